Background: an optimization exercise with open tools, aiming at small area and a short achievable clock period. Do not read the settings as production practice.
At most, simulation tests tie the RTL to the original design; equivalence was not proved.
The runs stand in the order in which they began. Some may have run side by side, so a run need not build on the results above it, and the first need not be the original design.
Not every run is shown, and edits may drop behaviour that the tests do not exercise.
No functional check of the RTL was part of run 5.
Power is estimated from default activity; no workload was simulated.

==> flow/design.v <==
module bpq_secded (
    input  wire [79:0] word,
    output wire [71:0] payload,    
    output wire        corr,       
    output wire        uncorr      
);
    function automatic integer pos_of(input integer i);
        integer p, n;
        begin
            n = -1;
            pos_of = 0;
            for (p = 3; p < 80; p = p + 1) begin
                if ((p & (p - 1)) != 0) begin
                    n = n + 1;
                    if (n == i) pos_of = p;
                end
            end
        end
    endfunction
    function automatic [71:0] chk_mask(input integer j);
        integer i;
        begin
            for (i = 0; i < 72; i = i + 1)
                chk_mask[i] = ((pos_of(i) >> j) & 1) != 0;
        end
    endfunction
    wire [71:0] data = word[71:0];
    wire [6:0] chk;
    genvar j;
    generate
        for (j = 0; j < 7; j = j + 1) begin : ck
            localparam [71:0] MASK = chk_mask(j);
            assign chk[j] = ^(data & MASK);
        end
    endgenerate
    wire [6:0] syn = word[78:72] ^ chk;
    wire       q   = ^word;
    wire [71:0] fix;
    genvar i;
    generate
        for (i = 0; i < 72; i = i + 1) begin : fx
            localparam [6:0] POS = pos_of(i);
            assign fix[i] = (syn == POS);
        end
    endgenerate
    wire syn_zero  = (syn == 7'd0);
    wire syn_big   = (syn >= 7'd80);
    assign uncorr  = (!syn_zero && !q) || (q && syn_big);
    assign corr    = q && !syn_big;
    assign payload = (q && !syn_big) ? (data ^ fix) : data;
endmodule
module bp_quad (
    input  wire         clk,
    input  wire         rst,         
    input  wire         fire,        
    input  wire         boundary,    
    input  wire         cnt_clear,   
    input  wire [319:0] words,       
    input  wire [15:0]  opnd,        
    input  wire [3:0]   gsel,        
    output reg  [3:0]   out,         
    output reg          watch,       
    output reg  [3:0]   lat_we,      
    output reg  [35:0]  lat_idx,     
    output reg  [3:0]   lat_val,     
    output reg  [31:0]  lanes,       
    output reg          mem_rd,      
    output reg          mem_wr,      
    output reg          mem_slot,    
    output reg  [18:0]  mem_addr,    
    output reg  [3:0]   mem_wdata,   
    output reg  [18:0]  addr,        
    output reg  [3:0]   f_corr,      
    output reg  [3:0]   f_uncorr,    
    output reg  [15:0]  cnt_corr,    
    output reg  [15:0]  cnt_uncorr   
);
    localparam C_EVAL = 3'd0, C_LATCH = 3'd1, C_GLEAD = 3'd2, C_GMEM = 3'd3,
               C_MADDR = 3'd4, C_MREAD = 3'd5, C_MWRITE = 3'd6, C_SEND = 3'd7;
    wire [71:0] pl   [0:3];
    wire [3:0]  corr, uncorr;
    genvar g;
    generate
        for (g = 0; g < 4; g = g + 1) begin : dec
            bpq_secded u_ecc (
                .word    (words[80*g +: 80]),
                .payload (pl[g]),
                .corr    (corr[g]),
                .uncorr  (uncorr[g])
            );
        end
    endgenerate
    reg [2:0]  cls   [0:3];
    reg        hold  [0:3];
    reg        wat   [0:3];
    reg [2:0]  sub   [0:3];
    reg [15:0] tt    [0:3];
    reg [8:0]  sidx  [0:3];
    reg [3:0]  nib   [0:3];
    reg        legal [0:3];    
    integer m;
    always @* begin
        for (m = 0; m < 4; m = m + 1) begin
            cls[m]  = pl[m][7:5];
            hold[m] = pl[m][4];
            wat[m]  = pl[m][3];
            sub[m]  = pl[m][2:0];
            tt[m]   = pl[m][71:56];
            sidx[m] = pl[m][52:44];
            nib[m]  = opnd[4*m +: 4];
            case (cls[m])
                C_EVAL:   legal[m] = (sub[m] == 3'd0);
                C_LATCH:  legal[m] = (sub[m] == 3'd0);
                C_GLEAD:  legal[m] = (sub[m] <= 3'd3);
                C_GMEM:   legal[m] = (sub[m] >= 3'd1) && (sub[m] <= 3'd3);
                C_MADDR:  legal[m] = (sub[m] != 3'd7);
                C_MREAD:  legal[m] = (sub[m] <= 3'd3);
                C_MWRITE: legal[m] = (sub[m] <= 3'd1);
                default:  legal[m] = 1'b1;
            endcase
        end
    end
    wire gang_ok = !uncorr[0] && legal[0] && cls[0] == C_GLEAD &&
                   !uncorr[1] && legal[1] && cls[1] == C_GMEM && sub[1] == 3'd1 &&
                   !uncorr[2] && legal[2] && cls[2] == C_GMEM && sub[2] == 3'd2 &&
                   !uncorr[3] && legal[3] && cls[3] == C_GMEM && sub[3] == 3'd3;
    reg        act [0:3];
    always @* begin
        for (m = 0; m < 4; m = m + 1) begin
            act[m] = !uncorr[m] && legal[m] && !(cls[m] == C_EVAL && hold[m]);
            if ((cls[m] == C_GLEAD || cls[m] == C_GMEM) && !gang_ok)
                act[m] = 1'b0;
        end
    end
    wire [15:0] gdata = opnd;
    wire [3:0]  gs    = gsel;
    reg         gres;
    always @* begin
        case (sub[0][1:0])
            2'd0: gres = gdata[gs];
            2'd1: gres = &gdata;
            2'd2: gres = |gdata;
            default: gres = ^gdata;
        endcase
    end
    reg [3:0]  out_n;
    reg [3:0]  lat_we_n, lat_val_n;
    reg [35:0] lat_idx_n;
    reg [31:0] lanes_n;
    reg        watch_n;
    reg        acc_done, addr_done;
    reg        mem_rd_n, mem_wr_n, mem_slot_n;
    reg [3:0]  mem_wdata_n;
    reg [18:0] addr_n;
    reg        r;
    always @* begin
        out_n       = out;
        lat_we_n    = 4'd0;
        lat_val_n   = 4'd0;
        lat_idx_n   = 36'd0;
        lanes_n     = 32'd0;
        watch_n     = 1'b0;
        acc_done    = 1'b0;
        addr_done   = 1'b0;
        mem_rd_n    = 1'b0;
        mem_wr_n    = 1'b0;
        mem_slot_n  = 1'b0;
        mem_wdata_n = 4'd0;
        addr_n      = addr;
        for (m = 0; m < 4; m = m + 1) begin
            if (act[m]) begin
                case (cls[m])
                    C_LATCH: r = tt[m][{1'b0, nib[m][2:0]}];
                    C_GLEAD: r = gres;
                    default: r = tt[m][nib[m]];
                endcase
                if (!hold[m] && cls[m] != C_GMEM)
                    out_n[m] = r;
                case (cls[m])
                    C_LATCH: begin
                        lat_we_n[m]          = 1'b1;
                        lat_val_n[m]         = r;
                        lat_idx_n[9*m +: 9]  = sidx[m];
                    end
                    C_SEND: begin
                        lanes_n[4*sub[m] +: 4] = lanes_n[4*sub[m] +: 4] | nib[m];
                    end
                    C_MADDR: begin
                        if (!addr_done) begin
                            addr_done = 1'b1;
                            case (sub[m])
                                3'd0: addr_n[3:0]   = nib[m];
                                3'd1: addr_n[7:4]   = nib[m];
                                3'd2: addr_n[11:8]  = nib[m];
                                3'd3: addr_n[15:12] = nib[m];
                                3'd4: addr_n[18:16] = nib[m][2:0];
                                3'd5: addr_n        = addr + {15'd0, nib[m]};
                                default: addr_n     = {15'd0, nib[m]};
                            endcase
                        end
                    end
                    C_MREAD, C_MWRITE: begin
                        if (!acc_done) begin
                            acc_done = 1'b1;
                            if (cls[m] == C_MREAD) begin
                                mem_rd_n   = 1'b1;
                                mem_slot_n = sub[m][0];
                            end else begin
                                mem_wr_n    = 1'b1;
                                mem_wdata_n = nib[m];
                            end
                        end
                        if ((cls[m] == C_MREAD ? sub[m][1] : sub[m][0]) && !addr_done) begin
                            addr_done = 1'b1;
                            addr_n    = addr + 19'd1;
                        end
                    end
                    default: ;
                endcase
                if (wat[m] && out_n[m])
                    watch_n = 1'b1;
            end
        end
    end
    wire [2:0]  n_corr   = corr[0] + corr[1] + corr[2] + corr[3];
    wire [2:0]  n_uncorr = uncorr[0] + uncorr[1] + uncorr[2] + uncorr[3];
    wire [15:0] base_c   = cnt_clear ? 16'd0 : cnt_corr;
    wire [15:0] base_u   = cnt_clear ? 16'd0 : cnt_uncorr;
    wire [16:0] sum_c    = base_c + (fire && !boundary ? n_corr : 3'd0);
    wire [16:0] sum_u    = base_u + (fire && !boundary ? n_uncorr : 3'd0);
    always @(posedge clk) begin
        if (rst) begin
            out        <= 4'd0;
            watch      <= 1'b0;
            lat_we     <= 4'd0;
            lat_idx    <= 36'd0;
            lat_val    <= 4'd0;
            lanes      <= 32'd0;
            mem_rd     <= 1'b0;
            mem_wr     <= 1'b0;
            mem_slot   <= 1'b0;
            mem_addr   <= 19'd0;
            mem_wdata  <= 4'd0;
            addr       <= 19'd0;
            f_corr     <= 4'd0;
            f_uncorr   <= 4'd0;
            cnt_corr   <= 16'd0;
            cnt_uncorr <= 16'd0;
        end else begin
            cnt_corr   <= sum_c[16] ? 16'hFFFF : sum_c[15:0];
            cnt_uncorr <= sum_u[16] ? 16'hFFFF : sum_u[15:0];
            if (boundary) begin
                out      <= 4'd0;
                addr     <= 19'd0;
                watch    <= 1'b0;
                lat_we   <= 4'd0;
                lanes    <= 32'd0;
                mem_rd   <= 1'b0;
                mem_wr   <= 1'b0;
                f_corr   <= 4'd0;
                f_uncorr <= 4'd0;
            end else if (fire) begin
                out       <= out_n;
                addr      <= addr_n;
                watch     <= watch_n;
                lat_we    <= lat_we_n;
                lat_idx   <= lat_idx_n;
                lat_val   <= lat_val_n;
                lanes     <= lanes_n;
                mem_rd    <= mem_rd_n;
                mem_wr    <= mem_wr_n;
                mem_slot  <= mem_slot_n;
                mem_addr  <= addr;
                mem_wdata <= mem_wdata_n;
                f_corr    <= corr;
                f_uncorr  <= uncorr;
            end else begin
                watch    <= 1'b0;
                lat_we   <= 4'd0;
                lanes    <= 32'd0;
                mem_rd   <= 1'b0;
                mem_wr   <= 1'b0;
                f_corr   <= 4'd0;
                f_uncorr <= 4'd0;
            end
        end
    end
endmodule
==> flow/run.sh <==
#!/bin/bash
# synth_recipe.tcl (not shown) runs the flow's synth.tcl, then flattens the netlist and writes it again
# the make line also repeats each setting of config.mk as NAME=value (left out here)
make -C /OpenROAD-flow-scripts/flow DESIGN_CONFIG=/design/flow/config.mk WORK_HOME=/design/flow/orfs CLKGATE_MAP_FILE= SYNTH_SCRIPT=/design/flow/synth_recipe.tcl finish
==> flow/config.mk <==
export PLATFORM = sky130hd
export DESIGN_NAME = bp_quad
export DESIGN_NICKNAME = bp_quad
export VERILOG_FILES = /design/flow/design.v
export SDC_FILE = /design/flow/constraint.sdc
export NUM_CORES = 4
export LEC_CHECK = 0
export CAP_MARGIN = 20
export CORE_MARGIN = 2
export CORE_UTILIZATION = 40
export SLEW_MARGIN = 20
==> flow/constraint.sdc <==
create_clock -name core_clock -period 10.0 [get_ports {clk}]
set_input_delay 2.0000 -clock core_clock [delete_from_list [all_inputs] [get_ports {clk}]]
set_output_delay 2.0000 -clock core_clock [all_outputs]
set_load 0.01 [all_outputs]
==> results of run 1 <==
## state kept, by name (all words and copies together), names as in the netlist, 16 cells and up
| register | count |
|---|---|
| addr | 19 |
| lat_idx | 36 |
| cnt_uncorr | 16 |
| cnt_corr | 16 |
| mem_addr | 19 |
| lanes | 32 |
## synthesized netlist by cell type, drive strengths merged (89+ instances only)
library cell / instances
clkbuf: 139
xor2: 166
a21oi: 240
xnor2: 501
xnor3: 100
nor3: 137
nand2: 303
nand3: 91
o21ai: 168
dfxtp: 166
inv: 89
nor2: 368
## critical path, delay by kind of cell
| family | cells | cell delay, ns |
|---|---|---|
| AND/OR/NAND/NOR | 9 | 3.08 |
| AO/OA/AOI/OAI | 5 | 1.70 |
| XOR/XNOR | 5 | 1.59 |
| buffers and inverters | 4 | 1.20 |
| adder cells (fa/ha/maj) | 1 | 0.49 |
## final timing paths
path,to
max,mem_wr
min,lat_idx[17]
max reg2reg,addr[12]
min reg2reg,lat_idx[17]
## area by class of cell
type | instances | area [um^2]
inverter | 102 | 383
timing repair buffer | 674 | 6330
clock inverter | 14 | 175
multi-input combinational | 3032 | 22500
tap | 864 | 1080
fill | 6572 | 31900
clock buffer | 18 | 439
sequential | 166 | 3320
## cells by family after synthesis
kind of cell    Yosys count  share of synthesized area (%)
flops                   166                           12.4
simple gates           1203                           21.5
buf+inv                 283                           4.14
mux                      52                           2.82
xor+xnor                777                           31.5
fa+ha+maj                78                           3.86
compound gates          922                           23.8
## power groups by stage
| stage | logic, uW | registers, uW | clock network, uW |
|---|---|---|---|
| floorplan | 4030 | 728 | 0 |
| finish | 6250 | 701 | 725 |
| detailed placement | 6060 | 717 | 0 |
| global route | 6650 | 704 | 762 |
| CTS | 6090 | 701 | 741 |
| global placement | 6050 | 716 | 0 |
## timing repair
item / CTS / global route
hold buffers: 0 / 0
gates resized for setup: 0 / 1
setup endpoints to repair: 0 / 1
## cell usage in the layout (no fill, tap or decap), types with 70 or more instances in the layout
| cell | instances |
|---|---|
| xor2_1 | 159 |
| inv_1 | 83 |
| nor3_1 | 136 |
| nand3_1 | 90 |
| nor2_1 | 360 |
| a21oi_1 | 239 |
| o21ai_0 | 155 |
| dfxtp_1 | 166 |
| buf_4 | 165 |
| xnor3_1 | 96 |
| xnor2_1 | 491 |
| a22oi_1 | 88 |
| nand2_1 | 303 |
| ha_1 | 70 |
| clkdlybuf4s50_1 | 509 |
## metrics by stage
step | std cells | hold slack, ns | util, % | power, uW | instance area [um^2]
after floorplan | 3481 | 0.481 | - | 4750 | 26800
final | 4870 | 0.457 | 51.7 | 7680 | 34200
after global placement | 4838 | 0.436 | 50.8 | 6760 | 33600
after CTS | 4870 | 0.459 | 51.7 | 7530 | 34200
after detailed placement | 4838 | 0.441 | 50.8 | 6770 | 33600
after global routing | 4870 | 0.473 | 51.7 | 8120 | 34200
## metal layers
layer  wire (um)  vias up  track usage (%)
li1            -    13600                -
met2       57200     1627             57.4
met3       11300      345             6.56
met5           7        -                0
met1       52600    14100             46.3
met4        6140        2             15.2
==> metrics.csv, run 1 <==
stage,metric,value,unit
run_status,status,timing/DRC/antenna clean,
placed_design,io_buffers,510,
clock_tree,cts_root_buffer,clkbuf_16,
setup_path,r2r_slack,5.43,ns
floorplan,start_util,40.6,%
routing,viasPerCell,6.09,
setup_path,cp-start-kind,input port,
routing,wl,127000,um
setup_path,cp_slowest_stage_delay,1.02,ns
routing,dr.pass1.iters,6,
yosys,yosysSeqAreaShare,12.4,%
power_and_ir_drop,swShare,56.7,%
timing,grt_setup_unrepaired,false,
setup_path,crit_arrival,10.07,ns
yosys,synth_top_area_cell,xnor2_1,
power_and_ir_drop,power_leakage,0.0125,uW
floorplan,row_count,94,
routing,num_vias,29700,
worst_hold_path,hp-start,lat_idx[17],
yosys,syn_area_per_cell,7.71,um^2
setup_path,crit_top_cell,xnor2_1,
floorplan,ioPinCount,511,
floorplan,die_w,263,um
power_and_ir_drop,combPwrFrac,81.4,%
clock_tree,clockBufferDepth,2,
timing,timing.fmax,0.103,GHz
setup_path,crit_required,10.36,ns
placed_design,pre_cts_slack,0.104,ns
finish,area.growth.synth_to_final,27.3,%
finish,drive_above_1_share,8.44,%
timing,setup_viol,0,
grt,grt_pass1_wl,187000,um
finish,antenna_cells,0,
routing,drtIter0Drc,3900,
timing,hold_viol,0,
grt,antenna_found_initial,2,
clock_tree,cts_buffers,17,
setup_path,endpoint_kind,register,
setup_path,r2r_start,addr[9],
routing,drtAntennaViolNets,0,
yosys,syn_inst,3481,
timing,fin_skew,0.0164,ns
grt,grt_max_degree,47,
setup_path,cp_slowest_cell,nor4_1,
power_and_ir_drop,power_frac_seq,9.1,%
power_and_ir_drop,p_int,3330,uW
timing,worst_slack,0.286,ns
yosys,yosysTopAreaCellShare,16.0,%
yosys,synth_edf_count,0,
setup_path,cp-startpoint,words[40],
flow_run,drv_cap,0,
power_and_ir_drop,clkPwrFrac,9.4,%
timing,final_max_slew_viol_count,0,
timing,min_period,9.71,ns
clock_tree,cts_setup_buffers,0,
grt,grt.overflow.total,0,
clock_tree,cts_tree,built,
placed_design,gp_congestion,1.09,
floorplan,die_h,263,um
yosys,syn_nets,3904,
finish,nets,4416,
clock_tree,cts_max_level,4,
setup_path,crit_type,input port to register,
yosys,synth_area,0.0268,mm^2
clock_tree,insertion_delay,0.51,ns
power_and_ir_drop,switchingPower,4350,uW
setup_path,reg2regPathDepth,13,
power_and_ir_drop,vdd_ir_drop_max,220,uV
timing,tightestPinTransition,1.24,ns
worst_hold_path,holdPathStages,2,
power_and_ir_drop,power_density,225,mW/mm^2
timing,relSlewSlack,16.3,%
timing,fin_crit_sh,97.1,%
worst_hold_path,hold_class,register to register,
yosys,synth_cell_types,121,
yosys,ys_seq_elements,166,
setup_path,crit_path_max_fanout,12,
yosys,async_reset_ff_share,0,%
timing,setup_tns,0,ns
clock_tree,clk_pin_slew,0.07,ns
floorplan,coreArea,0.0661,mm^2
clock_tree,cts.sinks,166,
routing,drc,0,
grt,grt_usage,35.5,%
routing,wl_per_cell,26.1,um
floorplan,dieArea,0.0692,mm^2
grt,grt_pass1_vias,28600,
setup_path,cp_cell_sequence,clkdlybuf4s50_1 > xnor3_1 > xnor2_1 > xnor3_1 > xnor2_1 > xnor2_1 > nand2b_1 > o31a_1 > nor2_1 > nand2_1 > inv_2 > ha_1 > clkinv_1 > nor3_1 > a221o_1 > nand4_2 > nor4_1 > o22ai_1 > a21oi_1 > a211oi_1 > and2_1 > nor4_1 > buf_4 > nor2_1,
yosys,synth_warnings,19,
yosys,synth_ff_type,dfxtp_1,
yosys,synthTopCellsByArea,"xnor2_1, dfxtp_1, xnor3_1, xor2_1, nor2_1",
placed_design,dp_hpwl,102000,um
==> run 2, diff against run 1 <==
==> flow/design.v (replaced) <==
module bpq_dec (
    input  wire [79:0] w,
    input  wire [3:0]  n,        
    output wire        corr,
    output wire        uncorr,
    output wire [7:0]  ctrl,     
    output wire [8:0]  sidx,     
    output wire        r_eval,   
    output wire        r_lat     
);
    wire [6:0] s;
    wire       q;
    bpq_syn u_syn (.w(w), .s(s), .q(q));
    wire syn_zero = ~|s;
    wire syn_big  = s[6] & (s[5] | s[4]);
    assign corr   = q & ~syn_big;
    assign uncorr = q ? syn_big : ~syn_zero;
    wire hi0 = (s[6:4] == 3'b000);
    wire hi3 = (s[6:4] == 3'b011);
    wire hi4 = (s[6:4] == 3'b100);
    wire [7:0] cfix;
    assign cfix[0] = hi0 & (s[3:0] == 4'd3);
    assign cfix[1] = hi0 & (s[3:0] == 4'd5);
    assign cfix[2] = hi0 & (s[3:0] == 4'd6);
    assign cfix[3] = hi0 & (s[3:0] == 4'd7);
    assign cfix[4] = hi0 & (s[3:0] == 4'd9);
    assign cfix[5] = hi0 & (s[3:0] == 4'd10);
    assign cfix[6] = hi0 & (s[3:0] == 4'd11);
    assign cfix[7] = hi0 & (s[3:0] == 4'd12);
    assign ctrl = w[7:0] ^ cfix;
    wire [8:0] ofix;
    genvar i;
    generate
        for (i = 0; i < 9; i = i + 1) begin : of
            assign ofix[i] = hi3 & (s[3:0] == i + 3);
        end
    endgenerate
    assign sidx = w[52:44] ^ ofix;
    wire [15:0] tt = w[71:56];
    wire s63 = (s == 7'd63);
    wire [3:0] nl = {1'b0, n[2:0]};
    wire fe = (|n)      ? (hi4 & (s[3:0] == n))  : s63;
    wire fl = (|n[2:0]) ? (hi4 & (s[3:0] == nl)) : s63;
    assign r_eval = tt[n]  ^ fe;
    assign r_lat  = tt[nl] ^ fl;
endmodule
module bp_quad (
    input  wire         clk,
    input  wire         rst,         
    input  wire         fire,        
    input  wire         boundary,    
    input  wire         cnt_clear,   
    input  wire [319:0] words,       
    input  wire [15:0]  opnd,        
    input  wire [3:0]   gsel,        
    output reg  [3:0]   out,         
    output reg          watch,       
    output reg  [3:0]   lat_we,      
    output reg  [35:0]  lat_idx,     
    output reg  [3:0]   lat_val,     
    output reg  [31:0]  lanes,       
    output reg          mem_rd,      
    output reg          mem_wr,      
    output reg          mem_slot,    
    output reg  [18:0]  mem_addr,    
    output reg  [3:0]   mem_wdata,   
    output reg  [18:0]  addr,        
    output reg  [3:0]   f_corr,      
    output reg  [3:0]   f_uncorr,    
    output reg  [15:0]  cnt_corr,    
    output reg  [15:0]  cnt_uncorr   
);
    wire [3:0]  corr, uncorr, r_eval, r_lat;
    wire [7:0]  ctrl [0:3];
    wire [35:0] sidx;
    genvar g;
    generate
        for (g = 0; g < 4; g = g + 1) begin : dec
            bpq_dec u_dec (
                .w      (words[80*g +: 80]),
                .n      (opnd[4*g +: 4]),
                .corr   (corr[g]),
                .uncorr (uncorr[g]),
                .ctrl   (ctrl[g]),
                .sidx   (sidx[9*g +: 9]),
                .r_eval (r_eval[g]),
                .r_lat  (r_lat[g])
            );
        end
    endgenerate
    reg [3:0] is_eval, is_lat, is_glead, is_gmem, is_maddr, is_mread, is_mwrite, is_send;
    reg [3:0] hold, wat, legal, base_ok;
    reg [2:0] sub [0:3];
    integer m;
    always @* begin
        for (m = 0; m < 4; m = m + 1) begin
            hold[m]      = ctrl[m][4];
            wat[m]       = ctrl[m][3];
            sub[m]       = ctrl[m][2:0];
            is_eval[m]   = ctrl[m][7:5] == 3'd0;
            is_lat[m]    = ctrl[m][7:5] == 3'd1;
            is_glead[m]  = ctrl[m][7:5] == 3'd2;
            is_gmem[m]   = ctrl[m][7:5] == 3'd3;
            is_maddr[m]  = ctrl[m][7:5] == 3'd4;
            is_mread[m]  = ctrl[m][7:5] == 3'd5;
            is_mwrite[m] = ctrl[m][7:5] == 3'd6;
            is_send[m]   = ctrl[m][7:5] == 3'd7;
            case (ctrl[m][7:5])
                3'd0, 3'd1: legal[m] = (sub[m] == 3'd0);
                3'd2:       legal[m] = ~sub[m][2];
                3'd3:       legal[m] = ~sub[m][2] & (sub[m][1:0] != 2'd0);
                3'd4:       legal[m] = (sub[m] != 3'd7);
                3'd5:       legal[m] = ~sub[m][2];
                3'd6:       legal[m] = (sub[m][2:1] == 2'd0);
                default:    legal[m] = 1'b1;
            endcase
            base_ok[m] = ~uncorr[m] & legal[m];
        end
    end
    wire gang_ok = base_ok[0] & is_glead[0] &
                   base_ok[1] & is_gmem[1] & (sub[1] == 3'd1) &
                   base_ok[2] & is_gmem[2] & (sub[2] == 3'd2) &
                   base_ok[3] & is_gmem[3] & (sub[3] == 3'd3);
    reg [3:0] act;
    always @* begin
        for (m = 0; m < 4; m = m + 1)
            act[m] = (is_glead[m] | is_gmem[m]) ? gang_ok
                   : base_ok[m] & ~(is_eval[m] & hold[m]);
    end
    reg gres;
    always @* begin
        case (sub[0][1:0])
            2'd0:    gres = opnd[gsel];
            2'd1:    gres = &opnd;
            2'd2:    gres = |opnd;
            default: gres = ^opnd;
        endcase
    end
    reg [3:0]  r, out_n;
    reg [31:0] lanes_n;
    reg        watch_n;
    always @* begin
        for (m = 0; m < 4; m = m + 1) begin
            r[m] = is_lat[m] ? r_lat[m] : r_eval[m];
            if (m == 0 && is_glead[0]) r[m] = gres;
            out_n[m] = (act[m] & ~hold[m] & ~is_gmem[m]) ? r[m] : out[m];
        end
        watch_n = |(act & wat & out_n);
        lanes_n = 32'd0;
        for (m = 0; m < 4; m = m + 1)
            if (act[m] & is_send[m])
                lanes_n[4*sub[m] +: 4] = lanes_n[4*sub[m] +: 4] | opnd[4*m +: 4];
    end
    wire [3:0] acc = act & (is_mread | is_mwrite);
    reg        mem_rd_n, mem_wr_n, mem_slot_n;
    reg [3:0]  mem_wdata_n;
    always @* begin
        mem_rd_n    = 1'b0;
        mem_wr_n    = 1'b0;
        mem_slot_n  = sub[3][0];
        mem_wdata_n = opnd[15:12];
        for (m = 3; m >= 0; m = m - 1)
            if (acc[m]) begin
                mem_rd_n    = is_mread[m];
                mem_wr_n    = is_mwrite[m];
                mem_slot_n  = sub[m][0];
                mem_wdata_n = opnd[4*m +: 4];
            end
    end
    reg [3:0] chg;
    always @* begin
        for (m = 0; m < 4; m = m + 1)
            chg[m] = act[m] & (is_maddr[m] | (is_mread[m] & sub[m][1]) |
                               (is_mwrite[m] & sub[m][0]));
    end
    wire [14:0] hi_inc = addr[18:4] + 15'd1;
    reg  [18:0] addr_n;
    reg  [2:0]  s_w;
    reg  [3:0]  n_w;
    reg         ma_w;
    reg  [4:0]  lo_sum;
    always @* begin
        s_w  = sub[3];
        n_w  = opnd[15:12];
        ma_w = is_maddr[3];
        for (m = 3; m >= 0; m = m - 1)
            if (chg[m]) begin
                s_w  = sub[m];
                n_w  = opnd[4*m +: 4];
                ma_w = is_maddr[m];
            end
        lo_sum = {1'b0, addr[3:0]} + ((ma_w & s_w == 3'd5) ? {1'b0, n_w} : 5'd1);
        addr_n = addr;
        if (|chg) begin
            if (ma_w) begin
                case (s_w)
                    3'd0: addr_n[3:0]   = n_w;
                    3'd1: addr_n[7:4]   = n_w;
                    3'd2: addr_n[11:8]  = n_w;
                    3'd3: addr_n[15:12] = n_w;
                    3'd4: addr_n[18:16] = n_w[2:0];
                    3'd5: addr_n        = {lo_sum[4] ? hi_inc : addr[18:4], lo_sum[3:0]};
                    default: addr_n     = {15'd0, n_w};
                endcase
            end else
                addr_n = {lo_sum[4] ? hi_inc : addr[18:4], lo_sum[3:0]};
        end
    end
    wire       stroke = fire & ~boundary;
    wire [2:0] n_corr   = stroke ? corr[0] + corr[1] + corr[2] + corr[3] : 3'd0;
    wire [2:0] n_uncorr = stroke ? uncorr[0] + uncorr[1] + uncorr[2] + uncorr[3] : 3'd0;
    function automatic [15:0] cnt_next(input [15:0] c, input clr, input [2:0] n);
        reg [2:0]  lo;
        begin
            if (clr) cnt_next = {13'd0, n};
            else begin
                lo = {1'b0, c[1:0]} + n;
                if (!lo[2])          cnt_next = {c[15:2], lo[1:0]};
                else if (&c[15:2])   cnt_next = 16'hFFFF;
                else                 cnt_next = {c[15:2] + 14'd1, lo[1:0]};
            end
        end
    endfunction
    wire run = stroke & ~rst;
    always @(posedge clk) begin
        lat_idx   <= sidx;
        lat_val   <= r_lat;
        mem_slot  <= mem_slot_n;
        mem_addr  <= addr;
        mem_wdata <= mem_wdata_n;
        watch    <= run & watch_n;
        lat_we   <= {4{run}} & act & is_lat;
        lanes    <= {32{run}} & lanes_n;
        mem_rd   <= run & mem_rd_n;
        mem_wr   <= run & mem_wr_n;
        f_corr   <= {4{run}} & corr;
        f_uncorr <= {4{run}} & uncorr;
        if (rst) begin
            cnt_corr   <= 16'd0;
            cnt_uncorr <= 16'd0;
        end else begin
            cnt_corr   <= cnt_next(cnt_corr, cnt_clear, n_corr);
            cnt_uncorr <= cnt_next(cnt_uncorr, cnt_clear, n_uncorr);
        end
        if (rst | boundary) begin
            out  <= 4'd0;
            addr <= 19'd0;
        end else if (fire) begin
            out  <= out_n;
            addr <= addr_n;
        end
    end
endmodule
module bpq_syn (
    input  wire [79:0] w,
    output wire [6:0]  s,
    output wire        q
);
    wire t0 = w[79] ^ w[72];
    wire t1 = w[73] ^ w[0];
    wire t2 = t0 ^ t1;
    wire t3 = w[72] ^ w[0];
    wire t4 = w[74] ^ w[1];
    wire t5 = w[2] ^ w[3];
    wire t6 = t4 ^ t5;
    wire t7 = w[1] ^ w[3];
    wire t8 = t2 ^ t6;
    wire t9 = t3 ^ t7;
    wire t10 = t1 ^ t5;
    wire t11 = w[75] ^ w[4];
    wire t12 = w[5] ^ w[6];
    wire t13 = t11 ^ t12;
    wire t14 = w[4] ^ w[6];
    wire t15 = w[7] ^ w[8];
    wire t16 = w[9] ^ w[10];
    wire t17 = t15 ^ t16;
    wire t18 = w[8] ^ w[10];
    wire t19 = t13 ^ t17;
    wire t20 = t14 ^ t18;
    wire t21 = t12 ^ t16;
    wire t22 = t8 ^ t19;
    wire t23 = t9 ^ t20;
    wire t24 = t10 ^ t21;
    wire t25 = t6 ^ t17;
    wire t26 = w[76] ^ w[11];
    wire t27 = w[12] ^ w[13];
    wire t28 = t26 ^ t27;
    wire t29 = w[11] ^ w[13];
    wire t30 = w[14] ^ w[15];
    wire t31 = w[16] ^ w[17];
    wire t32 = t30 ^ t31;
    wire t33 = w[15] ^ w[17];
    wire t34 = t28 ^ t32;
    wire t35 = t29 ^ t33;
    wire t36 = t27 ^ t31;
    wire t37 = w[18] ^ w[19];
    wire t38 = w[20] ^ w[21];
    wire t39 = t37 ^ t38;
    wire t40 = w[19] ^ w[21];
    wire t41 = w[22] ^ w[23];
    wire t42 = w[24] ^ w[25];
    wire t43 = t41 ^ t42;
    wire t44 = w[23] ^ w[25];
    wire t45 = t39 ^ t43;
    wire t46 = t40 ^ t44;
    wire t47 = t38 ^ t42;
    wire t48 = t34 ^ t45;
    wire t49 = t35 ^ t46;
    wire t50 = t36 ^ t47;
    wire t51 = t32 ^ t43;
    wire t52 = t22 ^ t48;
    wire t53 = t23 ^ t49;
    wire t54 = t24 ^ t50;
    wire t55 = t25 ^ t51;
    wire t56 = t19 ^ t45;
    wire t57 = w[77] ^ w[26];
    wire t58 = w[27] ^ w[28];
    wire t59 = t57 ^ t58;
    wire t60 = w[26] ^ w[28];
    wire t61 = w[29] ^ w[30];
    wire t62 = w[31] ^ w[32];
    wire t63 = t61 ^ t62;
    wire t64 = w[30] ^ w[32];
    wire t65 = t59 ^ t63;
    wire t66 = t60 ^ t64;
    wire t67 = t58 ^ t62;
    wire t68 = w[33] ^ w[34];
    wire t69 = w[35] ^ w[36];
    wire t70 = t68 ^ t69;
    wire t71 = w[34] ^ w[36];
    wire t72 = w[37] ^ w[38];
    wire t73 = w[39] ^ w[40];
    wire t74 = t72 ^ t73;
    wire t75 = w[38] ^ w[40];
    wire t76 = t70 ^ t74;
    wire t77 = t71 ^ t75;
    wire t78 = t69 ^ t73;
    wire t79 = t65 ^ t76;
    wire t80 = t66 ^ t77;
    wire t81 = t67 ^ t78;
    wire t82 = t63 ^ t74;
    wire t83 = w[41] ^ w[42];
    wire t84 = w[43] ^ w[44];
    wire t85 = t83 ^ t84;
    wire t86 = w[42] ^ w[44];
    wire t87 = w[45] ^ w[46];
    wire t88 = w[47] ^ w[48];
    wire t89 = t87 ^ t88;
    wire t90 = w[46] ^ w[48];
    wire t91 = t85 ^ t89;
    wire t92 = t86 ^ t90;
    wire t93 = t84 ^ t88;
    wire t94 = w[49] ^ w[50];
    wire t95 = w[51] ^ w[52];
    wire t96 = t94 ^ t95;
    wire t97 = w[50] ^ w[52];
    wire t98 = w[53] ^ w[54];
    wire t99 = w[55] ^ w[56];
    wire t100 = t98 ^ t99;
    wire t101 = w[54] ^ w[56];
    wire t102 = t96 ^ t100;
    wire t103 = t97 ^ t101;
    wire t104 = t95 ^ t99;
    wire t105 = t91 ^ t102;
    wire t106 = t92 ^ t103;
    wire t107 = t93 ^ t104;
    wire t108 = t89 ^ t100;
    wire t109 = t79 ^ t105;
    wire t110 = t80 ^ t106;
    wire t111 = t81 ^ t107;
    wire t112 = t82 ^ t108;
    wire t113 = t76 ^ t102;
    wire t114 = t52 ^ t109;
    wire t115 = t53 ^ t110;
    wire t116 = t54 ^ t111;
    wire t117 = t55 ^ t112;
    wire t118 = t56 ^ t113;
    wire t119 = t48 ^ t105;
    wire t120 = w[78] ^ w[57];
    wire t121 = w[58] ^ w[59];
    wire t122 = t120 ^ t121;
    wire t123 = w[57] ^ w[59];
    wire t124 = w[60] ^ w[61];
    wire t125 = w[62] ^ w[63];
    wire t126 = t124 ^ t125;
    wire t127 = w[61] ^ w[63];
    wire t128 = t122 ^ t126;
    wire t129 = t123 ^ t127;
    wire t130 = t121 ^ t125;
    wire t131 = w[64] ^ w[65];
    wire t132 = w[66] ^ w[67];
    wire t133 = t131 ^ t132;
    wire t134 = w[65] ^ w[67];
    wire t135 = w[68] ^ w[69];
    wire t136 = w[70] ^ w[71];
    wire t137 = t135 ^ t136;
    wire t138 = w[69] ^ w[71];
    wire t139 = t133 ^ t137;
    wire t140 = t134 ^ t138;
    wire t141 = t132 ^ t136;
    wire t142 = t128 ^ t139;
    wire t143 = t129 ^ t140;
    wire t144 = t130 ^ t141;
    wire t145 = t126 ^ t137;
    wire t146 = t114 ^ t142;
    wire t147 = t115 ^ t143;
    wire t148 = t116 ^ t144;
    wire t149 = t117 ^ t145;
    wire t150 = t118 ^ t139;
    assign s = {t142, t109, t119, t150, t149, t148, t147};
    assign q = t146;
endmodule
==> run 2 against run 1 <==
  * Non-clock buffer count decreased by 12
  * Sequential cell count unchanged
  * Clock power is 5.4% lower
  * Area after synthesis down 27%
  * Maximum frequency up 0.97%
  * Power down 9.2%
  * Via count decreased by 29%
  * Sequential power increased by 12%
  * Wire length fell by 34%
  * Critical path type unchanged
  * Largest cell class unchanged
  * Largest power group unchanged
==> metrics.csv, run 2 <==
stage,metric,value,unit
timing,fin_skew,0.0171,ns
clock_tree,cts_tree,built,
setup_path,crit_type,input port to register,
clock_tree,cts_max_level,4,
yosys,yosysSeqAreaShare,16.9,%
grt,grt_max_degree,29,
clock_tree,insertion_delay,0.50,ns
routing,wl_per_cell,22.5,um
finish,fillers,4572,
setup_path,cp_slowest_cell,xor3_1,
flow_run,drv_cap,0,
yosys,synthTopCellsByArea,"xnor2_1, dfxtp_1, xor2_1, nand2_1, ha_1",
timing,timing.fmax,0.104,GHz
power_and_ir_drop,power_density,257,mW/mm^2
finish,largest_reg_flops,36,
timing,setup_viol,0,
floorplan,row_count,81,
setup_path,r2r_start,addr[0],
yosys,yosysTopAreaCellShare,23.9,%
routing,drtIter0Drc,1866,
clock_tree,clockBufferDepth,2,
routing,wl,83600,um
yosys,syn_inst,2444,
setup_path,crit_arrival,10.00,ns
yosys,ys_seq_elements,166,
routing,drc,0,
timing,worst_slack,0.380,ns
floorplan,ioPinCount,511,
floorplan,coreArea,0.0487,mm^2
yosys,synth_warnings,3,
placed_design,gp_congestion,0.967,
finish,top_regs,"lat_idx: 36 flops, lanes: 32 flops",
routing,viasPerCell,5.67,
grt,grt.overflow.total,0,
yosys,async_reset_ff_share,0,%
routing,drtAntennaViolNets,0,
yosys,synth_top_area_cell,xnor2_1,
setup_path,path_delay_family,simple AND/OR/NAND/NOR gates,
yosys,synth_area,0.0196,mm^2
power_and_ir_drop,vdd_ir_drop_max,196,uV
timing,hold_ws,0.395,ns
setup_path,crit_path_max_fanout,13,
yosys,synth_common_cells,"xnor2_1, nand2_1, nor2_1",
clock_tree,holdBufCountCts,0,
setup_path,crit_required,10.38,ns
yosys,yosysMostFrequentCell,xnor2_1,
setup_path,crit_cells,36,
grt,antenna_found_initial,2,
yosys,syn_area_per_cell,8.04,um^2
timing,tightestPinTransition,1.13,ns
floorplan,die_w,226,um
finish,nets,3450,
timing,final_max_slew_viol_count,0,
yosys,syn_nets,2849,
worst_hold_path,hold_class,register to register,
setup_path,r2r_end,addr[17],
finish,mostFrequentLayoutCells,"xnor2_1, clkdlybuf4s50_1, nand2_1, nor2_1, dfxtp_1",
timing,relSlewSlack,24.2,%
clock_tree,cts_buffers,17,
finish,area.growth.synth_to_final,38.1,%
yosys,synth_ff_type,dfxtp_1,
placed_design,dp_hpwl,69900,um
routing,dr.pass1.iters,6,
grt,grt_pass1_wl,125000,um
yosys,synth_edf_count,0,
clock_tree,cts_root_buffer,clkbuf_16,
finish,regMostFlops,lat_idx,
setup_path,endpoint_kind,register,
setup_path,cp_slowest_stage_delay,0.56,ns
placed_design,io_buffers,510,
floorplan,dieArea,0.0509,mm^2
setup_path,crit_end,addr[17],
setup_path,cp_num_buf_inv,5,
setup_path,reg2regPathDepth,15,
yosys,synth_cell_types,100,
finish,drive_above_1_share,9.36,%
power_and_ir_drop,power_leakage,0.00975,uW
run_status,status,timing/DRC/antenna clean,
grt,grt_pass1_vias,21000,
grt,grt_usage,32.4,%
setup_path,r2r_slack,6.84,ns
timing,fin_crit_sh,96.2,%
timing,hold_viol,0,
setup_path,cp-start-kind,input port,
clock_tree,clk_pin_slew,0.07,ns
routing,num_vias,21100,
clock_tree,cts.sinks,166,
placed_design,pre_cts_slack,-0.212,ns
floorplan,die_h,226,um
timing,min_period,9.62,ns
floorplan,start_util,40.3,%
setup_path,cp-startpoint,words[5],
finish,final_common_cell,xnor2_1,
[run 2: cell families after synthesis]
kind of cell             synth area share, %
AO/OA/AOI/OAI                           19.0
XOR/XNOR                                33.4
adder cells (fa/ha/maj)                 4.01
buffers and inverters                   3.42
flip-flops                              16.9
multiplexers                            4.38
AND/OR/NAND/NOR                         18.9
[run 2: area by class of cell]
type	instances	area [um^2]	area share [%]
repair buffers	662	6250	23.0
multi-input cells	2102	15800	58.2
clock buffers	18	439	1.62
inverters	96	360	1.33
diodes	1	2.50	0.00922
flip-flops and latches	166	3320	12.2
well taps	664	831	3.06
clock inverters	13	136	0.503
[run 2: where the power goes]
| group | switching (uW) | total (uW) | internal (uW) | leakage [uW] |
|---|---|---|---|---|
| registers | 37.4 | 784 | 747 | 0.00136 |
| logic | 3240 | 5510 | 2270 | 0.00811 |
| clock network | 329 | 686 | 356 | 0.000285 |
[run 2: per-layer routing]
| metal | track usage (%) | share of wire [%] | vias up |
|---|---|---|---|
| met5 | 0 | 0.013 | - |
| met3 | 6.97 | 7.8 | 158 |
| met1 | 39.7 | 41 | 10100 |
| li1 | - | - | 9905 |
| met4 | 11.9 | 3.5 | 2 |
| met2 | 55.5 | 48 | 975 |
[run 2: what timing repair did]
item	CTS	global route
setup endpoints to repair	0	5
resized for setup	0	23
setup buffers	0	3
[run 2: how the worst min path moves through the flow]
stage / start / to / depth (start not counted)
after CTS: addr[3] / mem_addr[3] / 0
final: addr[3] / mem_addr[3] / 0
after global placement: addr[3] / mem_addr[3] / 0
after floorplan: addr[0] / mem_addr[0] / 0
after detailed placement: addr[3] / mem_addr[3] / 0
after global routing: addr[3] / mem_addr[3] / 0
[run 2: per-stage QoR]
| stage | power (uW) | setup TNS, ns | instance area [um^2] | std cells | util [%] |
|---|---|---|---|---|---|
| floorplan | 4200 | 0 | 19700 | 2444 | - |
| global placement | 6060 | -0.0504 | 26400 | 3687 | 54.2 |
| detailed placement | 6110 | -0.464 | 26400 | 3687 | 54.2 |
| CTS | 6840 | 0 | 27000 | 3718 | 55.3 |
| global route | 7470 | -0.0740 | 27100 | 3722 | 55.7 |
| finish | 6980 | 0 | 27100 | 3722 | 55.7 |
[run 2: worst register-to-register path: cells and delay by family (launching register included)]
kind | cells | cell delay (ns)
adder cells (fa/ha/maj) | 2 | 0.60
AND/OR/NAND/NOR | 8 | 1.50
XOR/XNOR | 1 | 0.13
buffers and inverters | 1 | 0.06
AO/OA/AOI/OAI | 3 | 0.36
flip-flops | 1 | 0.41
==> run 3, diff against run 2 <==
--- a/flow/config.mk
+++ b/flow/config.mk
@@ -9,3 +9,4 @@
 export CORE_MARGIN = 2
 export CORE_UTILIZATION = 40
+export SETUP_SLACK_MARGIN = 4.5
 export SLEW_MARGIN = 20
==> run 3 against run 2 <==
  * Still clean on timing, DRC and antenna
  * Cell area up 28%
  * Count of clock-buffer cells in the layout rose by 1
  * Critical path depth decreased by 1
  * Non-clock buffer count is 333 higher
  * Worst hold slack gained 0.0067 ns
  * Die area unchanged
==> metrics.csv, run 3 <==
stage,metric,value,unit
run_status,status,timing/DRC/antenna clean,
timing,timing.fmax,0.117,GHz
timing,setup_viol,0,
clock_tree,clockBufferDepth,2,
floorplan,die_w,226,um
clock_tree,cts_root_buffer,clkbuf_16,
timing,tightestPinTransition,1.18,ns
yosys,synth_common_cells,"xnor2_1, nand2_1, nor2_1",
grt,grt_usage,35.2,%
yosys,synthTopCellsByArea,"xnor2_1, dfxtp_1, xor2_1, nand2_1, ha_1",
finish,drive_above_1_share,41.6,%
yosys,synth-simple-area-share,18.9,%
finish,mostFrequentLayoutCells,"buf_4, xnor2_1, xnor2_2, clkdlybuf4s50_1, nand2_1",
grt,grt.overflow.total,0,
setup_path,cp_slowest_cell,clkdlybuf4s50_1,
yosys,synth_area,0.0196,mm^2
clock_tree,insertion_delay,0.52,ns
power_and_ir_drop,power_density,307,mW/mm^2
power_and_ir_drop,clkPwrFrac,6.5,%
clock_tree,holdBufCountCts,0,
setup_path,endpoint_kind,register,
finish,nets,3785,
placed_design,io_buffers,510,
power_and_ir_drop,swShare,48.4,%
power_and_ir_drop,power_frac_seq,7.5,%
power_and_ir_drop,power_leakage,0.0140,uW
routing,drtAntennaViolNets,0,
placed_design,gp_congestion,0.958,
timing,grt_setup_unrepaired,true,
setup_path,cp_slowest_stage_delay,0.52,ns
routing,dr.pass1.iters,8,
yosys,synth_edf_count,0,
yosys,synth_warnings,3,
timing,final_max_slew_viol_count,0,
yosys,synth_top_area_cell,xnor2_1,
clock_tree,cts_max_level,4,
power_and_ir_drop,combPwrFrac,86.1,%
yosys,ys_seq_elements,166,
yosys,syn_nets,2849,
grt,antenna_found_initial,4,
timing,min_period,8.53,ns
timing,relSlewSlack,20.5,%
yosys,syn_area_per_cell,8.04,um^2
setup_path,crit_top_cell,xnor2_1,
timing,hold_ws,0.401,ns
yosys,synth_cell_types,100,
floorplan,die_h,226,um
yosys,yosysMostFrequentCell,xnor2_1,
clock_tree,clk_pin_slew,0.07,ns
timing,setup_tns,0,ns
power_and_ir_drop,switchingPower,5160,uW
floorplan,dieArea,0.0509,mm^2
routing,wl_per_cell,23.5,um
floorplan,coreArea,0.0487,mm^2
placed_design,dp_hpwl,68600,um
power_and_ir_drop,p_int,5500,uW
grt,grt_pass1_vias,22900,
routing,num_vias,23500,
clock_tree,cts_buffers,17,
routing,viasPerCell,5.78,
finish,fillers,3598,
grt,grt_pass1_wl,136000,um
timing,fin_skew,0.0377,ns
setup_path,crit_arrival,8.92,ns
yosys,synth_comb_area_leader,XOR/XNOR gates,
routing,drtIter0Drc,2072,
grt,grt_max_degree,29,
clock_tree,cts.sinks,166,
finish,fin_cells,4061,
yosys,synth_ff_type,dfxtp_1,
floorplan,start_util,40.3,%
setup_path,crit_required,10.39,ns
setup_path,cp-start-kind,input port,
floorplan,ioPinCount,511,
finish,top_regs,"lat_idx: 36 flops, lanes: 32 flops",
placed_design,place_inst,3637,
timing,fin_crit_sh,85.3,%
setup_path,crit_path_max_fanout,13,
yosys,yosysSeqAreaShare,16.9,%
yosys,yosysTopAreaCellShare,23.9,%
setup_path,crit_type,input port to register,
worst_hold_path,hold_class,register to register,
floorplan,row_count,81,
routing,drc,0,
finish,final_common_cell,buf_4,
flow_run,drv_cap,0,
clock_tree,cts_tree,built,
finish,regMostFlops,lat_idx,
yosys,muxShareOfSynthArea,4.38,%
power_and_ir_drop,vdd_ir_drop_max,243,uV
yosys,synth_xor_area_share,33.4,%
yosys,syn_inst,2444,
yosys,synth_compound_area_share,19.0,%
routing,wl,95400,um
finish,largest_reg_flops,36,
yosys,async_reset_ff_share,0,%
timing,hold_viol,0,
yosys,synth_fa_ha_area_share,4.01,%
finish,area.growth.synth_to_final,76.8,%
run 3: cell counts after synthesis:
No cell type changed its count.
run 3: repair_timing:
action | in CTS | in global routing
endpoints found under the hold margin | 0 | 0
setup buffers | 272 | 113
cloned | 3 | 0
gates resized for setup | 1094 | 522
pin swaps | 346 | 231
setup endpoints to repair | 99 | 99
run 3: per-stage QoR:
stage | setup slack (ns) | total power, uW | utilization [%] | cell area (um^2)
finish | 1.47 | 10700 | 71.3 | 34700
global route | 1.19 | 11100 | 71.2 | 34700
CTS | 1.58 | 9210 | 66.6 | 32500
detailed placement | 0.224 | 6240 | 54.7 | 26700
global placement | 0.295 | 6170 | 54.7 | 26700
floorplan | 0.881 | 4420 | - | 20400
run 3: path summary, 6_finish.rpt:
kind / start / end / slack [ns] / depth (start not counted)
min: addr[3] / mem_addr[3] / 0.40 / 0
max reg2reg: addr[0] / addr[17] / 7.07 / 15
max: words[81] / addr[17] / 1.47 / 35
min reg2reg: addr[3] / mem_addr[3] / 0.40 / 0
run 3: area by class of cell:
class	count	area (um^2)	area share [%]
multi-input cells	2104	21000	60.4
repair buffers	995	8590	24.7
flip-flops and latches	166	3320	9.57
well taps	664	831	2.39
clock buffers	19	443	1.28
inverters	96	413	1.19
clock inverters	13	138	0.396
diodes	4	10.0	0.0288
run 3: per-layer routing:
metal / global-route usage, % / part of all wire [%] / vias to the layer above
met5: 0 / 0.025 / -
met4: 15.2 / 4.7 / 4
met3: 6.67 / 7.8 / 278
met2: 60.2 / 49 / 1248
met1: 43.1 / 38 / 11400
li1: - / - / 10600
run 3: cells by family (layout without fill, tap and decap cells):
logic type | count (synthesis) | after routing
and+or+nand+nor | 756 | 758
xor gates and xnor gates | 707 | 707
AOI/OAI and AO/OA | 520 | 520
buffers and inverters | 176 | 1123
DFF | 166 | 166
adders and majority gates | 60 | 60
muxes | 59 | 59
other | 0 | 4
run 3: critical path: cells and delay by family:
family / cells / cell delay [ns]
AO/OA/AOI/OAI: 9 / 1.40
XOR/XNOR: 6 / 1.26
adder cells (fa/ha/maj): 1 / 0.36
buffers and inverters: 5 / 1.28
multiplexers: 1 / 0.18
AND/OR/NAND/NOR: 13 / 2.40
run 3: power groups by stage:
stage | Sequential [uW] | Combinational (uW) | Clock (uW)
after CTS | 794 | 7720 | 696
after global routing | 802 | 9600 | 727
after detailed placement | 807 | 5440 | 0
after global placement | 807 | 5360 | 0
after floorplan | 834 | 3590 | 0
final | 795 | 9180 | 688
==> run 4, diff against run 3 <==
==> flow/flow/run.sh (new file) <==
#!/bin/bash
# Standard layout, but with the smallest plain buffer on the ports.
cp standard.sh standard_sh.txt
cp config.mk config_mk.txt
export BUFFER_PORTS_ARGS="-buffer_cell sky130_fd_sc_hd__buf_1"
bash standard.sh > standard.log 2>&1
==> flow/standard.sh (new file) <==
#!/bin/bash
# synth_recipe.tcl (not shown) runs the flow's synth.tcl, then flattens the netlist and writes it again
# the make line also repeats each setting of config.mk as NAME=value (left out here)
make -C /OpenROAD-flow-scripts/flow DESIGN_CONFIG=/design/flow/config.mk WORK_HOME=/design/flow/orfs CLKGATE_MAP_FILE= SYNTH_SCRIPT=/design/flow/synth_recipe.tcl "${@:-finish}"
--- a/flow/config.mk
+++ b/flow/config.mk
@@ -9,4 +9,3 @@
 export CORE_MARGIN = 2
 export CORE_UTILIZATION = 40
-export SETUP_SLACK_MARGIN = 4.5
 export SLEW_MARGIN = 20
removed: flow/run.sh
==> run 4 against run 3 <==
  * Cell area fell by 32%
  * Maximum frequency shrank 9.3%
  * First-iteration DRC count shrank 11%
  * Still clean
  * Utilization fell by 23 points
  * Synthesized cell count unchanged
  * Register-to-register slack worse by 0.25 ns
  * Wire length decreased by 15%
  * Via count down 10%
  * Sequential power decreased by 1%
  * Setup slack lost 0.88 ns
  * Sequential cell count stayed put
==> metrics.csv, run 4 <==
stage,metric,value,unit
run_status,status,timing/DRC/antenna clean,
yosys,async_reset_ff_share,0,%
grt,grt_pass1_vias,20400,
grt,grt_pass1_wl,121000,um
routing,wl,80600,um
clock_tree,clockBufferDepth,2,
timing,min_period,9.41,ns
setup_path,reg2regPathDepth,15,
placed_design,io_buffers,510,
timing,tightestPinTransition,1.06,ns
floorplan,die_w,226,um
clock_tree,clk_pin_slew,0.07,ns
finish,mostFrequentLayoutCells,"xnor2_1, buf_1, nand2_1, nor2_1, dfxtp_1",
yosys,yosysSeqAreaShare,16.9,%
yosys,synth_cell_types,100,
timing,fin_crit_sh,94.1,%
floorplan,start_util,40.3,%
yosys,yosysTopAreaCellShare,23.9,%
routing,wl_per_cell,21.8,um
power_and_ir_drop,power.total,6720,uW
setup_path,crit_required,10.39,ns
worst_hold_path,hp-start,addr[3],
yosys,synth_warnings,3,
routing,drtIter0Drc,1847,
setup_path,cp_slowest_cell,or4_1,
finish,largest_reg_flops,36,
clock_tree,cts_max_level,4,
timing,setup_viol,0,
clock_tree,cts_tree,built,
finish,drive_above_1_share,8.48,%
timing,grt_setup_unrepaired,false,
clock_tree,cts_buffers,17,
grt,grt_max_degree,29,
finish,fillers,4958,
grt,grt.overflow.total,0,
yosys,syn_inst,2444,
clock_tree,cts.sinks,166,
floorplan,dieArea,0.0509,mm^2
setup_path,endpoint_kind,register,
setup_path,r2r_slack,6.82,ns
setup_path,crit_type,input port to register,
yosys,ys_seq_elements,166,
yosys,synth_edf_count,0,
grt,antenna_found_initial,1,
worst_hold_path,holdPathStages,0,
yosys,synth_common_cells,"xnor2_1, nand2_1, nor2_1",
timing,setup_tns,0,ns
flow_run,drv_cap,0,
setup_path,crit_arrival,9.80,ns
grt,grt_usage,31.3,%
finish,multi_input_area,0.0158,mm^2
setup_path,r2r_start,addr[0],
routing,num_vias,21100,
finish,top_regs,"lat_idx: 36 flops, lanes: 32 flops",
yosys,yosysMostFrequentCell,xnor2_1,
finish,regMostFlops,lat_idx,
routing,drc,0,
floorplan,die_h,226,um
yosys,synthTopCellsByArea,"xnor2_1, dfxtp_1, xor2_1, nand2_1, ha_1",
placed_design,place_inst,3663,
floorplan,coreArea,0.0487,mm^2
timing,fin_skew,0.0147,ns
power_and_ir_drop,power_leakage,0.00829,uW
timing,relSlewSlack,29.0,%
placed_design,gp_congestion,1.01,
yosys,syn_area_per_cell,8.04,um^2
setup_path,r2r_end,addr[18],
worst_hold_path,hold_class,register to register,
yosys,syn_nets,2849,
worst_hold_path,hold_end,mem_addr[3],
routing,viasPerCell,5.70,
routing,dr.pass1.iters,6,
finish,nets,3423,
power_and_ir_drop,power_density,283,mW/mm^2
yosys,synth_top_area_cell,xnor2_1,
clock_tree,insertion_delay,0.51,ns
finish,fin_cells,3695,
placed_design,dp_hpwl,67000,um
setup_path,cp_slowest_stage_delay,0.55,ns
routing,drtAntennaViolNets,0,
clock_tree,cts_root_buffer,clkbuf_16,
finish,final_common_cell,xnor2_1,
yosys,synth_area,0.0196,mm^2
timing,final_max_slew_viol_count,0,
power_and_ir_drop,vdd_ir_drop_max,203,uV
clock_tree,cts_setup_buffers,0,
setup_path,cp-start-kind,input port,
setup_path,crit_path_max_fanout,13,
yosys,synth_ff_type,dfxtp_1,
finish,area.growth.synth_to_final,20.9,%
timing,hold_ws,0.405,ns
finish,regArea,0.00332,mm^2
finish,antenna_cells,0,
timing,hold_viol,0,
timing,timing.fmax,0.106,GHz
floorplan,row_count,81,
floorplan,ioPinCount,511,
[run 4: cell types whose count changed in the layout (fill, tap and decap cells not counted), sizes merged, moves of 3 or more]
cell / delta
dlymetal6s2s: -22
clkinvlp: -3
dlygate4sd2: -113
inv: +5
clkdlybuf4s50: -206
diode: -4
clkbuf: -71
clkdlybuf4s15: -30
buf: +81
[run 4: repair_timing]
item / 4_1_cts / 5_1_grt
hold buffers: 0 / 0
gates resized for setup: 0 / 16
setup endpoints to repair: 0 / 4
[run 4: cells by family after synthesis]
family                     Yosys count  synth area share, %
AOI/OAI and AO/OA                  520                 19.0
adders and majority gates           60                 4.01
DFF                                166                 16.9
xor gates and xnor gates           707                 33.4
and+or+nand+nor                    756                 18.9
buffers and inverters              176                 3.42
muxes                               59                 4.38
[run 4: worst max-delay path: cells and delay by family]
family | cells | cell delay, ns
xor gates and xnor gates | 5 | 1.55
buffers and inverters | 3 | 0.49
muxes | 1 | 0.13
AOI/OAI and AO/OA | 7 | 1.20
adders and majority gates | 2 | 0.65
and+or+nand+nor | 18 | 3.75
[run 4: layer usage]
metal | vias to the layer above | track usage [%] | share of wire [%]
met1 | 10100 | 38.4 | 41
met3 | 159 | 6.21 | 7.3
li1 | 9841 | - | -
met4 | 4 | 11.5 | 3.3
met5 | - | 1.56 | 0.15
met2 | 982 | 53.7 | 48
[run 4: worst max path at each step]
stage	slack, ns	depth (start not counted)	from	end
after floorplan	0.04	35	words[5]	addr[17]
after global placement	0.24	35	words[4]	addr[17]
after detailed placement	0.05	36	words[200]	addr[18]
after CTS	0.55	36	words[200]	addr[18]
after global routing	0.02	35	words[0]	addr[17]
final	0.59	36	words[47]	addr[18]
[run 4: per-stage QoR]
stage	utilization, %	worst slack (ns)	cell area [um^2]
after floorplan	-	0.0382	19700
after global placement	47.3	0.240	23000
after detailed placement	47.3	0.0454	23000
after CTS	48.5	0.549	23600
after global routing	48.7	0.0187	23700
final	48.7	0.590	23700
[run 4: power by group]
group	switching, uW	total (uW)	internal, uW
clock	336	714	378
sequential	40.1	787	747
combinational	3210	5220	2010
[run 4: final cells by class]
class                   count  area share, %
flip-flops and latches    166           14.0
inverters                  96           1.52
clock inverters            15          0.785
repair buffers            635           12.0
well taps                 664           3.50
clock buffers              17           1.79
multi-input cells        2102           66.4
==> run 5, diff against run 4 <==
--- a/flow/design.v
+++ b/flow/design.v
@@ -89,6 +89,7 @@
         end
     endgenerate
-    reg [3:0] is_eval, is_lat, is_glead, is_gmem, is_maddr, is_mread, is_mwrite, is_send;
-    reg [3:0] hold, wat, legal, base_ok;
+    reg [3:0] hold, wat, uc;
+    reg [3:0] is_lat, is_glead, is_gmem, is_maddr, is_mread, is_mwrite, is_send;
+    reg [3:0] x_out, x_lat, x_send, x_acc, chg;
     reg [2:0] sub [0:3];
     integer m;
@@ -98,5 +99,5 @@
             wat[m]       = ctrl[m][3];
             sub[m]       = ctrl[m][2:0];
-            is_eval[m]   = ctrl[m][7:5] == 3'd0;
+            uc[m]        = ~uncorr[m];
             is_lat[m]    = ctrl[m][7:5] == 3'd1;
             is_glead[m]  = ctrl[m][7:5] == 3'd2;
@@ -106,26 +107,24 @@
             is_mwrite[m] = ctrl[m][7:5] == 3'd6;
             is_send[m]   = ctrl[m][7:5] == 3'd7;
-            case (ctrl[m][7:5])
-                3'd0, 3'd1: legal[m] = (sub[m] == 3'd0);
-                3'd2:       legal[m] = ~sub[m][2];
-                3'd3:       legal[m] = ~sub[m][2] & (sub[m][1:0] != 2'd0);
-                3'd4:       legal[m] = (sub[m] != 3'd7);
-                3'd5:       legal[m] = ~sub[m][2];
-                3'd6:       legal[m] = (sub[m][2:1] == 2'd0);
-                default:    legal[m] = 1'b1;
-            endcase
-            base_ok[m] = ~uncorr[m] & legal[m];
-        end
-    end
-    wire gang_ok = base_ok[0] & is_glead[0] &
-                   base_ok[1] & is_gmem[1] & (sub[1] == 3'd1) &
-                   base_ok[2] & is_gmem[2] & (sub[2] == 3'd2) &
-                   base_ok[3] & is_gmem[3] & (sub[3] == 3'd3);
-    reg [3:0] act;
-    always @* begin
-        for (m = 0; m < 4; m = m + 1)
-            act[m] = (is_glead[m] | is_gmem[m]) ? gang_ok
-                   : base_ok[m] & ~(is_eval[m] & hold[m]);
-    end
+            x_lat[m]  = uc[m] & is_lat[m] & (sub[m] == 3'd0);
+            x_send[m] = uc[m] & is_send[m];
+            x_acc[m]  = uc[m] & ((is_mread[m]  & ~sub[m][2]) |
+                                 (is_mwrite[m] & (sub[m][2:1] == 2'd0)));
+            x_out[m]  = uc[m] & ~hold[m] & (
+                            ((ctrl[m][7:5] == 3'd0) & (sub[m] == 3'd0)) |
+                            (is_lat[m] & (sub[m] == 3'd0)) |
+                            (is_maddr[m] & (sub[m] != 3'd7)) |
+                            (is_mread[m] & ~sub[m][2]) |
+                            (is_mwrite[m] & (sub[m][2:1] == 2'd0)) |
+                            is_send[m]);
+            chg[m]    = uc[m] & ((is_maddr[m] & (sub[m] != 3'd7)) |
+                                 (is_mread[m] & (sub[m][2:1] == 2'b01)) |
+                                 (is_mwrite[m] & (sub[m] == 3'd1)));
+        end
+    end
+    wire gang_ok = uc[0] & is_glead[0] & ~sub[0][2] &
+                   uc[1] & is_gmem[1] & (sub[1] == 3'd1) &
+                   uc[2] & is_gmem[2] & (sub[2] == 3'd2) &
+                   uc[3] & is_gmem[3] & (sub[3] == 3'd3);
     reg gres;
     always @* begin
@@ -137,89 +136,102 @@
         endcase
     end
-    reg [3:0]  r, out_n;
-    reg [31:0] lanes_n;
-    reg        watch_n;
+    reg [3:0] wr, r, out_n, wx;
     always @* begin
         for (m = 0; m < 4; m = m + 1) begin
-            r[m] = is_lat[m] ? r_lat[m] : r_eval[m];
-            if (m == 0 && is_glead[0]) r[m] = gres;
-            out_n[m] = (act[m] & ~hold[m] & ~is_gmem[m]) ? r[m] : out[m];
+            r[m]  = is_lat[m] ? r_lat[m] : r_eval[m];
+            wr[m] = gang_ok ? 1'b0 : x_out[m];
+            wx[m] = gang_ok ? wat[m]
+                  : wat[m] & (x_out[m] | (uc[m] & hold[m] & ~(ctrl[m][7:5] == 3'd0) &
+                              ~is_glead[m] & ~is_gmem[m] &
+                              ~(is_lat[m] & (sub[m] != 3'd0)) &
+                              ~(is_maddr[m] & (sub[m] == 3'd7)) &
+                              ~(is_mread[m] & sub[m][2]) &
+                              ~(is_mwrite[m] & (sub[m][2:1] != 2'd0))));
         end
-        watch_n = |(act & wat & out_n);
-        lanes_n = 32'd0;
+        wr[0] = gang_ok ? ~hold[0] : x_out[0];
+        r[0]  = gang_ok ? gres : r[0];
         for (m = 0; m < 4; m = m + 1)
-            if (act[m] & is_send[m])
-                lanes_n[4*sub[m] +: 4] = lanes_n[4*sub[m] +: 4] | opnd[4*m +: 4];
+            out_n[m] = wr[m] ? r[m] : out[m];
     end
-    wire [3:0] acc = act & (is_mread | is_mwrite);
-    reg        mem_rd_n, mem_wr_n, mem_slot_n;
-    reg [3:0]  mem_wdata_n;
-    always @* begin
-        mem_rd_n    = 1'b0;
-        mem_wr_n    = 1'b0;
-        mem_slot_n  = sub[3][0];
-        mem_wdata_n = opnd[15:12];
-        for (m = 3; m >= 0; m = m - 1)
-            if (acc[m]) begin
-                mem_rd_n    = is_mread[m];
-                mem_wr_n    = is_mwrite[m];
-                mem_slot_n  = sub[m][0];
-                mem_wdata_n = opnd[4*m +: 4];
-            end
-    end
-    reg [3:0] chg;
+    wire watch_n = |(wx & out_n);
+    reg [31:0] lanes_n;
+    integer n;
     always @* begin
-        for (m = 0; m < 4; m = m + 1)
-            chg[m] = act[m] & (is_maddr[m] | (is_mread[m] & sub[m][1]) |
-                               (is_mwrite[m] & sub[m][0]));
-    end
+        for (n = 0; n < 8; n = n + 1) begin
+            lanes_n[4*n +: 4] = 4'd0;
+            for (m = 0; m < 4; m = m + 1)
+                lanes_n[4*n +: 4] = lanes_n[4*n +: 4] |
+                    ({4{x_send[m] & (sub[m] == n)}} & opnd[4*m +: 4]);
+        end
+    end
+    wire [3:0] fa = x_acc & {~|x_acc[2:0], ~|x_acc[1:0], ~x_acc[0], 1'b1};
+    wire mem_rd_n    = |(fa & is_mread);
+    wire mem_wr_n    = |(fa & is_mwrite);
+    wire mem_slot_n  = (fa[0] & sub[0][0]) | (fa[1] & sub[1][0]) |
+                       (fa[2] & sub[2][0]) | (fa[3] & sub[3][0]);
+    wire [3:0] mem_wdata_n = ({4{fa[0]}} & opnd[3:0])  | ({4{fa[1]}} & opnd[7:4]) |
+                             ({4{fa[2]}} & opnd[11:8]) | ({4{fa[3]}} & opnd[15:12]);
+    wire [3:0] fc = chg & {~|chg[2:0], ~|chg[1:0], ~chg[0], 1'b1};
     wire [14:0] hi_inc = addr[18:4] + 15'd1;
-    reg  [18:0] addr_n;
-    reg  [2:0]  s_w;
-    reg  [3:0]  n_w;
-    reg         ma_w;
-    reg  [4:0]  lo_sum;
+    wire [4:0]  lo1    = {1'b0, addr[3:0]} + 5'd1;
+    reg  [4:0]  lon [0:3];
+    reg  [3:0]  w_set0, w_set1, w_set2, w_set3, w_set4, w_add, w_load, w_inc;
     always @* begin
-        s_w  = sub[3];
-        n_w  = opnd[15:12];
-        ma_w = is_maddr[3];
-        for (m = 3; m >= 0; m = m - 1)
-            if (chg[m]) begin
-                s_w  = sub[m];
-                n_w  = opnd[4*m +: 4];
-                ma_w = is_maddr[m];
-            end
-        lo_sum = {1'b0, addr[3:0]} + ((ma_w & s_w == 3'd5) ? {1'b0, n_w} : 5'd1);
-        addr_n = addr;
-        if (|chg) begin
-            if (ma_w) begin
-                case (s_w)
-                    3'd0: addr_n[3:0]   = n_w;
-                    3'd1: addr_n[7:4]   = n_w;
-                    3'd2: addr_n[11:8]  = n_w;
-                    3'd3: addr_n[15:12] = n_w;
-                    3'd4: addr_n[18:16] = n_w[2:0];
-                    3'd5: addr_n        = {lo_sum[4] ? hi_inc : addr[18:4], lo_sum[3:0]};
-                    default: addr_n     = {15'd0, n_w};
-                endcase
-            end else
-                addr_n = {lo_sum[4] ? hi_inc : addr[18:4], lo_sum[3:0]};
+        for (m = 0; m < 4; m = m + 1) begin
+            lon[m]    = {1'b0, addr[3:0]} + {1'b0, opnd[4*m +: 4]};
+            w_set0[m] = fc[m] & is_maddr[m] & (sub[m] == 3'd0);
+            w_set1[m] = fc[m] & is_maddr[m] & (sub[m] == 3'd1);
+            w_set2[m] = fc[m] & is_maddr[m] & (sub[m] == 3'd2);
+            w_set3[m] = fc[m] & is_maddr[m] & (sub[m] == 3'd3);
+            w_set4[m] = fc[m] & is_maddr[m] & (sub[m] == 3'd4);
+            w_add[m]  = fc[m] & is_maddr[m] & (sub[m] == 3'd5);
+            w_load[m] = fc[m] & is_maddr[m] & (sub[m] == 3'd6);
+            w_inc[m]  = fc[m] & ~is_maddr[m];
         end
     end
-    wire       stroke = fire & ~boundary;
-    wire [2:0] n_corr   = stroke ? corr[0] + corr[1] + corr[2] + corr[3] : 3'd0;
-    wire [2:0] n_uncorr = stroke ? uncorr[0] + uncorr[1] + uncorr[2] + uncorr[3] : 3'd0;
-    function automatic [15:0] cnt_next(input [15:0] c, input clr, input [2:0] n);
-        reg [2:0]  lo;
+    function automatic [3:0] sel4(input [3:0] s, input [15:0] v);
+        sel4 = ({4{s[0]}} & v[3:0])  | ({4{s[1]}} & v[7:4]) |
+               ({4{s[2]}} & v[11:8]) | ({4{s[3]}} & v[15:12]);
+    endfunction
+    wire       any_set0 = |w_set0, any_set1 = |w_set1, any_set2 = |w_set2,
+               any_set3 = |w_set3, any_set4 = |w_set4, any_load = |w_load;
+    wire [3:0] n_set    = sel4(w_set0 | w_set1 | w_set2 | w_set3 | w_set4 | w_load, opnd);
+    wire [4:0] lo_sum   = ({5{w_add[0]}} & lon[0]) | ({5{w_add[1]}} & lon[1]) |
+                          ({5{w_add[2]}} & lon[2]) | ({5{w_add[3]}} & lon[3]) |
+                          ({5{|w_inc}} & lo1);
+    wire       any_sum  = |(w_add | w_inc);
+    wire [14:0] hi_sum  = lo_sum[4] ? hi_inc : addr[18:4];
+    wire [18:0] addr_n;
+    assign addr_n[3:0]   = (any_set0 | any_load) ? n_set :
+                           any_sum ? lo_sum[3:0] : addr[3:0];
+    assign addr_n[7:4]   = any_set1 ? n_set : any_load ? 4'd0 :
+                           any_sum ? hi_sum[3:0] : addr[7:4];
+    assign addr_n[11:8]  = any_set2 ? n_set : any_load ? 4'd0 :
+                           any_sum ? hi_sum[7:4] : addr[11:8];
+    assign addr_n[15:12] = any_set3 ? n_set : any_load ? 4'd0 :
+                           any_sum ? hi_sum[11:8] : addr[15:12];
+    assign addr_n[18:16] = any_set4 ? n_set[2:0] : any_load ? 3'd0 :
+                           any_sum ? hi_sum[14:12] : addr[18:16];
+    wire stroke = fire & ~boundary;
+    function automatic [15:0] cnt_next(input [15:0] c, input clr, input [3:0] f);
+        reg        t1, t2, t3, t4, cy;
+        reg [1:0]  nm, lo;
         begin
-            if (clr) cnt_next = {13'd0, n};
-            else begin
-                lo = {1'b0, c[1:0]} + n;
-                if (!lo[2])          cnt_next = {c[15:2], lo[1:0]};
-                else if (&c[15:2])   cnt_next = 16'hFFFF;
-                else                 cnt_next = {c[15:2] + 14'd1, lo[1:0]};
-            end
+            t1 = |f;
+            t2 = (f[0] & f[1]) | (f[2] & f[3]) | ((f[0] | f[1]) & (f[2] | f[3]));
+            t3 = (f[0] & f[1] & (f[2] | f[3])) | (f[2] & f[3] & (f[0] | f[1]));
+            t4 = &f;
+            nm = {t2 & ~t4, ^f};
+            lo = c[1:0] + nm;
+            cy = (c[1:0] == 2'd3) ? t1 : (c[1:0] == 2'd2) ? t2 :
+                 (c[1:0] == 2'd1) ? t3 : t4;
+            if (clr)           cnt_next = {13'd0, t4, nm};
+            else if (!cy)      cnt_next = {c[15:2], lo};
+            else if (&c[15:2]) cnt_next = 16'hFFFF;
+            else               cnt_next = {c[15:2] + 14'd1, lo};
         end
     endfunction
+    wire [15:0] cnt_corr_n   = cnt_next(cnt_corr,   cnt_clear, corr   & {4{stroke}});
+    wire [15:0] cnt_uncorr_n = cnt_next(cnt_uncorr, cnt_clear, uncorr & {4{stroke}});
     wire run = stroke & ~rst;
     always @(posedge clk) begin
@@ -230,5 +242,5 @@
         mem_wdata <= mem_wdata_n;
         watch    <= run & watch_n;
-        lat_we   <= {4{run}} & act & is_lat;
+        lat_we   <= {4{run}} & x_lat;
         lanes    <= {32{run}} & lanes_n;
         mem_rd   <= run & mem_rd_n;
@@ -240,6 +252,6 @@
             cnt_uncorr <= 16'd0;
         end else begin
-            cnt_corr   <= cnt_next(cnt_corr, cnt_clear, n_corr);
-            cnt_uncorr <= cnt_next(cnt_uncorr, cnt_clear, n_uncorr);
+            cnt_corr   <= cnt_corr_n;
+            cnt_uncorr <= cnt_uncorr_n;
         end
         if (rst | boundary) begin
==> run 5 against run 4 <==
  * Setup slack better by 2.0 ns
  * Clock skew is 0.0028 ns lower
  * Cell area is 11% lower
  * Register-to-register slack better by 0.14 ns
  * Largest cell class unchanged
  * Highest routed layer is now met4
==> metrics.csv, run 5 <==
stage,metric,value,unit
run_status,status,timing/DRC/antenna clean,
power_and_ir_drop,clkPwrFrac,12.2,%
clock_tree,cts_root_buffer,clkbuf_16,
setup_path,endpoint_kind,register,
clock_tree,clockBufferDepth,2,
clock_tree,cts_tree,built,
timing,min_period,7.39,ns
routing,wl_per_cell,20.1,um
clock_tree,holdBufCountCts,0,
timing,setup_tns,0,ns
placed_design,place_inst,3160,
power_and_ir_drop,power_leakage,0.00730,uW
clock_tree,cts_buffers,17,
timing,hold_viol,0,
yosys,yosysTopAreaCellShare,26.3,%
timing,grt_setup_unrepaired,false,
finish,largest_reg_flops,36,
grt,grt_pass1_wl,97900,um
finish,mostFrequentLayoutCells,"xnor2_1, buf_1, nand2_1, dfxtp_1, nor2_1",
yosys,synth_cell_types,98,
routing,drtIter0Drc,1614,
flow_run,drv_cap,0,
timing,fin_skew,0.0119,ns
placed_design,io_buffers,510,
clock_tree,cts.sinks,166,
setup_path,reg2regPathDepth,10,
clock_tree,clk_pin_slew,0.08,ns
floorplan,ioPinCount,511,
yosys,synth_area,0.0180,mm^2
yosys,synth_common_cells,"xnor2_1, nand2_1, dfxtp_1",
yosys,syn_nets,2498,
timing,setup_viol,0,
grt,grt_max_degree,44,
floorplan,die_h,216,um
setup_path,crit_required,10.38,ns
worst_hold_path,holdPathStages,0,
floorplan,start_util,40.6,%
floorplan,coreArea,0.0443,mm^2
routing,drtAntennaViolNets,0,
power_and_ir_drop,vdd_ir_drop_max,158,uV
floorplan,die_w,216,um
timing,tightestPinTransition,1.01,ns
placed_design,dp_hpwl,52500,um
routing,viasPerCell,5.43,
clock_tree,cts_setup_buffers,0,
finish,area.growth.synth_to_final,17.4,%
routing,wl,64200,um
finish,fin_cells,3190,
yosys,synth_top_area_cell,xnor2_1,
clock_tree,insertion_delay,0.49,ns
setup_path,crit_path_max_fanout,18,
power_and_ir_drop,switchingPower,2850,uW
yosys,yosysMostFrequentCell,xnor2_1,
finish,drive_above_1_share,5.70,%
setup_path,crit_arrival,7.77,ns
worst_hold_path,hold_class,register to register,
finish,nets,2982,
yosys,synth_ff_type,dfxtp_1,
timing,fin_crit_sh,73.9,%
grt,antenna_found_initial,0,
finish,top_regs,"lat_idx: 36 flops, lanes: 32 flops",
finish,fillers,4488,
power_and_ir_drop,p_int,2610,uW
power_and_ir_drop,power_frac_seq,13.9,%
grt,grt.overflow.total,0,
power_and_ir_drop,swShare,52.2,%
yosys,ys_seq_elements,166,
timing,relSlewSlack,32.2,%
timing,final_max_slew_viol_count,0,
yosys,syn_inst,2103,
finish,final_common_cell,xnor2_1,
routing,dr.pass1.iters,10,
finish,regMostFlops,lat_idx,
timing,timing.fmax,0.135,GHz
placed_design,gp_congestion,0.963,
grt,grt_pass1_vias,17300,
floorplan,dieArea,0.0467,mm^2
setup_path,cp-start-kind,input port,
yosys,synth_edf_count,0,
clock_tree,cts_max_level,4,
setup_path,crit_type,input port to register,
yosys,yosysSeqAreaShare,18.5,%
routing,num_vias,17300,
yosys,syn_area_per_cell,8.55,um^2
yosys,synth_warnings,5,
grt,grt_usage,26.9,%
routing,drc,0,
clock_tree,post_cts_resize_count,0,
finish,antenna_cells,0,
floorplan,row_count,77,
power_and_ir_drop,combPwrFrac,74.0,%
yosys,synthTopCellsByArea,"xnor2_1, dfxtp_1, xor2_1, nand2_1, xnor3_1",
power_and_ir_drop,power_density,258,mW/mm^2
yosys,async_reset_ff_share,0,%
[run 5: logic make-up after synthesis]
logic type               count (synthesis)  share of synthesized area (%)
multiplexers                            65                           5.20
AO/OA/AOI/OAI                          349                           13.7
XOR/XNOR                               733                           39.2
adder cells (fa/ha/maj)                 50                           3.65
flip-flops                             166                           18.5
buffers and inverters                  116                           2.64
AND/OR/NAND/NOR                        624                           17.1
[run 5: path summary, 6_finish.rpt]
| path | from | end | slack [ns] |
|---|---|---|---|
| max | words[6] | addr[9] | 2.61 |
| min | addr[11] | mem_addr[11] | 0.40 |
| max reg2reg | addr[0] | addr[13] | 6.96 |
| min reg2reg | addr[11] | mem_addr[11] | 0.40 |
[run 5: final cells by class]
| cell class | count | area (um^2) | area share, % |
|---|---|---|---|
| clock buffer | 17 | 425 | 2.02 |
| multi-input combinational | 1821 | 14200 | 67.3 |
| inverter | 45 | 169 | 0.800 |
| tap | 592 | 741 | 3.51 |
| timing repair buffer | 536 | 2110 | 9.99 |
| sequential | 166 | 3320 | 15.7 |
| clock inverter | 13 | 138 | 0.652 |
[run 5: per-stage QoR]
stage          setup WS (ns)  utilization, %  cell area [um^2]  hold WS, ns  total power (uW)
6_report                2.61            47.6             21100        0.404              5450
3_5_place_dp            1.99            46.3             20500        0.400              4740
3_3_place_gp            2.09            46.3             20500        0.395              4680
2_1_floorplan           3.54               -             18000        0.415              3810
4_1_cts                 2.50            47.6             21100        0.411              5420
5_1_grt                 2.18            47.6             21100        0.422              5840
[run 5: critical path: stages]
cell      delay, ns
buf_1          0.40
xnor2_1        0.16
xnor2_1        0.27
xnor2_1        0.16
xor2_1         0.19
xnor3_1        0.82
o21ai_0        0.34
nor2_1         0.27
xor2_1         0.18
buf_4          0.23
a21oi_1        0.08
o31ai_1        0.45
a21oi_1        0.32
nor4_2         0.78
o21ai_1        0.31
nand4b_4       0.30
nor2b_1        0.16
o21ai_0        0.08
a31o_1         0.23
[run 5: per-layer routing]
metal / wire length, um / track usage (%) / vias to the layer above / part of all wire [%]
li1: - / - / 8276 / -
met1: 28000 / 35.3 / 8173 / 44
met2: 30300 / 45.0 / 762 / 47
met3: 4260 / 4.36 / 109 / 6.6
met4: 1640 / 9.00 / 0 / 2.6
met5: 0 / 0 / - / 0
[run 5: power by group through the flow]
stage | Sequential, uW | Combinational (uW) | Clock (uW)
2_1_floorplan | 797 | 3010 | 0
3_5_place_dp | 771 | 3970 | 0
6_report | 756 | 4030 | 664
3_3_place_gp | 770 | 3910 | 0
4_1_cts | 756 | 3980 | 679
5_1_grt | 762 | 4380 | 704
==> run 6, diff against run 5 <==
--- a/flow/design.v
+++ b/flow/design.v
@@ -89,4 +89,6 @@
         end
     endgenerate
+    wire stroke = fire & ~boundary;
+    wire run    = stroke & ~rst;
     reg [3:0] hold, wat, uc;
     reg [3:0] is_lat, is_glead, is_gmem, is_maddr, is_mread, is_mwrite, is_send;
@@ -99,5 +101,5 @@
             wat[m]       = ctrl[m][3];
             sub[m]       = ctrl[m][2:0];
-            uc[m]        = ~uncorr[m];
+            uc[m]        = ~uncorr[m] & run;
             is_lat[m]    = ctrl[m][7:5] == 3'd1;
             is_glead[m]  = ctrl[m][7:5] == 3'd2;
@@ -213,5 +215,4 @@
     assign addr_n[18:16] = any_set4 ? n_set[2:0] : any_load ? 3'd0 :
                            any_sum ? hi_sum[14:12] : addr[18:16];
-    wire stroke = fire & ~boundary;
     function automatic [15:0] cnt_next(input [15:0] c, input clr, input [3:0] f);
         reg        t1, t2, t3, t4, cy;
@@ -234,5 +235,4 @@
     wire [15:0] cnt_corr_n   = cnt_next(cnt_corr,   cnt_clear, corr   & {4{stroke}});
     wire [15:0] cnt_uncorr_n = cnt_next(cnt_uncorr, cnt_clear, uncorr & {4{stroke}});
-    wire run = stroke & ~rst;
     always @(posedge clk) begin
         lat_idx   <= sidx;
@@ -241,9 +241,9 @@
         mem_addr  <= addr;
         mem_wdata <= mem_wdata_n;
-        watch    <= run & watch_n;
-        lat_we   <= {4{run}} & x_lat;
-        lanes    <= {32{run}} & lanes_n;
-        mem_rd   <= run & mem_rd_n;
-        mem_wr   <= run & mem_wr_n;
+        watch    <= watch_n;
+        lat_we   <= x_lat;
+        lanes    <= lanes_n;
+        mem_rd   <= mem_rd_n;
+        mem_wr   <= mem_wr_n;
         f_corr   <= {4{run}} & corr;
         f_uncorr <= {4{run}} & uncorr;
@@ -258,5 +258,5 @@
             out  <= 4'd0;
             addr <= 19'd0;
-        end else if (fire) begin
+        end else begin
             out  <= out_n;
             addr <= addr_n;
==> run 6 against run 5 <==
  * Still clean on timing, DRC and antenna
  * Wire length is 3.7% higher
  * First-iteration DRC count fell by 0.56%
  * Sequential cell count stayed put
  * Combinational power shrank 5%
  * Register-to-register slack got worse by 0.28 ns
  * Via count up 2.1%
  * Setup slack worse by 0.51 ns
  * Final cell count grew 0.28%
  * Largest cell class unchanged
  * Largest power group unchanged
==> metrics.csv, run 6 <==
stage,metric,value,unit
grt,grt.overflow.total,0,
yosys,synthTopCellsByArea,"xnor2_1, dfxtp_1, xor2_1, xnor3_1, nand2_1",
clock_tree,cts_buffers,17,
timing,relSlewSlack,17.4,%
routing,drtAntennaViolNets,0,
clock_tree,post_cts_resize_count,0,
yosys,yosysTopAreaCellShare,25.2,%
finish,nets,2989,
yosys,synth_ff_type,dfxtp_1,
routing,dr.pass1.iters,8,
setup_path,r2r_end,addr[5],
grt,grt_usage,27.7,%
grt,grt_pass1_wl,100000,um
setup_path,r2r_start,addr[0],
finish,regMostFlops,lat_idx,
finish,drive_above_1_share,5.60,%
floorplan,ioPinCount,511,
floorplan,die_w,216,um
clock_tree,holdBufCountCts,0,
setup_path,cp_slowest_cell,nor4_1,
setup_path,crit_type,input port to register,
setup_path,crit_top_cell,xnor2_1,
finish,utilization,47.8,%
placed_design,gp_congestion,0.988,
floorplan,row_count,77,
yosys,ys_seq_elements,166,
power_and_ir_drop,power_density,250,mW/mm^2
routing,wl_per_cell,20.8,um
yosys,synth_edf_count,0,
timing,fin_crit_sh,78.9,%
finish,antenna_cells,0,
flow_run,drv_cap,0,
timing,final_max_slew_viol_count,0,
worst_hold_path,hold_class,register to register,
finish,final_common_cell,xnor2_1,
power_and_ir_drop,swShare,51.7,%
worst_hold_path,hp-start,addr[18],
placed_design,dpl_cell_area,0.0206,mm^2
yosys,async_reset_ff_share,0,%
power_and_ir_drop,switchingPower,2740,uW
setup_path,cp_slowest_stage_delay,1.07,ns
worst_hold_path,holdPathStages,0,
clock_tree,insertion_delay,0.48,ns
setup_path,cp_cell_sequence,buf_1 > xor2_2 > xnor2_1 > xnor2_2 > xnor3_1 > xnor2_1 > nand2b_1 > nor4_1 > o221ai_1 > a211oi_1 > a211o_1 > nor4b_1 > a221oi_1 > o221a_2 > mux2i_1 > nor2_1 > mux2_2,
setup_path,endpoint_kind,register,
floorplan,dieArea,0.0468,mm^2
clock_tree,cts_tree,built,
timing,setup_tns,0,ns
timing,setup_viol,0,
power_and_ir_drop,power_leakage,0.00769,uW
yosys,yosysMostFrequentCell,xnor2_1,
power_and_ir_drop,power_frac_seq,14.5,%
finish,largest_reg_flops,36,
yosys,synth_cell_types,95,
timing,tightestPinTransition,1.23,ns
power_and_ir_drop,vdd_ir_drop_max,219,uV
yosys,synth_top_area_cell,xnor2_1,
timing,fin_skew,0.0104,ns
finish,area.growth.synth_to_final,17.6,%
finish,fillers,4466,
power_and_ir_drop,combPwrFrac,72.5,%
worst_hold_path,hold_end,mem_addr[18],
timing,timing.fmax,0.127,GHz
setup_path,cp-start-kind,input port,
yosys,yosysSeqAreaShare,18.4,%
clock_tree,clk_pin_slew,0.08,ns
clock_tree,cts_setup_buffers,0,
clock_tree,cts_max_level,4,
placed_design,io_buffers,510,
run_status,status,timing/DRC/antenna clean,
grt,grt_pass1_vias,17300,
finish,top_regs,"lat_idx: 36 flops, lanes: 32 flops",
power_and_ir_drop,p_int,2560,uW
timing,hold_viol,0,
setup_path,crit_path_max_fanout,24,
clock_tree,cts_root_buffer,clkbuf_16,
power_and_ir_drop,clkPwrFrac,13.0,%
finish,mostFrequentLayoutCells,"xnor2_1, buf_1, nand2_1, dfxtp_1, nor2_1",
routing,drc,0,
yosys,syn_inst,2106,
setup_path,crit_arrival,8.27,ns
floorplan,coreArea,0.0444,mm^2
routing,viasPerCell,5.53,
timing,grt_setup_unrepaired,false,
routing,drtIter0Drc,1605,
timing,min_period,7.89,ns
finish,design_area,0.0212,mm^2
placed_design,dp_hpwl,53800,um
yosys,syn_area_per_cell,8.57,um^2
floorplan,start_util,40.6,%
clock_tree,clockBufferDepth,2,
clock_tree,cts.sinks,166,
grt,grt_max_degree,27,
routing,num_vias,17700,
yosys,synth_warnings,5,
yosys,synth_area,0.0180,mm^2
yosys,synth_common_cells,"xnor2_1, nand2_1, dfxtp_1",
grt,antenna_found_initial,0,
routing,wl,66600,um
setup_path,reg2regPathDepth,10,
yosys,syn_nets,2501,
floorplan,die_h,216,um
setup_path,crit_required,10.37,ns
setup_path,r2r_slack,6.68,ns
[run 6: cell type report]
type                       count  area [um^2]  area share [%]
multi-input combinational   1816        14200            67.1
sequential                   166         3320            15.7
timing repair buffer         533         2090            9.84
tap                          592          741            3.49
clock buffer                  18          439            2.07
inverter                      60          225            1.06
clock inverter                14          170           0.802
[run 6: per-layer routing]
| metal | track usage, % | part of all wire, % | up-vias |
|---|---|---|---|
| li1 | - | - | 8385 |
| met1 | 37.0 | 44 | 8446 |
| met2 | 46.2 | 47 | 755 |
| met3 | 3.97 | 6.6 | 90 |
| met4 | 8.42 | 2.2 | 0 |
| met5 | 0 | 0 | - |
[run 6: power by group through the flow]
| stage | Clock [uW] | Sequential (uW) | Combinational [uW] |
|---|---|---|---|
| after floorplan | 0 | 803 | 2810 |
| after global placement | 0 | 781 | 3750 |
| after detailed placement | 0 | 782 | 3780 |
| after CTS | 713 | 767 | 3800 |
| after global routing | 736 | 774 | 4160 |
| final | 688 | 768 | 3840 |
[run 6: per-stage QoR]
step	hold WS [ns]	power [uW]	worst slack, ns	cells
global route	0.420	5670	1.97	3199
CTS	0.398	5280	2.29	3199
detailed placement	0.386	4560	1.76	3167
global placement	0.391	4530	1.93	3167
finish	0.394	5300	2.11	3199
floorplan	0.404	3610	3.48	2106
[run 6: cells by family after synthesis]
group | synth area share, %
AO/OA/AOI/OAI | 14.6
XOR/XNOR | 38.8
adder cells (fa/ha/maj) | 3.63
buffers and inverters | 2.73
flip-flops | 18.4
multiplexers | 4.15
AND/OR/NAND/NOR | 17.6
[run 6: worst max path at each step]
stage	start	endpoint	cells past startpoint
after floorplan	words[165]	addr[5]	18
after global placement	words[136]	addr[5]	17
after detailed placement	words[136]	addr[5]	17
after CTS	words[136]	addr[5]	17
after global routing	words[80]	addr[5]	17
final	words[136]	addr[5]	17
[run 6: critical path: cells and delay by family]
| kind | cells | cell delay [ns] |
|---|---|---|
| AND/OR/NAND/NOR | 4 | 1.46 |
| XOR/XNOR | 5 | 1.98 |
| buffers and inverters | 1 | 0.26 |
| AO/OA/AOI/OAI | 5 | 2.03 |
| multiplexers | 2 | 0.50 |
==> run 7, diff against run 6 <==
--- a/flow/config.mk
+++ b/flow/config.mk
@@ -9,3 +9,4 @@
 export CORE_MARGIN = 2
 export CORE_UTILIZATION = 40
+export SETUP_SLACK_MARGIN = 4.0
 export SLEW_MARGIN = 20
==> run 7 against run 6 <==
  * Still clean
  * Non-clock buffer count increased by 173
  * Combinational power grew 44%
  * Register-to-register slack improved by 0.39 ns
  * Final cell count rose by 5.6%
  * Area after synthesis did not move
  * Power up 32%
  * First-iteration DRC count increased by 11%
  * Setup slack improved by 1.7 ns
  * Critical path type unchanged
  * Largest power group unchanged
==> metrics.csv, run 7 <==
stage,metric,value,unit
clock_tree,clockBufferDepth,2,
timing,setup_tns,0,ns
finish,final_common_cell,buf_1,
placed_design,dpl_cell_area,0.0208,mm^2
worst_hold_path,hold_class,register to register,
floorplan,die_w,216,um
grt,grt_max_degree,27,
finish,design_area,0.0260,mm^2
placed_design,dp_hpwl,54600,um
power_and_ir_drop,vdd_ir_drop_max,234,uV
finish,nets,3167,
finish,top_regs,"lat_idx: 36 flops, lanes: 32 flops",
flow_run,drv_cap,0,
yosys,synth_ff_type,dfxtp_1,
routing,drtIter0Drc,1774,
clock_tree,cts_buffers,17,
routing,num_vias,18800,
clock_tree,cts.sinks,166,
timing,hold_viol,0,
timing,timing.fmax,0.162,GHz
timing,relSlewSlack,41.6,%
routing,viasPerCell,5.58,
placed_design,io_buffers,510,
clock_tree,insertion_delay,0.50,ns
setup_path,crit_required,10.38,ns
clock_tree,cts_max_level,4,
grt,grt.overflow.total,0,
clock_tree,cts_root_buffer,clkbuf_16,
placed_design,gp_congestion,0.977,
timing,setup_viol,0,
timing,hold_ws,0.405,ns
routing,wl,72800,um
routing,drc,0,
yosys,synth_warnings,5,
setup_path,crit_arrival,6.56,ns
timing,fin_skew,0.0113,ns
setup_path,cp-start-kind,input port,
routing,wl_per_cell,21.6,um
timing,tightestPinTransition,0.876,ns
yosys,syn_area_per_cell,8.57,um^2
yosys,syn_inst,2106,
floorplan,start_util,40.6,%
setup_path,crit_path_max_fanout,5,
floorplan,dieArea,0.0468,mm^2
grt,grt_pass1_wl,105000,um
grt,grt_usage,29.2,%
yosys,synth_area,0.0180,mm^2
grt,grt_pass1_vias,18200,
finish,largest_reg_flops,36,
finish,utilization,58.6,%
grt,antenna_found_initial,1,
finish,regMostFlops,lat_idx,
routing,dr.pass1.iters,8,
yosys,yosysMostFrequentCell,xnor2_1,
yosys,synth_common_cells,"xnor2_1, nand2_1, dfxtp_1",
clock_tree,cts_tree,built,
yosys,ys_seq_elements,166,
yosys,syn_nets,2501,
yosys,async_reset_ff_share,0,%
power_and_ir_drop,power_density,269,mW/mm^2
setup_path,endpoint_kind,register,
power_and_ir_drop,power_leakage,0.0102,uW
yosys,synth_top_area_cell,xnor2_1,
yosys,yosysTopAreaCellShare,25.2,%
floorplan,coreArea,0.0444,mm^2
yosys,synth_cell_types,95,
yosys,synthTopCellsByArea,"xnor2_1, dfxtp_1, xor2_1, xnor3_1, nand2_1",
finish,area.growth.synth_to_final,44.3,%
finish,mostFrequentLayoutCells,"buf_1, xnor2_1, buf_4, dfxtp_1, nand2_1",
yosys,yosysSeqAreaShare,18.4,%
run_status,status,timing/DRC/antenna clean,
routing,drtAntennaViolNets,0,
setup_path,crit_type,input port to register,
floorplan,ioPinCount,511,
clock_tree,clk_pin_slew,0.08,ns
floorplan,die_h,216,um
timing,min_period,6.18,ns
timing,grt_setup_unrepaired,true,
floorplan,row_count,77,
yosys,synth_edf_count,0,
finish,drive_above_1_share,28.5,%
timing,final_max_slew_viol_count,0,
timing,fin_crit_sh,61.8,%
[run 7: path summary, 6_finish.rpt]
| check | startpoint | endpoint | slack [ns] | cells after the start |
|---|---|---|---|---|
| min | addr[5] | mem_addr[5] | 0.40 | 0 |
| max | words[301] | watch | 3.82 | 17 |
| max reg2reg | addr[0] | addr[11] | 7.07 | 12 |
| min reg2reg | addr[5] | mem_addr[5] | 0.40 | 0 |
[run 7: stage by stage]
step,worst slack [ns],total power (uW),instances
floorplan,3.85,3670,2106
global placement,2.28,4620,3163
detailed placement,2.18,4650,3163
CTS,3.83,6200,3273
global route,3.68,7390,3377
finish,3.82,7010,3378
[run 7: per-layer routing]
metal  routed length (um)  GRT usage (%)  part of all wire [%]  vias to the layer above
met5                    0              0                     0                        -
met4                 2020           8.93                   2.8                        0
met3                 5490           5.26                   7.5                      126
met2                34700           48.2                    48                      869
met1                30700           38.8                    42                     9103
li1                     -              -                     -                     8739
[run 7: cell type report]
class	instances	area, um^2
clock buffer	17	425
antenna	1	2.50
sequential	166	3320
multi-input combinational	1821	17400
clock inverter	15	206
timing repair buffer	706	3720
inverter	60	225
tap	592	741
fill	3995	18400
[run 7: cell families (layout without fill, tap and decap cells)]
family / after synthesis / count (layout) / share of synthesized area [%]
AOI/OAI and AO/OA: 362 / 365 / 14.6
xor gates and xnor gates: 712 / 713 / 38.8
adders and majority gates: 50 / 50 / 3.63
buffers and inverters: 124 / 798 / 2.73
DFF: 166 / 166 / 18.4
muxes: 46 / 46 / 4.15
other: 0 / 1 / 0
and+or+nand+nor: 646 / 647 / 17.6
[run 7: timing repair]
action / CTS / global route
cloned: 3 / 2
setup buffers: 75 / 102
hold endpoints to repair: 0 / 0
setup endpoints to repair: 78 / 54
pin swaps: 73 / 151
hold buffers: 0 / 0
resized for setup: 212 / 420
[run 7: critical path: stages]
cell and delay, ns:
buf_1 0.13, xnor2_1 0.25, xnor2_1 0.19, xnor3_2 0.39, xnor3_2 0.38, or3b_4 0.42, a222oi_1 0.43, o21ai_2 0.17
nand2_2 0.12, nand4_1 0.08, or4_1 0.40, or4_4 0.53, nor2b_4 0.12, and3b_1 0.20, a211oi_2 0.27, a211oi_2 0.08
a2111o_1 0.39
[run 7: report_power, final]
part           internal, uW  switching, uW  leakage (uW)  total [uW]
sequential              726           40.1       0.00135         766
combinational          2480           3040       0.00853        5520
clock                   402            323      0.000311         726
==> run 8, diff against run 7 <==
==> flow/flow/run.sh (replaced) <==
#!/bin/bash
# Standard ORFS layout with three changes to how it is made:
#  - a lighter ABC mapping script (flow/abc.script) in synthesis,
#  - no 3-input XOR/XNOR cells (slow, large) in synthesis and repair,
#  - the smallest plain buffer (buf_1) on the ports.
set -uo pipefail
here=$PWD
cp -r "$FLOW_HOME/scripts" "$here/scripts_local"
cp "$here/flow/abc.script" "$here/scripts_local/abc_speed.script"
du=$(make -s -C "$FLOW_HOME" DESIGN_CONFIG="$here/config.mk" WORK_HOME="$here/orfs_q" print-DONT_USE_CELLS 2>/dev/null | sed -E 's/^DONT_USE_CELLS *[:=]+ *//')
rm -rf "$here/orfs_q"
du="$du sky130_fd_sc_hd__xnor3_1 sky130_fd_sc_hd__xnor3_2 sky130_fd_sc_hd__xnor3_4 sky130_fd_sc_hd__xor3_1 sky130_fd_sc_hd__xor3_2 sky130_fd_sc_hd__xor3_4"
echo "DONT_USE_CELLS: $du" > "$here/run_settings.log"
export BUFFER_PORTS_ARGS="-buffer_cell sky130_fd_sc_hd__buf_1"
extra=()
if [[ -f "$here/flow/extra.mk" ]]; then mapfile -t extra < <(grep -v '^#' "$here/flow/extra.mk" | grep .); fi
echo "extra: ${extra[*]:-}" >> "$here/run_settings.log"
bash standard.sh SCRIPTS_DIR="$here/scripts_local" "DONT_USE_CELLS=$du" "${extra[@]}" finish > "$here/standard.log" 2>&1
==> flow/flow/abc.script (new file) <==
&get -n
&st
&dch -x
&nf
&put
buffer -c
topo
stime -c
upsize -c
dnsize -c
--- a/flow/config.mk
+++ b/flow/config.mk
@@ -9,4 +9,3 @@
 export CORE_MARGIN = 2
 export CORE_UTILIZATION = 40
-export SETUP_SLACK_MARGIN = 4.0
 export SLEW_MARGIN = 20
==> run 8 against run 7 <==
  * Clock skew increased by 0.018 ns
  * Largest cell class unchanged
  * Wire length decreased by 18%
  * Still clean on timing, DRC and antenna
  * Largest power group unchanged
  * Utilization decreased by 11 points
  * Critical path type unchanged
  * First-iteration DRC count decreased by 1.4%
  * Sequential share of layout area increased by 3.9 points
==> metrics.csv, run 8 <==
stage,metric,value,unit
timing,hold_viol,0,
setup_path,r2r_end,addr[6],
setup_path,crit_type,input port to register,
routing,viasPerCell,5.42,
placed_design,dp_hpwl,49400,um
routing,dr.pass1.iters,9,
setup_path,reg2regPathDepth,8,
finish,largest_reg_flops,36,
yosys,synth_area,0.0168,mm^2
finish,antenna_cells,0,
yosys,synth_top_area_cell,xnor2_1,
setup_path,crit_path_max_fanout,13,
timing,fin_crit_sh,77.5,%
setup_path,cp_slowest_cell,nor4bb_1,
flow_run,drv_cap,0,
floorplan,start_util,40.3,%
finish,fillers,4202,
grt,grt_usage,26.7,%
floorplan,die_w,209,um
finish,nets,2905,
timing,setup_viol,0,
timing,relSlewSlack,21.4,%
timing,timing.fmax,0.129,GHz
finish,mostFrequentLayoutCells,"buf_1, xnor2_1, xor2_1, nand2_1, dfxtp_1",
yosys,synthTopCellsByArea,"xnor2_1, dfxtp_1, xor2_1, nand2_1, ha_1",
yosys,synth_cell_types,95,
worst_hold_path,hp-start,addr[17],
routing,drc,0,
clock_tree,clk_pin_slew,0.07,ns
routing,wl_per_cell,19.4,um
grt,grt_max_degree,27,
finish,multi_input_area,0.0131,mm^2
setup_path,cp_num_buf_inv,2,
clock_tree,post_cts_resize_count,0,
grt,grt_pass1_vias,16300,
timing,final_max_slew_viol_count,0,
finish,top_regs,"lat_idx: 36 flops, lanes: 32 flops",
power_and_ir_drop,vdd_ir_drop_max,209,uV
setup_path,crit_arrival,8.16,ns
placed_design,gp_congestion,0.955,
routing,wl,59500,um
timing,setup_tns,0,ns
yosys,syn_area_per_cell,8.36,um^2
setup_path,endpoint_kind,register,
finish,regMostFlops,lat_idx,
finish,regArea,0.00332,mm^2
grt,antenna_found_initial,1,
floorplan,coreArea,0.0418,mm^2
setup_path,cp-start-kind,input port,
setup_path,cp_cell_sequence,buf_1 > xnor2_1 > xnor2_1 > xnor2_1 > xnor2_1 > xnor2_1 > xnor2_1 > nand2_2 > or4_4 > a22oi_1 > nand4_1 > a31oi_4 > nor4b_2 > buf_4 > a311oi_4 > and2_1 > nor4bb_1 > o31ai_1 > a21oi_1,
yosys,async_reset_ff_share,0,%
yosys,yosysMostFrequentCell,xnor2_1,
yosys,synth_ff_type,dfxtp_1,
finish,drive_above_1_share,5.31,%
timing,grt_setup_unrepaired,false,
setup_path,crit_required,10.41,ns
timing,min_period,7.75,ns
setup_path,r2r_slack,6.67,ns
finish,final_common_cell,buf_1,
yosys,synth_edf_count,0,
setup_path,cp_slowest_stage_delay,0.88,ns
clock_tree,cts.sinks,166,
timing,tightestPinTransition,1.17,ns
run_status,status,timing/DRC/antenna clean,
timing,hold_ws,0.386,ns
grt,grt.overflow.total,0,
yosys,synth_warnings,5,
yosys,synth_common_cells,"xnor2_1, xor2_1, nand2_1",
yosys,syn_inst,2012,
routing,drtAntennaViolNets,0,
yosys,yosysSeqAreaShare,19.8,%
worst_hold_path,hold_class,register to register,
power_and_ir_drop,power_density,250,mW/mm^2
setup_path,r2r_start,addr[0],
clock_tree,holdBufCountCts,0,
finish,area.growth.synth_to_final,18.6,%
floorplan,ioPinCount,511,
power_and_ir_drop,power_leakage,0.00698,uW
clock_tree,cts_root_buffer,clkbuf_16,
setup_path,crit_top_cell,xnor2_1,
routing,num_vias,16600,
floorplan,row_count,75,
yosys,yosysTopAreaCellShare,26.1,%
setup_path,path_delay_family,simple AND/OR/NAND/NOR gates,
placed_design,io_buffers,510,
clock_tree,cts_buffers,17,
yosys,syn_nets,2407,
clock_tree,cts_tree,built,
worst_hold_path,hold_end,mem_addr[17],
clock_tree,cts_max_level,4,
clock_tree,insertion_delay,0.50,ns
clock_tree,cts_setup_buffers,0,
worst_hold_path,holdPathStages,0,
timing,fin_skew,0.0296,ns
routing,drtIter0Drc,1750,
power_and_ir_drop,power.total,4980,uW
clock_tree,clockBufferDepth,2,
floorplan,dieArea,0.0437,mm^2
yosys,ys_seq_elements,166,
floorplan,die_h,209,um
grt,grt_pass1_wl,91100,um
-- run 8: cell types whose count changed after synthesis, moves of 13 or more --
| cell | change |
|---|---|
| xor2_1 | +91 |
| a221o_1 | -13 |
| a222oi_1 | +15 |
| a21o_1 | -14 |
| xnor2_1 | -18 |
| xnor3_1 | -38 |
| nand2b_1 | -19 |
| nand2_1 | +33 |
| o21ai_0 | -34 |
| nor2_1 | -25 |
| or3_1 | -16 |
| o31ai_1 | +16 |
-- run 8: cell families (layout without fill, tap and decap cells) --
logic type      Yosys count  count (layout)  share of synthesized area [%]
flops                   166             166                           19.8
mux                      35              35                           3.59
simple gates            636             636                           19.0
compound gates          290             290                           12.9
fa+ha+maj                50              50                           3.90
xor+xnor                730             730                           38.4
buf+inv                 105             616                           2.50
-- run 8: cell type report --
cell class                 instances  share of cell area, %
multi-input combinational       1741                   65.5
sequential                       166                   16.7
timing repair buffer             528                   10.3
tap                              539                   3.38
clock buffer                      19                   2.27
inverter                          56                   1.05
clock inverter                    13                  0.815
-- run 8: worst reg2reg max path, cell delays in order, from the launching register on --
cell and delay (ns):
dfxtp_1 0.48, ha_1 0.30, fa_1 0.41, a21o_1 0.17, a21oi_1 0.28, o211ai_2 0.27
nor4bb_1 0.95, o31ai_1 0.21, a21oi_1 0.17
-- run 8: per-layer routing --
layer | vias to the layer above | global-route usage [%] | part of all wire [%]
met1 | 7837 | 34.3 | 43
met3 | 104 | 4.19 | 6.3
li1 | 7983 | - | -
met4 | 0 | 9.90 | 2.9
met2 | 659 | 45.2 | 48
met5 | - | 0 | 0
-- run 8: power by group --
group          switching (uW)  internal [uW]
combinational            2240           1290
clock                     310            388
sequential               27.3            731
total                    2580           2410
-- run 8: how the worst max path moves through the flow --
stage	from	endpoint	depth (start not counted)
floorplan	words[200]	addr[5]	20
global placement	words[56]	addr[4]	19
detailed placement	words[56]	addr[6]	19
CTS	words[1]	addr[6]	19
global route	words[52]	addr[7]	19
finish	words[56]	addr[6]	19
-- run 8: metrics by stage --
stage	worst slack [ns]	cells	util (%)	area, um^2
after floorplan	3.62	2012	-	16800
after global placement	2.01	3030	46.3	19300
after detailed placement	1.91	3030	46.3	19300
after CTS	2.38	3062	47.8	19900
after global routing	1.80	3062	47.8	19900
final	2.25	3062	47.8	19900
==> run 9, diff against run 8 <==
==> flow/flow/run.sh (replaced) <==
#!/bin/bash
# Standard layout, but with the smallest plain buffer on the ports.
cp standard.sh standard_sh.txt
cp config.mk config_mk.txt
export BUFFER_PORTS_ARGS="-buffer_cell sky130_fd_sc_hd__buf_1"
bash standard.sh > standard.log 2>&1
--- a/flow/config.mk
+++ b/flow/config.mk
@@ -9,3 +9,5 @@
 export CORE_MARGIN = 2
 export CORE_UTILIZATION = 40
+export SETUP_SLACK_MARGIN = 4.0
 export SLEW_MARGIN = 20
+export TNS_END_PERCENT = 0
removed: flow/flow/abc.script
==> run 9 against run 8 <==
  * First-iteration DRC count grew 0.63%
  * Count of clock-buffer cells in the layout shrank 2
  * Clock skew is 0.0097 ns lower
  * Maximum frequency grew 23%
  * Power rose by 25%
  * Combinational power grew 35%
  * Via count grew 9.5%
  * Critical endpoint is now addr[5]
==> metrics.csv, run 9 <==
stage,metric,value,unit
yosys,async_reset_ff_share,0,%
timing,tightestPinTransition,0.792,ns
worst_hold_path,holdPathStages,0,
power_and_ir_drop,power_leakage,0.00884,uW
yosys,syn_area_per_cell,8.57,um^2
finish,drive_above_1_share,17.4,%
finish,nets,3071,
placed_design,dpl_cell_area,0.0208,mm^2
yosys,synth_top_area_cell,xnor2_1,
floorplan,ioPinCount,511,
routing,dr.pass1.iters,9,
setup_path,cp-startpoint,words[47],
power_and_ir_drop,power_density,265,mW/mm^2
grt,grt_usage,28.5,%
setup_path,r2r_slack,6.71,ns
setup_path,cp_slowest_cell,xnor3_2,
floorplan,row_count,77,
timing,fin_crit_sh,63.0,%
grt,grt_pass1_vias,18100,
routing,wl,68400,um
placed_design,gp_congestion,0.964,
grt,grt_max_degree,27,
finish,design_area,0.0235,mm^2
timing,setup_tns,0,ns
timing,hold_ws,0.409,ns
routing,drc,0,
timing,grt_setup_unrepaired,true,
routing,drtAntennaViolNets,0,
setup_path,crit_top_cell,xnor2_1,
yosys,yosysSeqAreaShare,18.4,%
yosys,synth_area,0.0180,mm^2
clock_tree,clockBufferDepth,2,
finish,area.growth.synth_to_final,30.2,%
setup_path,cp_num_buf_inv,3,
timing,fin_skew,0.0199,ns
yosys,synthTopCellsByArea,"xnor2_1, dfxtp_1, xor2_1, xnor3_1, nand2_1",
timing,hold_viol,0,
yosys,syn_inst,2106,
timing,final_max_slew_viol_count,0,
finish,top_regs,"lat_idx: 36 flops, lanes: 32 flops",
grt,grt.overflow.total,0,
setup_path,r2r_end,addr[5],
routing,drtIter0Drc,1761,
clock_tree,cts_max_level,4,
setup_path,cp_cell_sequence,buf_1 > xnor2_1 > xnor2_1 > xor2_1 > xnor2_1 > xnor3_2 > buf_4 > nor2_1 > nand4_1 > a211oi_1 > a211oi_2 > o32ai_4 > buf_4 > nand2_2 > a221oi_4 > o221a_4 > mux2i_1 > nor2_1 > mux2_2,
yosys,syn_nets,2501,
setup_path,path_delay_family,compound AO/OA/AOI/OAI gates,
setup_path,r2r_start,addr[0],
setup_path,crit_type,input port to register,
flow_run,drv_cap,0,
yosys,synth_cell_types,95,
finish,mostFrequentLayoutCells,"buf_1, xnor2_1, nand2_1, dfxtp_1, nor2_1",
power_and_ir_drop,vdd_ir_drop_max,194,uV
clock_tree,insertion_delay,0.47,ns
grt,grt_pass1_wl,104000,um
floorplan,die_h,216,um
setup_path,endpoint_kind,register,
finish,regMostFlops,lat_idx,
setup_path,reg2regPathDepth,10,
clock_tree,holdBufCountCts,0,
worst_hold_path,hold_class,register to register,
setup_path,crit_path_max_fanout,12,
floorplan,start_util,40.6,%
clock_tree,cts_tree,built,
setup_path,crit_required,10.35,ns
yosys,synth_ff_type,dfxtp_1,
clock_tree,cts_root_buffer,clkbuf_16,
clock_tree,cts_buffers,17,
yosys,synth_common_cells,"xnor2_1, nand2_1, dfxtp_1",
finish,largest_reg_flops,36,
yosys,yosysTopAreaCellShare,25.2,%
finish,final_common_cell,buf_1,
routing,wl_per_cell,20.8,um
setup_path,cp_slowest_stage_delay,0.52,ns
yosys,ys_seq_elements,166,
clock_tree,cts.sinks,166,
placed_design,io_buffers,510,
finish,antenna_cells,0,
floorplan,coreArea,0.0444,mm^2
setup_path,cp-start-kind,input port,
run_status,status,timing/DRC/antenna clean,
routing,num_vias,18200,
floorplan,dieArea,0.0468,mm^2
routing,viasPerCell,5.53,
clock_tree,clk_pin_slew,0.08,ns
grt,antenna_found_initial,1,
timing,relSlewSlack,46.7,%
setup_path,crit_cells,19,
timing,setup_viol,0,
setup_path,crit_end,addr[5],
timing,timing.fmax,0.159,GHz
yosys,synth_warnings,5,
floorplan,die_w,216,um
setup_path,crit_arrival,6.64,ns
yosys,yosysMostFrequentCell,xnor2_1,
timing,min_period,6.30,ns
placed_design,dp_hpwl,53300,um
yosys,synth_edf_count,0,
[run 9: changes by cell type after synthesis, moves of 15 or more]
cell | previous run | this run
xor2_1 | 220 | 129
xnor3_1 | 0 | 38
o21ai_0 | 24 | 58
nand2_1 | 204 | 171
nor2_1 | 127 | 152
nand2b_1 | 12 | 31
xnor2_1 | 502 | 520
o31ai_1 | 20 | 4
or3_1 | 9 | 25
a222oi_1 | 39 | 24
[run 9: timing repair]
action,in CTS,in global routing
resized for setup,180,72
pin swaps,63,33
endpoints found under the setup margin,79,60
cloned,1,0
setup buffers,55,27
[run 9: area by class of cell]
cell class / instances / area, um^2
clock buffer: 17 / 425
clock inverter: 15 / 178
multi-input combinational: 1817 / 15900
tap: 592 / 741
sequential: 166 / 3320
fill: 4227 / 20900
timing repair buffer: 614 / 2740
inverter: 60 / 225
[run 9: power breakdown]
group	total (uW)	switching (uW)	internal (uW)
clock	683	346	337
sequential	768	42.2	726
combinational	4770	2720	2050
total	6220	3110	3110
[run 9: routing by layer]
metal  up-vias  wire [um]  track usage, %
met3       114       5160            4.15
met4         0       2010            9.89
met1      8675      29300            37.6
li1       8528          -               -
met5         -          0               0
met2       842      31900            47.4
[run 9: through the flow]
| step | total power (uW) | util (%) | std cells | worst slack [ns] |
|---|---|---|---|---|
| final | 6220 | 52.9 | 3281 | 3.70 |
| after detailed placement | 4610 | 46.8 | 3166 | 1.82 |
| after global placement | 4580 | 46.8 | 3166 | 1.94 |
| after CTS | 5950 | 51.5 | 3254 | 3.82 |
| after global routing | 6630 | 52.9 | 3281 | 3.55 |
| after floorplan | 3670 | - | 2106 | 3.85 |
[run 9: cells by family (layout without fill, tap and decap cells)]
group	Yosys count	count (layout)	synth area share, %
xor+xnor	712	712	38.8
simple gates	646	646	17.6
fa+ha+maj	50	50	3.63
flops	166	166	18.4
buf+inv	124	706	2.73
mux	46	46	4.15
compound gates	362	363	14.6
[run 9: how the worst min path moves through the flow]
stage,startpoint,end
CTS,addr[5],mem_addr[5]
detailed placement,addr[17],mem_addr[17]
global placement,addr[17],mem_addr[17]
finish,addr[5],mem_addr[5]
floorplan,addr[18],mem_addr[18]
global route,addr[5],mem_addr[5]
[run 9: worst reg2reg max path: stages, from the launching register on]
cell and delay, ns:
dfxtp_1 0.49, ha_1 0.32, fa_1 0.42, a21o_1 0.17, a21oi_1 0.36, nor4b_4 0.09, a221oi_4 0.42, o221a_4 0.36
mux2i_1 0.22, nor2_1 0.06, mux2_2 0.25
==> run 10, diff against run 9 <==
==> flow/flow/run.sh (replaced) <==
#!/bin/bash
# Standard ORFS layout with three changes to how it is made:
#  - a lighter ABC mapping script (flow/abc.script) in synthesis,
#  - no 3-input XOR/XNOR cells (slow, large) in synthesis and repair,
#  - the smallest plain buffer (buf_1) on the ports.
set -uo pipefail
here=$PWD
cp -r "$FLOW_HOME/scripts" "$here/scripts_local"
cp "$here/flow/abc.script" "$here/scripts_local/abc_speed.script"
du=$(make -s -C "$FLOW_HOME" DESIGN_CONFIG="$here/config.mk" WORK_HOME="$here/orfs_q" print-DONT_USE_CELLS 2>/dev/null | sed -E 's/^DONT_USE_CELLS *[:=]+ *//')
rm -rf "$here/orfs_q"
du="$du sky130_fd_sc_hd__xnor3_1 sky130_fd_sc_hd__xnor3_2 sky130_fd_sc_hd__xnor3_4 sky130_fd_sc_hd__xor3_1 sky130_fd_sc_hd__xor3_2 sky130_fd_sc_hd__xor3_4"
echo "DONT_USE_CELLS: $du" > "$here/run_settings.log"
export BUFFER_PORTS_ARGS="-buffer_cell sky130_fd_sc_hd__buf_1"
extra=()
if [[ -f "$here/flow/extra.mk" ]]; then mapfile -t extra < <(grep -v '^#' "$here/flow/extra.mk" | grep .); fi
echo "extra: ${extra[*]:-}" >> "$here/run_settings.log"
bash standard.sh SCRIPTS_DIR="$here/scripts_local" "DONT_USE_CELLS=$du" "${extra[@]}" finish > "$here/standard.log" 2>&1
==> flow/flow/abc.script (new file) <==
&get -n
&st
&dch -x
&nf
&put
buffer -c
topo
stime -c
upsize -c
dnsize -c
==> run 10 against run 9 <==
  * Still clean on timing, DRC and antenna
  * Non-clock buffer count grew 34
  * Utilization grew 3.5 points
  * Wire length shrank 6.9%
  * Critical path depth grew 2
  * Die area shrank 6.7%
  * Maximum frequency shrank 1.6%
  * Synthesized cell count shrank 4.5%
  * Critical path type unchanged
  * Critical endpoint is now addr[7]
==> metrics.csv, run 10 <==
stage,metric,value,unit
routing,drc,0,
grt,grt_usage,27.6,%
finish,area.growth.synth_to_final,40.1,%
worst_hold_path,holdPathStages,0,
clock_tree,holdBufCountCts,0,
routing,viasPerCell,5.49,
worst_hold_path,hold_end,mem_addr[18],
floorplan,row_count,75,
routing,wl,63600,um
yosys,synth_warnings,5,
yosys,ys_seq_elements,166,
grt,grt_pass1_vias,17200,
finish,largest_reg_flops,36,
setup_path,cp-start-kind,input port,
power_and_ir_drop,swShare,49.8,%
run_status,status,timing/DRC/antenna clean,
routing,drtAntennaViolNets,0,
grt,grt_pass1_wl,94500,um
floorplan,die_w,209,um
setup_path,r2r_end,addr[7],
yosys,yosysTopAreaCellShare,26.1,%
setup_path,crit_path_max_fanout,8,
power_and_ir_drop,clkPwrFrac,10.3,%
finish,fillers,3715,
timing,hold_viol,0,
yosys,syn_nets,2407,
floorplan,coreArea,0.0418,mm^2
clock_tree,cts_buffers,17,
yosys,yosysSeqAreaShare,19.8,%
placed_design,pre_cts_slack,1.96,ns
flow_run,drv_cap,0,
grt,grt_max_degree,27,
setup_path,reg2regPathDepth,10,
finish,top_regs,"lat_idx: 36 flops, lanes: 32 flops",
floorplan,ioPinCount,511,
clock_tree,clk_pin_slew,0.07,ns
routing,num_vias,17500,
worst_hold_path,hold_class,register to register,
yosys,synth_area,0.0168,mm^2
setup_path,endpoint_kind,register,
timing,worst_slack,3.60,ns
finish,regMostFlops,lat_idx,
clock_tree,insertion_delay,0.48,ns
grt,grt.overflow.total,0,
setup_path,r2r_start,addr[0],
placed_design,io_buffers,510,
yosys,syn_inst,2012,
setup_path,r2r_slack,7.21,ns
timing,grt_setup_unrepaired,true,
setup_path,crit_required,10.40,ns
placed_design,gp_congestion,0.970,
power_and_ir_drop,vdd_ir_drop_max,222,uV
power_and_ir_drop,combPwrFrac,77.8,%
clock_tree,clockBufferDepth,2,
floorplan,start_util,40.3,%
clock_tree,cts_tree,built,
yosys,syn_area_per_cell,8.36,um^2
timing,tightestPinTransition,1.24,ns
clock_tree,cts.sinks,166,
timing,final_max_slew_viol_count,0,
worst_hold_path,hp-start,addr[18],
yosys,synthTopCellsByArea,"xnor2_1, dfxtp_1, xor2_1, nand2_1, ha_1",
yosys,yosysMostFrequentCell,xnor2_1,
finish,mostFrequentLayoutCells,"buf_1, xnor2_1, nand2_1, xor2_1, dfxtp_1",
placed_design,dp_hpwl,48800,um
floorplan,dieArea,0.0437,mm^2
timing,fin_skew,0.00961,ns
finish,final_common_cell,buf_1,
power_and_ir_drop,power_leakage,0.00881,uW
timing,min_period,6.40,ns
timing,relSlewSlack,17.5,%
grt,antenna_found_initial,1,
power_and_ir_drop,power_frac_seq,11.9,%
clock_tree,cts_max_level,4,
yosys,synth_edf_count,0,
finish,regArea,0.00332,mm^2
yosys,synth_cell_types,95,
routing,wl_per_cell,20.0,um
setup_path,crit_type,input port to register,
clock_tree,cts_root_buffer,clkbuf_16,
setup_path,crit_arrival,6.80,ns
power_and_ir_drop,p_int,3210,uW
routing,dr.pass1.iters,10,
timing,setup_tns,0,ns
finish,drive_above_1_share,23.5,%
power_and_ir_drop,power_density,272,mW/mm^2
yosys,async_reset_ff_share,0,%
yosys,synth_ff_type,dfxtp_1,
power_and_ir_drop,switchingPower,3190,uW
finish,multi_input_area,0.0156,mm^2
yosys,synth_common_cells,"xnor2_1, xor2_1, nand2_1",
timing,setup_viol,0,
floorplan,die_h,209,um
yosys,synth_top_area_cell,xnor2_1,
timing,timing.fmax,0.156,GHz
routing,drtIter0Drc,1416,
timing,fin_crit_sh,64.0,%
finish,nets,3027,
run 10: logic make-up (layout without fill, tap and decap cells):
logic type                 count (synthesis)  after routing  synth area share [%]
muxes                                     35             35                  3.59
xor gates and xnor gates                 730            730                  38.4
adders and majority gates                 50             50                  3.90
AOI/OAI and AO/OA                        290            290                  12.9
other                                      0              2                     0
buffers and inverters                    105            736                  2.50
DFF                                      166            166                  19.8
and+or+nand+nor                          636            638                  19.0
run 10: worst max-delay path by stage:
stage | start | end | slack [ns] | depth (start not counted)
global placement | words[56] | addr[4] | 2.09 | 18
global route | words[17] | addr[7] | 3.46 | 21
floorplan | words[183] | addr[5] | 3.73 | 18
finish | words[3] | addr[7] | 3.60 | 21
detailed placement | words[136] | addr[4] | 1.96 | 18
CTS | words[167] | addr[14] | 3.89 | 21
run 10: metal layers:
metal | vias up | track usage [%] | share of wire [%]
li1 | 8207 | - | -
met1 | 8341 | 34.7 | 41
met2 | 796 | 46.2 | 48
met3 | 152 | 5.71 | 7.8
met4 | 0 | 11.4 | 3.8
met5 | - | 0 | 0
run 10: worst max-delay path, stage by stage:
cell	delay, ns
buf_2	0.17
xor2_4	0.21
xnor2_1	0.25
xnor2_1	0.18
xnor2_1	0.17
xnor2_1	0.14
xnor2_2	0.37
buf_4	0.23
nor2_4	0.06
nand4_1	0.24
nand4_1	0.19
or4_4	0.58
a31oi_4	0.36
buf_6	0.16
nor4_2	0.05
a311oi_4	0.45
and2_4	0.27
nor4bb_4	0.26
buf_6	0.19
o31ai_2	0.07
a21oi_1	0.19
run 10: per-stage QoR:
step	cells	total power, uW	area, um^2	hold WS [ns]	util [%]
after floorplan	2012	3390	17000	0.393	-
after global placement	3031	4200	19500	0.369	46.6
after detailed placement	3031	4260	19500	0.378	46.6
after CTS	3151	5850	22400	0.386	53.6
after global routing	3185	6790	23600	0.400	56.4
final	3186	6400	23600	0.382	56.4
run 10: layout make-up:
cell class                 count  area share [%]
multi-input combinational   1743            66.1
sequential                   166            14.1
timing repair buffer         648            13.6
tap                          539            2.86
clock buffer                  19            1.92
inverter                      56           0.892
clock inverter                13           0.489
antenna                        2          0.0212
run 10: power by group through the flow:
stage               Sequential, uW  Clock [uW]  Combinational (uW)
global route                   766         704                5320
global placement               773           0                3430
CTS                            759         672                4420
finish                         760         661                4980
floorplan                      803           0                2580
detailed placement             774           0                3490
run 10: timing repair:
item,4_1_cts,5_1_grt
setup buffers,87,32
gates cloned,1,1
setup endpoints to repair,43,57
gates resized for setup,301,170
pin swaps,133,107
==> run 11, diff against run 10 <==
--- a/flow/config.mk
+++ b/flow/config.mk
@@ -9,5 +9,5 @@
 export CORE_MARGIN = 2
 export CORE_UTILIZATION = 40
-export SETUP_SLACK_MARGIN = 4.0
+export SETUP_SLACK_MARGIN = 4.5
 export SLEW_MARGIN = 20
 export TNS_END_PERCENT = 0
==> run 11 against run 10 <==
  * Register-to-register slack is essentially flat
  * Utilization stayed put
  * Combinational power about the same
  * Final cell count is the same
  * Area after synthesis unchanged
==> metrics.csv, run 11 <==
stage,metric,value,unit
timing,worst_slack,3.60,ns
routing,met3_length,4980,um
floorplan,start_util,40.3,%
yosys,synth_area,0.0168,mm^2
routing,wl_met2,30400,um
floorplan,die_w,209,um
yosys,synth_cell_types,95,
yosys,synth_warnings,5,
setup_path,path_delay_family,simple AND/OR/NAND/NOR gates,
yosys,synth_fa_ha_area_share,3.90,%
finish,nets,3027,
power_and_ir_drop,vdd_ir_drop_max,222,uV
clock_tree,insertion_delay,0.48,ns
timing,min_period,6.40,ns
yosys,syn_area_per_cell,8.36,um^2
routing,num_vias,17500,
power_and_ir_drop,power_frac_seq,11.9,%
timing,hold_viol,0,
routing,viasPerCell,5.49,
worst_hold_path,hold_class,register to register,
power_and_ir_drop,clkPwrFrac,10.3,%
setup_path,cp_num_buf_inv,4,
setup_path,crit_type,input port to register,
placed_design,gp_congestion,0.970,
finish,area.growth.synth_to_final,40.1,%
setup_path,crit_top_cell,xnor2_1,
power_and_ir_drop,power_density,272,mW/mm^2
yosys,synth_xor_area_share,38.4,%
timing,setup_viol,0,
power_and_ir_drop,power.total,6400,uW
finish,largest_reg_flops,36,
setup_path,crit_arrival,6.80,ns
grt,grt_pass1_vias,17200,
yosys,yosysSeqAreaShare,19.8,%
setup_path,cp-start-kind,input port,
yosys,yosysMostFrequentCell,xnor2_1,
yosys,yosysTopAreaCellShare,26.1,%
finish,regMostFlops,lat_idx,
finish,drive_above_1_share,23.5,%
finish,top_regs,"lat_idx: 36 flops, lanes: 32 flops",
timing,fin_skew,0.00961,ns
clock_tree,clk_pin_slew,0.07,ns
power_and_ir_drop,switchingPower,3190,uW
finish,fin_cells,3186,
routing,drtAntennaViolNets,0,
placed_design,io_buffers,510,
placed_design,dp_hpwl,48800,um
yosys,synth_top_area_cell,xnor2_1,
yosys,muxShareOfSynthArea,3.59,%
yosys,synth_ff_type,dfxtp_1,
clock_tree,cts_root_buffer,clkbuf_16,
timing,setup_tns,0,ns
grt,grt.overflow.total,0,
setup_path,crit_path_max_fanout,8,
setup_path,cp_slowest_cell,or4_4,
floorplan,row_count,75,
finish,fillers,3715,
floorplan,die_h,209,um
timing,fin_crit_sh,64.0,%
finish,mostFrequentLayoutCells,"buf_1, xnor2_1, nand2_1, xor2_1, dfxtp_1",
setup_path,r2r_slack,7.21,ns
finish,final_common_cell,buf_1,
floorplan,ioPinCount,511,
routing,wl_met1,25800,um
routing,wl,63600,um
routing,drtIter0Drc,1416,
clock_tree,cts_tree,built,
run_status,status,timing/DRC/antenna clean,
yosys,ys_seq_elements,166,
power_and_ir_drop,combPwrFrac,77.8,%
yosys,synth_comb_area_leader,XOR/XNOR gates,
grt,grt_pass1_wl,94500,um
placed_design,place_inst,3031,
yosys,synth_common_cells,"xnor2_1, xor2_1, nand2_1",
clock_tree,cts.sinks,166,
setup_path,crit_required,10.40,ns
routing,wl_per_cell,20.0,um
grt,grt_max_degree,27,
yosys,synthTopCellsByArea,"xnor2_1, dfxtp_1, xor2_1, nand2_1, ha_1",
clock_tree,holdBufCountCts,0,
timing,timing.fmax,0.156,GHz
routing,top_layer,met4,
yosys,synth_edf_count,0,
yosys,synth_compound_area_share,12.9,%
routing,drc,0,
floorplan,dieArea,0.0437,mm^2
timing,grt_setup_unrepaired,true,
clock_tree,clockBufferDepth,2,
power_and_ir_drop,swShare,49.8,%
power_and_ir_drop,p_int,3210,uW
grt,antenna_found_initial,1,
routing,dr.pass1.iters,10,
setup_path,cp_cell_sequence,buf_2 > xor2_4 > xnor2_1 > xnor2_1 > xnor2_1 > xnor2_1 > xnor2_2 > buf_4 > nor2_4 > nand4_1 > nand4_1 > or4_4 > a31oi_4 > buf_6 > nor4_2 > a311oi_4 > and2_4 > nor4bb_4 > buf_6 > o31ai_2 > a21oi_1,
grt,grt_usage,27.6,%
timing,final_max_slew_viol_count,0,
setup_path,cp_slowest_stage_delay,0.58,ns
yosys,syn_inst,2012,
clock_tree,cts_max_level,4,
power_and_ir_drop,power_leakage,0.00881,uW
yosys,syn_nets,2407,
setup_path,endpoint_kind,register,
clock_tree,cts_buffers,17,
yosys,synth-simple-area-share,19.0,%
timing,hold_ws,0.382,ns
flow_run,drv_cap,0,
timing,relSlewSlack,17.5,%
placed_design,pre_cts_slack,1.96,ns
floorplan,coreArea,0.0418,mm^2
timing,tightestPinTransition,1.24,ns
yosys,async_reset_ff_share,0,%
-- run 11: cell counts in the layout (fill, tap and decap cells not counted) --
No cell type changed its count.
-- run 11: power by group through the flow --
| stage | combinational, uW | clock (uW) | sequential, uW |
|---|---|---|---|
| 2_1_floorplan | 2580 | 0 | 803 |
| 3_3_place_gp | 3430 | 0 | 773 |
| 3_5_place_dp | 3490 | 0 | 774 |
| 4_1_cts | 4420 | 672 | 759 |
| 5_1_grt | 5320 | 704 | 766 |
| 6_report | 4980 | 661 | 760 |
-- run 11: final cells by class --
| class | instances | area, um^2 | area share (%) |
|---|---|---|---|
| Clock inverter | 13 | 115 | 0.489 |
| Antenna cell | 2 | 5.00 | 0.0212 |
| Sequential cell | 166 | 3320 | 14.1 |
| Multi-Input combinational cell | 1743 | 15600 | 66.1 |
| Timing Repair Buffer | 648 | 3190 | 13.6 |
| Inverter | 56 | 210 | 0.892 |
| Tap cell | 539 | 674 | 2.86 |
| Clock buffer | 19 | 453 | 1.92 |
-- run 11: path summary, 6_finish.rpt --
check	start	endpoint	cells past startpoint
hold / removal	addr[18]	mem_addr[18]	0
setup reg to reg	addr[0]	addr[7]	10
hold reg to reg	addr[18]	mem_addr[18]	0
setup / recovery	words[3]	addr[7]	21
-- run 11: metrics by stage --
step	utilization, %	instance area (um^2)
floorplan	-	17000
global placement	46.6	19500
detailed placement	46.6	19500
CTS	53.6	22400
global route	56.4	23600
finish	56.4	23600
-- run 11: cell families (layout without fill, tap and decap cells) --
| family | after synthesis | count (layout) |
|---|---|---|
| buf+inv | 105 | 736 |
| flops | 166 | 166 |
| xor+xnor | 730 | 730 |
| compound gates | 290 | 290 |
| mux | 35 | 35 |
| fa+ha+maj | 50 | 50 |
| simple gates | 636 | 638 |
| other cells | 0 | 2 |
-- run 11: what timing repair did --
item	in CTS	in global routing
setup buffers	87	32
gates resized for setup	301	170
setup endpoints to repair	89	92
cloned	1	1
pin swaps	133	107
-- run 11: per-layer routing --
metal  vias up  global-route usage (%)
met5         -                       0
met4         0                    11.4
met3       152                    5.71
met2       796                    46.2
met1      8341                    34.7
li1       8207                       -
==> run 12, diff against run 11 <==
==> flow/flow/run.sh (replaced) <==
#!/bin/bash
# Standard layout, but with the smallest plain buffer on the ports.
cp standard.sh standard_sh.txt
cp config.mk config_mk.txt
export BUFFER_PORTS_ARGS="-buffer_cell sky130_fd_sc_hd__buf_1"
bash standard.sh > standard.log 2>&1
--- a/flow/config.mk
+++ b/flow/config.mk
@@ -9,5 +9,5 @@
 export CORE_MARGIN = 2
 export CORE_UTILIZATION = 40
-export SETUP_SLACK_MARGIN = 4.5
+export SETUP_SLACK_MARGIN = 3.6
 export SLEW_MARGIN = 20
 export TNS_END_PERCENT = 0
removed: flow/flow/abc.script
==> run 12 against run 11 <==
  * Synthesized cell count grew 4.7%
  * Critical path type unchanged
  * Global-route usage grew 0.77 points
  * Still clean
  * Clock skew grew 0.0010 ns
  * Worst hold slack gained 0.028 ns
  * Maximum frequency shrank 0.79%
  * Sequential power grew 1%
==> metrics.csv, run 12 <==
stage,metric,value,unit
run_status,status,timing/DRC/antenna clean,
placed_design,dp_hpwl,53800,um
power_and_ir_drop,power_frac_seq,13.5,%
floorplan,die_w,216,um
power_and_ir_drop,swShare,51.2,%
timing,grt_setup_unrepaired,true,
setup_path,crit_path_max_fanout,6,
yosys,syn_area_per_cell,8.57,um^2
clock_tree,cts_max_level,4,
clock_tree,cts_tree,built,
power_and_ir_drop,combPwrFrac,74.8,%
grt,grt.overflow.total,0,
finish,largest_reg_flops,36,
timing,setup_tns,0,ns
yosys,synth_ff_type,dfxtp_1,
clock_tree,holdBufCountCts,0,
routing,dr.pass1.iters,11,
yosys,synthTopCellsByArea,"xnor2_1, dfxtp_1, xor2_1, xnor3_1, nand2_1",
routing,viasPerCell,5.53,
power_and_ir_drop,power_density,254,mW/mm^2
timing,setup_viol,0,
power_and_ir_drop,switchingPower,2910,uW
grt,grt_pass1_wl,103000,um
timing,timing.fmax,0.155,GHz
setup_path,crit_type,input port to register,
power_and_ir_drop,clkPwrFrac,11.7,%
yosys,synth_edf_count,0,
yosys,yosysSeqAreaShare,18.4,%
floorplan,ioPinCount,511,
yosys,synth_top_area_cell,xnor2_1,
routing,wl,68000,um
power_and_ir_drop,p_int,2780,uW
yosys,synth_warnings,5,
yosys,yosysTopAreaCellShare,25.2,%
routing,drtAntennaViolNets,0,
setup_path,crit_required,10.40,ns
clock_tree,cts_root_buffer,clkbuf_16,
timing,relSlewSlack,43.4,%
finish,area.growth.synth_to_final,24.0,%
setup_path,endpoint_kind,register,
timing,fin_crit_sh,64.5,%
timing,tightestPinTransition,0.848,ns
routing,wl_per_cell,21.1,um
worst_hold_path,hold_class,register to register,
power_and_ir_drop,power.total,5680,uW
grt,grt_usage,28.4,%
yosys,async_reset_ff_share,0,%
yosys,syn_nets,2501,
grt,grt_pass1_vias,17600,
finish,mostFrequentLayoutCells,"buf_1, xnor2_1, nand2_1, dfxtp_1, nor2_1",
grt,antenna_found_initial,0,
finish,final_common_cell,buf_1,
flow_run,drv_cap,0,
floorplan,coreArea,0.0444,mm^2
finish,drive_above_1_share,11.6,%
clock_tree,cts.sinks,166,
yosys,yosysMostFrequentCell,xnor2_1,
routing,drtIter0Drc,1691,
placed_design,io_buffers,510,
clock_tree,clockBufferDepth,2,
floorplan,die_h,216,um
setup_path,cp-start-kind,input port,
grt,grt_max_degree,27,
routing,drc,0,
yosys,ys_seq_elements,166,
yosys,synth_area,0.0180,mm^2
finish,regMostFlops,lat_idx,
yosys,synth_cell_types,95,
power_and_ir_drop,power_leakage,0.00819,uW
clock_tree,clk_pin_slew,0.08,ns
timing,min_period,6.45,ns
floorplan,start_util,40.6,%
yosys,syn_inst,2106,
placed_design,dpl_cell_area,0.0206,mm^2
setup_path,r2r_slack,6.87,ns
power_and_ir_drop,vdd_ir_drop_max,172,uV
clock_tree,cts_buffers,17,
timing,fin_skew,0.0107,ns
floorplan,dieArea,0.0468,mm^2
timing,hold_viol,0,
setup_path,crit_arrival,6.85,ns
floorplan,row_count,77,
finish,top_regs,"lat_idx: 36 flops, lanes: 32 flops",
placed_design,gp_congestion,0.980,
finish,fillers,4351,
clock_tree,insertion_delay,0.49,ns
finish,antenna_cells,0,
routing,num_vias,17900,
timing,final_max_slew_viol_count,0,
finish,nets,3019,
yosys,synth_common_cells,"xnor2_1, nand2_1, dfxtp_1",
finish,design_area,0.0224,mm^2
## run 12: timing repair
action	4_1_cts	5_1_grt
resized for setup	94	68
setup buffers	13	15
gates cloned	1	0
endpoints found under the hold margin	0	0
pin swaps	12	21
endpoints found under the setup margin	50	35
## run 12: cell families after synthesis
| kind of cell | Yosys count | synth area share [%] |
|---|---|---|
| mux | 46 | 4.15 |
| buf+inv | 124 | 2.73 |
| fa+ha+maj | 50 | 3.63 |
| simple gates | 646 | 17.6 |
| compound gates | 362 | 14.6 |
| xor+xnor | 712 | 38.8 |
| flops | 166 | 18.4 |
## run 12: path summary, 6_finish.rpt
| kind | start | endpoint | cells past startpoint |
|---|---|---|---|
| worst min-delay path | addr[17] | mem_addr[17] | 0 |
| worst max register to register | addr[0] | addr[5] | 10 |
| worst max-delay path | words[167] | addr[9] | 17 |
| worst min register to register | addr[17] | mem_addr[17] | 0 |
## run 12: worst max-delay path, stage by stage
cell and delay, ns:
clkbuf_2 0.19, xor2_2 0.23, xnor2_2 0.17, xnor2_1 0.25, xor3_2 0.50, or3_1 0.45
a221oi_4 0.39, nand2_1 0.12, o221ai_1 0.32, nand3b_1 0.27, a211o_1 0.39, a211oi_1 0.64
a22o_1 0.23, a211o_1 0.27, a21o_1 0.17, a21oi_1 0.06, a211oi_1 0.20
## run 12: power by group through the flow
stage                     registers [uW]  logic (uW)  clock network, uW
final                                769        4250                666
after global routing                 776        4590                704
after CTS                            770        4060                683
after detailed placement             784        3770                  0
after global placement               782        3760                  0
after floorplan                      803        2810                  0
## run 12: per-stage QoR
| stage | util (%) | setup WS (ns) | std cells | hold slack (ns) |
|---|---|---|---|---|
| floorplan | - | 3.61 | 2106 | 0.404 |
| global placement | 46.4 | 2.01 | 3168 | 0.392 |
| detailed placement | 46.4 | 1.92 | 3168 | 0.397 |
| CTS | 49.1 | 3.57 | 3214 | 0.413 |
| global route | 50.4 | 3.41 | 3229 | 0.421 |
| finish | 50.4 | 3.55 | 3229 | 0.410 |
## run 12: metal layers
| metal | up-vias | global-route usage (%) | part of all wire, % |
|---|---|---|---|
| met1 | 8467 | 38.1 | 44 |
| met2 | 838 | 47.3 | 46 |
| li1 | 8453 | - | - |
| met3 | 107 | 4.20 | 7.4 |
| met4 | 0 | 8.49 | 2.4 |
| met5 | - | 0 | 0 |
## run 12: final cells by class
cell class / instances / area (um^2) / area share [%]
Multi-Input combinational cell: 1817 / 15200 / 67.7
Sequential cell: 166 / 3320 / 14.9
Timing Repair Buffer: 562 / 2340 / 10.5
Tap cell: 592 / 741 / 3.31
Clock buffer: 17 / 425 / 1.90
Inverter: 60 / 225 / 1.01
Clock inverter: 15 / 161 / 0.722
==> run 13, diff against run 12 <==
==> flow/flow/run.sh (replaced) <==
#!/bin/bash
# Standard ORFS layout with three changes to how it is made:
#  - a lighter ABC mapping script (flow/abc.script) in synthesis,
#  - no 3-input XOR/XNOR cells (slow, large) in synthesis and repair,
#  - the smallest plain buffer (buf_1) on the ports.
set -uo pipefail
here=$PWD
cp -r "$FLOW_HOME/scripts" "$here/scripts_local"
cp "$here/flow/abc.script" "$here/scripts_local/abc_speed.script"
du=$(make -s -C "$FLOW_HOME" DESIGN_CONFIG="$here/config.mk" WORK_HOME="$here/orfs_q" print-DONT_USE_CELLS 2>/dev/null | sed -E 's/^DONT_USE_CELLS *[:=]+ *//')
rm -rf "$here/orfs_q"
du="$du sky130_fd_sc_hd__xnor3_1 sky130_fd_sc_hd__xnor3_2 sky130_fd_sc_hd__xnor3_4 sky130_fd_sc_hd__xor3_1 sky130_fd_sc_hd__xor3_2 sky130_fd_sc_hd__xor3_4"
echo "DONT_USE_CELLS: $du" > "$here/run_settings.log"
export BUFFER_PORTS_ARGS="-buffer_cell sky130_fd_sc_hd__buf_1"
extra=()
if [[ -f "$here/flow/extra.mk" ]]; then mapfile -t extra < <(grep -v '^#' "$here/flow/extra.mk" | grep .); fi
echo "extra: ${extra[*]:-}" >> "$here/run_settings.log"
bash standard.sh SCRIPTS_DIR="$here/scripts_local" "DONT_USE_CELLS=$du" "${extra[@]}" finish > "$here/standard.log" 2>&1
==> flow/flow/abc.script (new file) <==
&get -n
&st
&dch -x
&nf
&put
buffer -c
topo
stime -c
upsize -c
dnsize -c
--- a/flow/config.mk
+++ b/flow/config.mk
@@ -8,5 +8,6 @@
 export CAP_MARGIN = 20
 export CORE_MARGIN = 2
-export CORE_UTILIZATION = 40
+export CORE_UTILIZATION = 55
+export PLACE_DENSITY = 0.7
 export SETUP_SLACK_MARGIN = 3.6
 export SLEW_MARGIN = 20
==> run 13 against run 12 <==
  * Largest power group unchanged
  * Critical path depth is 3 higher
  * Non-clock buffer count is 65 higher
  * Critical path type unchanged
  * Via count hardly changed
  * Area after synthesis is 6.8% lower
  * Clock skew is 0.0059 ns higher
  * Sequential power is 1% lower
  * Cell area is 2.2% higher
  * Sequential cell count stayed put
  * Sequential share of layout area is 0.32 points lower
  * Maximum frequency is 3.0% lower
==> metrics.csv, run 13 <==
stage,metric,value,unit
yosys,yosysMostFrequentCell,xnor2_1,
floorplan,ioPinCount,511,
timing,timing.fmax,0.150,GHz
finish,mostFrequentLayoutCells,"buf_1, xnor2_1, nand2_1, dfxtp_1, xor2_1",
setup_path,crit_required,10.34,ns
setup_path,r2r_start,addr[0],
finish,largest_reg_flops,36,
finish,final_common_cell,buf_1,
clock_tree,cts_tree,built,
clock_tree,cts_buffers,17,
run_status,status,timing/DRC/antenna clean,
floorplan,die_h,179,um
yosys,yosysTopAreaCellShare,26.1,%
yosys,syn_area_per_cell,8.36,um^2
floorplan,dieArea,0.0320,mm^2
clock_tree,clk_pin_slew,0.07,ns
power_and_ir_drop,vdd_ir_drop_max,279,uV
timing,setup_tns,0,ns
power_and_ir_drop,clkPwrFrac,10.8,%
routing,drtAntennaViolNets,0,
routing,drc,0,
yosys,synth_cell_types,95,
clock_tree,cts_max_level,4,
power_and_ir_drop,power_frac_seq,12.0,%
placed_design,io_buffers,510,
routing,wl,63800,um
power_and_ir_drop,power.total,6320,uW
timing,grt_setup_unrepaired,true,
finish,nets,3005,
routing,dr.pass1.iters,9,
clock_tree,clockBufferDepth,2,
clock_tree,cts.sinks,166,
timing,final_max_slew_viol_count,0,
floorplan,coreArea,0.0303,mm^2
routing,num_vias,17800,
yosys,ys_seq_elements,166,
timing,hold_ws,0.386,ns
finish,top_regs,"lat_idx: 36 flops, lanes: 32 flops",
setup_path,endpoint_kind,register,
yosys,synth_warnings,5,
setup_path,crit_arrival,6.99,ns
yosys,synth_top_area_cell,xnor2_1,
power_and_ir_drop,power_leakage,0.00855,uW
grt,grt_pass1_vias,16500,
timing,setup_viol,0,
yosys,synth_area,0.0168,mm^2
grt,grt.overflow.total,0,
setup_path,cp-start-kind,input port,
timing,min_period,6.65,ns
floorplan,start_util,55.4,%
power_and_ir_drop,combPwrFrac,77.2,%
grt,grt_max_degree,27,
clock_tree,cts_root_buffer,clkbuf_16,
worst_hold_path,hp-start,addr[15],
setup_path,cp-startpoint,words[110],
yosys,synth_ff_type,dfxtp_1,
yosys,async_reset_ff_share,0,%
setup_path,crit_type,input port to register,
yosys,yosysSeqAreaShare,19.8,%
grt,antenna_found_initial,0,
timing,tightestPinTransition,1.34,ns
timing,hold_viol,0,
routing,wl_per_cell,21.1,um
grt,grt_pass1_wl,86200,um
flow_run,drv_cap,0,
floorplan,row_count,64,
finish,regMostFlops,lat_idx,
power_and_ir_drop,p_int,3050,uW
grt,grt_usage,34.9,%
placed_design,gp_congestion,0.975,
yosys,synth_edf_count,0,
routing,drtIter0Drc,1500,
yosys,synthTopCellsByArea,"xnor2_1, dfxtp_1, xor2_1, nand2_1, ha_1",
timing,fin_skew,0.0165,ns
power_and_ir_drop,switchingPower,3260,uW
floorplan,die_w,179,um
finish,utilization,75.3,%
finish,drive_above_1_share,20.9,%
power_and_ir_drop,swShare,51.7,%
yosys,synth_common_cells,"xnor2_1, xor2_1, nand2_1",
yosys,syn_nets,2407,
finish,area.growth.synth_to_final,36.0,%
clock_tree,holdBufCountCts,0,
yosys,syn_inst,2012,
routing,viasPerCell,5.91,
placed_design,dp_hpwl,45300,um
timing,relSlewSlack,10.4,%
clock_tree,insertion_delay,0.47,ns
setup_path,crit_path_max_fanout,7,
power_and_ir_drop,power_density,276,mW/mm^2
worst_hold_path,hold_class,register to register,
timing,fin_crit_sh,66.5,%
-- run 13: changes by cell type after synthesis, sizes merged, moves of 14 or more --
cell and delta:
a222oi +15, o31ai +17, nand2 +34, nor3 -17, o21ai -42, xor2 +86, a21o -14, nor2 -25
nand2b -18, xnor2 -25, or3 -16, xnor3 -39
-- run 13: critical path: stages --
cell and delay [ns]:
buf_1 0.21, xnor2_1 0.19, xnor2_1 0.12, xnor2_1 0.52
xnor2_1 0.22, xnor2_2 0.16, buf_4 0.17, xor2_4 0.19
nor2_4 0.17, or4b_4 0.51, a211oi_4 0.30, a211oi_4 0.12
o31a_1 0.41, nor4b_4 0.46, nand2_2 0.16, buf_4 0.20
o211a_1 0.31, nor4b_4 0.20, o31ai_1 0.29, a21oi_1 0.07
-- run 13: final cells by class --
cell class                      instances  area [um^2]
Sequential cell                       166         3320
Timing Repair Buffer                  627         2950
Tap cell                              396          495
Fill cell                            2152         7490
Clock buffer                           18          439
Inverter                               56          210
Multi-Input combinational cell       1742        15300
Clock inverter                         14          159
Antenna cell                            1         2.50
-- run 13: through the flow --
stage	instance area [um^2]	cells	worst slack, ns
after floorplan	16800	2012	3.62
after global placement	19200	2888	2.15
after detailed placement	19200	2888	2.03
after CTS	20500	2948	3.54
after global routing	22900	3019	3.10
final	22900	3020	3.35
-- run 13: power groups by stage --
stage	clock [uW]	sequential, uW	combinational (uW)
floorplan	0	803	2570
global placement	0	773	3390
detailed placement	0	774	3450
CTS	685	759	3750
global route	709	766	5150
finish	682	761	4870
-- run 13: final timing paths --
kind	endpoint	slack (ns)	depth (start not counted)
hold / removal	mem_addr[15]	0.39	0
setup / recovery	addr[9]	3.35	20
setup reg to reg	addr[4]	7.26	10
hold reg to reg	mem_addr[15]	0.39	0
-- run 13: cells by family (layout without fill, tap and decap cells) --
| kind of cell | Yosys count | count (layout) | synth area share, % |
|---|---|---|---|
| AOI/OAI and AO/OA | 290 | 290 | 12.9 |
| adders and majority gates | 50 | 50 | 3.90 |
| other | 0 | 1 | 0 |
| DFF | 166 | 166 | 19.8 |
| and+or+nand+nor | 636 | 637 | 19.0 |
| muxes | 35 | 35 | 3.59 |
| buffers and inverters | 105 | 715 | 2.50 |
| xor gates and xnor gates | 730 | 730 | 38.4 |
-- run 13: per-layer routing --
metal	vias to the layer above	routed length, um	share of wire (%)	global-route usage [%]
li1	8154	-	-	-
met1	8385	23000	36	40.0
met2	1069	31100	49	60.8
met3	241	6450	10	8.95
met4	0	3190	5.0	15.8
met5	-	0	0	0
-- run 13: repair_timing --
action                                  4_1_cts  5_1_grt
endpoints found under the hold margin         0        0
gates resized for setup                      91      329
endpoints found under the setup margin       31       36
gates cloned                                  0        1
setup buffers                                28       70
pin swaps                                    26      135
==> run 14, diff against run 13 <==
==> flow/flow/run.sh (replaced) <==
#!/bin/bash
# Standard layout, but with the smallest plain buffer on the ports.
cp standard.sh standard_sh.txt
cp config.mk config_mk.txt
export BUFFER_PORTS_ARGS="-buffer_cell sky130_fd_sc_hd__buf_1"
bash standard.sh > standard.log 2>&1
--- a/flow/config.mk
+++ b/flow/config.mk
@@ -8,7 +8,6 @@
 export CAP_MARGIN = 20
 export CORE_MARGIN = 2
-export CORE_UTILIZATION = 55
-export PLACE_DENSITY = 0.7
-export SETUP_SLACK_MARGIN = 3.6
+export CORE_UTILIZATION = 40
+export SETUP_SLACK_MARGIN = 3.2
 export SLEW_MARGIN = 20
 export TNS_END_PERCENT = 0
removed: flow/flow/abc.script
==> run 14 against run 13 <==
  * Sequential cell count stayed put
  * Critical path type unchanged
  * Register-to-register slack worse by 0.48 ns
  * Clock skew is 0.0061 ns lower
  * Wire length is 4.4% higher
==> metrics.csv, run 14 <==
stage,metric,value,unit
setup_path,cp_num_buf_inv,1,
yosys,synth-simple-area-share,17.6,%
setup_path,cp_slowest_cell,xnor3_1,
yosys,synth_edf_count,0,
finish,nets,2992,
finish,mostFrequentLayoutCells,"xnor2_1, buf_1, nand2_1, dfxtp_1, nor2_1",
floorplan,dieArea,0.0468,mm^2
clock_tree,cts_root_buffer,clkbuf_16,
yosys,syn_nets,2501,
placed_design,io_buffers,510,
grt,antenna_found_initial,0,
clock_tree,cts_tree,built,
placed_design,dp_hpwl,53800,um
setup_path,crit_top_cell,xnor3_1,
yosys,yosysMostFrequentCell,xnor2_1,
yosys,synth_top_area_cell,xnor2_1,
power_and_ir_drop,power_density,253,mW/mm^2
grt,grt.overflow.total,0,
finish,final_common_cell,xnor2_1,
clock_tree,clockBufferDepth,2,
finish,top_regs,"lat_idx: 36 flops, lanes: 32 flops",
flow_run,drv_cap,0,
clock_tree,cts_max_level,4,
clock_tree,cts.sinks,166,
setup_path,path_delay_family,compound AO/OA/AOI/OAI gates,
run_status,status,timing/DRC/antenna clean,
finish,area.growth.synth_to_final,19.4,%
routing,wl,66600,um
timing,timing.fmax,0.147,GHz
routing,drc,0,
floorplan,row_count,77,
finish,antenna_cells,0,
clock_tree,cts_buffers,17,
yosys,yosysTopAreaCellShare,25.2,%
timing,fin_crit_sh,67.9,%
timing,final_max_slew_viol_count,0,
power_and_ir_drop,vdd_ir_drop_max,222,uV
setup_path,endpoint_kind,register,
timing,hold_viol,0,
power_and_ir_drop,power_leakage,0.00780,uW
yosys,syn_inst,2106,
yosys,muxShareOfSynthArea,4.15,%
worst_hold_path,hold_class,register to register,
setup_path,crit_arrival,7.22,ns
timing,min_period,6.79,ns
yosys,synth_warnings,5,
routing,drtAntennaViolNets,0,
grt,grt_pass1_wl,100000,um
floorplan,die_w,216,um
clock_tree,holdBufCountCts,0,
yosys,synthTopCellsByArea,"xnor2_1, dfxtp_1, xor2_1, xnor3_1, nand2_1",
finish,largest_reg_flops,36,
placed_design,gp_congestion,0.988,
finish,multi_input_area,0.0145,mm^2
yosys,synth_comb_area_leader,XOR/XNOR gates,
finish,drive_above_1_share,7.36,%
routing,drtIter0Drc,1592,
floorplan,coreArea,0.0444,mm^2
routing,num_vias,17600,
finish,fillers,4441,
timing,setup_viol,0,
yosys,synth_xor_area_share,38.8,%
finish,regMostFlops,lat_idx,
timing,fin_skew,0.0104,ns
yosys,async_reset_ff_share,0,%
floorplan,die_h,216,um
routing,wl_per_cell,20.8,um
routing,viasPerCell,5.50,
yosys,synth_compound_area_share,14.6,%
finish,utilization,48.5,%
routing,dr.pass1.iters,7,
yosys,ys_seq_elements,166,
floorplan,start_util,40.6,%
yosys,syn_area_per_cell,8.57,um^2
clock_tree,clk_pin_slew,0.08,ns
setup_path,crit_type,input port to register,
grt,grt_usage,27.7,%
yosys,synth_area,0.0180,mm^2
yosys,synth_ff_type,dfxtp_1,
setup_path,crit_path_max_fanout,24,
yosys,yosysSeqAreaShare,18.4,%
grt,grt_max_degree,27,
setup_path,crit_required,10.43,ns
timing,grt_setup_unrepaired,true,
grt,grt_pass1_vias,17300,
clock_tree,insertion_delay,0.48,ns
timing,tightestPinTransition,0.804,ns
floorplan,ioPinCount,511,
timing,setup_tns,0,ns
setup_path,cp_cell_sequence,buf_1 > xnor3_1 > xnor3_1 > xnor3_1 > xnor3_1 > or3_1 > a222oi_1 > o21ai_1 > a21o_1 > nor2_1 > o21ai_0 > a21oi_2 > nand4_1 > o221a_4 > or3_1 > a211oi_1 > a21o_1,
yosys,synth_fa_ha_area_share,3.63,%
yosys,synth_common_cells,"xnor2_1, nand2_1, dfxtp_1",
setup_path,cp_slowest_stage_delay,0.51,ns
yosys,synth_cell_types,95,
setup_path,cp-start-kind,input port,
finish,regArea,0.00332,mm^2
timing,relSlewSlack,46.0,%
-- run 14: layout make-up --
| cell class | count | area share [%] |
|---|---|---|
| repair buffers | 536 | 9.84 |
| multi-input cells | 1816 | 67.4 |
| flip-flops and latches | 166 | 15.4 |
| clock buffers | 18 | 2.04 |
| clock inverters | 14 | 0.790 |
| inverters | 60 | 1.05 |
| well taps | 592 | 3.44 |
-- run 14: logic make-up (layout without fill, tap and decap cells) --
family	Yosys count	in the layout
XOR/XNOR	712	712
AND/OR/NAND/NOR	646	646
AO/OA/AOI/OAI	362	362
flip-flops	166	166
buffers and inverters	124	628
adder cells (fa/ha/maj)	50	50
multiplexers	46	46
-- run 14: repair_timing --
item                       CTS  global route
gates resized for setup     18            35
pin swaps                    1             3
setup buffers                1             2
setup endpoints to repair   34            29
-- run 14: final timing paths --
| check | cells after the start | slack, ns | start | end |
|---|---|---|---|---|
| hold reg to reg | 0 | 0.39 | addr[18] | mem_addr[18] |
| hold / removal | 0 | 0.39 | addr[18] | mem_addr[18] |
| setup / recovery | 17 | 3.21 | words[246] | addr[12] |
| setup reg to reg | 10 | 6.78 | addr[0] | addr[5] |
-- run 14: per-stage QoR --
| stage | power (uW) | cells | area (um^2) | worst slack [ns] | hold WS (ns) |
|---|---|---|---|---|---|
| global route | 5820 | 3202 | 21500 | 3.05 | 0.420 |
| detailed placement | 4560 | 3167 | 20600 | 1.76 | 0.386 |
| finish | 5440 | 3202 | 21500 | 3.21 | 0.394 |
| floorplan | 3610 | 2106 | 18000 | 3.48 | 0.404 |
| CTS | 5350 | 3200 | 21300 | 3.11 | 0.398 |
| global placement | 4530 | 3167 | 20600 | 1.93 | 0.391 |
-- run 14: worst register-to-register path: cells and delay by family (launching register included) --
| kind | cells | cell delay, ns |
|---|---|---|
| AOI/OAI and AO/OA | 4 | 1.32 |
| adders and majority gates | 2 | 0.71 |
| DFF | 1 | 0.46 |
| muxes | 2 | 0.49 |
| and+or+nand+nor | 2 | 0.14 |
-- run 14: layer usage --
metal | wire, um | track usage, % | share of wire [%]
met1 | 29500 | 36.9 | 44
met4 | 1460 | 8.61 | 2.2
met2 | 31300 | 46.2 | 47
met5 | 0 | 0 | 0
met3 | 4340 | 4.06 | 6.5
-- run 14: report_power, final --
group | leakage, uW | internal, uW | switching [uW] | total [uW]
registers | 0.00135 | 726 | 41.0 | 767
logic | 0.00615 | 1560 | 2430 | 3980
clock network | 0.000298 | 347 | 344 | 690
==> run 15, diff against run 14 <==
--- a/flow/design.v
+++ b/flow/design.v
@@ -19,27 +19,20 @@
     wire hi3 = (s[6:4] == 3'b011);
     wire hi4 = (s[6:4] == 3'b100);
-    wire [7:0] cfix;
-    assign cfix[0] = hi0 & (s[3:0] == 4'd3);
-    assign cfix[1] = hi0 & (s[3:0] == 4'd5);
-    assign cfix[2] = hi0 & (s[3:0] == 4'd6);
-    assign cfix[3] = hi0 & (s[3:0] == 4'd7);
-    assign cfix[4] = hi0 & (s[3:0] == 4'd9);
-    assign cfix[5] = hi0 & (s[3:0] == 4'd10);
-    assign cfix[6] = hi0 & (s[3:0] == 4'd11);
-    assign cfix[7] = hi0 & (s[3:0] == 4'd12);
-    assign ctrl = w[7:0] ^ cfix;
-    wire [8:0] ofix;
+    wire [15:0] lo;
     genvar i;
     generate
-        for (i = 0; i < 9; i = i + 1) begin : of
-            assign ofix[i] = hi3 & (s[3:0] == i + 3);
+        for (i = 0; i < 16; i = i + 1) begin : lod
+            assign lo[i] = (s[3:0] == i);
         end
     endgenerate
+    wire [7:0] cfix = {8{hi0}} & {lo[12], lo[11], lo[10], lo[9], lo[7], lo[6], lo[5], lo[3]};
+    assign ctrl = w[7:0] ^ cfix;
+    wire [8:0] ofix = {9{hi3}} & lo[11:3];
     assign sidx = w[52:44] ^ ofix;
     wire [15:0] tt = w[71:56];
-    wire s63 = (s == 7'd63);
+    wire s63 = hi3 & lo[15];
     wire [3:0] nl = {1'b0, n[2:0]};
-    wire fe = (|n)      ? (hi4 & (s[3:0] == n))  : s63;
-    wire fl = (|n[2:0]) ? (hi4 & (s[3:0] == nl)) : s63;
+    wire fe = (|n)      ? (hi4 & lo[n])  : s63;
+    wire fl = (|n[2:0]) ? (hi4 & lo[nl]) : s63;
     assign r_eval = tt[n]  ^ fe;
     assign r_lat  = tt[nl] ^ fl;
--- a/flow/config.mk
+++ b/flow/config.mk
@@ -9,5 +9,5 @@
 export CORE_MARGIN = 2
 export CORE_UTILIZATION = 40
-export SETUP_SLACK_MARGIN = 3.2
+export SETUP_SLACK_MARGIN = 3.6
 export SLEW_MARGIN = 20
 export TNS_END_PERCENT = 0
==> run 15 against run 14 <==
  * Still clean
  * Sequential cell count is the same
  * Combinational power decreased by 12%
  * Synthesized cell count down 4.8%
  * Final cell count fell by 4.4%
  * Count of clock-buffer cells in the layout is 1 higher
  * Maximum frequency up 3.6%
  * Non-clock buffer count stayed put
  * Register-to-register slack better by 0.15 ns
  * Utilization up 0.67 points
  * Area after synthesis down 4.6%
  * Critical endpoint is now addr[7]
==> metrics.csv, run 15 <==
stage,metric,value,unit
grt,grt_pass1_wl,93900,um
setup_path,cp_num_buf_inv,1,
clock_tree,cts_max_level,4,
setup_path,r2r_start,addr[0],
clock_tree,cts_buffers,17,
finish,nets,2903,
yosys,syn_nets,2400,
grt,antenna_found_initial,3,
power_and_ir_drop,p_int,2480,uW
clock_tree,holdBufCountCts,0,
setup_path,crit_arrival,6.91,ns
yosys,ys_seq_elements,166,
yosys,synthTopCellsByArea,"xnor2_1, dfxtp_1, xor2_1, nand2_1, ha_1",
finish,regMostFlops,lat_idx,
finish,fin_cells,3061,
yosys,synth_top_area_cell,xnor2_1,
setup_path,endpoint_kind,register,
clock_tree,cts_root_buffer,clkbuf_16,
setup_path,crit_type,input port to register,
setup_path,crit_path_max_fanout,7,
timing,hold_viol,0,
floorplan,coreArea,0.0422,mm^2
clock_tree,cts_tree,built,
setup_path,cp_slowest_cell,a2111o_2,
routing,viasPerCell,5.50,
floorplan,start_util,40.8,%
yosys,synth_common_cells,"xnor2_1, nand2_1, dfxtp_1",
grt,grt_usage,27.4,%
routing,wl_per_cell,20.3,um
floorplan,die_h,211,um
yosys,synth_edf_count,0,
finish,drive_above_1_share,6.74,%
power_and_ir_drop,combPwrFrac,70.6,%
power_and_ir_drop,power_frac_seq,15.2,%
routing,drc,0,
power_and_ir_drop,power_leakage,0.00740,uW
routing,drtAntennaViolNets,0,
clock_tree,insertion_delay,0.50,ns
finish,area.growth.synth_to_final,20.6,%
timing,timing.fmax,0.153,GHz
timing,fin_crit_sh,65.5,%
yosys,syn_area_per_cell,8.58,um^2
yosys,synth_warnings,5,
setup_path,r2r_end,addr[7],
setup_path,reg2regPathDepth,10,
clock_tree,clk_pin_slew,0.07,ns
grt,grt_max_degree,27,
timing,grt_setup_unrepaired,true,
power_and_ir_drop,switchingPower,2480,uW
routing,num_vias,16800,
finish,mostFrequentLayoutCells,"xnor2_1, buf_1, nand2_1, dfxtp_1, xor2_1",
placed_design,dp_hpwl,50800,um
finish,largest_reg_flops,36,
yosys,synth_area,0.0172,mm^2
worst_hold_path,hold_end,mem_addr[12],
routing,dr.pass1.iters,7,
finish,final_common_cell,xnor2_1,
setup_path,path_delay_family,XOR/XNOR gates,
grt,grt_pass1_vias,16600,
placed_design,place_inst,3021,
worst_hold_path,hp-start,addr[12],
placed_design,io_buffers,510,
finish,top_regs,"lat_idx: 36 flops, lanes: 32 flops",
power_and_ir_drop,swShare,50.0,%
timing,setup_viol,0,
yosys,synth_cell_types,91,
setup_path,cp-start-kind,input port,
yosys,yosysSeqAreaShare,19.3,%
timing,relSlewSlack,41.0,%
timing,min_period,6.55,ns
floorplan,ioPinCount,511,
run_status,status,timing/DRC/antenna clean,
flow_run,drv_cap,0,
yosys,synth_ff_type,dfxtp_1,
routing,drtIter0Drc,1539,
worst_hold_path,hold_class,register to register,
setup_path,r2r_slack,6.93,ns
routing,wl,62300,um
setup_path,cp_slowest_stage_delay,0.58,ns
yosys,yosysMostFrequentCell,xnor2_1,
clock_tree,cts.sinks,166,
worst_hold_path,holdPathStages,0,
yosys,syn_inst,2005,
setup_path,cp_cell_sequence,buf_1 > xnor2_1 > xnor2_1 > xnor3_1 > xnor2_2 > xor2_4 > nand2_2 > or3_4 > xnor2_2 > nor3b_1 > o211ai_1 > and3b_4 > a32o_1 > a2111o_2 > mux2_1 > nor2_1 > a2111oi_2,
floorplan,dieArea,0.0447,mm^2
yosys,yosysTopAreaCellShare,27.8,%
power_and_ir_drop,power_density,239,mW/mm^2
power_and_ir_drop,clkPwrFrac,14.2,%
timing,final_max_slew_viol_count,0,
floorplan,row_count,75,
timing,fin_skew,0.00824,ns
yosys,async_reset_ff_share,0,%
floorplan,die_w,211,um
setup_path,crit_required,10.36,ns
power_and_ir_drop,vdd_ir_drop_max,137,uV
timing,setup_tns,0,ns
placed_design,gp_congestion,0.961,
clock_tree,clockBufferDepth,2,
timing,tightestPinTransition,0.871,ns
grt,grt.overflow.total,0,
## run 15: cell types whose count changed after synthesis, sizes merged, moves of 15 or more
cell and change:
a22oi -16, inv -15, xnor3 -17, xnor2 +22, nor2 -40, xor2 +27, or3 -18, nand2 +25
o21ai -21
## run 15: worst max-delay path by stage
stage	start	to	slack, ns	cells past startpoint
4_1_cts	words[146]	addr[7]	3.59	17
3_3_place_gp	words[5]	addr[7]	2.38	17
6_report	words[3]	addr[7]	3.45	17
2_1_floorplan	words[1]	addr[7]	3.80	18
3_5_place_dp	words[146]	addr[7]	2.41	17
5_1_grt	words[80]	addr[7]	3.25	16
## run 15: cells by family (layout without fill, tap and decap cells)
kind of cell	Yosys count	after routing	synth area share (%)
other	0	1	0
XOR/XNOR	744	744	40.5
multiplexers	53	53	4.71
buffers and inverters	98	614	2.22
adder cells (fa/ha/maj)	50	50	3.81
AND/OR/NAND/NOR	598	598	17.1
flip-flops	166	166	19.3
AO/OA/AOI/OAI	296	296	12.3
## run 15: repair_timing
item                       in CTS  in global routing
setup buffers                   7                  0
resized for setup              39                 21
pin swaps                       3                  1
setup endpoints to repair      36                 45
## run 15: layout make-up
type                    instances  area [um^2]
well taps                     539          674
repair buffers                536         2130
fillers                      4162        21500
multi-input cells            1741        13800
flip-flops and latches        166         3320
inverters                      46          173
clock buffers                  19          443
diodes                          1         2.50
clock inverters                13          166
## run 15: layer usage
metal  routed length (um)  part of all wire, %  track usage, %  vias up
li1                     -                    -               -     7990
met2                29400                   47            45.7      765
met3                 4730                  7.6            5.56      135
met5                   27                0.043               0        -
met1                26000                   42            34.7     7938
met4                 2100                  3.4            10.7        4
## run 15: power by group through the flow
stage / registers (uW) / logic (uW) / clock network [uW]
2_1_floorplan: 792 / 2460 / 0
3_3_place_gp: 767 / 3220 / 0
3_5_place_dp: 767 / 3280 / 0
4_1_cts: 753 / 3400 / 725
5_1_grt: 758 / 3790 / 750
6_report: 753 / 3500 / 705
## run 15: stage by stage
step	cell area, um^2	utilization, %	power, uW	hold slack (ns)	setup WS, ns
2_1_floorplan	17200	-	3260	0.404	3.80
3_5_place_dp	19700	46.7	4040	0.408	2.41
3_3_place_gp	19700	46.7	3990	0.405	2.38
5_1_grt	20800	49.2	5300	0.426	3.25
6_report	20800	49.2	4960	0.407	3.45
4_1_cts	20600	48.8	4880	0.412	3.59
==> run 16, diff against run 15 <==
--- a/flow/design.v
+++ b/flow/design.v
@@ -167,9 +167,9 @@
     wire [3:0] mem_wdata_n = ({4{fa[0]}} & opnd[3:0])  | ({4{fa[1]}} & opnd[7:4]) |
                              ({4{fa[2]}} & opnd[11:8]) | ({4{fa[3]}} & opnd[15:12]);
-    wire [3:0] fc = chg & {~|chg[2:0], ~|chg[1:0], ~chg[0], 1'b1};
+    wire [3:0]  fc = chg & {~|chg[2:0], ~|chg[1:0], ~chg[0], 1'b1};
     wire [14:0] hi_inc = addr[18:4] + 15'd1;
     wire [4:0]  lo1    = {1'b0, addr[3:0]} + 5'd1;
     reg  [4:0]  lon [0:3];
-    reg  [3:0]  w_set0, w_set1, w_set2, w_set3, w_set4, w_add, w_load, w_inc;
+    reg  [3:0]  w_set0, w_set1, w_set2, w_set3, w_set4, w_add, w_load, w_inc, w_bump;
     always @* begin
         for (m = 0; m < 4; m = m + 1) begin
@@ -183,29 +183,33 @@
             w_load[m] = fc[m] & is_maddr[m] & (sub[m] == 3'd6);
             w_inc[m]  = fc[m] & ~is_maddr[m];
+            w_bump[m] = (w_add[m] & lon[m][4]) | (w_inc[m] & lo1[4]);
         end
     end
+    wire       any_set0 = |w_set0, any_set1 = |w_set1, any_set2 = |w_set2,
+               any_set3 = |w_set3, any_set4 = |w_set4, any_load = |w_load,
+               any_inc  = |w_inc,  any_bump = |w_bump, any_add  = |w_add;
     function automatic [3:0] sel4(input [3:0] s, input [15:0] v);
         sel4 = ({4{s[0]}} & v[3:0])  | ({4{s[1]}} & v[7:4]) |
                ({4{s[2]}} & v[11:8]) | ({4{s[3]}} & v[15:12]);
     endfunction
-    wire       any_set0 = |w_set0, any_set1 = |w_set1, any_set2 = |w_set2,
-               any_set3 = |w_set3, any_set4 = |w_set4, any_load = |w_load;
-    wire [3:0] n_set    = sel4(w_set0 | w_set1 | w_set2 | w_set3 | w_set4 | w_load, opnd);
-    wire [4:0] lo_sum   = ({5{w_add[0]}} & lon[0]) | ({5{w_add[1]}} & lon[1]) |
-                          ({5{w_add[2]}} & lon[2]) | ({5{w_add[3]}} & lon[3]) |
-                          ({5{|w_inc}} & lo1);
-    wire       any_sum  = |(w_add | w_inc);
-    wire [14:0] hi_sum  = lo_sum[4] ? hi_inc : addr[18:4];
+    wire [3:0] n_set = sel4(w_set0 | w_set1 | w_set2 | w_set3 | w_set4 | w_load, opnd);
+    wire [3:0] lo_add = ({4{w_add[0]}} & lon[0][3:0]) | ({4{w_add[1]}} & lon[1][3:0]) |
+                        ({4{w_add[2]}} & lon[2][3:0]) | ({4{w_add[3]}} & lon[3][3:0]);
+    wire keep0 = ~(any_set0 | any_load | any_add | any_inc);
+    wire keep1 = ~(any_set1 | any_load | any_bump);
+    wire keep2 = ~(any_set2 | any_load | any_bump);
+    wire keep3 = ~(any_set3 | any_load | any_bump);
+    wire keep4 = ~(any_set4 | any_load | any_bump);
     wire [18:0] addr_n;
-    assign addr_n[3:0]   = (any_set0 | any_load) ? n_set :
-                           any_sum ? lo_sum[3:0] : addr[3:0];
-    assign addr_n[7:4]   = any_set1 ? n_set : any_load ? 4'd0 :
-                           any_sum ? hi_sum[3:0] : addr[7:4];
-    assign addr_n[11:8]  = any_set2 ? n_set : any_load ? 4'd0 :
-                           any_sum ? hi_sum[7:4] : addr[11:8];
-    assign addr_n[15:12] = any_set3 ? n_set : any_load ? 4'd0 :
-                           any_sum ? hi_sum[11:8] : addr[15:12];
-    assign addr_n[18:16] = any_set4 ? n_set[2:0] : any_load ? 3'd0 :
-                           any_sum ? hi_sum[14:12] : addr[18:16];
+    assign addr_n[3:0]   = ({4{any_set0 | any_load}} & n_set) | lo_add |
+                           ({4{any_inc}} & lo1[3:0]) | ({4{keep0}} & addr[3:0]);
+    assign addr_n[7:4]   = ({4{any_set1}} & n_set) | ({4{any_bump}} & hi_inc[3:0]) |
+                           ({4{keep1}} & addr[7:4]);
+    assign addr_n[11:8]  = ({4{any_set2}} & n_set) | ({4{any_bump}} & hi_inc[7:4]) |
+                           ({4{keep2}} & addr[11:8]);
+    assign addr_n[15:12] = ({4{any_set3}} & n_set) | ({4{any_bump}} & hi_inc[11:8]) |
+                           ({4{keep3}} & addr[15:12]);
+    assign addr_n[18:16] = ({3{any_set4}} & n_set[2:0]) | ({3{any_bump}} & hi_inc[14:12]) |
+                           ({3{keep4}} & addr[18:16]);
     function automatic [15:0] cnt_next(input [15:0] c, input clr, input [3:0] f);
         reg        t1, t2, t3, t4, cy;
==> run 16 against run 15 <==
  * Still clean on timing, DRC and antenna
  * Wire length rose by 7.3%
  * Clock power rose by 2%
  * First-iteration DRC count up 15%
  * Largest power group unchanged
==> metrics.csv, run 16 <==
stage,metric,value,unit
timing,fin_skew,0.0126,ns
yosys,yosysMostFrequentCell,xnor2_1,
timing,min_period,6.32,ns
clock_tree,insertion_delay,0.49,ns
clock_tree,holdBufCountCts,0,
yosys,synth_ff_type,dfxtp_1,
routing,drc,0,
routing,drtAntennaViolNets,0,
power_and_ir_drop,power_density,240,mW/mm^2
clock_tree,cts_tree,built,
finish,area.growth.synth_to_final,23.8,%
routing,wl,66800,um
grt,antenna_found_initial,0,
routing,wl_per_cell,21.0,um
yosys,synth_cell_types,108,
setup_path,cp_cell_sequence,buf_1 > xnor2_1 > xnor2_1 > xnor2_1 > xnor3_2 > a31oi_1 > or3_4 > xor2_1 > buf_4 > o211ai_1 > o211ai_4 > a2111oi_4 > o41ai_4 > o21ai_2 > nor2_4 > and3_1 > a211o_1,
yosys,synth_warnings,5,
yosys,synthTopCellsByArea,"xnor2_1, dfxtp_1, xor2_1, xnor3_1, nand2_1",
clock_tree,clockBufferDepth,2,
routing,num_vias,17600,
power_and_ir_drop,power_frac_seq,14.1,%
floorplan,dieArea,0.0465,mm^2
yosys,syn_nets,2439,
grt,grt_pass1_vias,17100,
clock_tree,cts_root_buffer,clkbuf_16,
grt,grt_pass1_wl,99500,um
finish,top_regs,"lat_idx: 36 flops, lanes: 32 flops",
timing,setup_tns,0,ns
clock_tree,cts_max_level,4,
power_and_ir_drop,switchingPower,2720,uW
power_and_ir_drop,power_leakage,0.00818,uW
yosys,yosysSeqAreaShare,18.5,%
routing,dr.pass1.iters,10,
run_status,status,timing/DRC/antenna clean,
setup_path,cp_slowest_cell,a31oi_1,
setup_path,cp-start-kind,input port,
finish,regMostFlops,lat_idx,
floorplan,start_util,40.5,%
flow_run,drv_cap,0,
floorplan,ioPinCount,511,
floorplan,coreArea,0.0442,mm^2
power_and_ir_drop,combPwrFrac,72.4,%
placed_design,gp_congestion,0.991,
setup_path,path_delay_family,compound AO/OA/AOI/OAI gates,
setup_path,endpoint_kind,register,
placed_design,dp_hpwl,53700,um
clock_tree,clk_pin_slew,0.08,ns
setup_path,crit_arrival,6.69,ns
floorplan,row_count,77,
finish,drive_above_1_share,10.6,%
setup_path,crit_path_max_fanout,11,
power_and_ir_drop,clkPwrFrac,13.5,%
placed_design,io_buffers,510,
yosys,yosysTopAreaCellShare,23.8,%
timing,final_max_slew_viol_count,0,
timing,fin_crit_sh,63.2,%
setup_path,cp_slowest_stage_delay,0.65,ns
timing,grt_setup_unrepaired,true,
yosys,synth_edf_count,0,
yosys,syn_area_per_cell,8.77,um^2
setup_path,crit_top_cell,xnor2_1,
yosys,ys_seq_elements,166,
finish,final_common_cell,buf_1,
setup_path,crit_type,input port to register,
power_and_ir_drop,vdd_ir_drop_max,191,uV
setup_path,crit_required,10.37,ns
grt,grt_max_degree,27,
yosys,async_reset_ff_share,0,%
finish,fillers,4326,
power_and_ir_drop,p_int,2600,uW
timing,hold_viol,0,
routing,drtIter0Drc,1775,
finish,largest_reg_flops,36,
timing,tightestPinTransition,1.08,ns
clock_tree,cts.sinks,166,
yosys,syn_inst,2044,
floorplan,die_h,216,um
timing,relSlewSlack,27.7,%
floorplan,die_w,216,um
grt,grt.overflow.total,0,
finish,design_area,0.0222,mm^2
yosys,synth_area,0.0179,mm^2
setup_path,cp_num_buf_inv,2,
yosys,synth_common_cells,"xnor2_1, nand2_1, dfxtp_1",
worst_hold_path,hold_class,register to register,
timing,setup_viol,0,
timing,timing.fmax,0.158,GHz
routing,viasPerCell,5.55,
placed_design,dpl_cell_area,0.0206,mm^2
grt,grt_usage,27.6,%
yosys,synth_top_area_cell,xnor2_1,
clock_tree,cts_buffers,17,
power_and_ir_drop,swShare,51.1,%
finish,nets,2965,
finish,mostFrequentLayoutCells,"buf_1, xnor2_1, nand2_1, dfxtp_1, xor2_1",
==> run 16: cell count changes after synthesis, moves of 11 or more <==
cell     delta
a21oi_1    +14
xnor3_1    +27
nand2_1    -21
xnor2_1    -60
o21ai_0    +16
nor3_1     +33
nor2_1     +11
==> run 16: power groups by stage <==
stage | logic, uW | clock network, uW | registers [uW]
2_1_floorplan | 2560 | 0 | 787
3_3_place_gp | 3370 | 0 | 763
3_5_place_dp | 3410 | 0 | 764
4_1_cts | 3470 | 741 | 749
5_1_grt | 4140 | 764 | 755
6_report | 3850 | 718 | 750
==> run 16: kinds of logic (layout without fill, tap and decap cells) <==
| group | count (synthesis) | after routing | synth area share (%) |
|---|---|---|---|
| simple gates | 611 | 611 | 17.1 |
| xor+xnor | 719 | 720 | 40.2 |
| buf+inv | 113 | 650 | 2.48 |
| mux | 42 | 42 | 3.87 |
| other cells | 0 | 1 | 0 |
| flops | 166 | 166 | 18.5 |
| compound gates | 343 | 344 | 14.2 |
| fa+ha+maj | 50 | 50 | 3.66 |
==> run 16: what timing repair did <==
item,4_1_cts,5_1_grt
resized for setup,22,104
pin swaps,4,19
setup buffers,6,19
cloned,0,2
setup endpoints to repair,59,62
==> run 16: per-stage QoR <==
step / setup slack [ns] / std cells / utilization (%) / power [uW] / hold slack [ns]
4_1_cts: 3.49 / 3154 / 48.4 / 4960 / 0.425
3_5_place_dp: 2.32 / 3116 / 46.5 / 4180 / 0.408
2_1_floorplan: 3.85 / 2044 / - / 3340 / 0.416
3_3_place_gp: 2.39 / 3116 / 46.5 / 4130 / 0.410
5_1_grt: 3.51 / 3175 / 50.2 / 5660 / 0.446
6_report: 3.68 / 3176 / 50.2 / 5320 / 0.422
==> run 16: worst reg2reg max path, cell delays in order (launching register included) <==
cell	delay [ns]
dfxtp_1	0.47
ha_1	0.30
fa_1	0.41
a21o_1	0.17
a21oi_1	0.20
nor4_1	0.12
mux2i_1	0.30
nor2b_4	0.07
or3_4	0.40
a311oi_4	0.25
buf_12	0.17
o32ai_1	0.08
a31oi_1	0.16
a21oi_1	0.08
==> run 16: cell type report <==
cell class	count	area, um^2	share of cell area [%]
Antenna cell	1	2.50	0.0113
Inverter	55	206	0.930
Clock inverter	15	223	1.00
Tap cell	592	741	3.34
Timing Repair Buffer	563	2340	10.5
Multi-Input combinational cell	1767	14900	67.3
Sequential cell	166	3320	15.0
Clock buffer	17	425	1.92
==> run 16: routing by layer <==
layer  vias up  track usage [%]  wire, um
li1       8270                -         -
met1      8394             36.1     28700
met2       824             45.2     30900
met3       137             5.67      5110
met4         0             9.36      2110
met5         -                0         0
==> run 16: final timing paths <==
check,from,endpoint,slack (ns),depth (start not counted)
setup / recovery,words[166],addr[11],3.68,17
hold / removal,addr[18],mem_addr[18],0.42,0
setup reg to reg,addr[0],addr[6],6.70,13
hold reg to reg,addr[18],mem_addr[18],0.42,0
==> run 17, diff against run 16 <==
==> flow/design.v: back to that of run 15 <==
--- a/flow/config.mk
+++ b/flow/config.mk
@@ -9,5 +9,5 @@
 export CORE_MARGIN = 2
 export CORE_UTILIZATION = 40
-export SETUP_SLACK_MARGIN = 3.6
+export SETUP_SLACK_MARGIN = 3.9
 export SLEW_MARGIN = 20
 export TNS_END_PERCENT = 0
==> run 17 against run 16 <==
  * Still clean
  * Final cell count shrank 1.9%
  * Power increased by 8.1%
  * Die area shrank 3.9%
  * Combinational power increased by 12%
  * First-iteration DRC count fell by 0.79%
  * Area after synthesis fell by 4.0%
  * Utilization grew 3.0 points
  * Critical path depth is the same
  * Worst hold slack lost 0.0068 ns
  * Setup slack better by 0.13 ns
  * Via count is 2.7% lower
  * Critical path type unchanged
  * Largest power group unchanged
==> metrics.csv, run 17 <==
stage,metric,value,unit
setup_path,cp-start-kind,input port,
timing,min_period,6.19,ns
finish,largest_reg_flops,36,
floorplan,ioPinCount,511,
setup_path,endpoint_kind,register,
setup_path,crit_type,input port to register,
finish,utilization,53.2,%
finish,regMostFlops,lat_idx,
routing,viasPerCell,5.50,
clock_tree,insertion_delay,0.48,ns
yosys,synthTopCellsByArea,"xnor2_1, dfxtp_1, xor2_1, nand2_1, ha_1",
yosys,synth_edf_count,0,
finish,area.growth.synth_to_final,30.6,%
routing,wl_per_cell,21.0,um
yosys,synth_ff_type,dfxtp_1,
timing,setup_viol,0,
routing,num_vias,17100,
yosys,ys_seq_elements,166,
finish,mostFrequentLayoutCells,"buf_1, xnor2_1, nand2_1, dfxtp_1, xor2_1",
grt,grt_usage,28.7,%
yosys,synth_area,0.0172,mm^2
yosys,synth_cell_types,91,
finish,final_common_cell,buf_1,
setup_path,crit_path_max_fanout,8,
finish,drive_above_1_share,15.8,%
routing,dr.pass1.iters,8,
yosys,synth_common_cells,"xnor2_1, nand2_1, dfxtp_1",
yosys,synth_top_area_cell,xnor2_1,
floorplan,dieArea,0.0447,mm^2
yosys,yosysTopAreaCellShare,27.8,%
timing,hold_viol,0,
setup_path,cp-startpoint,words[3],
timing,tightestPinTransition,0.821,ns
timing,fin_skew,0.0132,ns
placed_design,io_buffers,510,
yosys,syn_inst,2005,
worst_hold_path,hold_class,register to register,
clock_tree,cts_max_level,4,
power_and_ir_drop,vdd_ir_drop_max,162,uV
setup_path,crit_required,10.34,ns
flow_run,drv_cap,0,
timing,setup_tns,0,ns
routing,drc,0,
run_status,status,timing/DRC/antenna clean,
setup_path,crit_arrival,6.53,ns
timing,final_max_slew_viol_count,0,
finish,top_regs,"lat_idx: 36 flops, lanes: 32 flops",
clock_tree,cts_tree,built,
grt,antenna_found_initial,2,
floorplan,die_w,211,um
power_and_ir_drop,power_leakage,0.00828,uW
timing,grt_setup_unrepaired,true,
floorplan,row_count,75,
clock_tree,cts.sinks,166,
routing,drtIter0Drc,1761,
grt,grt_pass1_vias,17000,
worst_hold_path,hp-start,addr[13],
finish,antenna_cells,0,
routing,drtAntennaViolNets,0,
yosys,yosysSeqAreaShare,19.3,%
timing,fin_crit_sh,61.9,%
power_and_ir_drop,power_density,256,mW/mm^2
routing,wl,65500,um
clock_tree,clockBufferDepth,2,
finish,nets,2959,
floorplan,die_h,211,um
placed_design,gp_congestion,0.970,
placed_design,dp_hpwl,51800,um
clock_tree,cts_root_buffer,clkbuf_16,
yosys,synth_warnings,5,
yosys,syn_area_per_cell,8.58,um^2
grt,grt_pass1_wl,97900,um
grt,grt_max_degree,27,
yosys,syn_nets,2400,
floorplan,start_util,40.8,%
grt,grt.overflow.total,0,
yosys,yosysMostFrequentCell,xnor2_1,
floorplan,coreArea,0.0422,mm^2
setup_path,r2r_start,addr[0],
yosys,async_reset_ff_share,0,%
timing,relSlewSlack,44.9,%
clock_tree,cts_buffers,17,
clock_tree,clk_pin_slew,0.07,ns
timing,timing.fmax,0.162,GHz
[run 17: cell type report]
| type | count | area (um^2) |
|---|---|---|
| Clock buffer | 18 | 429 |
| Clock inverter | 14 | 139 |
| Fill cell | 3943 | 19800 |
| Inverter | 46 | 173 |
| Multi-Input combinational cell | 1743 | 15200 |
| Sequential cell | 166 | 3320 |
| Tap cell | 539 | 674 |
| Timing Repair Buffer | 590 | 2590 |
[run 17: cells by family (layout without fill, tap and decap cells)]
logic type | after synthesis | in the layout | synth area share (%)
AO/OA/AOI/OAI | 296 | 297 | 12.3
XOR/XNOR | 744 | 745 | 40.5
adder cells (fa/ha/maj) | 50 | 50 | 3.81
buffers and inverters | 98 | 668 | 2.22
flip-flops | 166 | 166 | 19.3
multiplexers | 53 | 53 | 4.71
AND/OR/NAND/NOR | 598 | 598 | 17.1
[run 17: what timing repair did]
item / 4_1_cts / 5_1_grt
pin swaps: 23 / 55
cloned: 2 / 0
hold buffers: 0 / 0
resized for setup: 125 / 140
setup buffers: 33 / 26
setup endpoints to repair: 78 / 71
[run 17: final timing paths]
| path | to | slack (ns) | cells past startpoint |
|---|---|---|---|
| max reg2reg | addr[7] | 6.96 | 10 |
| min | mem_addr[13] | 0.42 | 0 |
| min reg2reg | mem_addr[13] | 0.42 | 0 |
| max | addr[7] | 3.81 | 17 |
[run 17: report_power, final]
part | leakage (uW) | switching (uW) | total (uW) | internal (uW)
registers | 0.00135 | 31.8 | 754 | 722
logic | 0.00665 | 2450 | 4330 | 1890
clock network | 0.000276 | 320 | 669 | 349
total | 0.00828 | 2800 | 5750 | 2960
[run 17: critical path, cell delays in order]
cell       delay (ns)
clkbuf_2         0.15
xnor2_1          0.25
xnor2_2          0.17
xnor3_2          0.45
xnor3_2          0.53
nand2_2          0.11
or3_4            0.42
mux2_4           0.28
o2bb2ai_4        0.23
o211ai_1         0.13
buf_4            0.19
and3b_4          0.22
a32o_2           0.31
a2111o_2         0.54
mux2_1           0.34
nor2_1           0.13
a2111oi_2        0.06
[run 17: layer usage]
layer,up-vias,global-route usage (%),part of all wire [%]
li1,8106,-,-
met1,8125,35.8,41
met2,773,49.0,48
met3,134,6.54,7.7
met4,4,9.35,3.1
met5,-,0,0.032
[run 17: per-stage QoR]
step	power, uW	cell area, um^2	hold WS (ns)	std cells	worst slack (ns)
after floorplan	3300	17300	0.404	2005	3.91
after global placement	4070	19900	0.400	3023	2.50
after detailed placement	4100	19900	0.403	3023	2.39
after CTS	5310	21500	0.413	3090	3.85
after global routing	6100	22500	0.418	3116	3.69
final	5750	22500	0.415	3116	3.81
==> run 18, diff against run 17 <==
--- a/flow/config.mk
+++ b/flow/config.mk
@@ -9,5 +9,5 @@
 export CORE_MARGIN = 2
 export CORE_UTILIZATION = 40
-export SETUP_SLACK_MARGIN = 3.9
+export SETUP_SLACK_MARGIN = 3.4
 export SLEW_MARGIN = 20
 export TNS_END_PERCENT = 0
==> run 18 against run 17 <==
  * Worst hold slack got worse by 0.0090 ns
  * Sequential share of layout area increased by 1.3 points
  * Global-route usage decreased by 1.4 points
  * First-iteration DRC count decreased by 9.4%
==> metrics.csv, run 18 <==
stage,metric,value,unit
floorplan,die_h,211,um
yosys,async_reset_ff_share,0,%
finish,area.growth.synth_to_final,19.7,%
timing,fin_skew,0.00849,ns
flow_run,drv_cap,0,
clock_tree,holdBufCountCts,0,
floorplan,coreArea,0.0422,mm^2
routing,drtIter0Drc,1596,
setup_path,cp_slowest_stage_delay,0.67,ns
placed_design,io_buffers,510,
yosys,syn_area_per_cell,8.58,um^2
finish,fillers,4176,
power_and_ir_drop,clkPwrFrac,14.5,%
floorplan,dieArea,0.0447,mm^2
yosys,synth_ff_type,dfxtp_1,
clock_tree,cts_buffers,17,
yosys,synth_warnings,5,
yosys,yosysTopAreaCellShare,27.8,%
routing,drtAntennaViolNets,0,
timing,relSlewSlack,42.5,%
power_and_ir_drop,power_frac_seq,15.4,%
routing,wl,62100,um
timing,fin_crit_sh,66.3,%
timing,setup_viol,0,
worst_hold_path,hold_class,register to register,
finish,regMostFlops,lat_idx,
clock_tree,cts_root_buffer,clkbuf_16,
grt,grt_max_degree,27,
clock_tree,clockBufferDepth,2,
finish,final_common_cell,xnor2_1,
finish,nets,2905,
power_and_ir_drop,combPwrFrac,70.1,%
timing,timing.fmax,0.151,GHz
grt,grt_usage,27.3,%
setup_path,path_delay_family,XOR/XNOR gates,
yosys,ys_seq_elements,166,
power_and_ir_drop,power_leakage,0.00732,uW
yosys,yosysMostFrequentCell,xnor2_1,
clock_tree,cts.sinks,166,
setup_path,reg2regPathDepth,10,
yosys,yosysSeqAreaShare,19.3,%
timing,hold_ws,0.406,ns
setup_path,crit_cells,17,
setup_path,r2r_slack,6.93,ns
yosys,syn_inst,2005,
floorplan,ioPinCount,511,
routing,num_vias,16800,
setup_path,crit_required,10.35,ns
power_and_ir_drop,power_density,237,mW/mm^2
power_and_ir_drop,p_int,2440,uW
timing,min_period,6.63,ns
finish,mostFrequentLayoutCells,"xnor2_1, buf_1, nand2_1, dfxtp_1, xor2_1",
finish,drive_above_1_share,5.95,%
clock_tree,cts_tree,built,
yosys,synth_common_cells,"xnor2_1, nand2_1, dfxtp_1",
setup_path,cp-startpoint,words[136],
placed_design,dp_hpwl,50800,um
grt,grt.overflow.total,0,
setup_path,crit_arrival,6.98,ns
timing,tightestPinTransition,0.849,ns
setup_path,crit_path_max_fanout,10,
setup_path,cp_num_buf_inv,1,
yosys,synth_cell_types,91,
power_and_ir_drop,switchingPower,2450,uW
grt,grt_pass1_vias,16600,
routing,wl_per_cell,20.3,um
yosys,synth_edf_count,0,
finish,largest_reg_flops,36,
clock_tree,insertion_delay,0.49,ns
setup_path,crit_top_cell,xnor2_1,
yosys,syn_nets,2400,
setup_path,cp_slowest_cell,xnor2_1,
clock_tree,clk_pin_slew,0.07,ns
setup_path,r2r_end,addr[7],
grt,antenna_found_initial,4,
routing,viasPerCell,5.48,
clock_tree,cts_max_level,4,
yosys,synthTopCellsByArea,"xnor2_1, dfxtp_1, xor2_1, nand2_1, ha_1",
setup_path,crit_type,input port to register,
timing,setup_tns,0,ns
setup_path,cp-start-kind,input port,
placed_design,gp_congestion,0.961,
setup_path,endpoint_kind,register,
yosys,synth_area,0.0172,mm^2
grt,grt_pass1_wl,93800,um
timing,final_max_slew_viol_count,0,
timing,hold_viol,0,
power_and_ir_drop,swShare,50.0,%
floorplan,row_count,75,
timing,grt_setup_unrepaired,true,
floorplan,die_w,211,um
power_and_ir_drop,vdd_ir_drop_max,134,uV
yosys,synth_top_area_cell,xnor2_1,
floorplan,start_util,40.8,%
finish,top_regs,"lat_idx: 36 flops, lanes: 32 flops",
setup_path,cp_cell_sequence,buf_1 > xor2_1 > xnor2_1 > xnor2_1 > xor2_1 > nand4_1 > a21oi_1 > nand2_1 > xnor2_1 > or2_2 > nor3_1 > and4b_1 > nand4_1 > o31ai_1 > o21ai_0 > a2bb2oi_1 > o221ai_1,
run_status,status,timing/DRC/antenna clean,
routing,drc,0,
setup_path,r2r_start,addr[0],
setup_path,crit_end,watch,
routing,dr.pass1.iters,6,
run 18: cell counts after synthesis:
No cell type changed its count.
run 18: area by class of cell:
class | count | area (um^2) | area share [%]
Antenna cell | 2 | 5.00 | 0.0243
Clock buffer | 19 | 443 | 2.15
Clock inverter | 13 | 166 | 0.808
Inverter | 46 | 173 | 0.838
Multi-Input combinational cell | 1741 | 13700 | 66.4
Sequential cell | 166 | 3320 | 16.1
Tap cell | 539 | 674 | 3.27
Timing Repair Buffer | 538 | 2140 | 10.4
run 18: cells by family (layout without fill, tap and decap cells):
group	Yosys count	count (layout)	share of synthesized area, %
XOR/XNOR	744	744	40.5
AND/OR/NAND/NOR	598	598	17.1
AO/OA/AOI/OAI	296	296	12.3
flip-flops	166	166	19.3
buffers and inverters	98	616	2.22
multiplexers	53	53	4.71
adder cells (fa/ha/maj)	50	50	3.81
other	0	2	0
run 18: worst min path at each step:
stage / slack [ns] / end / depth (start not counted) / start
finish: 0.41 / mem_addr[12] / 0 / addr[12]
global route: 0.43 / mem_addr[12] / 0 / addr[12]
CTS: 0.41 / mem_addr[12] / 0 / addr[12]
detailed placement: 0.41 / mem_addr[12] / 0 / addr[12]
global placement: 0.40 / mem_addr[12] / 0 / addr[12]
floorplan: 0.40 / mem_addr[18] / 0 / addr[18]
run 18: metrics by stage:
stage	utilization (%)	worst slack, ns	instance area, um^2	instances	total power (uW)
after floorplan	-	3.80	17200	2005	3260
after global placement	46.7	2.38	19700	3021	3990
after detailed placement	46.7	2.41	19700	3021	4040
after CTS	48.5	3.39	20500	3056	4830
after global routing	48.8	3.08	20600	3063	5230
final	48.8	3.37	20600	3064	4890
run 18: worst register-to-register path, delay by kind of cell (launching register included):
kind | cells | cell delay [ns]
AO/OA/AOI/OAI | 5 | 1.41
adder cells (fa/ha/maj) | 2 | 0.75
flip-flops | 1 | 0.45
multiplexers | 1 | 0.23
AND/OR/NAND/NOR | 2 | 0.11
run 18: layer usage:
layer  track usage, %  wire length [um]
met1             34.7             26100
met4             10.7              2170
met2             45.6             29300
met5                0                13
met3             5.53              4620
run 18: power by group through the flow:
stage	clock (uW)	sequential, uW	combinational [uW]
CTS	725	753	3350
global placement	0	767	3220
floorplan	0	792	2460
finish	707	753	3430
global route	750	758	3720
detailed placement	0	767	3280
run 18: timing repair:
| action | CTS | global route |
|---|---|---|
| pin swaps | 0 | 2 |
| setup endpoints to repair | 19 | 59 |
| gates resized for setup | 23 | 11 |
| setup buffers | 3 | 6 |

## port drivers added, routing unchanged
How much do the figures lean on ideal ports? The routed layouts below were timed once more, with nothing changed but the port constraints. Step 1 assumes that a clkbuf_16 drives the clock port and a buf_2 every other input. Step 2 moves the port delays by t, midway between the first and last clock arrival at a register: inputs arrive t later, outputs are due t later. That takes back most of the time a late clock gives input paths. a / b / c = ideal ports / drivers / drivers and shift; a / b = the first two.
run | t, ns | setup slack, ns | hold slack, ns | clock arrival spread, ns
run 1 | 0.566 | 0.286 / 0.325 / -0.240 | 0.457 / 0.457 / 0.457 | 0.023 / 0.023
run 2 | 0.548 | 0.380 / 0.404 / -0.144 | 0.395 / 0.395 / 0.395 | 0.026 / 0.026
run 3 | 0.557 | 1.468 / 1.486 / 0.928 | 0.401 / 0.401 / 0.401 | 0.038 / 0.037
run 4 | 0.554 | 0.590 / 0.622 / 0.068 | 0.405 / 0.405 / 0.405 | 0.024 / 0.024
run 5 | 0.544 | 2.611 / 2.646 / 2.102 | 0.404 / 0.404 / 0.404 | 0.012 / 0.013
run 6 | 0.534 | 2.105 / 2.143 / 1.609 | 0.394 / 0.394 / 0.394 | 0.014 / 0.014
run 7 | 0.554 | 3.824 / 3.842 / 3.288 | 0.405 / 0.405 / 0.405 | 0.016 / 0.016
run 8 | 0.536 | 2.253 / 2.286 / 1.749 | 0.386 / 0.386 / 0.386 | 0.032 / 0.031
run 9 | 0.520 | 3.702 / 3.739 / 3.219 | 0.409 / 0.409 / 0.409 | 0.021 / 0.020
run 10 | 0.527 | 3.602 / 3.624 / 3.097 | 0.382 / 0.382 / 0.382 | 0.017 / 0.016
run 11 | 0.527 | 3.602 / 3.624 / 3.097 | 0.382 / 0.382 / 0.382 | 0.017 / 0.016
run 12 | 0.542 | 3.551 / 3.583 / 3.040 | 0.410 / 0.410 / 0.410 | 0.023 / 0.023
run 13 | 0.520 | 3.349 / 3.379 / 2.860 | 0.386 / 0.386 / 0.386 | 0.017 / 0.017
run 14 | 0.538 | 3.211 / 3.238 / 2.701 | 0.394 / 0.394 / 0.394 | 0.016 / 0.015
run 15 | 0.544 | 3.447 / 3.469 / 2.925 | 0.407 / 0.407 / 0.407 | 0.013 / 0.012
run 16 | 0.541 | 3.683 / 3.720 / 3.179 | 0.422 / 0.422 / 0.422 | 0.022 / 0.022
run 17 | 0.536 | 3.812 / 3.832 / 3.296 | 0.415 / 0.415 / 0.415 | 0.019 / 0.020
run 18 | 0.540 | 3.368 / 3.386 / 2.845 | 0.406 / 0.406 / 0.406 | 0.013 / 0.013
Met with ideal ports but missed after step 2: setup timing in run 1 and run 2. For run 3, which loses most, drivers alone change the setup slack by +0.018 ns; drivers and shift together by -0.540 ns.
